This is an optimization exercise on Yosys and OpenROAD, whose aim is small area, a short achievable clock period and few clock cycles per item, not a production implementation. At most, simulation tests tie the RTL to the original design; equivalence was not proved. Order is by start time. A run may have started before the one above it ended, and the first run may already hold edits. Some runs may be left out. An edit can pass the tests and still lose a function that they never use. No functional check of the RTL was part of runs 1, 3 to 11, 17 and 18.

`flow/design.v`:
```
module kiln_pe_lzc #(
    parameter W  = 24,
    parameter CW = 5
) (
    input  wire [W-1:0]  x,
    output reg  [CW-1:0] cnt
);
    integer i;
    always @* begin
        cnt = W[CW-1:0];
        for (i = 0; i < W; i = i + 1)
            if (x[i]) cnt = CW'(W - 1 - i);
    end
endmodule
module kiln_pe_fpdec (
    input  wire [3:0]         fmt,
    input  wire [15:0]        x,
    input  wire [7:0]         scale,
    output reg                sign,
    output reg  [10:0]        sig,
    output reg  signed [12:0] elsb,
    output reg                is_inf,
    output reg                is_nan
);
    reg [7:0]         e;       
    reg               emax;    
    reg signed [12:0] enorm;   
    always @* begin
        sign   = 1'b0;
        sig    = 11'd0;
        e      = 8'd0;
        emax   = 1'b0;
        enorm  = 13'sd0;
        is_inf = 1'b0;
        is_nan = 1'b0;
        case (fmt)
            4'h7: begin  
                sign  = x[15];
                e     = {3'd0, x[14:10]};
                sig   = {1'b0, x[9:0]};
                emax  = (x[14:10] == 5'h1F);
                enorm = -13'sd25;
                is_inf = emax && (x[9:0] == 10'd0);
                is_nan = emax && (x[9:0] != 10'd0);
                if (e != 8'd0) sig[10] = 1'b1;
            end
            4'h8: begin  
                sign  = x[15];
                e     = x[14:7];
                sig   = {4'd0, x[6:0]};
                emax  = (x[14:7] == 8'hFF);
                enorm = -13'sd134;
                is_inf = emax && (x[6:0] == 7'd0);
                is_nan = emax && (x[6:0] != 7'd0);
                if (e != 8'd0) sig[7] = 1'b1;
            end
            4'h9: begin  
                sign  = x[7];
                e     = {4'd0, x[6:3]};
                sig   = {8'd0, x[2:0]};
                enorm = -13'sd10;
                is_nan = (x[6:0] == 7'h7F);
                if (e != 8'd0) sig[3] = 1'b1;
            end
            4'hA: begin  
                sign  = x[7];
                e     = {3'd0, x[6:2]};
                sig   = {9'd0, x[1:0]};
                emax  = (x[6:2] == 5'h1F);
                enorm = -13'sd17;
                is_inf = emax && (x[1:0] == 2'd0);
                is_nan = emax && (x[1:0] != 2'd0);
                if (e != 8'd0) sig[2] = 1'b1;
            end
            default: begin  
                sign  = x[3];
                e     = {6'd0, x[2:1]};
                sig   = {10'd0, x[0]};
                enorm = -13'sd2;
                if (e != 8'd0) sig[1] = 1'b1;
            end
        endcase
        if (e == 8'd0)
            elsb = enorm + 13'sd1 + $signed({5'd0, scale}) - 13'sd127;
        else
            elsb = enorm + $signed({5'd0, e}) + $signed({5'd0, scale}) - 13'sd127;
        if (scale == 8'hFF) begin
            is_nan = 1'b1;
            is_inf = 1'b0;
        end
    end
endmodule
module kiln_pe (
    input  wire        clk,
    input  wire        rst,           
    input  wire        in_valid,      
    input  wire        in_first,      
    input  wire        in_last,       
    input  wire [3:0]  fmt_a,
    input  wire [3:0]  fmt_b,
    input  wire [15:0] a,
    input  wire [15:0] b,
    input  wire [7:0]  scale_a,
    input  wire [7:0]  scale_b,
    input  wire [31:0] in_init,       
    output reg         out_valid,
    output wire [31:0] out_acc,
    output wire        out_knv,       
    output wire        out_kof,       
    output wire        out_iov        
);
    localparam [31:0] QNAN = 32'h7FC0_0000;
    reg        r_valid, r_first, r_last;
    reg [3:0]  r_fa, r_fb;
    reg [15:0] r_a, r_b;
    reg [7:0]  r_sa, r_sb;
    reg [31:0] r_init;
    always @(posedge clk) begin
        if (rst) begin
            r_valid <= 1'b0;
            r_first <= 1'b0;
            r_last  <= 1'b0;
        end else begin
            r_valid <= in_valid;
            r_first <= in_first;
            r_last  <= in_last;
        end
        r_fa <= fmt_a;
        r_fb <= fmt_b;
        r_a  <= a;
        r_b  <= b;
        r_sa <= scale_a;
        r_sb <= scale_b;
        r_init <= in_init;
    end
    wire is_int = (r_fa == 4'h0) || (r_fa == 4'h1);
    wire is_lns = (r_fa == 4'hC);
    reg [31:0] acc;
    reg        knv, kof, iov;
    wire [31:0] acc_cur = r_first ? r_init : acc;
    wire signed [8:0]  ia = (r_fa == 4'h0) ? {r_a[7], r_a[7:0]} : {1'b0, r_a[7:0]};
    wire signed [8:0]  ib = (r_fb == 4'h0) ? {r_b[7], r_b[7:0]} : {1'b0, r_b[7:0]};
    wire signed [17:0] iprod = ia * ib;
    wire signed [32:0] isum = {acc_cur[31], acc_cur} + {{15{iprod[17]}}, iprod};
    wire               iovf = isum[32] ^ isum[31];
    wire               da_s, db_s, da_inf, db_inf, da_nan, db_nan;
    wire [10:0]        da_sig, db_sig;
    wire signed [12:0] da_e, db_e;
    kiln_pe_fpdec u_deca (
        .fmt(r_fa), .x(r_a), .scale(r_sa),
        .sign(da_s), .sig(da_sig), .elsb(da_e), .is_inf(da_inf), .is_nan(da_nan)
    );
    kiln_pe_fpdec u_decb (
        .fmt(r_fb), .x(r_b), .scale(r_sb),
        .sign(db_s), .sig(db_sig), .elsb(db_e), .is_inf(db_inf), .is_nan(db_nan)
    );
    wire [21:0] fsig = da_sig * db_sig;
    wire [5:0]        la = r_a[5:0];
    wire [5:0]        lb = r_b[5:0];
    wire signed [5:0] lq = {la[4], la[4:0]} + {lb[4], lb[4:0]};
    wire signed [3:0] li = lq[5:2];
    reg  [23:0]       lm;
    always @* begin
        case (lq[1:0])
            2'd0:    lm = 24'h80_0000;
            2'd1:    lm = 24'h98_37F0;
            2'd2:    lm = 24'hB5_04F3;
            default: lm = 24'hD7_44FD;
        endcase
    end
    reg               p_s, p_zero, p_inf, p_nan, p_gen_nan;
    reg [23:0]        p_m;
    reg signed [12:0] p_e;
    always @* begin
        p_s       = 1'b0;
        p_zero    = 1'b0;
        p_inf     = 1'b0;
        p_nan     = 1'b0;
        p_gen_nan = 1'b0;
        p_m       = 24'd0;
        p_e       = 13'sd0;
        if (is_lns) begin
            if (la == 6'h30 || lb == 6'h30 || r_sa == 8'hFF || r_sb == 8'hFF) begin
                p_nan = 1'b1;
            end else if (la == 6'h10 || lb == 6'h10) begin
                p_zero = 1'b1;
            end else begin
                p_s = la[5] ^ lb[5];
                p_m = lm;
                p_e = $signed({{9{li[3]}}, li}) - 13'sd23
                      + $signed({5'd0, r_sa}) + $signed({5'd0, r_sb}) - 13'sd254;
            end
        end else begin
            p_s = da_s ^ db_s;
            if (da_nan || db_nan) begin
                p_nan = 1'b1;
            end else if (da_inf || db_inf) begin
                if ((!da_inf && da_sig == 11'd0) || (!db_inf && db_sig == 11'd0)) begin
                    p_nan     = 1'b1;
                    p_gen_nan = 1'b1;
                end else begin
                    p_inf = 1'b1;
                end
            end else if (da_sig == 11'd0 || db_sig == 11'd0) begin
                p_zero = 1'b1;
            end else begin
                p_m = {2'b00, fsig};
                p_e = da_e + db_e;
            end
        end
    end
    wire        a_s    = acc_cur[31];
    wire [7:0]  a_ef   = acc_cur[30:23];
    wire [22:0] a_fr   = acc_cur[22:0];
    wire        a_nan  = (a_ef == 8'hFF) && (a_fr != 23'd0);
    wire        a_inf  = (a_ef == 8'hFF) && (a_fr == 23'd0);
    wire        a_zero = (a_ef == 8'h00) && (a_fr == 23'd0);
    wire [23:0] a_m    = {(a_ef != 8'h00), a_fr};
    wire signed [12:0] a_e = (a_ef == 8'h00) ? -13'sd149
                                             : $signed({5'd0, a_ef}) - 13'sd150;
    wire [4:0] a_lz, p_lz;
    kiln_pe_lzc #(.W(24), .CW(5)) u_lza (.x(a_m), .cnt(a_lz));
    kiln_pe_lzc #(.W(24), .CW(5)) u_lzp (.x(p_m), .cnt(p_lz));
    wire [23:0]        a_mn = a_m << a_lz;
    wire [23:0]        p_mn = p_m << p_lz;
    wire signed [13:0] a_msb  = a_e + 14'sd23 - $signed({9'd0, a_lz});
    wire signed [13:0] p_msb  = p_e + 14'sd23 - $signed({9'd0, p_lz});
    wire p_bigger = a_zero ? 1'b1 :
                    p_zero ? 1'b0 :
                    (p_msb > a_msb) || ((p_msb == a_msb) && (p_mn > a_mn));
    wire               x_s  = p_bigger ? p_s  : a_s;
    wire               y_s  = p_bigger ? a_s  : p_s;
    wire [23:0]        x_mn = p_bigger ? p_mn : a_mn;
    wire [23:0]        y_mn = p_bigger ? (a_zero ? 24'd0 : a_mn) : (p_zero ? 24'd0 : p_mn);
    wire signed [13:0] x_msb  = p_bigger ? p_msb  : a_msb;
    wire signed [13:0] y_msb  = p_bigger ? a_msb  : p_msb;
    wire [13:0]  d    = x_msb - y_msb;
    wire [5:0]   dcl  = (d > 14'd63) ? 6'd63 : d[5:0];
    wire [104:0] yfull = {y_mn, 81'd0} >> dcl;
    wire [52:0]  x53  = {x_mn, 29'd0};
    wire [52:0]  y53  = {yfull[104:53], |yfull[52:0]};
    wire         sub  = x_s ^ y_s;
    wire [53:0]  sum  = sub ? ({1'b0, x53} - {1'b0, y53}) : ({1'b0, x53} + {1'b0, y53});
    wire [5:0] s_lz;
    kiln_pe_lzc #(.W(54), .CW(6)) u_lzs (.x(sum), .cnt(s_lz));
    wire [53:0]        sn  = sum << s_lz;
    wire signed [13:0] r_msb = x_msb + 14'sd1 - $signed({8'd0, s_lz});
    wire               tiny  = (r_msb < -14'sd126);
    wire signed [13:0] dsub  = -14'sd126 - r_msb;
    wire [5:0]         sh2   = !tiny ? 6'd0 : (dsub > 14'sd63) ? 6'd63 : dsub[5:0];
    wire [117:0]       sd    = {sn, 64'd0} >> sh2;
    wire [23:0]        mant  = sd[117:94];
    wire               guard = sd[93];
    wire               stk   = |sd[92:0];
    wire               up    = guard & (stk | mant[0]);
    wire [24:0]        mr    = {1'b0, mant} + {24'd0, up};
    reg signed [13:0] r_ef;
    reg [22:0]        r_fr;
    always @* begin
        if (tiny) begin
            r_ef = mr[23] ? 14'sd1 : 14'sd0;
            r_fr = mr[22:0];
        end else if (mr[24]) begin
            r_ef = r_msb + 14'sd128;
            r_fr = 23'd0;
        end else begin
            r_ef = r_msb + 14'sd127;
            r_fr = mr[22:0];
        end
    end
    wire add_ovf = (r_ef > 14'sd254);
    reg [31:0] f_res;
    reg        f_nv, f_of;
    always @* begin
        f_nv = 1'b0;
        f_of = 1'b0;
        if (p_nan || a_nan) begin
            f_res = QNAN;
            f_nv  = p_gen_nan && !a_nan;
        end else if (a_inf && p_inf && (a_s != p_s)) begin
            f_res = QNAN;
            f_nv  = 1'b1;
        end else if (a_inf) begin
            f_res = acc_cur;
        end else if (p_inf) begin
            f_res = {p_s, 8'hFF, 23'd0};
        end else if (a_zero && p_zero) begin
            f_res = {a_s & p_s, 31'd0};
        end else if (sum == 54'd0) begin
            f_res = 32'd0;
        end else if (add_ovf) begin
            f_res = {x_s, 8'hFF, 23'd0};
            f_of  = 1'b1;
        end else begin
            f_res = {x_s, r_ef[7:0], r_fr};
        end
    end
    always @(posedge clk) begin
        if (r_valid) begin
            if (is_int) begin
                acc <= isum[31:0];
                knv <= 1'b0;
                kof <= 1'b0;
                iov <= (r_first ? 1'b0 : iov) | iovf;
            end else begin
                acc <= f_res;
                knv <= (r_first ? 1'b0 : knv) | f_nv;
                kof <= (r_first ? 1'b0 : kof) | f_of;
                iov <= 1'b0;
            end
        end
    end
    always @(posedge clk) begin
        if (rst)
            out_valid <= 1'b0;
        else
            out_valid <= r_valid & r_last;
    end
    assign out_acc = acc;
    assign out_knv = knv;
    assign out_kof = kof;
    assign out_iov = iov;
endmodule
```
`flow/run.sh`:
```
#!/bin/bash
# synth_recipe.tcl (not shown) runs the flow's synth.tcl, then flattens the netlist and writes it again
# the make line also repeats each setting of config.mk as NAME=value (left out here)
make -C /OpenROAD-flow-scripts/flow DESIGN_CONFIG=/design/flow/config.mk WORK_HOME=/design/flow/orfs CLKGATE_MAP_FILE= SYNTH_SCRIPT=/design/flow/synth_recipe.tcl finish
```
`flow/config.mk`:
```
export PLATFORM = sky130hd
export DESIGN_NAME = kiln_pe
export DESIGN_NICKNAME = kiln_pe
export VERILOG_FILES = /design/flow/design.v
export SDC_FILE = /design/flow/constraint.sdc
export NUM_CORES = 4
export LEC_CHECK = 0
export CAP_MARGIN = 20
export CORE_MARGIN = 2
export CORE_UTILIZATION = 40
export SLEW_MARGIN = 20
```
`flow/constraint.sdc`:
```
create_clock -name core_clock -period 32.0 [get_ports {clk}]
set_input_delay 6.4000 -clock core_clock [delete_from_list [all_inputs] [get_ports {clk}]]
set_output_delay 6.4000 -clock core_clock [all_outputs]
set_load 0.01 [all_outputs]
```
==> results of run 1 <==
-- worst paths after layout --
check	slack (ns)	to	from
min	0.41	out_valid	r_last
max	1.86	acc[13]	r_fa[0]
max reg2reg	1.86	acc[13]	r_fa[0]
min reg2reg	0.41	out_valid	r_last
-- metrics by stage --
step / instances / area [sq um]
after CTS: 8163 / 51230
after global routing: 8174 / 51410
after global placement: 8130 / 50470
after detailed placement: 8130 / 50490
after floorplan: 6657 / 47500
final: 8177 / 51410
-- repair_timing --
item	in CTS	in global routing
endpoints found under the hold margin	0	0
endpoints found under the setup margin	0	32
gates resized for setup	0	28
setup buffers	0	11
-- registers in the layout, indices dropped and copies added (netlist names) --
| signal | count |
|---|---|
| acc | 32 |
| r_init | 32 |
| r_a | 16 |
| r_b | 16 |
| r_sa | 8 |
| r_sb | 8 |
| r_fa | 4 |
| r_fb | 4 |
| iov | 1 |
| knv | 1 |
| kof | 1 |
| out_valid | 1 |
| r_first | 1 |
| r_last | 1 |
| r_valid | 1 |
-- per-layer routing --
| metal | GRT usage, % | up-vias | wire length, microns |
|---|---|---|---|
| met5 | 0 | - | 0 |
| met4 | 19.68 | 0 | 15500 |
| met3 | 7.195 | 803 | 23270 |
| met2 | 56.11 | 3536 | 98570 |
| met1 | 47.17 | 26680 | 92310 |
| li1 | - | 24720 | - |
-- cell families (layout without fill, tap and decap cells) --
kind of cell,Yosys count,after routing
AOI/OAI and AO/OA,2181,2181
adders and majority gates,613,613
muxes,193,193
buffers and inverters,929,910
xor gates and xnor gates,201,201
DFF,127,127
other,2,13
and+or+nand+nor,2403,2403
-- final cells by class --
cell class              instances  area [sq um]  share of cell area (%)
repair buffers                325          2760                   5.369
flip-flops and latches        127          2898                   5.636
well taps                    1536          1922                   3.738
clock buffers                  30         674.4                   1.312
inverters                     552          2076                   4.037
clock inverters                 3         65.06                  0.1265
diodes                          3         7.507                 0.01460
multi-input cells            5601         41010                   79.77
-- cell usage in the layout, fill, tap and decap left out, types with 69 or more instances in the layout --
cell type / synthesis / routed
and3_1: 77 / 77
a21oi_1: 428 / 424
xnor2_1: 132 / 130
o21a_1: 70 / 69
a31oi_1: 76 / 75
buf_4: 18 / 197
and2_1: 112 / 112
clkdlybuf4s50_1: 0 / 128
fa_1: 214 / 213
inv_1: 543 / 542
nand4_1: 77 / 77
mux2i_1: 148 / 147
nor2_1: 595 / 595
nand3_1: 231 / 231
nand2_1: 619 / 618
nor3_1: 227 / 222
a211oi_1: 122 / 122
nor4_1: 85 / 83
o211ai_1: 121 / 121
o22ai_1: 71 / 71
ha_1: 396 / 393
a21o_1: 98 / 97
dfxtp_1: 92 / 88
o21ai_0: 321 / 316
-- worst max-delay path: cells and delay by family (launching register included) --
family | cells | cell delay, ns
AND/OR/NAND/NOR | 32 | 8.66
flip-flops | 1 | 0.55
buffers and inverters | 16 | 2.67
XOR/XNOR | 4 | 0.93
AO/OA/AOI/OAI | 38 | 10.57
adder cells (fa/ha/maj) | 14 | 5.02
multiplexers | 4 | 1.45
==> impl_metrics.yaml, run 1 <==
drt:
  postRouteAntennaNets: 0
  drtIter0Drc: 8533
  finalWirelength_mm: 229.7
  wl_per_cell_microns: 28.09
  via_per_inst: 6.816
  vias: 55730
  drc: 0
  first_pass_iters: 8
die:
  dieArea_sq_um: 121500
  dieHeight_microns: 348.5
  rows: 126
  ioPinCount: 129
  die_w_microns: 348.5
  start_util_pct: 40.26
  core_sq_um: 117900
clock_tree:
  cts_made_buffers: 25
  clock_latency_ns: 0.51
  htreeDepth: 4
  cts.sinks: 127
  cts_buffer_depth: 3
  cts_tree: "built"
  hold_buffers: 0
  clkTransAtPathRegs_ns: 0.06
  root_buffer: "clkbuf_16"
sta:
  max_freq_ghz: 0.03318
  period_minus_slack_ns: 30.14
  worst_pin_slew_ns: 1.234
  setup_violations: 0
  holdWs_ns: 0.4101
  skew_ns: 0.02880
  maxSlewHeadroom_pct: 17.56
  setup-tns-final_ns: 0
  grt_setup_unrepaired: "no"
  drv_slew: 0
  hold_violations: 0
  min_period_over_period_pct: 94.17
  setup_ws_ns: 1.864
logic_synthesis:
  async_flop_share_pct: 0
  synth_area_leader_cell: "ha_1"
  syn_area_per_cell_sq_um: 7.140
  synthAdderAreaFrac_pct: 19.53
  synth_edf_count: 35
  synth_cell_type_count: 149
  ys_warn_count: 4
  syn_area_sq_um: 47470
  ys_ff_latch: 127
  yosys_most_used_dff: "dfxtp_1"
  synth_compound_area_share_pct: 32.90
  synth_common_cells: "619 x nand2_1, 595 x nor2_1, 543 x inv_1"
  synth-simple-area-share_pct: 25.25
  yosysTopAreaCellShare_pct: 10.44
  synth_cells: 6649
  synthMuxAreaShare_pct: 4.375
  synth_comb_area_leader: "compound AO/OA/AOI/OAI gates"
  synth_xor_xnor_area_share_pct: 3.772
  ys_seq_area_share_pct: 6.094
  yosysMostFrequentCell: "nand2_1"
  synth_area_leaders: "ha_1 10%, fa_1 9.0%, nand2_1 4.9%"
placement:
  dp_hpwl_mm: 183.9
  gp_congestion: 1.062
  pre_cts_slack_ns: 0.9794
  io_buffers: 128
worst_hold_path:
  min_path_type: "reg -> reg"
  hold_depth: 2
worst_setup_path:
  cpPeakStageDelay_ns: 0.81
  critical_path_class: "reg -> reg"
  critPathSlowestCell: "nor4_1"
  path_common_cell: "inv_1"
  required_ns: 32.26
  start_kind: "register"
  reg2reg_depth: 108
  arrival_ns: 30.40
  worst-path-max-fanout: 28
  endpoint_kind: "register"
global_route:
  grt_pass1_wl_mm: 339.4
  grt_start_max_net_pins: 75
  gr-total-overflow: 0
  grt_pass1_vias: 52080
  global_route.usage.total_pct: 36.22
  antenna_found_initial: 4
final_layout:
  final_core_util_pct: 43.60
  nNetsFinal: 7335
  syn2layout_area_growth_pct: 8.302
  nFillCells: 12440
  drive_gt1_share_pct: 7.834
run:
  maxCapViolations: 0
status:
  outcome: "timing/DRC/antenna clean"
Power of run 1 is not shown: default switching activity piles up to over one toggle a cycle in this logic, so the estimate is an artifact.
==> run 2, diff against run 1 <==
==> flow/design.v (replaced) <==
module kiln_pe_lzc #(
    parameter W  = 24,
    parameter CW = 5
) (
    input  wire [W-1:0]  x,
    output reg  [CW-1:0] cnt
);
    integer i;
    always @* begin
        cnt = W[CW-1:0];
        for (i = 0; i < W; i = i + 1)
            if (x[i]) cnt = CW'(W - 1 - i);
    end
endmodule
module kiln_pe_fpdec (
    input  wire [3:0]        fmt,
    input  wire [15:0]       x,
    input  wire [7:0]        scale,
    output reg               sign,
    output reg  [10:0]       sig,
    output reg  signed [9:0] ex,
    output reg               is_inf,
    output reg               is_nan,
    output reg               is_zero
);
    reg [7:0]        e;       
    reg [7:0]        ee;      
    reg signed [9:0] k;       
    always @* begin
        sign   = 1'b0;
        sig    = 11'd0;
        e      = 8'd0;
        k      = 10'sd0;
        is_inf = 1'b0;
        is_nan = 1'b0;
        case (fmt)
            4'h0: begin  
                sign = x[7];
                sig  = {3'd0, x[7] ? 8'd0 - x[7:0] : x[7:0]};
            end
            4'h1: begin  
                sig  = {3'd0, x[7:0]};
            end
            4'h7: begin  
                sign   = x[15];
                e      = {3'd0, x[14:10]};
                sig    = {(x[14:10] != 5'd0), x[9:0]};
                k      = -10'sd77;
                is_inf = (x[14:10] == 5'h1F) && (x[9:0] == 10'd0);
                is_nan = (x[14:10] == 5'h1F) && (x[9:0] != 10'd0);
            end
            4'h8: begin  
                sign   = x[15];
                e      = x[14:7];
                sig    = {3'd0, (x[14:7] != 8'd0), x[6:0]};
                k      = -10'sd186;
                is_inf = (x[14:7] == 8'hFF) && (x[6:0] == 7'd0);
                is_nan = (x[14:7] == 8'hFF) && (x[6:0] != 7'd0);
            end
            4'h9: begin  
                sign   = x[7];
                e      = {4'd0, x[6:3]};
                sig    = {7'd0, (x[6:3] != 4'd0), x[2:0]};
                k      = -10'sd62;
                is_nan = (x[6:0] == 7'h7F);
            end
            4'hA: begin  
                sign   = x[7];
                e      = {3'd0, x[6:2]};
                sig    = {8'd0, (x[6:2] != 5'd0), x[1:0]};
                k      = -10'sd69;
                is_inf = (x[6:2] == 5'h1F) && (x[1:0] == 2'd0);
                is_nan = (x[6:2] == 5'h1F) && (x[1:0] != 2'd0);
            end
            default: begin  
                sign   = x[3];
                e      = {6'd0, x[2:1]};
                sig    = {9'd0, (x[2:1] != 2'd0), x[0]};
                k      = -10'sd54;
            end
        endcase
        ee = (e == 8'd0) ? 8'd1 : e;
        ex = $signed({2'd0, ee}) + $signed({2'd0, scale}) + k;
        is_zero = (sig == 11'd0) && !is_inf && !is_nan;
        if (scale == 8'hFF) begin
            is_nan  = 1'b1;
            is_inf  = 1'b0;
            is_zero = 1'b0;
        end
    end
endmodule
module kiln_pe (
    input  wire        clk,
    input  wire        rst,           
    input  wire        in_valid,      
    input  wire        in_first,      
    input  wire        in_last,       
    input  wire [3:0]  fmt_a,
    input  wire [3:0]  fmt_b,
    input  wire [15:0] a,
    input  wire [15:0] b,
    input  wire [7:0]  scale_a,
    input  wire [7:0]  scale_b,
    input  wire [31:0] in_init,       
    output reg         out_valid,
    output wire [31:0] out_acc,
    output wire        out_knv,       
    output wire        out_kof,       
    output wire        out_iov        
);
    localparam [31:0] QNAN = 32'h7FC0_0000;
    reg        r_v, r_f, r_l;
    reg [3:0]  r_fa, r_fb;
    reg [15:0] r_a, r_b;
    reg [7:0]  r_sa, r_sb;
    reg [31:0] r_init;
    always @(posedge clk) begin
        if (rst) begin
            r_v <= 1'b0;
            r_f <= 1'b0;
            r_l <= 1'b0;
        end else begin
            r_v <= in_valid;
            r_f <= in_valid & in_first;
            r_l <= in_valid & in_last;
        end
        r_fa   <= fmt_a;
        r_fb   <= fmt_b;
        r_a    <= a;
        r_b    <= b;
        r_sa   <= scale_a;
        r_sb   <= scale_b;
        r_init <= in_init;
    end
    wire is_int = (r_fa[3:1] == 3'b000);
    wire is_lns = (r_fa == 4'hC);
    wire               da_s, db_s, da_inf, db_inf, da_nan, db_nan, da_z, db_z;
    wire [10:0]        da_sig, db_sig;
    wire signed [9:0]  da_x, db_x;
    kiln_pe_fpdec u_deca (
        .fmt(r_fa), .x(r_a), .scale(r_sa), .sign(da_s), .sig(da_sig), .ex(da_x),
        .is_inf(da_inf), .is_nan(da_nan), .is_zero(da_z)
    );
    kiln_pe_fpdec u_decb (
        .fmt(r_fb), .x(r_b), .scale(r_sb), .sign(db_s), .sig(db_sig), .ex(db_x),
        .is_inf(db_inf), .is_nan(db_nan), .is_zero(db_z)
    );
    wire [21:0] fsig = da_sig * db_sig;
    wire [5:0]        la = r_a[5:0];
    wire [5:0]        lb = r_b[5:0];
    wire signed [5:0] lq = {la[4], la[4:0]} + {lb[4], lb[4:0]};
    reg  [23:0]       lm;
    always @* begin
        case (lq[1:0])
            2'd0:    lm = 24'h80_0000;
            2'd1:    lm = 24'h98_37F0;
            2'd2:    lm = 24'hB5_04F3;
            default: lm = 24'hD7_44FD;
        endcase
    end
    wire l_nan  = (la == 6'h30) || (lb == 6'h30) || (r_sa == 8'hFF) || (r_sb == 8'hFF);
    wire l_zero = (la == 6'h10) || (lb == 6'h10);
    wire [23:0]        u_m  = is_lns ? lm : {2'b00, fsig};
    wire signed [10:0] base = is_lns
        ? $signed({{7{lq[5]}}, lq[5:2]}) + $signed({3'd0, r_sa}) + $signed({3'd0, r_sb}) - 11'sd127
        : $signed({da_x[9], da_x}) + $signed({db_x[9], db_x});
    wire [23:0] capbit;
    genvar gi;
    generate
        for (gi = 0; gi < 24; gi = gi + 1) begin : g_cap
            assign capbit[gi] = (base == 11'sd24 - gi);
        end
    endgenerate
    wire [4:0]  n_lz;
    kiln_pe_lzc #(.W(24), .CW(5)) u_lzp (.x(u_m | capbit), .cnt(n_lz));
    wire [23:0]        n_m = u_m << n_lz;
    wire signed [10:0] n_e = base - $signed({6'd0, n_lz});
    wire [10:0] rsh = 11'sd1 - base;
    wire [4:0]  rs  = (rsh > 11'd26) ? 5'd27 : rsh[4:0];
    reg  [26:0] dn;
    reg         dst;
    integer     j;
    always @* begin
        dn  = {u_m, 3'b000};
        dst = 1'b0;
        for (j = 0; j < 5; j = j + 1)
            if (rs[j]) begin
                dst = dst | |(dn & ((27'd1 << (1 << j)) - 27'd1));
                dn  = dn >> (1 << j);
            end
    end
    reg         p_s, p_nan, p_gnan, p_inf;
    reg [23:0]  p_m;
    reg [8:0]   p_e;
    reg [2:0]   p_t;
    always @* begin
        p_nan  = 1'b0;
        p_gnan = 1'b0;
        p_inf  = 1'b0;
        p_t    = 3'd0;
        if (base < 11'sd1) begin
            p_m = dn[26:3];
            p_t = {dn[2:1], dn[0] | dst};
            p_e = 9'd1;
        end else begin
            p_m = n_m;
            p_e = (n_e > 11'sd256) ? 9'd256 : n_e[8:0];
        end
        if (is_lns) begin
            p_s   = la[5] ^ lb[5];
            p_nan = l_nan;
            if (l_zero) begin
                p_s = 1'b0;
                p_m = 24'd0;
                p_e = 9'd0;
                p_t = 3'd0;
            end
        end else begin
            p_s    = da_s ^ db_s;
            p_gnan = !da_nan && !db_nan && ((da_inf && db_z) || (da_z && db_inf));
            p_nan  = da_nan || db_nan || p_gnan;
            p_inf  = !p_nan && (da_inf || db_inf);
            if (da_z || db_z) begin
                p_m = 24'd0;
                p_e = 9'd0;
                p_t = 3'd0;
            end
        end
        if (is_int)
            p_m = {8'd0, fsig[15:0]};
        if (!r_v) begin
            p_s    = 1'b1;
            p_m    = 24'd0;
            p_e    = 9'd0;
            p_t    = 3'd0;
            p_nan  = 1'b0;
            p_gnan = 1'b0;
            p_inf  = 1'b0;
        end
    end
    reg        q_v, q_f, q_l, q_int;
    reg        q_s, q_nan, q_gnan, q_inf;
    reg [23:0] q_m;
    reg [8:0]  q_e;
    reg [2:0]  q_t;
    reg [31:0] q_init;
    always @(posedge clk) begin
        if (rst) begin
            q_v <= 1'b0;
            q_f <= 1'b0;
            q_l <= 1'b0;
        end else begin
            q_v <= r_v;
            q_f <= r_f;
            q_l <= r_l;
        end
        if (r_v)
            q_int <= is_int;
        q_s    <= p_s;
        q_nan  <= p_nan;
        q_gnan <= p_gnan;
        q_inf  <= p_inf;
        q_m    <= p_m;
        q_e    <= p_e;
        q_t    <= p_t;
        q_init <= r_init;
    end
    reg [31:0] acc;
    reg        knv, kof, iov;
    wire [31:0] ac = q_f ? q_init : acc;
    wire [32:0] isum = {ac[31], ac} + {{16{q_s}}, {1'b0, q_m[15:0]} ^ {17{q_s}}} + {32'd0, q_s};
    wire        iovf = isum[32] ^ isum[31];
    wire        a_s   = ac[31];
    wire [7:0]  a_ef  = ac[30:23];
    wire        a_sub = (a_ef == 8'd0);
    wire        a_max = (a_ef == 8'hFF);
    wire        a_nan = a_max && (ac[22:0] != 23'd0);
    wire        a_inf = a_max && (ac[22:0] == 23'd0);
    wire [8:0]  a_e   = {1'b0, a_ef[7:1], a_ef[0] | a_sub};
    wire [23:0] a_m   = {!a_sub, ac[22:0]};
    wire        p_big = {q_e, q_m} >= {a_e, a_m};
    wire [9:0]  d_pa  = {1'b0, q_e} - {1'b0, a_e};
    wire [9:0]  d_ap  = {1'b0, a_e} - {1'b0, q_e};
    wire        x_s   = p_big ? q_s : a_s;
    wire        y_s   = p_big ? a_s : q_s;
    wire [8:0]  x_e   = p_big ? q_e : a_e;
    wire [26:0] x_x   = p_big ? {q_m, q_t} : {a_m, 3'd0};
    wire [26:0] y_x   = p_big ? {a_m, 3'd0} : {q_m, q_t};
    wire [9:0]  d     = p_big ? d_pa : d_ap;
    wire [4:0]  ash   = (d > 10'd26) ? 5'd27 : d[4:0];
    reg  [26:0] yal;
    reg         yst;
    integer     k;
    always @* begin
        yal = y_x;
        yst = 1'b0;
        for (k = 0; k < 5; k = k + 1)
            if (ash[k]) begin
                yst = yst | |(yal & ((27'd1 << (1 << k)) - 27'd1));
                yal = yal >> (1 << k);
            end
    end
    wire        sub = x_s ^ y_s;
    wire [26:0] y_al = {yal[26:1], yal[0] | yst};
    wire [27:0] sum  = {1'b0, x_x} + ({1'b0, y_al} ^ {28{sub}}) + {27'd0, sub};
    wire        s_zero = (sum == 28'd0);
    wire [26:0] lcap;
    genvar gk;
    generate
        for (gk = 0; gk < 27; gk = gk + 1) begin : g_lcap
            assign lcap[gk] = (x_e == 9'd27 - gk);
        end
    endgenerate
    wire [4:0]  s_lz;
    kiln_pe_lzc #(.W(27), .CW(5)) u_lzs (.x(sum[26:0] | lcap), .cnt(s_lz));
    wire [26:0] sl = sum[26:0] << s_lz;
    wire [23:0] r_m  = sum[27] ? sum[27:4] : sl[26:3];
    wire        r_g  = sum[27] ? sum[3]    : sl[2];
    wire        r_st = sum[27] ? |sum[2:0] : |sl[1:0];
    wire [9:0]  r_e  = sum[27] ? {1'b0, x_e} + 10'd1 : {1'b0, x_e} - {5'd0, s_lz};
    wire        up   = r_g & (r_st | r_m[0]);
    wire [7:0]  r_ef = r_m[23] ? r_e[7:0] : 8'd0;
    wire [30:0] rnd  = {r_ef, r_m[22:0]} + {30'd0, up};
    wire        ovf  = (r_m[23] && r_e >= 10'd255) || (rnd[30:23] == 8'hFF);
    reg [31:0] f_res;
    reg        f_nv, f_of;
    always @* begin
        f_nv = 1'b0;
        f_of = 1'b0;
        if (q_nan || a_nan) begin
            f_res = QNAN;
            f_nv  = q_gnan && !a_nan;
        end else if (a_inf && q_inf && (a_s != q_s)) begin
            f_res = QNAN;
            f_nv  = 1'b1;
        end else if (a_inf || q_inf) begin
            f_res = {a_inf ? a_s : q_s, 8'hFF, 23'd0};
        end else if (s_zero) begin
            f_res = {x_s & y_s, 31'd0};
        end else if (ovf) begin
            f_res = {x_s, 8'hFF, 23'd0};
            f_of  = 1'b1;
        end else begin
            f_res = {x_s, rnd};
        end
    end
    always @(posedge clk) begin
        if (q_int) begin
            acc <= isum[31:0];
            knv <= 1'b0;
            kof <= 1'b0;
            iov <= (q_f ? 1'b0 : iov) | iovf;
        end else begin
            acc <= f_res;
            knv <= (q_f ? 1'b0 : knv) | f_nv;
            kof <= (q_f ? 1'b0 : kof) | f_of;
            iov <= 1'b0;
        end
    end
    always @(posedge clk) begin
        if (rst)
            out_valid <= 1'b0;
        else
            out_valid <= q_v & q_l;
    end
    assign out_acc = acc;
    assign out_knv = knv;
    assign out_kof = kof;
    assign out_iov = iov;
endmodule
==> run 2 against run 1 <==
Net effect: register-to-register slack gained 12 ns; global-route usage shrank 3.4 points; hold slack got worse by 0.097 ns; first-iteration DRC count fell by 59%; still clean; critical path type unchanged; final cell count decreased by 37%; count of clock-buffer cells in the layout grew 3; fmax is 70% higher.
==> impl_metrics.yaml, run 2 <==
drt:
  first_pass_iters: 8
  wl_per_cell_microns: 25.46
  drc: 0
  finalWirelength_mm: 132.0
  via_per_inst: 6.345
  postRouteAntennaNets: 0
  vias: 32890
  drtIter0Drc: 3500
clock_tree:
  clock_latency_ns: 0.59
  cts_buffer_depth: 3
  htreeDepth: 1
  post_cts_resized: 0
  hold_buffers: 0
  cts_tree: "built"
  cts.sinks: 203
  clkTransAtPathRegs_ns: 0.06
  cts_made_buffers: 26
  root_buffer: "clkbuf_16"
  post_cts_buffers: 0
sta:
  setup_violations: 0
  worst_pin_slew_ns: 1.144
  grt_setup_unrepaired: "no"
  drv_slew: 0
  skew_ns: 0.04167
  hold_violations: 0
  min_period_over_period_pct: 55.39
  setup-tns-final_ns: 0
  max_freq_ghz: 0.05642
  maxSlewHeadroom_pct: 23.48
  period_minus_slack_ns: 17.73
worst_setup_path:
  worst-path-max-fanout: 34
  crit_end: "acc[9]"
  reg2reg_depth: 59
  cpPeakStageDelay_ns: 0.85
  r2r_setup_slack_ns: 14.27
  required_ns: 32.42
  worstReg2RegStart: "q_f"
  setup.worst_path.start: "q_f"
  critPathSlowestCell: "a41oi_2"
  regToRegEndpoint: "acc[9]"
  start_kind: "register"
  critical_path_class: "reg -> reg"
  endpoint_kind: "register"
  arrival_ns: 18.15
  path_common_cell: "a21oi_1"
global_route:
  grt_pass1_vias: 31310
  grt_pass1_wl_mm: 196.9
  antenna_found_initial: 0
  gr-total-overflow: 0
  grt_start_max_net_pins: 72
  global_route.usage.total_pct: 32.78
placement:
  io_buffers: 128
  gp_congestion: 1.043
  dp_hpwl_mm: 106.4
  placed_area_sq_um: 32360
worst_hold_path:
  min_path_type: "reg -> reg"
logic_synthesis:
  synth_edf_count: 1
  syn_area_sq_um: 30280
  synth_cell_type_count: 117
  yosysMostFrequentCell: "nand2_1"
  synth_area_leader_cell: "dfxtp_1"
  synth_area_leaders: "dfxtp_1 13%, ha_1 10%, fa_1 6.7%"
  ys_warn_count: 4
  yosys_most_used_dff: "dfxtp_1"
  ys_ff_latch: 203
  async_flop_share_pct: 0
  ys_seq_area_share_pct: 13.46
  yosysTopAreaCellShare_pct: 13.36
  synth_cells: 4204
  syn_area_per_cell_sq_um: 7.202
  synth_common_cells: "398 x nand2_1, 369 x nor2_1, 364 x a21oi_1"
die:
  ioPinCount: 129
  start_util_pct: 40.53
  die_w_microns: 279.1
  core_sq_um: 74700
  rows: 100
  dieArea_sq_um: 77910
  dieHeight_microns: 279.1
status:
  outcome: "timing/DRC/antenna clean"
final_layout:
  final_core_util_pct: 44.55
  syn2layout_area_growth_pct: 9.910
  final_common_cell: "nand2_1"
  top_regs: "acc: 32 flops, q_init: 32 flops, r_init: 32 flops"
  nNetsFinal: 4638
  mostFrequentLayoutCells: "397 x nand2_1, 369 x nor2_1, 363 x a21oi_1"
  antenna_cells: 0
  fin_area_sq_um: 33280
  drive_gt1_share_pct: 5.053
run:
  maxCapViolations: 0
-- run 2: worst max-delay path: cells and delay by family, from the launching register on --
kind	cells	cell delay, ns
flops	1	0.31
fa+ha+maj	4	1.63
mux	2	0.68
compound gates	30	8.32
buf+inv	6	1.88
simple gates	15	3.97
xor+xnor	2	0.71
-- run 2: how the worst min path moves through the flow --
stage                           from          to  slack (ns)  cells after the start
after floorplan            r_init[0]   q_init[0]        0.31                      0
after global placement     r_init[2]   q_init[2]        0.31                      0
after detailed placement  r_init[22]  q_init[22]        0.31                      0
after CTS                 r_init[17]  q_init[17]        0.32                      0
after global routing      r_init[17]  q_init[17]        0.33                      0
final                     r_init[17]  q_init[17]        0.31                      0
-- run 2: per-layer routing --
layer  global-route usage, %  vias up  wire length [microns]  share of wire (%)
met3                   5.062      425                  11030                8.4
met4                   16.27        0                   7709                5.8
met2                   54.58     1808                  60860                 46
li1                        -    15170                      -                  -
met5                       0        -                      0                  0
met1                   41.13    15490                  52390                 40
-- run 2: final cells by class --
| type | instances | area, sq um |
|---|---|---|
| clock buffer | 33 | 718.2 |
| clock inverter | 14 | 178.9 |
| tap | 969 | 1212 |
| fill | 7733 | 41420 |
| multi-input combinational | 3443 | 24070 |
| sequential | 203 | 4075 |
| inverter | 326 | 1226 |
| timing repair buffer | 196 | 1792 |
-- run 2: per-stage QoR --
stage               instances  setup slack, ns  hold slack (ns)
finish                   5184            14.27           0.3130
CTS                      5183            14.79           0.3199
detailed placement       5136            14.83           0.3138
global placement         5136            15.26           0.3108
global route             5184            13.09           0.3268
floorplan                4204            18.08           0.3096
-- run 2: cell families after synthesis --
group	synth area share, %
xor gates and xnor gates	6.042
muxes	5.579
DFF	13.46
and+or+nand+nor	22.68
adders and majority gates	16.93
AOI/OAI and AO/OA	28.05
buffers and inverters	7.265
Testbench counts for the RTL of run 2, summed over its fixed seeds: cycles 19,387, steps 19,363.
Power of run 2 is left out for the same reason.
==> run 3, diff against run 2 <==
--- a/flow/design.v
+++ b/flow/design.v
@@ -18,6 +18,7 @@
     input  wire [7:0]        scale,
     output reg               sign,
     output reg  [10:0]       sig,
+    output wire [3:0]        lz,
     output reg  signed [9:0] ex,
     output reg               is_inf,
     output reg               is_nan,
@@ -36,10 +37,10 @@
         case (fmt)
             4'h0: begin  
                 sign = x[7];
-                sig  = {3'd0, x[7] ? 8'd0 - x[7:0] : x[7:0]};
+                sig  = {x[7] ? 8'd0 - x[7:0] : x[7:0], 3'd0};
             end
             4'h1: begin  
-                sig  = {3'd0, x[7:0]};
+                sig  = {x[7:0], 3'd0};
             end
             4'h7: begin  
                 sign   = x[15];
@@ -52,31 +53,31 @@
             4'h8: begin  
                 sign   = x[15];
                 e      = x[14:7];
-                sig    = {3'd0, (x[14:7] != 8'd0), x[6:0]};
-                k      = -10'sd186;
+                sig    = {(x[14:7] != 8'd0), x[6:0], 3'd0};
+                k      = -10'sd189;
                 is_inf = (x[14:7] == 8'hFF) && (x[6:0] == 7'd0);
                 is_nan = (x[14:7] == 8'hFF) && (x[6:0] != 7'd0);
             end
             4'h9: begin  
                 sign   = x[7];
                 e      = {4'd0, x[6:3]};
-                sig    = {7'd0, (x[6:3] != 4'd0), x[2:0]};
-                k      = -10'sd62;
+                sig    = {(x[6:3] != 4'd0), x[2:0], 7'd0};
+                k      = -10'sd69;
                 is_nan = (x[6:0] == 7'h7F);
             end
             4'hA: begin  
                 sign   = x[7];
                 e      = {3'd0, x[6:2]};
-                sig    = {8'd0, (x[6:2] != 5'd0), x[1:0]};
-                k      = -10'sd69;
+                sig    = {(x[6:2] != 5'd0), x[1:0], 8'd0};
+                k      = -10'sd77;
                 is_inf = (x[6:2] == 5'h1F) && (x[1:0] == 2'd0);
                 is_nan = (x[6:2] == 5'h1F) && (x[1:0] != 2'd0);
             end
             default: begin  
                 sign   = x[3];
                 e      = {6'd0, x[2:1]};
-                sig    = {9'd0, (x[2:1] != 2'd0), x[0]};
-                k      = -10'sd54;
+                sig    = {(x[2:1] != 2'd0), x[0], 9'd0};
+                k      = -10'sd63;
             end
         endcase
         ee = (e == 8'd0) ? 8'd1 : e;
@@ -88,6 +89,7 @@
             is_zero = 1'b0;
         end
     end
+    kiln_pe_lzc #(.W(11), .CW(4)) u_lz (.x(sig), .cnt(lz));
 endmodule
 module kiln_pe (
     input  wire        clk,
@@ -136,13 +138,14 @@
     wire is_lns = (r_fa == 4'hC);
     wire               da_s, db_s, da_inf, db_inf, da_nan, db_nan, da_z, db_z;
     wire [10:0]        da_sig, db_sig;
+    wire [3:0]         da_lz, db_lz;
     wire signed [9:0]  da_x, db_x;
     kiln_pe_fpdec u_deca (
-        .fmt(r_fa), .x(r_a), .scale(r_sa), .sign(da_s), .sig(da_sig), .ex(da_x),
+        .fmt(r_fa), .x(r_a), .scale(r_sa), .sign(da_s), .sig(da_sig), .lz(da_lz), .ex(da_x),
         .is_inf(da_inf), .is_nan(da_nan), .is_zero(da_z)
     );
     kiln_pe_fpdec u_decb (
-        .fmt(r_fb), .x(r_b), .scale(r_sb), .sign(db_s), .sig(db_sig), .ex(db_x),
+        .fmt(r_fb), .x(r_b), .scale(r_sb), .sign(db_s), .sig(db_sig), .lz(db_lz), .ex(db_x),
         .is_inf(db_inf), .is_nan(db_nan), .is_zero(db_z)
     );
     wire [21:0] fsig = da_sig * db_sig;
@@ -164,17 +167,16 @@
     wire signed [10:0] base = is_lns
         ? $signed({{7{lq[5]}}, lq[5:2]}) + $signed({3'd0, r_sa}) + $signed({3'd0, r_sb}) - 11'sd127
         : $signed({da_x[9], da_x}) + $signed({db_x[9], db_x});
-    wire [23:0] capbit;
-    genvar gi;
-    generate
-        for (gi = 0; gi < 24; gi = gi + 1) begin : g_cap
-            assign capbit[gi] = (base == 11'sd24 - gi);
-        end
-    endgenerate
-    wire [4:0]  n_lz;
-    kiln_pe_lzc #(.W(24), .CW(5)) u_lzp (.x(u_m | capbit), .cnt(n_lz));
-    wire [23:0]        n_m = u_m << n_lz;
-    wire signed [10:0] n_e = base - $signed({6'd0, n_lz});
+    wire [4:0]         lzab = is_lns ? 5'd0 : {1'b0, da_lz} + {1'b0, db_lz} + 5'd2;
+    wire signed [10:0] t    = base - 11'sd1 - $signed({6'd0, lzab});
+    wire [4:0]         s1   = !t[10] ? lzab : base[4:0] - 5'd1;
+    wire [23:0]        v    = u_m << s1;
+    wire               one  = !v[23] && (t > 11'sd0);
+    wire [23:0]        n_m  = one ? {v[22:0], 1'b0} : v;
+    wire signed [10:0] e0   = t[10] ? 11'sd1 : t + 11'sd1;
+    wire [8:0]         e0s  = (e0 > 11'sd256) ? 9'd256 : e0[8:0];
+    wire [8:0]         e1s  = (t > 11'sd256) ? 9'd256 : t[8:0];
+    wire [8:0]         n_e  = one ? e1s : e0s;
     wire [10:0] rsh = 11'sd1 - base;
     wire [4:0]  rs  = (rsh > 11'd26) ? 5'd27 : rsh[4:0];
     reg  [26:0] dn;
@@ -204,7 +206,7 @@
             p_e = 9'd1;
         end else begin
             p_m = n_m;
-            p_e = (n_e > 11'sd256) ? 9'd256 : n_e[8:0];
+            p_e = n_e;
         end
         if (is_lns) begin
             p_s   = la[5] ^ lb[5];
@@ -227,7 +229,7 @@
             end
         end
         if (is_int)
-            p_m = {8'd0, fsig[15:0]};
+            p_m = {8'd0, fsig[21:6]};
         if (!r_v) begin
             p_s    = 1'b1;
             p_m    = 24'd0;
@@ -243,7 +245,6 @@
     reg [23:0] q_m;
     reg [8:0]  q_e;
     reg [2:0]  q_t;
-    reg [31:0] q_init;
     always @(posedge clk) begin
         if (rst) begin
             q_v <= 1'b0;
@@ -263,36 +264,38 @@
         q_m    <= p_m;
         q_e    <= p_e;
         q_t    <= p_t;
-        q_init <= r_init;
     end
-    reg [31:0] acc;
+    reg [31:0] acc, res;
+    reg        acc_h;         
     reg        knv, kof, iov;
-    wire [31:0] ac = q_f ? q_init : acc;
-    wire [32:0] isum = {ac[31], ac} + {{16{q_s}}, {1'b0, q_m[15:0]} ^ {17{q_s}}} + {32'd0, q_s};
+    wire [32:0] isum = {acc[31], acc} + {{16{q_s}}, {1'b0, q_m[15:0]} ^ {17{q_s}}} + {32'd0, q_s};
     wire        iovf = isum[32] ^ isum[31];
-    wire        a_s   = ac[31];
-    wire [7:0]  a_ef  = ac[30:23];
-    wire        a_sub = (a_ef == 8'd0);
+    wire        a_s   = acc[31];
+    wire [7:0]  a_ef  = acc[30:23];
+    wire        a_sub = !acc_h;
     wire        a_max = (a_ef == 8'hFF);
-    wire        a_nan = a_max && (ac[22:0] != 23'd0);
-    wire        a_inf = a_max && (ac[22:0] == 23'd0);
+    wire        a_nan = a_max && (acc[22:0] != 23'd0);
+    wire        a_inf = a_max && (acc[22:0] == 23'd0);
     wire [8:0]  a_e   = {1'b0, a_ef[7:1], a_ef[0] | a_sub};
-    wire [23:0] a_m   = {!a_sub, ac[22:0]};
-    wire        p_big = {q_e, q_m} >= {a_e, a_m};
+    wire [26:0] A     = {!a_sub, acc[22:0], 3'd0};
+    wire [26:0] P     = {q_m, q_t};
+    wire        sub   = a_s ^ q_s;
     wire [9:0]  d_pa  = {1'b0, q_e} - {1'b0, a_e};
     wire [9:0]  d_ap  = {1'b0, a_e} - {1'b0, q_e};
-    wire        x_s   = p_big ? q_s : a_s;
-    wire        y_s   = p_big ? a_s : q_s;
-    wire [8:0]  x_e   = p_big ? q_e : a_e;
-    wire [26:0] x_x   = p_big ? {q_m, q_t} : {a_m, 3'd0};
-    wire [26:0] y_x   = p_big ? {a_m, 3'd0} : {q_m, q_t};
-    wire [9:0]  d     = p_big ? d_pa : d_ap;
+    wire        pgt   = d_ap[9];             
+    wire        agt   = d_pa[9];             
+    wire        near  = sub && ((d_pa == 10'd0) || (d_pa == 10'd1) || (d_pa == 10'h3FF));
+    wire [8:0]  x_e   = pgt ? q_e : a_e;
+    wire        f_xs  = pgt ? q_s : a_s;
+    wire [26:0] f_x   = pgt ? P : A;
+    wire [26:0] f_y   = pgt ? A : P;
+    wire [9:0]  d     = pgt ? d_pa : d_ap;
     wire [4:0]  ash   = (d > 10'd26) ? 5'd27 : d[4:0];
     reg  [26:0] yal;
     reg         yst;
     integer     k;
     always @* begin
-        yal = y_x;
+        yal = f_y;
         yst = 1'b0;
         for (k = 0; k < 5; k = k + 1)
             if (ash[k]) begin
@@ -300,10 +303,20 @@
                 yal = yal >> (1 << k);
             end
     end
-    wire        sub = x_s ^ y_s;
-    wire [26:0] y_al = {yal[26:1], yal[0] | yst};
-    wire [27:0] sum  = {1'b0, x_x} + ({1'b0, y_al} ^ {28{sub}}) + {27'd0, sub};
-    wire        s_zero = (sum == 28'd0);
+    wire [26:0] f_ya  = {yal[26:1], yal[0] | yst};
+    wire [27:0] fsum  = {1'b0, f_x} + ({1'b0, f_ya} ^ {28{sub}}) + {27'd0, sub};
+    wire        f_l1  = sub && !fsum[26];
+    wire [23:0] f_m   = fsum[27] ? fsum[27:4] : f_l1 ? fsum[25:2] : fsum[26:3];
+    wire        f_g   = fsum[27] ? fsum[3]    : f_l1 ? fsum[1]    : fsum[2];
+    wire        f_st  = fsum[27] ? |fsum[2:0] : f_l1 ? fsum[0]    : |fsum[1:0];
+    wire [9:0]  f_e   = fsum[27] ? {1'b0, x_e} + 10'd1 : f_l1 ? {1'b0, x_e} - 10'd1 : {1'b0, x_e};
+    wire [26:0] A1    = pgt ? {1'b0, A[26:1]} : A;
+    wire [26:0] P1    = agt ? {1'b0, P[26:2], P[1] | P[0]} : P;
+    wire [27:0] n1    = {1'b0, P} - {1'b0, A1};
+    wire [27:0] n2    = {1'b0, A} - {1'b0, P1};
+    wire        use1  = pgt || (!agt && !n1[27]);
+    wire [26:0] nd    = use1 ? n1[26:0] : n2[26:0];
+    wire        n_s   = use1 ? q_s : a_s;
     wire [26:0] lcap;
     genvar gk;
     generate
@@ -311,20 +324,25 @@
             assign lcap[gk] = (x_e == 9'd27 - gk);
         end
     endgenerate
-    wire [4:0]  s_lz;
-    kiln_pe_lzc #(.W(27), .CW(5)) u_lzs (.x(sum[26:0] | lcap), .cnt(s_lz));
-    wire [26:0] sl = sum[26:0] << s_lz;
-    wire [23:0] r_m  = sum[27] ? sum[27:4] : sl[26:3];
-    wire        r_g  = sum[27] ? sum[3]    : sl[2];
-    wire        r_st = sum[27] ? |sum[2:0] : |sl[1:0];
-    wire [9:0]  r_e  = sum[27] ? {1'b0, x_e} + 10'd1 : {1'b0, x_e} - {5'd0, s_lz};
-    wire        up   = r_g & (r_st | r_m[0]);
-    wire [7:0]  r_ef = r_m[23] ? r_e[7:0] : 8'd0;
-    wire [30:0] rnd  = {r_ef, r_m[22:0]} + {30'd0, up};
-    wire        ovf  = (r_m[23] && r_e >= 10'd255) || (rnd[30:23] == 8'hFF);
+    wire [4:0]  nn_lz;
+    kiln_pe_lzc #(.W(27), .CW(5)) u_lzs (.x(nd | lcap), .cnt(nn_lz));
+    wire [26:0] nl    = nd << nn_lz;
+    wire [9:0]  nn_e  = {1'b0, x_e} - {5'd0, nn_lz};
+    wire [23:0] r_m   = near ? nl[26:3] : f_m;
+    wire        r_g   = near ? nl[2]    : f_g;
+    wire        r_st  = near ? |nl[1:0] : f_st;
+    wire [9:0]  r_e   = near ? nn_e     : f_e;
+    wire        r_zero = near ? (nd == 27'd0) : (fsum == 28'd0);
+    wire        r_s   = r_zero ? (a_s & q_s) : near ? n_s : f_xs;
+    wire        up    = r_g & (r_st | r_m[0]);
+    wire [7:0]  r_ef  = r_m[23] ? r_e[7:0] : 8'd0;
+    wire [30:0] rnd   = {r_ef, r_m[22:0]} + {30'd0, up};
+    wire        big   = r_m[23] && (r_e >= 10'd255);
+    wire        ovf   = big || (rnd[30:23] == 8'hFF);
     reg [31:0] f_res;
-    reg        f_nv, f_of;
+    reg        f_nv, f_of, f_h;
     always @* begin
+        f_h  = 1'b1;
         f_nv = 1'b0;
         f_of = 1'b0;
         if (q_nan || a_nan) begin
@@ -335,23 +353,25 @@
             f_nv  = 1'b1;
         end else if (a_inf || q_inf) begin
             f_res = {a_inf ? a_s : q_s, 8'hFF, 23'd0};
-        end else if (s_zero) begin
-            f_res = {x_s & y_s, 31'd0};
-        end else if (ovf) begin
-            f_res = {x_s, 8'hFF, 23'd0};
+        end else if (big) begin
+            f_res = {r_s, 8'hFF, 23'd0};
             f_of  = 1'b1;
         end else begin
-            f_res = {x_s, rnd};
+            f_res = {r_s, rnd};
+            f_of  = ovf;
+            f_h   = r_m[23] | rnd[23];
         end
     end
+    wire [31:0] nxt = q_int ? isum[31:0] : f_res;
     always @(posedge clk) begin
+        res <= nxt;
+        acc <= r_f ? r_init : nxt;
+        acc_h <= r_f ? (r_init[30:23] != 8'd0) : f_h;
         if (q_int) begin
-            acc <= isum[31:0];
             knv <= 1'b0;
             kof <= 1'b0;
             iov <= (q_f ? 1'b0 : iov) | iovf;
         end else begin
-            acc <= f_res;
             knv <= (q_f ? 1'b0 : knv) | f_nv;
             kof <= (q_f ? 1'b0 : kof) | f_of;
             iov <= 1'b0;
@@ -363,7 +383,7 @@
         else
             out_valid <= q_v & q_l;
     end
-    assign out_acc = acc;
+    assign out_acc = res;
     assign out_knv = knv;
     assign out_kof = kof;
     assign out_iov = iov;
--- a/flow/config.mk
+++ b/flow/config.mk
@@ -5,7 +5,8 @@
 export SDC_FILE = /design/flow/constraint.sdc
 export NUM_CORES = 4
 export LEC_CHECK = 0
-export CAP_MARGIN = 20
+export ABC_AREA = 1
+export CAP_MARGIN = 50
 export CORE_MARGIN = 2
 export CORE_UTILIZATION = 40
-export SLEW_MARGIN = 20
+export SLEW_MARGIN = 80
==> run 3 against run 2 <==
Net effect: global-route usage decreased by 0.89 points; die area increased by 6.0%; wire length increased by 2.6%; hold slack improved by 0.089 ns; critical endpoint is now kof; core utilization increased by 4.4 points; area after synthesis increased by 6.1%; critical path depth increased by 15; critical path type unchanged.
==> impl_metrics.yaml, run 3 <==
status:
  outcome: "timing/DRC/antenna clean"
clock_tree:
  cts_made_buffers: 25
  post_cts_resized: 0
  hold_buffers: 0
  post_cts_buffers: 0
  cts.sinks: 204
  cts_tree: "built"
  clkTransAtPathRegs_ns: 0.08
  htreeDepth: 1
  clock_latency_ns: 0.59
  root_buffer: "clkbuf_16"
  cts_buffer_depth: 3
die:
  core_sq_um: 79260
  die_w_microns: 287.3
  rows: 103
  start_util_pct: 40.52
  dieHeight_microns: 287.3
  ioPinCount: 129
  dieArea_sq_um: 82560
logic_synthesis:
  syn_area_sq_um: 32110
  synth_area_leaders: "nand2_1 16%, dfxtp_1 13%, ha_1 11%"
  synth-simple-area-share_pct: 34.24
  synthAdderAreaFrac_pct: 17.25
  synth_common_cells: "1370 x nand2_1, 726 x inv_1, 462 x nand3_1"
  synth_comb_area_leader: "simple AND/OR/NAND/NOR gates"
  synth_edf_count: 1
  synth_compound_area_share_pct: 17.28
  ys_warn_count: 4
  synth_area_leader_cell: "nand2_1"
  synth_xor_xnor_area_share_pct: 5.864
  synthMuxAreaShare_pct: 0.6351
  ys_seq_area_share_pct: 12.75
  ys_ff_latch: 204
  syn_area_per_cell_sq_um: 6.088
  async_flop_share_pct: 0
  synth_cell_type_count: 80
  yosysMostFrequentCell: "nand2_1"
  yosysTopAreaCellShare_pct: 16.01
  synth_cells: 5275
  yosys_most_used_dff: "dfxtp_1"
final_layout:
  nNetsFinal: 5878
  syn2layout_area_growth_pct: 20.83
  drive_gt1_share_pct: 14.63
  finalNonFillerCells: 6473
  mostFrequentLayoutCells: "1338 x nand2_1, 701 x inv_1, 454 x nand3_1"
  top_regs: "acc: 32 flops, r_init: 32 flops, res: 32 flops"
  final_common_cell: "nand2_1"
global_route:
  grt_pass1_vias: 33880
  antenna_found_initial: 2
  gr-total-overflow: 0
  grt_pass1_wl_mm: 204.0
  grt_start_max_net_pins: 44
  global_route.usage.total_pct: 31.90
worst_setup_path:
  critPathSlowestCell: "fa_1"
  reg2reg_depth: 74
  required_ns: 32.51
  critical_path_class: "reg -> reg"
  start_kind: "register"
  path_common_cell: "nand2_1"
  r2r_setup_slack_ns: 21.09
  cpPeakStageDelay_ns: 0.42
  endpoint_kind: "register"
  worst-path-max-fanout: 35
  arrival_ns: 11.42
sta:
  setup_violations: 0
  period_minus_slack_ns: 10.91
  max_freq_ghz: 0.09167
  grt_setup_unrepaired: "no"
  min_period_over_period_pct: 34.09
  worst_pin_slew_ns: 0.3222
  skew_ns: 0.02831
  hold_violations: 0
  setup-tns-final_ns: 0
  maxSlewHeadroom_pct: 78.46
  drv_slew: 0
placement:
  place_inst: 6415
  dp_hpwl_mm: 112.3
  io_buffers: 128
  gp_congestion: 1.044
drt:
  vias: 36660
  wl_per_cell_microns: 20.91
  postRouteAntennaNets: 0
  finalWirelength_mm: 135.4
  via_per_inst: 5.663
  first_pass_iters: 6
  drtIter0Drc: 4472
  drc: 0
worst_hold_path:
  hold_depth: 2
  min_path_type: "reg -> reg"
run:
  maxCapViolations: 0
==> run 3: cell count changes in the layout (fill, tap and decap cells not counted), sizes merged, moves of 50 or more <==
cell / previous run / this run
buf: 68 / 132
mux2i: 139 / 20
nor3: 150 / 63
a21oi: 366 / 294
a21o: 65 / 10
nand2: 399 / 1403
and2: 61 / 11
nand3: 114 / 483
o21ai: 268 / 441
nor2b: 50 / 0
inv: 326 / 743
xor2: 66 / 172
xnor2: 142 / 43
nor2: 371 / 449
==> run 3: layout make-up <==
class | count | area [sq um]
clock inverters | 13 | 153.9
flip-flops and latches | 204 | 4170
diodes | 1 | 2.502
multi-input cells | 4136 | 26930
well taps | 1050 | 1314
clock buffers | 32 | 734.5
inverters | 758 | 2952
repair buffers | 279 | 2541
fillers | 8281 | 40460
==> run 3: kinds of logic after synthesis <==
logic type      after synthesis
xor+xnor                    215
fa+ha+maj                   381
simple gates               2556
mux                          20
compound gates              964
flops                       204
buf+inv                     935
==> run 3: per-stage QoR <==
step | worst slack, ns | area, sq um | hold WS (ns) | util [%]
finish | 21.09 | 38800 | 0.4017 | 48.96
global route | 20.20 | 38800 | 0.4107 | 48.95
CTS | 21.10 | 38010 | 0.4028 | 47.95
detailed placement | 21.17 | 37120 | 0.3947 | 46.83
global placement | 20.31 | 34060 | 0.3948 | 42.98
floorplan | 23.26 | 32110 | 0.3883 | -
==> run 3: per-layer routing <==
layer	vias to the layer above	global-route usage (%)	part of all wire (%)
li1	17530	-	-
met1	17150	45.99	45
met2	1705	48.11	42
met3	269	4.683	8.7
met4	0	11.03	4.1
met5	-	0	0
==> run 3: final timing paths <==
kind / from / to
setup / recovery: acc_h / kof
hold / removal: r_l / q_l
setup reg to reg: acc_h / kof
hold reg to reg: r_l / q_l
==> run 3: worst max-delay path, delay by kind of cell, from the launching register on <==
| family | cells | cell delay (ns) |
|---|---|---|
| AO/OA/AOI/OAI | 11 | 1.67 |
| XOR/XNOR | 2 | 0.39 |
| flip-flops | 1 | 0.38 |
| AND/OR/NAND/NOR | 48 | 5.70 |
| buffers and inverters | 9 | 1.58 |
| adder cells (fa/ha/maj) | 4 | 1.06 |
Power of run 3 is left out for the same reason.
==> run 4, diff against run 3 <==
--- a/flow/config.mk
+++ b/flow/config.mk
@@ -6,7 +6,7 @@
 export NUM_CORES = 4
 export LEC_CHECK = 0
 export ABC_AREA = 1
-export CAP_MARGIN = 50
+export CAP_MARGIN = 20
 export CORE_MARGIN = 2
 export CORE_UTILIZATION = 40
-export SLEW_MARGIN = 80
+export SLEW_MARGIN = 20
==> run 4 against run 3 <==
Net effect: cell area down 9.8%; final cell count down 1.7%; register-to-register slack worse by 1.4 ns; fmax down 11%; count of clock-buffer cells in the layout down 4; highest routed layer unchanged; first-iteration DRC count down 5.7%; via count down 2.3%; still clean; sequential share of layout area up 0.95 points; clock skew up 0.0079 ns; synthesized cell count unchanged; worst setup slack worse by 1.4 ns; hold slack about the same.
==> impl_metrics.yaml, run 4 <==
status:
  outcome: "timing/DRC/antenna clean"
global_route:
  gr-total-overflow: 0
  antenna_found_initial: 3
  grt_pass1_vias: 33070
  grt_start_max_net_pins: 83
  grt_pass1_wl_mm: 200.6
  global_route.usage.total_pct: 31.47
final_layout:
  drive_gt1_share_pct: 4.703
  nFillCells: 8623
  top_regs: "acc: 32 flops, r_init: 32 flops, res: 32 flops"
  final_common_cell: "nand2_1"
  antenna_cells: 0
  syn2layout_area_growth_pct: 8.985
  final_core_util_pct: 44.16
  nNetsFinal: 5773
  mostFrequentLayoutCells: "1370 x nand2_1, 726 x inv_1, 462 x nand3_1"
logic_synthesis:
  ys_ff_latch: 204
  ys_seq_area_share_pct: 12.75
  synth_area_leader_cell: "nand2_1"
  ys_warn_count: 4
  syn_area_sq_um: 32110
  synth_area_leaders: "nand2_1 16%, dfxtp_1 13%, ha_1 11%"
  synth_edf_count: 1
  yosys_most_used_dff: "dfxtp_1"
  synth_common_cells: "1370 x nand2_1, 726 x inv_1, 462 x nand3_1"
  synth_cells: 5275
  async_flop_share_pct: 0
  synth_cell_type_count: 80
  syn_area_per_cell_sq_um: 6.088
  yosysMostFrequentCell: "nand2_1"
  yosysTopAreaCellShare_pct: 16.01
worst_setup_path:
  required_ns: 32.49
  cpPeakStageDelay_ns: 0.76
  endpoint_kind: "register"
  critical_path_class: "reg -> reg"
  start_kind: "register"
  critPathSlowestCell: "nand3_2"
  arrival_ns: 12.76
  worst-path-max-fanout: 82
  path_common_cell: "nand2_1"
clock_tree:
  cts_tree: "built"
  clock_latency_ns: 0.58
  post_cts_resized: 0
  cts_made_buffers: 24
  post_cts_buffers: 0
  root_buffer: "clkbuf_16"
  cts.sinks: 204
  cts_buffer_depth: 3
  clkTransAtPathRegs_ns: 0.06
  htreeDepth: 1
  hold_buffers: 0
die:
  die_w_microns: 287.3
  dieHeight_microns: 287.3
  ioPinCount: 129
  core_sq_um: 79260
  dieArea_sq_um: 82560
  start_util_pct: 40.52
  rows: 103
sta:
  worst_pin_slew_ns: 1.125
  hold_violations: 0
  grt_setup_unrepaired: "no"
  max_freq_ghz: 0.08145
  setup_violations: 0
  drv_slew: 0
  maxSlewHeadroom_pct: 24.20
  min_period_over_period_pct: 38.37
  period_minus_slack_ns: 12.28
  skew_ns: 0.03624
  setup-tns-final_ns: 0
worst_hold_path:
  min_path_type: "reg -> reg"
drt:
  drtIter0Drc: 4217
  via_per_inst: 5.628
  vias: 35830
  wl_per_cell_microns: 20.89
  postRouteAntennaNets: 0
  first_pass_iters: 6
  finalWirelength_mm: 133.0
  drc: 0
placement:
  gp_congestion: 1.044
  io_buffers: 128
  dp_hpwl_mm: 110.0
run:
  maxCapViolations: 0
==> run 4: cell counts after synthesis <==
Identical to the previous run, type by type.
==> run 4: critical path, delay by kind of cell (launching register included) <==
family	cells	cell delay, ns
XOR/XNOR	1	0.32
AND/OR/NAND/NOR	55	6.85
flip-flops	1	0.53
buffers and inverters	6	2.17
AO/OA/AOI/OAI	7	1.17
adder cells (fa/ha/maj)	3	1.00
==> run 4: cells by family (layout without fill, tap and decap cells) <==
group / after synthesis / after routing / share of synthesized area [%]
xor gates and xnor gates: 215 / 215 / 5.864
AOI/OAI and AO/OA: 964 / 964 / 17.28
adders and majority gates: 381 / 381 / 17.25
muxes: 20 / 20 / 0.6351
and+or+nand+nor: 2556 / 2556 / 34.24
buffers and inverters: 935 / 976 / 11.98
DFF: 204 / 204 / 12.75
==> run 4: layout make-up <==
class / instances / area (sq um) / share of cell area [%]
clock buffer: 28 / 655.6 / 1.873
tap: 1050 / 1314 / 3.754
multi-input combinational: 4136 / 24180 / 69.09
inverter: 758 / 2848 / 8.137
timing repair buffer: 175 / 1634 / 4.669
sequential: 204 / 4095 / 11.70
clock inverter: 15 / 271.5 / 0.7758
==> run 4: through the flow <==
step / std cells / cell area, sq um / setup WS, ns / hold slack, ns
after floorplan: 5275 / 32110 / 23.26 / 0.3883
after global placement: 6322 / 34060 / 20.31 / 0.3948
after detailed placement: 6322 / 34060 / 20.15 / 0.3947
after CTS: 6365 / 34990 / 20.07 / 0.4026
after global routing: 6366 / 35000 / 18.40 / 0.4105
final: 6366 / 35000 / 19.72 / 0.4018
==> run 4: final timing paths <==
kind	depth (start not counted)	endpoint	from	slack (ns)
min reg2reg	2	q_l	r_l	0.40
max	72	kof	q_e[5]	19.72
min	2	q_l	r_l	0.40
max reg2reg	72	kof	q_e[5]	19.72
==> run 4: per-layer routing <==
metal	part of all wire, %	GRT usage (%)
met5	0	0
met4	3.6	10.17
met3	8.6	4.429
met2	42	47.63
met1	46	45.59
Power of run 4 is left out for the same reason.
==> run 5, diff against run 4 <==
==> flow/flow/run.sh (new file) <==
#!/bin/bash
# The standard layout, with timing repair aiming for 21 ns of setup slack.
set -euo pipefail
bash standard.sh SETUP_SLACK_MARGIN=21 finish > standard.log 2>&1
==> flow/standard.sh (new file) <==
#!/bin/bash
# synth_recipe.tcl (not shown) runs the flow's synth.tcl, then flattens the netlist and writes it again
# the make line also repeats each setting of config.mk as NAME=value (left out here)
make -C /OpenROAD-flow-scripts/flow DESIGN_CONFIG=/design/flow/config.mk WORK_HOME=/design/flow/orfs CLKGATE_MAP_FILE= SYNTH_SCRIPT=/design/flow/synth_recipe.tcl "${@:-finish}"
removed: flow/run.sh
==> run 5 against run 4 <==
Net effect: sequential share of layout area fell by 0.21 points; worst setup slack improved by 1.9 ns; hold slack barely moved; first-iteration DRC count rose by 5.2%; cell area rose by 1.9%; final cell count rose by 0.71%; flip-flop and latch count did not move; synthesized cell count did not move; non-clock buffer count rose by 33; critical path depth fell by 9; register-to-register slack improved by 1.9 ns; area after synthesis did not move.
==> impl_metrics.yaml, run 5 <==
status:
  outcome: "timing/DRC/antenna clean"
final_layout:
  top_regs: "acc: 32 flops, r_init: 32 flops, res: 32 flops"
  drive_gt1_share_pct: 5.988
  syn2layout_area_growth_pct: 11.08
  nNetsFinal: 5818
  antenna_cells: 0
  final_common_cell: "nand2_1"
  final_core_util_pct: 45.01
  mostFrequentLayoutCells: "1364 x nand2_1, 724 x inv_1, 462 x nand3_1"
logic_synthesis:
  ys_seq_area_share_pct: 12.75
  synth_comb_area_leader: "simple AND/OR/NAND/NOR gates"
  ys_warn_count: 4
  yosys_most_used_dff: "dfxtp_1"
  synthMuxAreaShare_pct: 0.6351
  synth_compound_area_share_pct: 17.28
  synth_area_leader_cell: "nand2_1"
  syn_area_sq_um: 32110
  synth_common_cells: "1370 x nand2_1, 726 x inv_1, 462 x nand3_1"
  async_flop_share_pct: 0
  synthAdderAreaFrac_pct: 17.25
  synth_edf_count: 1
  synth_cell_type_count: 80
  synth_cells: 5275
  synth_xor_xnor_area_share_pct: 5.864
  yosysTopAreaCellShare_pct: 16.01
  ys_ff_latch: 204
  synth-simple-area-share_pct: 34.24
  syn_area_per_cell_sq_um: 6.088
  yosysMostFrequentCell: "nand2_1"
  synth_area_leaders: "nand2_1 16%, dfxtp_1 13%, ha_1 11%"
global_route:
  grt_pass1_vias: 33120
  grt_pass1_wl_mm: 201.2
  gr-total-overflow: 0
  global_route.usage.total_pct: 31.58
  grt_start_max_net_pins: 83
  antenna_found_initial: 4
sta:
  skew_ns: 0.03665
  drv_slew: 0
  worst_pin_slew_ns: 1.135
  setup_violations: 0
  holdWs_ns: 0.4019
  min_period_over_period_pct: 32.28
  max_freq_ghz: 0.09681
  period_minus_slack_ns: 10.33
  setup-tns-final_ns: 0
  setup_ws_ns: 21.67
  hold_violations: 0
  grt_setup_unrepaired: "yes"
  maxSlewHeadroom_pct: 24.31
placement:
  pre_cts_slack_ns: 20.15
  dp_hpwl_mm: 110.0
  gp_congestion: 1.044
  io_buffers: 128
clock_tree:
  cts_buffer_depth: 3
  clkTransAtPathRegs_ns: 0.06
  cts_made_buffers: 24
  hold_buffers: 0
  root_buffer: "clkbuf_16"
  cts_tree: "built"
  cts.sinks: 204
  htreeDepth: 1
  clock_latency_ns: 0.59
drt:
  postRouteAntennaNets: 0
  drc: 0
  drtIter0Drc: 4437
  finalWirelength_mm: 136.1
  first_pass_iters: 9
  via_per_inst: 5.677
  vias: 36400
  wl_per_cell_microns: 21.23
worst_setup_path:
  cpPeakStageDelay_ns: 0.47
  regToRegEndpoint: "kof"
  critPathSlowestCell: "a21oi_2"
  endpoint_kind: "register"
  worst-path-max-fanout: 25
  worstReg2RegStart: "q_e[7]"
  path_common_cell: "nand2_1"
  start_kind: "register"
  r2r_setup_slack_ns: 21.67
  reg2reg_depth: 63
  critical_path_class: "reg -> reg"
  required_ns: 32.48
  arrival_ns: 10.81
worst_hold_path:
  min_path_type: "reg -> reg"
  hold_depth: 2
  hold_end: "q_l"
  worstHoldStart: "r_l"
die:
  dieArea_sq_um: 82560
  rows: 103
  core_sq_um: 79260
  ioPinCount: 129
  start_util_pct: 40.52
  die_w_microns: 287.3
  dieHeight_microns: 287.3
run:
  maxCapViolations: 0
-- run 5: area by class of cell --
class	instances	area (sq um)
multi-input combinational	4143	24440
fill	8566	43590
sequential	204	4099
timing repair buffer	208	1961
tap	1050	1314
clock buffer	28	655.6
timing repair inverter	5	36.28
clock inverter	15	271.5
inverter	758	2889
-- run 5: logic make-up after synthesis --
group	after synthesis
AND/OR/NAND/NOR	2556
AO/OA/AOI/OAI	964
buffers and inverters	935
adder cells (fa/ha/maj)	381
XOR/XNOR	215
flip-flops	204
multiplexers	20
-- run 5: how the worst max path moves through the flow --
stage | to | cells after the start | start | slack, ns
5_1_grt | kof | 75 | acc_h | 20.93
2_1_floorplan | q_m[14] | 44 | r_fb[2] | 23.26
3_3_place_gp | acc[22] | 68 | q_e[5] | 20.31
3_5_place_dp | acc[22] | 69 | q_e[5] | 20.15
4_1_cts | acc[22] | 69 | q_e[5] | 20.99
6_report | kof | 63 | q_e[7] | 21.67
-- run 5: through the flow --
stage	instance area (sq um)	std cells
floorplan	32110	5275
global route	35670	6411
global placement	34060	6322
CTS	35050	6368
detailed placement	34060	6322
finish	35670	6411
-- run 5: repair_timing --
item,in CTS,in global routing
endpoints found under the setup margin,74,99
gates resized for setup,11,64
setup buffers,1,29
pin swaps,1,10
gates cloned,2,13
-- run 5: critical path: cells and delay by family, from the launching register on --
family | cells | cell delay (ns)
adders and majority gates | 2 | 0.59
buffers and inverters | 7 | 1.16
and+or+nand+nor | 40 | 4.77
AOI/OAI and AO/OA | 13 | 2.93
xor gates and xnor gates | 1 | 0.27
DFF | 1 | 0.45
-- run 5: routing by layer --
layer,global-route usage (%),vias up,part of all wire [%]
met3,4.492,266,9.8
met1,45.78,16850,45
met2,47.66,1874,41
met4,10.36,2,3.7
li1,-,17410,-
met5,0,-,0.0096
Power of run 5 is left out for the same reason.
==> run 6, diff against run 5 <==
==> flow/flow/run.sh (replaced) <==
#!/bin/bash
# The standard layout, with timing repair aiming for 23 ns of setup slack.
set -euo pipefail
bash standard.sh SETUP_SLACK_MARGIN=23 finish > standard.log 2>&1
==> run 6 against run 5 <==
Net effect: register-to-register slack better by 1.3 ns; fmax increased by 14%; non-clock buffer count is 194 higher; flip-flop and latch count stayed put; synthesized cell count unchanged; critical endpoint unchanged; via count rose by 4.4%; final cell count rose by 3.2%; still clean on timing, DRC and antenna.
==> impl_metrics.yaml, run 6 <==
status:
  outcome: "timing/DRC/antenna clean"
worst_setup_path:
  reg2reg_depth: 67
  r2r_setup_slack_ns: 22.95
  critPathSlowestCell: "dfxtp_4"
  cpPeakStageDelay_ns: 0.41
  required_ns: 32.50
  critical_path_class: "reg -> reg"
  worst-path-max-fanout: 18
  regToRegEndpoint: "kof"
  arrival_ns: 9.55
  endpoint_kind: "register"
  worstReg2RegStart: "q_e[6]"
  start_kind: "register"
clock_tree:
  cts_buffer_depth: 3
  cts.sinks: 204
  htreeDepth: 1
  cts_tree: "built"
  clock_latency_ns: 0.58
  cts_made_buffers: 24
  root_buffer: "clkbuf_16"
  clkTransAtPathRegs_ns: 0.06
drt:
  wl_met2_mm: 59.19
  drtIter0Drc: 4910
  vias: 37990
  finalWirelength_mm: 142.8
  highest_layer: "met4"
  wl_met1_mm: 62.24
  drc: 0
  via_per_inst: 5.739
  first_pass_iters: 8
  wl_met3_mm: 14.97
  wl_per_cell_microns: 21.58
  postRouteAntennaNets: 0
final_layout:
  syn2layout_area_growth_pct: 23.09
  mostFrequentLayoutCells: "1296 x nand2_1, 692 x inv_1, 399 x nor2_1"
  drive_gt1_share_pct: 15.50
  nNetsFinal: 6026
  ff_latch_area_sq_um: 4141
  multiInputGateArea_sq_um: 26220
  fin_area_sq_um: 39530
  antenna_cells: 0
  nFillCells: 8198
  top_regs: "acc: 32 flops, r_init: 32 flops, res: 32 flops"
  final_common_cell: "nand2_1"
sta:
  worst_pin_slew_ns: 1.310
  holdWs_ns: 0.4022
  period_minus_slack_ns: 9.054
  hold_violations: 0
  setup-tns-final_ns: 0
  drv_slew: 0
  setup_ws_ns: 22.95
  grt_setup_unrepaired: "yes"
  max_freq_ghz: 0.1105
  skew_ns: 0.03372
  min_period_over_period_pct: 28.29
  setup_violations: 0
  maxSlewHeadroom_pct: 12.25
logic_synthesis:
  yosysMostFrequentCell: "nand2_1"
  ys_ff_latch: 204
  synth_area_leaders: "nand2_1 16%, dfxtp_1 13%, ha_1 11%"
  syn_area_per_cell_sq_um: 6.088
  synth_cells: 5275
  yosys_most_used_dff: "dfxtp_1"
  ys_warn_count: 4
  synth_cell_type_count: 80
  syn_area_sq_um: 32110
  synth_edf_count: 1
  yosysTopAreaCellShare_pct: 16.01
  async_flop_share_pct: 0
  synth_common_cells: "1370 x nand2_1, 726 x inv_1, 462 x nand3_1"
  synth_area_leader_cell: "nand2_1"
  ys_seq_area_share_pct: 12.75
worst_hold_path:
  worstHoldStart: "r_l"
  hold_depth: 2
  hold_end: "q_l"
  min_path_type: "reg -> reg"
die:
  core_sq_um: 79260
  rows: 103
  die_w_microns: 287.3
  dieArea_sq_um: 82560
  ioPinCount: 129
  start_util_pct: 40.52
  dieHeight_microns: 287.3
placement:
  io_buffers: 128
  pre_cts_slack_ns: 20.15
  gp_congestion: 1.044
  placed_area_sq_um: 34060
  dp_hpwl_mm: 110.0
global_route:
  grt_pass1_wl_mm: 208.6
  global_route.usage.total_pct: 32.81
  gr-total-overflow: 0
  grt_pass1_vias: 34150
  grt_start_max_net_pins: 48
  antenna_found_initial: 2
run:
  maxCapViolations: 0
==> run 6: worst max-delay path by stage <==
stage / slack (ns) / to / start / depth (start not counted)
6_report: 22.95 / kof / q_e[6] / 67
5_1_grt: 22.50 / acc[1] / q_e[1] / 67
4_1_cts: 23.00 / q_m[12] / r_fb[3] / 49
3_5_place_dp: 20.15 / acc[22] / q_e[5] / 69
3_3_place_gp: 20.31 / acc[22] / q_e[5] / 68
2_1_floorplan: 23.26 / q_m[14] / r_fb[2] / 44
==> run 6: area by class of cell <==
class / instances / share of cell area (%)
inverter: 758 / 7.616
sequential: 204 / 10.48
timing repair inverter: 14 / 0.2691
multi-input combinational: 4148 / 66.34
clock buffer: 28 / 1.659
clock inverter: 15 / 0.6869
tap: 1050 / 3.324
timing repair buffer: 402 / 9.630
==> run 6: through the flow <==
step / util (%) / instances
detailed placement: 42.98 / 6322
floorplan: - / 5275
global placement: 42.98 / 6322
global route: 49.87 / 6619
CTS: 46.28 / 6454
finish: 49.87 / 6619
==> run 6: critical path, delay by kind of cell (launching register included) <==
family	cells	cell delay, ns
DFF	1	0.41
xor gates and xnor gates	1	0.24
AOI/OAI and AO/OA	11	1.39
adders and majority gates	2	0.69
buffers and inverters	6	0.98
and+or+nand+nor	47	5.18
==> run 6: cell families (layout without fill, tap and decap cells) <==
| group | Yosys count | in the layout | synth area share (%) |
|---|---|---|---|
| AOI/OAI and AO/OA | 964 | 964 | 17.28 |
| adders and majority gates | 381 | 381 | 17.25 |
| buffers and inverters | 935 | 1217 | 11.98 |
| muxes | 20 | 20 | 0.6351 |
| DFF | 204 | 204 | 12.75 |
| and+or+nand+nor | 2556 | 2568 | 34.24 |
| xor gates and xnor gates | 215 | 215 | 5.864 |
==> run 6: timing repair <==
item | in CTS | in global routing
hold buffers | 0 | 0
gates resized for setup | 228 | 393
setup buffers | 64 | 151
gates cloned | 25 | 13
endpoints found under the setup margin | 102 | 102
pin swaps | 36 | 161
==> run 6: per-layer routing <==
| metal | global-route usage [%] | vias up |
|---|---|---|
| li1 | - | 17860 |
| met1 | 47.07 | 17550 |
| met2 | 49.12 | 2196 |
| met3 | 5.317 | 387 |
| met4 | 11.88 | 0 |
| met5 | 0 | - |
Power of run 6 is left out for the same reason.
==> run 7, diff against run 6 <==
--- a/flow/design.v
+++ b/flow/design.v
@@ -12,6 +12,39 @@
             if (x[i]) cnt = CW'(W - 1 - i);
     end
 endmodule
+module kiln_pe_cadd #(
+    parameter W = 28
+) (
+    input  wire [W-1:0] x,
+    input  wire [W-1:0] y,
+    output wire [W-1:0] s0,
+    output wire [W-1:0] s1
+);
+    localparam L = $clog2(W);
+    wire [W-1:0] p = x ^ y;
+    wire [W-1:0] gg [0:L];
+    wire [W-1:0] pp [0:L];
+    assign gg[0] = x & y;
+    assign pp[0] = p;
+    genvar l, i;
+    generate
+        for (l = 0; l < L; l = l + 1) begin : g_lvl
+            for (i = 0; i < W; i = i + 1) begin : g_bit
+                if (i >= (1 << l)) begin : g_op
+                    assign gg[l+1][i] = gg[l][i] | (pp[l][i] & gg[l][i - (1 << l)]);
+                    assign pp[l+1][i] = pp[l][i] & pp[l][i - (1 << l)];
+                end else begin : g_pass
+                    assign gg[l+1][i] = gg[l][i];
+                    assign pp[l+1][i] = pp[l][i];
+                end
+            end
+        end
+    endgenerate
+    wire [W-1:0] c0 = {gg[L][W-2:0], 1'b0};
+    wire [W-1:0] c1 = {gg[L][W-2:0] | pp[L][W-2:0], 1'b1};
+    assign s0 = p ^ c0;
+    assign s1 = p ^ c1;
+endmodule
 module kiln_pe_fpdec (
     input  wire [3:0]        fmt,
     input  wire [15:0]       x,
@@ -310,13 +343,13 @@
     wire        f_g   = fsum[27] ? fsum[3]    : f_l1 ? fsum[1]    : fsum[2];
     wire        f_st  = fsum[27] ? |fsum[2:0] : f_l1 ? fsum[0]    : |fsum[1:0];
     wire [9:0]  f_e   = fsum[27] ? {1'b0, x_e} + 10'd1 : f_l1 ? {1'b0, x_e} - 10'd1 : {1'b0, x_e};
-    wire [26:0] A1    = pgt ? {1'b0, A[26:1]} : A;
-    wire [26:0] P1    = agt ? {1'b0, P[26:2], P[1] | P[0]} : P;
-    wire [27:0] n1    = {1'b0, P} - {1'b0, A1};
-    wire [27:0] n2    = {1'b0, A} - {1'b0, P1};
-    wire        use1  = pgt || (!agt && !n1[27]);
-    wire [26:0] nd    = use1 ? n1[26:0] : n2[26:0];
-    wire        n_s   = use1 ? q_s : a_s;
+    wire [26:0] n_x   = agt ? A : P;
+    wire [26:0] n_y   = pgt ? {1'b0, A[26:1]} : agt ? {1'b0, P[26:2], P[1] | P[0]} : A;
+    wire [27:0] n_s0, n_s1;
+    kiln_pe_cadd #(.W(28)) u_nadd (.x({1'b0, n_x}), .y(~{1'b0, n_y}), .s0(n_s0), .s1(n_s1));
+    wire        n_neg = n_s1[27];
+    wire [26:0] nd    = n_neg ? ~n_s0[26:0] : n_s1[26:0];
+    wire        n_s   = (n_neg || agt) ? a_s : q_s;
     wire [26:0] lcap;
     genvar gk;
     generate
==> flow/flow/run.sh (replaced) <==
#!/bin/bash
# The standard layout, with timing repair aiming for 25 ns of setup slack.
set -euo pipefail
bash standard.sh SETUP_SLACK_MARGIN=25 finish > standard.log 2>&1
==> run 7 against run 6 <==
Net effect: final cell count increased by 2.7%; critical path depth increased by 7; register-to-register slack got worse by 0.19 ns; global-route usage increased by 0.30 points; first-iteration DRC count decreased by 8.7%; sequential share of layout area decreased by 0.52 points; critical path type unchanged; critical endpoint unchanged; synthesized cell count increased by 0.36%; flip-flop and latch count unchanged; cell area increased by 6.7%; highest routed layer is now met5; non-clock buffer count increased by 162; core utilization increased by 3.8 points; still clean.
==> impl_metrics.yaml, run 7 <==
final_layout:
  mostFrequentLayoutCells: "1315 x nand2_1, 648 x inv_1, 369 x nand3_1"
  final_core_util_pct: 53.65
  drive_gt1_share_pct: 24.36
  top_regs: "acc: 32 flops, r_init: 32 flops, res: 32 flops"
  syn2layout_area_growth_pct: 33.34
  nNetsFinal: 6184
  final_common_cell: "nand2_1"
  antenna_cells: 0
sta:
  setup-tns-final_ns: 0
  period_minus_slack_ns: 9.245
  grt_setup_unrepaired: "yes"
  skew_ns: 0.01993
  maxSlewHeadroom_pct: 26.80
  worst_pin_slew_ns: 1.094
  drv_slew: 0
  setup_violations: 0
  min_period_over_period_pct: 28.89
  max_freq_ghz: 0.1082
  hold_violations: 0
die:
  start_util_pct: 40.24
  dieArea_sq_um: 81340
  ioPinCount: 129
  die_w_microns: 285.2
  dieHeight_microns: 285.2
  rows: 103
  core_sq_um: 78610
logic_synthesis:
  synth_cell_type_count: 73
  synth_cells: 5294
  yosys_most_used_dff: "dfxtp_1"
  synth_common_cells: "1463 x nand2_1, 732 x inv_1, 452 x nand3_1"
  synth_area_leaders: "nand2_1 17%, dfxtp_1 13%, ha_1 10%"
  synth_edf_count: 1
  async_flop_share_pct: 0
  ys_ff_latch: 204
  yosysTopAreaCellShare_pct: 17.36
  yosysMostFrequentCell: "nand2_1"
  ys_seq_area_share_pct: 12.94
  syn_area_sq_um: 31630
  synth_area_leader_cell: "nand2_1"
  syn_area_per_cell_sq_um: 5.975
  ys_warn_count: 5
clock_tree:
  clkTransAtPathRegs_ns: 0.06
  hold_buffers: 0
  cts.sinks: 204
  htreeDepth: 1
  cts_made_buffers: 24
  clock_latency_ns: 0.57
  cts_tree: "built"
  cts_buffer_depth: 3
  root_buffer: "clkbuf_16"
placement:
  gp_congestion: 1.041
  dp_hpwl_mm: 106.1
  io_buffers: 128
worst_setup_path:
  start_kind: "register"
  critical_path_class: "reg -> reg"
  required_ns: 32.44
  path_common_cell: "nand2_2"
  cp_num_buf_inv: 8
  endpoint_kind: "register"
  regToRegEndpoint: "kof"
  worstReg2RegStart: "acc[23]"
  cpPeakStageDelay_ns: 0.38
  reg2reg_depth: 74
  critPathSlowestCell: "dfxtp_2"
  worst-path-max-fanout: 7
  arrival_ns: 9.69
  r2r_setup_slack_ns: 22.75
  path_delay_family: "simple AND/OR/NAND/NOR gates"
worst_hold_path:
  hold_end: "out_valid"
  worstHoldStart: "q_l"
  min_path_type: "reg -> reg"
  hold_depth: 2
global_route:
  grt_pass1_vias: 35880
  gr-total-overflow: 0
  global_route.usage.total_pct: 33.11
  grt_pass1_wl_mm: 210.5
  antenna_found_initial: 1
  grt_start_max_net_pins: 48
drt:
  wl_per_cell_microns: 21.13
  postRouteAntennaNets: 0
  vias: 38820
  via_per_inst: 5.710
  drtIter0Drc: 4484
  first_pass_iters: 6
  finalWirelength_mm: 143.6
  drc: 0
run:
  maxCapViolations: 0
status:
  outcome: "timing/DRC/antenna clean"
run 7: cell types whose count changed after synthesis, sizes merged, moves of 8 or more:
cell,change
nand4,-8
mux2i,-8
nand2,+90
nor2,-25
inv,+19
buf,-21
nand3,-23
a211oi,-9
ha,-22
o211ai,+9
o21ai,+37
a21oi,-10
clkbuf,+23
run 7: area by class of cell:
cell class | instances | area, sq um
Clock inverter | 11 | 156.4
Tap cell | 1050 | 1314
Clock buffer | 31 | 688.2
Multi-Input combinational cell | 4148 | 27310
Timing Repair Buffer | 564 | 5211
Timing Repair inverter | 15 | 135.1
Fill cell | 7897 | 36430
Inverter | 775 | 3164
Sequential cell | 204 | 4199
run 7: metrics by stage:
step           hold WS (ns)  std cells  area, sq um  worst slack (ns)
2_1_floorplan        0.3883       5294        32140             24.30
3_3_place_gp         0.3896       6325        34010             20.87
3_5_place_dp         0.3994       6326        34030             20.69
4_1_cts              0.4092       6694        39820             23.26
5_1_grt              0.4248       6798        42180             22.29
6_report             0.4056       6798        42180             22.75
run 7: worst max-delay path by stage:
stage                       start      end  slack (ns)  cells after the start
after floorplan             acc_h      kof       24.30                     72
after global placement     q_e[2]   acc[2]       20.87                     67
after detailed placement   q_e[2]  acc[23]       20.69                     66
after CTS                   acc_h   acc[0]       23.26                     75
after global routing        acc_h      kof       22.29                     74
final                     acc[23]      kof       22.75                     74
run 7: logic make-up (layout without fill, tap and decap cells):
family	Yosys count	in the layout	synth area share [%]
AO/OA/AOI/OAI	984	984	17.72
multiplexers	12	12	0.3916
XOR/XNOR	211	211	5.842
AND/OR/NAND/NOR	2570	2582	34.48
buffers and inverters	954	1396	11.98
flip-flops	204	204	12.94
adder cells (fa/ha/maj)	359	359	16.64
run 7: worst reg2reg max path, delay by kind of cell, from the launching register on:
| kind | cells | cell delay, ns |
|---|---|---|
| and+or+nand+nor | 50 | 4.81 |
| adders and majority gates | 4 | 0.97 |
| buffers and inverters | 8 | 0.96 |
| xor gates and xnor gates | 2 | 0.35 |
| AOI/OAI and AO/OA | 10 | 1.65 |
| DFF | 1 | 0.38 |
run 7: layer usage:
layer / GRT usage (%) / wire [microns] / vias to the layer above
met1: 44.97 / 60480 / 18180
met5: 0 / 19 / -
met4: 14.36 / 7222 / 2
li1: - / - / 18180
met2: 51.18 / 61270 / 2048
met3: 6.056 / 14620 / 410
run 7: timing repair:
item,CTS,global route
gates cloned,38,5
setup endpoints to repair,138,138
gates resized for setup,801,403
hold endpoints to repair,0,0
pin swaps,186,223
setup buffers,288,99
Power of run 7 is left out for the same reason.
==> run 8, diff against run 7 <==
--- a/flow/design.v
+++ b/flow/design.v
@@ -12,39 +12,6 @@
             if (x[i]) cnt = CW'(W - 1 - i);
     end
 endmodule
-module kiln_pe_cadd #(
-    parameter W = 28
-) (
-    input  wire [W-1:0] x,
-    input  wire [W-1:0] y,
-    output wire [W-1:0] s0,
-    output wire [W-1:0] s1
-);
-    localparam L = $clog2(W);
-    wire [W-1:0] p = x ^ y;
-    wire [W-1:0] gg [0:L];
-    wire [W-1:0] pp [0:L];
-    assign gg[0] = x & y;
-    assign pp[0] = p;
-    genvar l, i;
-    generate
-        for (l = 0; l < L; l = l + 1) begin : g_lvl
-            for (i = 0; i < W; i = i + 1) begin : g_bit
-                if (i >= (1 << l)) begin : g_op
-                    assign gg[l+1][i] = gg[l][i] | (pp[l][i] & gg[l][i - (1 << l)]);
-                    assign pp[l+1][i] = pp[l][i] & pp[l][i - (1 << l)];
-                end else begin : g_pass
-                    assign gg[l+1][i] = gg[l][i];
-                    assign pp[l+1][i] = pp[l][i];
-                end
-            end
-        end
-    endgenerate
-    wire [W-1:0] c0 = {gg[L][W-2:0], 1'b0};
-    wire [W-1:0] c1 = {gg[L][W-2:0] | pp[L][W-2:0], 1'b1};
-    assign s0 = p ^ c0;
-    assign s1 = p ^ c1;
-endmodule
 module kiln_pe_fpdec (
     input  wire [3:0]        fmt,
     input  wire [15:0]       x,
@@ -343,13 +310,13 @@
     wire        f_g   = fsum[27] ? fsum[3]    : f_l1 ? fsum[1]    : fsum[2];
     wire        f_st  = fsum[27] ? |fsum[2:0] : f_l1 ? fsum[0]    : |fsum[1:0];
     wire [9:0]  f_e   = fsum[27] ? {1'b0, x_e} + 10'd1 : f_l1 ? {1'b0, x_e} - 10'd1 : {1'b0, x_e};
-    wire [26:0] n_x   = agt ? A : P;
-    wire [26:0] n_y   = pgt ? {1'b0, A[26:1]} : agt ? {1'b0, P[26:2], P[1] | P[0]} : A;
-    wire [27:0] n_s0, n_s1;
-    kiln_pe_cadd #(.W(28)) u_nadd (.x({1'b0, n_x}), .y(~{1'b0, n_y}), .s0(n_s0), .s1(n_s1));
-    wire        n_neg = n_s1[27];
-    wire [26:0] nd    = n_neg ? ~n_s0[26:0] : n_s1[26:0];
-    wire        n_s   = (n_neg || agt) ? a_s : q_s;
+    wire [26:0] A1    = pgt ? {1'b0, A[26:1]} : A;
+    wire [26:0] P1    = agt ? {1'b0, P[26:2], P[1] | P[0]} : P;
+    wire [27:0] n1    = {1'b0, P} - {1'b0, A1};
+    wire [27:0] n2    = {1'b0, A} - {1'b0, P1};
+    wire        use1  = pgt || (!agt && !n1[27]);
+    wire [26:0] nd    = use1 ? n1[26:0] : n2[26:0];
+    wire        n_s   = use1 ? q_s : a_s;
     wire [26:0] lcap;
     genvar gk;
     generate
==> flow/flow/run.sh (replaced) <==
#!/bin/bash
# The standard layout, with timing repair aiming for 23 ns of setup slack.
set -euo pipefail
bash standard.sh SETUP_SLACK_MARGIN=23 finish > standard.log 2>&1
--- a/flow/config.mk
+++ b/flow/config.mk
@@ -5,7 +5,6 @@
 export SDC_FILE = /design/flow/constraint.sdc
 export NUM_CORES = 4
 export LEC_CHECK = 0
-export ABC_AREA = 1
 export CAP_MARGIN = 20
 export CORE_MARGIN = 2
 export CORE_UTILIZATION = 40
==> run 8 against run 7 <==
Net effect: largest cell class unchanged; critical path type unchanged; critical endpoint unchanged; worst setup slack got worse by 0.41 ns; final cell count fell by 9.5%; highest routed layer unchanged; synthesized cell count fell by 12%; cell area rose by 2.4%; core utilization fell by 2.1 points.
==> impl_metrics.yaml, run 8 <==
status:
  outcome: "timing/DRC/antenna clean"
clock_tree:
  htreeDepth: 1
  root_buffer: "clkbuf_16"
  cts.sinks: 204
  cts_tree: "built"
  clock_latency_ns: 0.60
  hold_buffers: 0
  cts_made_buffers: 26
  cts_buffer_depth: 3
  clkTransAtPathRegs_ns: 0.07
sta:
  setup_violations: 0
  hold_violations: 0
  min_period_over_period_pct: 30.18
  worst_pin_slew_ns: 1.232
  drv_slew: 0
  maxSlewHeadroom_pct: 17.85
  period_minus_slack_ns: 9.659
  setup-tns-final_ns: 0
  grt_setup_unrepaired: "yes"
  skew_ns: 0.03822
  max_freq_ghz: 0.1035
drt:
  first_pass_iters: 8
  via_per_inst: 6.284
  vias: 38650
  drtIter0Drc: 4092
  drc: 0
  wl_per_cell_microns: 25.02
  finalWirelength_mm: 153.9
  postRouteAntennaNets: 0
logic_synthesis:
  ys_warn_count: 4
  ys_seq_area_share_pct: 12.06
  yosysMostFrequentCell: "nand2_1"
  yosysTopAreaCellShare_pct: 11.97
  syn_area_sq_um: 33950
  yosys_most_used_dff: "dfxtp_1"
  synth_cell_type_count: 130
  synth_common_cells: "562 x nand2_1, 389 x nor2_1, 324 x inv_1"
  synth_area_leaders: "dfxtp_1 12%, ha_1 10%, nand2_1 6.2%"
  ys_ff_latch: 204
  syn_area_per_cell_sq_um: 7.258
  synth_edf_count: 1
  synth_cells: 4677
  synth_area_leader_cell: "dfxtp_1"
  async_flop_share_pct: 0
die:
  dieArea_sq_um: 87210
  start_util_pct: 40.50
  ioPinCount: 129
  die_w_microns: 295.3
  core_sq_um: 83820
  rows: 106
  dieHeight_microns: 295.3
run:
  maxCapViolations: 0
placement:
  placed_area_sq_um: 36600
  dp_hpwl_mm: 113.9
  gp_congestion: 1.031
  io_buffers: 128
worst_setup_path:
  path_common_cell: "buf_4"
  arrival_ns: 10.14
  critical_path_class: "reg -> reg"
  cp_num_buf_inv: 9
  start_kind: "register"
  worst-path-max-fanout: 12
  cpPeakStageDelay_ns: 0.59
  endpoint_kind: "register"
  critPathSlowestCell: "nor3_1"
  path_delay_family: "compound AO/OA/AOI/OAI gates"
  required_ns: 32.48
final_layout:
  drive_gt1_share_pct: 20.98
  top_regs: "acc: 32 flops, r_init: 32 flops, res: 32 flops"
  syn2layout_area_growth_pct: 27.26
  nFillCells: 8188
  mostFrequentLayoutCells: "536 x nand2_1, 377 x nor2_1, 312 x inv_1"
  ff_latch_area_sq_um: 4148
  multiInputGateArea_sq_um: 30740
  nNetsFinal: 5472
  final_common_cell: "nand2_1"
  fin_area_sq_um: 43200
global_route:
  grt_pass1_vias: 36100
  grt_pass1_wl_mm: 224.0
  global_route.usage.total_pct: 33.50
  antenna_found_initial: 4
  gr-total-overflow: 0
  grt_start_max_net_pins: 50
worst_hold_path:
  min_path_type: "reg -> reg"
-- run 8: cell types whose count changed after synthesis, moves of 61 or more --
cell,change
nor3_1,+65
xor2_1,-75
o21ai_0,-145
mux2_2,+80
and3_1,+61
inv_1,-408
nand3_1,-303
xnor2_1,+105
mux2i_1,+161
a21o_1,+79
nand2_1,-901
-- run 8: per-stage QoR --
step / hold slack (ns) / worst slack, ns / instances / utilization, %
2_1_floorplan: 0.3952 / 22.75 / 4677 / -
3_3_place_gp: 0.4050 / 19.68 / 5784 / 43.66
3_5_place_dp: 0.4045 / 19.54 / 5785 / 43.67
4_1_cts: 0.4233 / 22.54 / 6014 / 48.83
5_1_grt: 0.4441 / 22.07 / 6149 / 51.54
6_report: 0.4241 / 22.34 / 6150 / 51.54
-- run 8: cells by family (layout without fill, tap and decap cells) --
| group | count (synthesis) | in the layout | synth area share, % |
|---|---|---|---|
| DFF | 204 | 204 | 12.06 |
| other | 0 | 1 | 0 |
| and+or+nand+nor | 1691 | 1706 | 24.08 |
| buffers and inverters | 562 | 882 | 6.608 |
| AOI/OAI and AO/OA | 1341 | 1344 | 26.69 |
| adders and majority gates | 381 | 381 | 16.32 |
| xor gates and xnor gates | 241 | 241 | 6.218 |
| muxes | 257 | 257 | 8.024 |
-- run 8: path summary, 6_finish.rpt --
check | startpoint | endpoint | slack, ns | cells past startpoint
worst max-delay path | acc[23] | kof | 22.34 | 40
worst min-delay path | q_l | out_valid | 0.42 | 2
worst max register to register | acc[23] | kof | 22.34 | 40
worst min register to register | q_l | out_valid | 0.42 | 2
-- run 8: worst register-to-register path, delay by kind of cell, from the launching register on --
| kind | cells | cell delay (ns) |
|---|---|---|
| buffers and inverters | 9 | 1.23 |
| AOI/OAI and AO/OA | 14 | 3.54 |
| muxes | 1 | 0.13 |
| adders and majority gates | 3 | 0.82 |
| DFF | 1 | 0.37 |
| xor gates and xnor gates | 2 | 0.32 |
| and+or+nand+nor | 11 | 3.18 |
-- run 8: timing repair --
| item | in CTS | in global routing |
|---|---|---|
| endpoints found under the setup margin | 102 | 99 |
| pin swaps | 112 | 143 |
| cloned | 20 | 10 |
| setup buffers | 164 | 125 |
| gates resized for setup | 379 | 256 |
-- run 8: cell type report --
type                            count  share of cell area, %
Clock inverter                     12                 0.3881
Multi-Input combinational cell   3929                  71.15
Tap cell                         1134                  3.284
Inverter                          334                  2.980
Antenna cell                        1               0.005793
Clock buffer                       33                  1.709
Timing Repair Buffer              503                  10.88
Sequential cell                   204                  9.601
-- run 8: per-layer routing --
layer	global-route usage, %	share of wire [%]
met1	39.95	38
met2	52.46	44
met3	7.961	9.6
met4	24.68	8.7
met5	0.6652	0.076
Power of run 8 is left out for the same reason.
==> run 9, diff against run 8 <==
--- a/flow/design.v
+++ b/flow/design.v
@@ -3,14 +3,67 @@
     parameter CW = 5
 ) (
     input  wire [W-1:0]  x,
-    output reg  [CW-1:0] cnt
+    output wire [CW-1:0] cnt
 );
-    integer i;
+    localparam G = (W + 3) / 4;
+    wire [4*G-1:0] xp = {x, {(4*G-W){1'b1}}};
+    wire [G-1:0]   nz;
+    wire [2*G-1:0] gl;
+    genvar i;
+    generate
+        for (i = 0; i < G; i = i + 1) begin : g_grp
+            wire [3:0] q = xp[4*G-1-4*i -: 4];
+            assign nz[i] = |q;
+            assign gl[2*i +: 2] = q[3] ? 2'd0 : q[2] ? 2'd1 : q[1] ? 2'd2 : 2'd3;
+        end
+    endgenerate
+    reg [4:0] hi;
+    reg [1:0] lo;
+    integer k;
     always @* begin
-        cnt = W[CW-1:0];
-        for (i = 0; i < W; i = i + 1)
-            if (x[i]) cnt = CW'(W - 1 - i);
+        hi = G[4:0];
+        lo = 2'd0;
+        for (k = G - 1; k >= 0; k = k - 1)
+            if (nz[k]) begin
+                hi = k[4:0];
+                lo = gl[2*k +: 2];
+            end
     end
+    wire [6:0] full = {hi, lo};
+    assign cnt = full[CW-1:0];
+endmodule
+module kiln_pe_cadd #(
+    parameter W = 28
+) (
+    input  wire [W-1:0] x,
+    input  wire [W-1:0] y,
+    output wire [W-1:0] s0,
+    output wire [W-1:0] s1
+);
+    localparam L = $clog2(W);
+    wire [W-1:0] p = x ^ y;
+    wire [W-1:0] gg [0:L];
+    wire [W-1:0] pp [0:L];
+    assign gg[0] = x & y;
+    assign pp[0] = p;
+    genvar l, i;
+    generate
+        for (l = 0; l < L; l = l + 1) begin : g_lvl
+            for (i = 0; i < W; i = i + 1) begin : g_bit
+                if (i >= (1 << l)) begin : g_op
+                    assign gg[l+1][i] = gg[l][i] | (pp[l][i] & gg[l][i - (1 << l)]);
+                    assign pp[l+1][i] = pp[l][i] & pp[l][i - (1 << l)];
+                end else begin : g_pass
+                    assign gg[l+1][i] = gg[l][i];
+                    assign pp[l+1][i] = pp[l][i];
+                end
+            end
+        end
+    endgenerate
+    wire [W-1:0] c0 = {gg[L][W-2:0], 1'b0};
+    wire [W-1:0] c1 = {gg[L][W-2:0] | pp[L][W-2:0], 1'b1};
+    assign s0 = p ^ c0;
+    assign s1 = p ^ c1;
 endmodule
 module kiln_pe_fpdec (
     input  wire [3:0]        fmt,
@@ -310,13 +363,13 @@
     wire        f_g   = fsum[27] ? fsum[3]    : f_l1 ? fsum[1]    : fsum[2];
     wire        f_st  = fsum[27] ? |fsum[2:0] : f_l1 ? fsum[0]    : |fsum[1:0];
     wire [9:0]  f_e   = fsum[27] ? {1'b0, x_e} + 10'd1 : f_l1 ? {1'b0, x_e} - 10'd1 : {1'b0, x_e};
-    wire [26:0] A1    = pgt ? {1'b0, A[26:1]} : A;
-    wire [26:0] P1    = agt ? {1'b0, P[26:2], P[1] | P[0]} : P;
-    wire [27:0] n1    = {1'b0, P} - {1'b0, A1};
-    wire [27:0] n2    = {1'b0, A} - {1'b0, P1};
-    wire        use1  = pgt || (!agt && !n1[27]);
-    wire [26:0] nd    = use1 ? n1[26:0] : n2[26:0];
-    wire        n_s   = use1 ? q_s : a_s;
+    wire [26:0] n_x   = agt ? A : P;
+    wire [26:0] n_y   = pgt ? {1'b0, A[26:1]} : agt ? {1'b0, P[26:2], P[1] | P[0]} : A;
+    wire [27:0] n_s0, n_s1;
+    kiln_pe_cadd #(.W(28)) u_nadd (.x({1'b0, n_x}), .y(~{1'b0, n_y}), .s0(n_s0), .s1(n_s1));
+    wire        n_neg = n_s1[27];
+    wire [26:0] nd    = n_neg ? ~n_s0[26:0] : n_s1[26:0];
+    wire        n_s   = (n_neg || agt) ? a_s : q_s;
     wire [26:0] lcap;
     genvar gk;
     generate
@@ -336,9 +389,12 @@
     wire        r_s   = r_zero ? (a_s & q_s) : near ? n_s : f_xs;
     wire        up    = r_g & (r_st | r_m[0]);
     wire [7:0]  r_ef  = r_m[23] ? r_e[7:0] : 8'd0;
-    wire [30:0] rnd   = {r_ef, r_m[22:0]} + {30'd0, up};
+    wire [30:0] rbase = {r_ef, r_m[22:0]};
+    wire [30:0] rinc  = rbase + 31'd1;
+    wire [30:0] rnd   = up ? rinc : rbase;
+    wire        ones  = &r_m[22:0];
     wire        big   = r_m[23] && (r_e >= 10'd255);
-    wire        ovf   = big || (rnd[30:23] == 8'hFF);
+    wire        ovf   = big || (r_m[23] && (r_e == 10'd254) && ones && up);
     reg [31:0] f_res;
     reg        f_nv, f_of, f_h;
     always @* begin
@@ -359,7 +415,7 @@
         end else begin
             f_res = {r_s, rnd};
             f_of  = ovf;
-            f_h   = r_m[23] | rnd[23];
+            f_h   = r_m[23] | (ones & up);
         end
     end
     wire [31:0] nxt = q_int ? isum[31:0] : f_res;
--- a/flow/config.mk
+++ b/flow/config.mk
@@ -5,6 +5,7 @@
 export SDC_FILE = /design/flow/constraint.sdc
 export NUM_CORES = 4
 export LEC_CHECK = 0
+export ABC_AREA = 1
 export CAP_MARGIN = 20
 export CORE_MARGIN = 2
 export CORE_UTILIZATION = 40
==> run 9 against run 8 <==
Net effect: area after synthesis is 3.7% lower; via count is 0.98% lower; count of clock-buffer cells in the layout is 4 lower; first-iteration DRC count is 9.8% higher; die area is 3.7% lower; critical path type unchanged; largest cell class unchanged.
==> impl_metrics.yaml, run 9 <==
sta:
  max_freq_ghz: 0.1159
  drv_slew: 0
  min_period_over_period_pct: 26.97
  grt_setup_unrepaired: "no"
  worst_pin_slew_ns: 1.055
  hold_violations: 0
  period_minus_slack_ns: 8.630
  maxSlewHeadroom_pct: 28.94
  setup-tns-final_ns: 0
  setup_violations: 0
  skew_ns: 0.02655
logic_synthesis:
  synth_edf_count: 1
  async_flop_share_pct: 0
  ys_ff_latch: 204
  synthAdderAreaFrac_pct: 16.11
  synth_area_leader_cell: "nand2_1"
  synth_compound_area_share_pct: 17.17
  ys_warn_count: 5
  synth_xor_xnor_area_share_pct: 5.225
  yosys_most_used_dff: "dfxtp_1"
  synth_area_leaders: "nand2_1 18%, dfxtp_1 12%, ha_1 9.8%"
  syn_area_sq_um: 32690
  syn_area_per_cell_sq_um: 5.875
  synth_common_cells: "1607 x nand2_1, 737 x inv_1, 464 x nor2_1"
  synthMuxAreaShare_pct: 0.3675
  yosysTopAreaCellShare_pct: 18.45
  ys_seq_area_share_pct: 12.52
  synth_cells: 5564
  synth_comb_area_leader: "simple AND/OR/NAND/NOR gates"
  synth-simple-area-share_pct: 37.05
  synth_cell_type_count: 69
  yosysMostFrequentCell: "nand2_1"
drt:
  via_per_inst: 5.641
  vias: 38270
  highest_layer: "met5"
  wl_met1_mm: 62.26
  wl_met2_mm: 59.25
  wl_met3_mm: 14.30
  postRouteAntennaNets: 0
  drc: 0
  wl_per_cell_microns: 20.70
  first_pass_iters: 7
  finalWirelength_mm: 140.4
  drtIter0Drc: 4492
global_route:
  antenna_found_initial: 5
  grt_start_max_net_pins: 77
  global_route.usage.total_pct: 31.37
  grt_pass1_wl_mm: 207.5
  grt_pass1_vias: 34700
  gr-total-overflow: 0
worst_setup_path:
  cpPeakStageDelay_ns: 0.58
  cp_num_buf_inv: 9
  start_kind: "register"
  critPathSlowestCell: "fa_2"
  critical_path_class: "reg -> reg"
  endpoint_kind: "register"
  required_ns: 32.40
  worst-path-max-fanout: 6
  path_common_cell: "nand2_1"
  path_delay_family: "adder cells"
  arrival_ns: 9.03
final_layout:
  syn2layout_area_growth_pct: 15.89
  antenna_cells: 0
  final_common_cell: "nand2_1"
  drive_gt1_share_pct: 9.890
  multiInputGateArea_sq_um: 25830
  nFillCells: 8847
  mostFrequentLayoutCells: "1566 x nand2_1, 701 x inv_1, 439 x nor2_1"
  fin_area_sq_um: 37880
  final_core_util_pct: 46.95
  ff_latch_area_sq_um: 4126
  top_regs: "acc: 32 flops, r_init: 32 flops, res: 32 flops"
  nNetsFinal: 6157
die:
  die_w_microns: 289.9
  core_sq_um: 80680
  dieArea_sq_um: 84020
  rows: 104
  start_util_pct: 40.51
  ioPinCount: 129
  dieHeight_microns: 289.9
placement:
  dp_hpwl_mm: 111.9
  placed_area_sq_um: 34740
  io_buffers: 128
  gp_congestion: 1.034
clock_tree:
  htreeDepth: 1
  root_buffer: "clkbuf_16"
  cts_made_buffers: 24
  clock_latency_ns: 0.57
  clkTransAtPathRegs_ns: 0.06
  cts_buffer_depth: 3
  cts.sinks: 204
  cts_tree: "built"
run:
  maxCapViolations: 0
status:
  outcome: "timing/DRC/antenna clean"
worst_hold_path:
  min_path_type: "reg -> reg"
==> run 9: worst paths after layout <==
| check | from | end | slack [ns] | cells after the start |
|---|---|---|---|---|
| setup / recovery | r_b[3] | q_m[9] | 23.37 | 51 |
| hold / removal | q_l | out_valid | 0.42 | 2 |
| setup reg to reg | r_b[3] | q_m[9] | 23.37 | 51 |
| hold reg to reg | q_l | out_valid | 0.42 | 2 |
==> run 9: kinds of logic (layout without fill, tap and decap cells) <==
logic type,Yosys count,in the layout
xor+xnor,195,195
flops,204,204
mux,12,12
fa+ha+maj,359,359
simple gates,2832,2839
buf+inv,956,1107
compound gates,1006,1007
==> run 9: stage by stage <==
step / hold WS [ns] / worst slack (ns) / cells
after detailed placement: 0.4049 / 20.21 / 6607
after global placement: 0.3906 / 20.06 / 6607
after CTS: 0.4174 / 23.00 / 6689
after global routing: 0.4379 / 22.96 / 6783
final: 0.4185 / 23.37 / 6783
after floorplan: 0.3883 / 23.76 / 5564
==> run 9: metal layers <==
metal | up-vias | GRT usage, %
li1 | 18410 | -
met1 | 17800 | 44.68
met2 | 1793 | 48.38
met3 | 253 | 5.170
met4 | 8 | 9.299
met5 | - | 0
==> run 9: timing repair <==
action,4_1_cts,5_1_grt
hold buffers,0,0
setup endpoints to repair,102,102
resized for setup,102,258
cloned,5,15
setup buffers,33,79
pin swaps,13,64
==> run 9: final cells by class <==
cell class / instances / area share, %
Inverter: 772 / 7.974
Timing Repair inverter: 5 / 0.08588
Tap cell: 1060 / 3.501
Timing Repair Buffer: 286 / 7.224
Clock inverter: 15 / 0.4459
Multi-Input combinational cell: 4412 / 68.19
Clock buffer: 29 / 1.688
Sequential cell: 204 / 10.89
==> run 9: worst register-to-register path: cells and delay by family, from the launching register on <==
family | cells | cell delay (ns)
adders and majority gates | 6 | 2.72
and+or+nand+nor | 21 | 2.51
AOI/OAI and AO/OA | 14 | 1.87
buffers and inverters | 9 | 0.85
DFF | 1 | 0.39
xor gates and xnor gates | 1 | 0.15
Power of run 9 is left out for the same reason.
==> run 10, diff against run 9 <==
--- a/flow/design.v
+++ b/flow/design.v
@@ -65,28 +65,40 @@
     assign s0 = p ^ c0;
     assign s1 = p ^ c1;
 endmodule
+module kiln_pe_tzc11 (
+    input  wire [10:0] x,
+    output reg  [3:0]  cnt
+);
+    integer i;
+    always @* begin
+        cnt = 4'd11;
+        for (i = 10; i >= 0; i = i - 1)
+            if (x[i]) cnt = i[3:0];
+    end
+endmodule
 module kiln_pe_fpdec (
     input  wire [3:0]        fmt,
     input  wire [15:0]       x,
     input  wire [7:0]        scale,
     output reg               sign,
     output reg  [10:0]       sig,
-    output wire [3:0]        lz,
-    output reg  signed [9:0] ex,
+    output reg  [7:0]        ee,
     output reg               is_inf,
     output reg               is_nan,
     output reg               is_zero
 );
     reg [7:0]        e;       
-    reg [7:0]        ee;      
     reg signed [9:0] k;       
+    reg              lns;
     always @* begin
-        sign   = 1'b0;
-        sig    = 11'd0;
-        e      = 8'd0;
-        k      = 10'sd0;
-        is_inf = 1'b0;
-        is_nan = 1'b0;
+        sign    = 1'b0;
+        sig     = 11'd0;
+        e       = 8'd0;
+        k       = 10'sd0;
+        is_inf  = 1'b0;
+        is_nan  = 1'b0;
+        is_zero = 1'b0;
+        lns     = 1'b0;
         case (fmt)
             4'h0: begin  
                 sign = x[7];
@@ -126,6 +138,13 @@
                 is_inf = (x[6:2] == 5'h1F) && (x[1:0] == 2'd0);
                 is_nan = (x[6:2] == 5'h1F) && (x[1:0] != 2'd0);
             end
+            4'hC: begin  
+                lns     = 1'b1;
+                sign    = x[5];
+                sig     = {6'd0, x[4:0]};
+                is_nan  = (x[5:0] == 6'h30);
+                is_zero = (x[5:0] == 6'h10);
+            end
             default: begin  
                 sign   = x[3];
                 e      = {6'd0, x[2:1]};
@@ -134,15 +153,31 @@
             end
         endcase
         ee = (e == 8'd0) ? 8'd1 : e;
-        ex = $signed({2'd0, ee}) + $signed({2'd0, scale}) + k;
-        is_zero = (sig == 11'd0) && !is_inf && !is_nan;
+        if (lns)
+            ee = 8'd0;
+        else
+            is_zero = (sig == 11'd0) && !is_inf && !is_nan;
         if (scale == 8'hFF) begin
             is_nan  = 1'b1;
             is_inf  = 1'b0;
             is_zero = 1'b0;
         end
     end
-    kiln_pe_lzc #(.W(11), .CW(4)) u_lz (.x(sig), .cnt(lz));
+endmodule
+module kiln_pe_fmtk (
+    input  wire [3:0]        fmt,
+    output reg  signed [9:0] k
+);
+    always @* begin
+        case (fmt)
+            4'h7:    k = -10'sd77;
+            4'h8:    k = -10'sd189;
+            4'h9:    k = -10'sd69;
+            4'hA:    k = -10'sd77;
+            4'hB:    k = -10'sd63;
+            default: k = 10'sd0;
+        endcase
+    end
 endmodule
 module kiln_pe (
     input  wire        clk,
@@ -164,11 +199,30 @@
     output wire        out_iov        
 );
     localparam [31:0] QNAN = 32'h7FC0_0000;
-    reg        r_v, r_f, r_l;
-    reg [3:0]  r_fa, r_fb;
-    reg [15:0] r_a, r_b;
-    reg [7:0]  r_sa, r_sb;
-    reg [31:0] r_init;
+    wire               da_s, db_s, da_inf, db_inf, da_nan, db_nan, da_z, db_z;
+    wire [10:0]        da_sig, db_sig;
+    wire [7:0]         da_e, db_e;
+    kiln_pe_fpdec u_deca (
+        .fmt(fmt_a), .x(a), .scale(scale_a), .sign(da_s), .sig(da_sig), .ee(da_e),
+        .is_inf(da_inf), .is_nan(da_nan), .is_zero(da_z)
+    );
+    kiln_pe_fpdec u_decb (
+        .fmt(fmt_b), .x(b), .scale(scale_b), .sign(db_s), .sig(db_sig), .ee(db_e),
+        .is_inf(db_inf), .is_nan(db_nan), .is_zero(db_z)
+    );
+    wire d_int  = (fmt_a[3:1] == 3'b000);
+    wire d_lns  = (fmt_a == 4'hC);
+    wire d_gnan = !da_nan && !db_nan && ((da_inf && db_z) || (da_z && db_inf));
+    wire d_nan  = da_nan || db_nan || d_gnan;
+    wire d_inf  = !d_nan && (da_inf || db_inf);
+    wire d_zero = da_z || db_z;
+    wire d_s    = (da_s ^ db_s) && !(d_lns && d_zero);
+    reg               r_v, r_f, r_l;
+    reg               r_int, r_lns, r_s, r_nan, r_gnan, r_inf, r_zero;
+    reg [10:0]        r_siga, r_sigb;
+    reg [3:0]         r_fa, r_fb;
+    reg [7:0]         r_ea, r_eb, r_sa, r_sb;
+    reg [31:0]        r_init;
     always @(posedge clk) begin
         if (rst) begin
             r_v <= 1'b0;
@@ -179,48 +233,49 @@
             r_f <= in_valid & in_first;
             r_l <= in_valid & in_last;
         end
+        r_int  <= d_int;
+        r_lns  <= d_lns;
+        r_s    <= d_s;
+        r_nan  <= d_nan;
+        r_gnan <= d_gnan;
+        r_inf  <= d_inf;
+        r_zero <= d_zero;
+        r_siga <= da_sig;
+        r_sigb <= db_sig;
         r_fa   <= fmt_a;
         r_fb   <= fmt_b;
-        r_a    <= a;
-        r_b    <= b;
+        r_ea   <= da_e;
+        r_eb   <= db_e;
         r_sa   <= scale_a;
         r_sb   <= scale_b;
         r_init <= in_init;
     end
-    wire is_int = (r_fa[3:1] == 3'b000);
-    wire is_lns = (r_fa == 4'hC);
-    wire               da_s, db_s, da_inf, db_inf, da_nan, db_nan, da_z, db_z;
-    wire [10:0]        da_sig, db_sig;
-    wire [3:0]         da_lz, db_lz;
-    wire signed [9:0]  da_x, db_x;
-    kiln_pe_fpdec u_deca (
-        .fmt(r_fa), .x(r_a), .scale(r_sa), .sign(da_s), .sig(da_sig), .lz(da_lz), .ex(da_x),
-        .is_inf(da_inf), .is_nan(da_nan), .is_zero(da_z)
-    );
-    kiln_pe_fpdec u_decb (
-        .fmt(r_fb), .x(r_b), .scale(r_sb), .sign(db_s), .sig(db_sig), .lz(db_lz), .ex(db_x),
-        .is_inf(db_inf), .is_nan(db_nan), .is_zero(db_z)
-    );
-    wire [21:0] fsig = da_sig * db_sig;
-    wire [5:0]        la = r_a[5:0];
-    wire [5:0]        lb = r_b[5:0];
-    wire signed [5:0] lq = {la[4], la[4:0]} + {lb[4], lb[4:0]};
+    wire [21:0] fsig = r_siga * r_sigb;
+    wire signed [9:0] ka, kb;
+    kiln_pe_fmtk u_ka (.fmt(r_fa), .k(ka));
+    kiln_pe_fmtk u_kb (.fmt(r_fb), .k(kb));
+    wire signed [10:0] r_xa = $signed({3'd0, r_ea}) + $signed({3'd0, r_sa}) + ka;
+    wire signed [10:0] r_xb = $signed({3'd0, r_eb}) + $signed({3'd0, r_sb}) + kb;
+    wire [3:0] lza, lzb, tza, tzb;
+    kiln_pe_lzc #(.W(11), .CW(4)) u_lza (.x(r_siga), .cnt(lza));
+    kiln_pe_lzc #(.W(11), .CW(4)) u_lzb (.x(r_sigb), .cnt(lzb));
+    kiln_pe_tzc11 u_tza (.x(r_siga), .cnt(tza));
+    kiln_pe_tzc11 u_tzb (.x(r_sigb), .cnt(tzb));
+    wire signed [5:0] lq = {r_siga[4], r_siga[4:0]} + {r_sigb[4], r_sigb[4:0]};
     reg  [23:0]       lm;
+    reg  [4:0]        ltz;
     always @* begin
         case (lq[1:0])
-            2'd0:    lm = 24'h80_0000;
-            2'd1:    lm = 24'h98_37F0;
-            2'd2:    lm = 24'hB5_04F3;
-            default: lm = 24'hD7_44FD;
+            2'd0:    begin lm = 24'h80_0000; ltz = 5'd23; end
+            2'd1:    begin lm = 24'h98_37F0; ltz = 5'd4;  end
+            2'd2:    begin lm = 24'hB5_04F3; ltz = 5'd0;  end
+            default: begin lm = 24'hD7_44FD; ltz = 5'd0;  end
         endcase
     end
-    wire l_nan  = (la == 6'h30) || (lb == 6'h30) || (r_sa == 8'hFF) || (r_sb == 8'hFF);
-    wire l_zero = (la == 6'h10) || (lb == 6'h10);
-    wire [23:0]        u_m  = is_lns ? lm : {2'b00, fsig};
-    wire signed [10:0] base = is_lns
-        ? $signed({{7{lq[5]}}, lq[5:2]}) + $signed({3'd0, r_sa}) + $signed({3'd0, r_sb}) - 11'sd127
-        : $signed({da_x[9], da_x}) + $signed({db_x[9], db_x});
-    wire [4:0]         lzab = is_lns ? 5'd0 : {1'b0, da_lz} + {1'b0, db_lz} + 5'd2;
+    wire [23:0]        u_m  = r_lns ? lm : {2'b00, fsig};
+    wire signed [10:0] base = r_xa + r_xb
+                            + (r_lns ? $signed({{7{lq[5]}}, lq[5:2]}) - 11'sd127 : 11'sd0);
+    wire [4:0]         lzab = r_lns ? 5'd0 : {1'b0, lza} + {1'b0, lzb} + 5'd2;
     wire signed [10:0] t    = base - 11'sd1 - $signed({6'd0, lzab});
     wire [4:0]         s1   = !t[10] ? lzab : base[4:0] - 5'd1;
     wire [23:0]        v    = u_m << s1;
@@ -232,27 +287,16 @@
     wire [8:0]         n_e  = one ? e1s : e0s;
     wire [10:0] rsh = 11'sd1 - base;
     wire [4:0]  rs  = (rsh > 11'd26) ? 5'd27 : rsh[4:0];
-    reg  [26:0] dn;
-    reg         dst;
-    integer     j;
-    always @* begin
-        dn  = {u_m, 3'b000};
-        dst = 1'b0;
-        for (j = 0; j < 5; j = j + 1)
-            if (rs[j]) begin
-                dst = dst | |(dn & ((27'd1 << (1 << j)) - 27'd1));
-                dn  = dn >> (1 << j);
-            end
-    end
-    reg         p_s, p_nan, p_gnan, p_inf;
+    wire [26:0] dn  = {u_m, 3'b000} >> rs;
+    wire [5:0]  utz = r_lns ? {1'b0, ltz} : {2'b0, tza} + {2'b0, tzb};
+    wire        dst = {1'b0, rs} > utz + 6'd3;
+    reg         p_s;
     reg [23:0]  p_m;
     reg [8:0]   p_e;
     reg [2:0]   p_t;
     always @* begin
-        p_nan  = 1'b0;
-        p_gnan = 1'b0;
-        p_inf  = 1'b0;
-        p_t    = 3'd0;
+        p_s = r_s;
+        p_t = 3'd0;
         if (base < 11'sd1) begin
             p_m = dn[26:3];
             p_t = {dn[2:1], dn[0] | dst};
@@ -261,38 +305,24 @@
             p_m = n_m;
             p_e = n_e;
         end
-        if (is_lns) begin
-            p_s   = la[5] ^ lb[5];
-            p_nan = l_nan;
-            if (l_zero) begin
-                p_s = 1'b0;
-                p_m = 24'd0;
-                p_e = 9'd0;
-                p_t = 3'd0;
-            end
-        end else begin
-            p_s    = da_s ^ db_s;
-            p_gnan = !da_nan && !db_nan && ((da_inf && db_z) || (da_z && db_inf));
-            p_nan  = da_nan || db_nan || p_gnan;
-            p_inf  = !p_nan && (da_inf || db_inf);
-            if (da_z || db_z) begin
-                p_m = 24'd0;
-                p_e = 9'd0;
-                p_t = 3'd0;
-            end
+        if (r_zero) begin
+            p_m = 24'd0;
+            p_e = 9'd0;
+            p_t = 3'd0;
         end
-        if (is_int)
+        if (r_int)
             p_m = {8'd0, fsig[21:6]};
         if (!r_v) begin
-            p_s    = 1'b1;
-            p_m    = 24'd0;
-            p_e    = 9'd0;
-            p_t    = 3'd0;
-            p_nan  = 1'b0;
-            p_gnan = 1'b0;
-            p_inf  = 1'b0;
+            p_s = 1'b1;
+            p_m = 24'd0;
+            p_e = 9'd0;
+            p_t = 3'd0;
         end
     end
+    wire p_nan  = r_v & r_nan;
+    wire p_gnan = r_v & r_gnan;
+    wire p_inf  = r_v & r_inf;
+    wire is_int = r_int;
     reg        q_v, q_f, q_l, q_int;
     reg        q_s, q_nan, q_gnan, q_inf;
     reg [23:0] q_m;
@@ -381,20 +411,20 @@
     kiln_pe_lzc #(.W(27), .CW(5)) u_lzs (.x(nd | lcap), .cnt(nn_lz));
     wire [26:0] nl    = nd << nn_lz;
     wire [9:0]  nn_e  = {1'b0, x_e} - {5'd0, nn_lz};
-    wire [23:0] r_m   = near ? nl[26:3] : f_m;
-    wire        r_g   = near ? nl[2]    : f_g;
-    wire        r_st  = near ? |nl[1:0] : f_st;
-    wire [9:0]  r_e   = near ? nn_e     : f_e;
-    wire        r_zero = near ? (nd == 27'd0) : (fsum == 28'd0);
-    wire        r_s   = r_zero ? (a_s & q_s) : near ? n_s : f_xs;
-    wire        up    = r_g & (r_st | r_m[0]);
-    wire [7:0]  r_ef  = r_m[23] ? r_e[7:0] : 8'd0;
-    wire [30:0] rbase = {r_ef, r_m[22:0]};
+    wire [23:0] o_m   = near ? nl[26:3] : f_m;
+    wire        o_g   = near ? nl[2]    : f_g;
+    wire        o_st  = near ? |nl[1:0] : f_st;
+    wire [9:0]  o_e   = near ? nn_e     : f_e;
+    wire        o_zero = near ? (nd == 27'd0) : (fsum == 28'd0);
+    wire        o_s   = o_zero ? (a_s & q_s) : near ? n_s : f_xs;
+    wire        up    = o_g & (o_st | o_m[0]);
+    wire [7:0]  o_ef  = o_m[23] ? o_e[7:0] : 8'd0;
+    wire [30:0] rbase = {o_ef, o_m[22:0]};
     wire [30:0] rinc  = rbase + 31'd1;
     wire [30:0] rnd   = up ? rinc : rbase;
-    wire        ones  = &r_m[22:0];
-    wire        big   = r_m[23] && (r_e >= 10'd255);
-    wire        ovf   = big || (r_m[23] && (r_e == 10'd254) && ones && up);
+    wire        ones  = &o_m[22:0];
+    wire        big   = o_m[23] && (o_e >= 10'd255);
+    wire        ovf   = big || (o_m[23] && (o_e == 10'd254) && ones && up);
     reg [31:0] f_res;
     reg        f_nv, f_of, f_h;
     always @* begin
@@ -410,12 +440,12 @@
         end else if (a_inf || q_inf) begin
             f_res = {a_inf ? a_s : q_s, 8'hFF, 23'd0};
         end else if (big) begin
-            f_res = {r_s, 8'hFF, 23'd0};
+            f_res = {o_s, 8'hFF, 23'd0};
             f_of  = 1'b1;
         end else begin
-            f_res = {r_s, rnd};
+            f_res = {o_s, rnd};
             f_of  = ovf;
-            f_h   = r_m[23] | (ones & up);
+            f_h   = o_m[23] | (ones & up);
         end
     end
     wire [31:0] nxt = q_int ? isum[31:0] : f_res;
==> run 10 against run 9 <==
Net effect: still clean on timing, DRC and antenna; critical path depth down 37; area after synthesis up 0.70%; first-iteration DRC count down 18%; fmax down 2.8%; clock skew down 0.0097 ns; final cell count down 1.4%; critical path type is now in -> reg.
==> impl_metrics.yaml, run 10 <==
status:
  outcome: "timing/DRC/antenna clean"
drt:
  finalWirelength_mm: 130.4
  via_per_inst: 5.586
  postRouteAntennaNets: 0
  first_pass_iters: 9
  drc: 0
  drtIter0Drc: 3683
  vias: 37340
  wl_per_cell_microns: 19.50
final_layout:
  mostFrequentLayoutCells: "1574 x nand2_1, 749 x inv_1, 429 x nand3_1"
  nNetsFinal: 6046
  final_common_cell: "nand2_1"
  finalNonFillerCells: 6685
  fin_area_sq_um: 37390
  final_core_util_pct: 45.76
  drive_gt1_share_pct: 7.925
  syn2layout_area_growth_pct: 13.61
  top_regs: "acc: 32 flops, r_init: 32 flops, res: 32 flops"
  antenna_cells: 0
logic_synthesis:
  yosysMostFrequentCell: "nand2_1"
  syn_area_sq_um: 32920
  ys_ff_latch: 217
  synth_area_leaders: "nand2_1 18%, dfxtp_1 13%, ha_1 9.1%"
  synth_area_leader_cell: "nand2_1"
  syn_area_per_cell_sq_um: 5.959
  async_flop_share_pct: 0
  synth_cells: 5524
  ys_seq_area_share_pct: 13.23
  yosysTopAreaCellShare_pct: 18.14
  synth_edf_count: 1
  synth_common_cells: "1591 x nand2_1, 763 x inv_1, 440 x nand3_1"
  synth_cell_type_count: 76
  ys_warn_count: 7
  yosys_most_used_dff: "dfxtp_1"
worst_setup_path:
  start_kind: "input pin"
  worst-path-max-fanout: 6
  r2r_setup_slack_ns: 23.30
  required_ns: 32.49
  worstReg2RegStart: "acc_h"
  path_common_cell: "inv_1"
  cpPeakStageDelay_ns: 0.54
  critPathSlowestCell: "clkdlybuf4s50_1"
  path_cells: "clkdlybuf4s50_1 -> inv_1 -> nor2_1 -> inv_1 -> nor3_1 -> inv_1 -> o22ai_1 -> a21oi_1 -> a31oi_1 -> nor4_4 -> o21ai_0 -> or3_1 -> nand3_1 -> a21oi_1"
  reg2reg_depth: 54
  critical_path_class: "in -> reg"
  arrival_ns: 9.37
  regToRegEndpoint: "acc[31]"
  endpoint_kind: "register"
die:
  start_util_pct: 40.28
  ioPinCount: 129
  core_sq_um: 81720
  die_w_microns: 290.9
  dieArea_sq_um: 84600
  dieHeight_microns: 290.9
  rows: 105
clock_tree:
  clock_latency_ns: 0.57
  hold_buffers: 0
  cts_buffer_depth: 3
  cts_made_buffers: 26
  root_buffer: "clkbuf_16"
  htreeDepth: 1
  clkTransAtPathRegs_ns: 0.06
  cts_tree: "built"
  cts.sinks: 217
run:
  maxCapViolations: 0
sta:
  period_minus_slack_ns: 8.875
  drv_slew: 0
  setup-tns-final_ns: 0
  skew_ns: 0.01685
  grt_setup_unrepaired: "yes"
  maxSlewHeadroom_pct: 30.61
  hold_violations: 0
  max_freq_ghz: 0.1127
  setup_violations: 0
  min_period_over_period_pct: 27.74
  worst_pin_slew_ns: 1.037
worst_hold_path:
  worstHoldStart: "r_l"
  hold_end: "q_l"
  min_path_type: "reg -> reg"
  hold_depth: 2
global_route:
  grt_pass1_wl_mm: 196.5
  global_route.usage.total_pct: 29.20
  grt_pass1_vias: 34910
  grt_start_max_net_pins: 86
  antenna_found_initial: 2
  gr-total-overflow: 0
placement:
  gp_congestion: 1.037
  placed_area_sq_um: 34820
  io_buffers: 128
  dp_hpwl_mm: 104.4
  place_inst: 6558
[run 10: routing by layer]
layer	track usage, %	routed length, microns	vias up
met4	15.81	8401	2
met3	2.947	8914	380
met5	0	7	-
met1	35.90	52080	17190
met2	50.18	60980	1661
li1	-	-	18110
[run 10: worst max-delay path by stage]
stage                    from       to  slack, ns  cells after the start
CTS                      b[1]    r_inf      23.00                     16
finish               fmt_a[3]    r_inf      23.12                     14
global route        r_sigb[2]   q_m[5]      22.92                     49
detailed placement     q_e[2]  acc[27]      21.08                     57
floorplan            fmt_a[1]    r_inf      23.33                     13
global placement       q_e[3]  acc[27]      21.28                     57
[run 10: critical path: cells and delay by family]
kind | cells | cell delay [ns]
buffers and inverters | 4 | 0.99
AND/OR/NAND/NOR | 5 | 0.95
AO/OA/AOI/OAI | 5 | 1.03
[run 10: repair_timing]
action,in CTS,in global routing
setup endpoints to repair,104,107
gates cloned,10,10
setup buffers,11,50
pin swaps,7,32
resized for setup,83,177
[run 10: cell families after synthesis]
logic type               count (synthesis)  share of synthesized area, %
XOR/XNOR                               206                         5.481
multiplexers                             2                       0.06082
adder cells (fa/ha/maj)                356                         16.20
AO/OA/AOI/OAI                          982                         17.02
flip-flops                             217                         13.23
buffers and inverters                  993                         11.97
AND/OR/NAND/NOR                       2768                         36.04
[run 10: layout make-up]
cell class	count	area, sq um
Multi-Input combinational cell	4326	25490
Timing Repair Buffer	219	2160
Timing Repair inverter	5	33.78
Clock inverter	14	171.4
Clock buffer	32	713.2
Inverter	802	3098
Sequential cell	217	4390
Fill cell	8825	44320
Tap cell	1070	1339
[run 10: metrics by stage]
stage,setup WS [ns],hold WS (ns)
floorplan,23.33,0.3864
global placement,21.28,0.4013
detailed placement,21.08,0.4014
CTS,23.00,0.4111
global route,22.92,0.4243
finish,23.12,0.4053
Power of run 10 is left out for the same reason.
==> run 11, diff against run 10 <==
==> flow/flow/run.sh (replaced) <==
#!/bin/bash
# The standard layout, with buf_4 port buffers and timing repair aiming
# for 24 ns of setup slack.
set -euo pipefail
bash standard.sh SETUP_SLACK_MARGIN=24 'BUFFER_PORTS_ARGS=-buffer_cell sky130_fd_sc_hd__buf_4' finish > standard.log 2>&1
==> run 11 against run 10 <==
Net effect: flip-flop and latch count stayed put; fmax rose by 7.3%; wire length up 7.9%; core utilization rose by 5.6 points; critical endpoint unchanged; area after synthesis unchanged; register-to-register slack improved by 0.60 ns.
==> impl_metrics.yaml, run 11 <==
status:
  outcome: "timing/DRC/antenna clean"
drt:
  wl_per_cell_microns: 20.40
  highest_layer: "met4"
  first_pass_iters: 8
  drc: 0
  wl_met2_mm: 66.56
  vias: 39110
  wl_met3_mm: 10.04
  drtIter0Drc: 3992
  via_per_inst: 5.672
  postRouteAntennaNets: 0
  wl_met1_mm: 54.37
  finalWirelength_mm: 140.7
die:
  core_sq_um: 81720
  die_w_microns: 290.9
  start_util_pct: 40.28
  rows: 105
  dieArea_sq_um: 84600
  dieHeight_microns: 290.9
  ioPinCount: 129
worst_setup_path:
  worst-path-max-fanout: 2
  path_delay_family: "simple AND/OR/NAND/NOR gates"
  critical_path_class: "in -> reg"
  path_cells: "buf_8 -> inv_8 -> ha_4 -> inv_4 -> nor3_4 -> nand2_1 -> nor2_2 -> inv_1 -> nand2_1 -> xor2_1 -> a21oi_1 -> o211ai_1 -> o41ai_4 -> nand3_2 -> or2_4 -> nand3_4 -> a21oi_4"
  endpoint_kind: "register"
  arrival_ns: 8.69
  path_common_cell: "nand2_1"
  cpPeakStageDelay_ns: 0.30
  required_ns: 32.42
  start_kind: "input pin"
  cp_num_cells: 17
  critPathSlowestCell: "o41ai_4"
  cp_num_buf_inv: 4
  reg2reg_depth: 62
logic_synthesis:
  synth_cell_type_count: 76
  async_flop_share_pct: 0
  synth_edf_count: 1
  ys_seq_area_share_pct: 13.23
  yosysTopAreaCellShare_pct: 18.14
  synth_area_leader_cell: "nand2_1"
  ys_warn_count: 7
  syn_area_per_cell_sq_um: 5.959
  synth_common_cells: "1591 x nand2_1, 763 x inv_1, 440 x nand3_1"
  yosysMostFrequentCell: "nand2_1"
  synth_area_leaders: "nand2_1 18%, dfxtp_1 13%, ha_1 9.1%"
  syn_area_sq_um: 32920
  synth_cells: 5524
  yosys_most_used_dff: "dfxtp_1"
  ys_ff_latch: 217
final_layout:
  nNetsFinal: 6256
  drive_gt1_share_pct: 21.36
  syn2layout_area_growth_pct: 27.58
  top_regs: "acc: 32 flops, r_init: 32 flops, res: 32 flops"
  final_core_util_pct: 51.39
  final_common_cell: "nand2_1"
  fin_area_sq_um: 41990
  mostFrequentLayoutCells: "1441 x nand2_1, 722 x inv_1, 358 x buf_4"
  nFillCells: 8262
  antenna_cells: 0
  finalNonFillerCells: 6895
sta:
  setup_violations: 0
  drv_slew: 0
  max_freq_ghz: 0.1209
  skew_ns: 0.02051
  setup-tns-final_ns: 0
  hold_violations: 0
  grt_setup_unrepaired: "yes"
  maxSlewHeadroom_pct: 33.09
  min_period_over_period_pct: 25.85
  worst_pin_slew_ns: 1.003
  period_minus_slack_ns: 8.272
clock_tree:
  cts_buffer_depth: 3
  clock_latency_ns: 0.55
  root_buffer: "clkbuf_16"
  htreeDepth: 1
  clkTransAtPathRegs_ns: 0.06
  hold_buffers: 0
  cts.sinks: 217
  cts_tree: "built"
  cts_made_buffers: 25
global_route:
  grt_pass1_vias: 36070
  global_route.usage.total_pct: 30.55
  gr-total-overflow: 0
  grt_start_max_net_pins: 50
  grt_pass1_wl_mm: 204.9
  antenna_found_initial: 0
placement:
  dp_hpwl_mm: 104.9
  gp_congestion: 1.037
  placed_area_sq_um: 34600
  place_inst: 6557
  io_buffers: 128
worst_hold_path:
  hold_depth: 2
  min_path_type: "reg -> reg"
run:
  maxCapViolations: 0
[run 11: changes by cell type in the layout (fill, tap and decap cells not counted), moves of 69 or more]
cell and delta:
clkdlybuf4s50_1 -118, nand3_1 -91, nand2_1 -133, nand3_2 +69, buf_4 +282, nand2_2 +90
[run 11: path summary, 6_finish.rpt]
| check | from | end | slack [ns] |
|---|---|---|---|
| min reg2reg | r_l | q_l | 0.41 |
| max reg2reg | acc_h | acc[29] | 23.90 |
| max | b[0] | r_inf | 23.73 |
| min | r_l | q_l | 0.41 |
[run 11: metal layers]
metal / track usage (%) / vias up
met5: 0 / -
li1: - / 18590
met3: 3.031 / 512
met4: 17.06 / 0
met1: 37.39 / 18130
met2: 52.50 / 1883
[run 11: layout make-up]
class	instances	area, sq um	area share (%)
clock inverters	13	168.9	0.4022
repair buffers	418	3739	8.903
multi-input cells	4334	28320	67.43
well taps	1070	1339	3.188
flip-flops and latches	217	4432	10.55
inverters	802	3211	7.646
repair inverters	9	85.08	0.2026
clock buffers	32	701.9	1.672
[run 11: worst min-delay path: stages (launching register included)]
cell,delay (ns)
dfxtp_1,0.30
inv_1,0.04
nor2_1,0.03
[run 11: stage by stage]
| step | setup slack (ns) | hold slack (ns) |
|---|---|---|
| finish | 23.73 | 0.4073 |
| global route | 23.47 | 0.4231 |
| global placement | 21.01 | 0.3910 |
| CTS | 23.70 | 0.4129 |
| detailed placement | 20.97 | 0.4025 |
| floorplan | 23.65 | 0.3864 |
[run 11: cell families (layout without fill, tap and decap cells)]
family	Yosys count	after routing	synth area share, %
AO/OA/AOI/OAI	982	983	17.02
flip-flops	217	217	13.23
XOR/XNOR	206	206	5.481
buffers and inverters	993	1274	11.97
adder cells (fa/ha/maj)	356	356	16.20
AND/OR/NAND/NOR	2768	2787	36.04
multiplexers	2	2	0.06082
[run 11: timing repair]
action	in CTS	in global routing
setup buffers	120	134
cloned	28	11
setup endpoints to repair	107	108
gates resized for setup	306	687
pin swaps	83	238
Power of run 11 is left out for the same reason.
==> run 12, diff against run 11 <==
--- a/flow/design.v
+++ b/flow/design.v
@@ -40,7 +40,7 @@
     output wire [W-1:0] s0,
     output wire [W-1:0] s1
 );
-    localparam L = $clog2(W);
+    localparam L = (W > 32) ? 6 : (W > 16) ? 5 : (W > 8) ? 4 : (W > 4) ? 3 : (W > 2) ? 2 : 1;
     wire [W-1:0] p = x ^ y;
     wire [W-1:0] gg [0:L];
     wire [W-1:0] pp [0:L];
@@ -65,40 +65,28 @@
     assign s0 = p ^ c0;
     assign s1 = p ^ c1;
 endmodule
-module kiln_pe_tzc11 (
-    input  wire [10:0] x,
-    output reg  [3:0]  cnt
-);
-    integer i;
-    always @* begin
-        cnt = 4'd11;
-        for (i = 10; i >= 0; i = i - 1)
-            if (x[i]) cnt = i[3:0];
-    end
-endmodule
 module kiln_pe_fpdec (
     input  wire [3:0]        fmt,
     input  wire [15:0]       x,
     input  wire [7:0]        scale,
     output reg               sign,
     output reg  [10:0]       sig,
-    output reg  [7:0]        ee,
+    output wire [3:0]        lz,
+    output reg  signed [9:0] ex,
     output reg               is_inf,
     output reg               is_nan,
     output reg               is_zero
 );
     reg [7:0]        e;       
+    reg [7:0]        ee;      
     reg signed [9:0] k;       
-    reg              lns;
     always @* begin
-        sign    = 1'b0;
-        sig     = 11'd0;
-        e       = 8'd0;
-        k       = 10'sd0;
-        is_inf  = 1'b0;
-        is_nan  = 1'b0;
-        is_zero = 1'b0;
-        lns     = 1'b0;
+        sign   = 1'b0;
+        sig    = 11'd0;
+        e      = 8'd0;
+        k      = 10'sd0;
+        is_inf = 1'b0;
+        is_nan = 1'b0;
         case (fmt)
             4'h0: begin  
                 sign = x[7];
@@ -138,13 +126,6 @@
                 is_inf = (x[6:2] == 5'h1F) && (x[1:0] == 2'd0);
                 is_nan = (x[6:2] == 5'h1F) && (x[1:0] != 2'd0);
             end
-            4'hC: begin  
-                lns     = 1'b1;
-                sign    = x[5];
-                sig     = {6'd0, x[4:0]};
-                is_nan  = (x[5:0] == 6'h30);
-                is_zero = (x[5:0] == 6'h10);
-            end
             default: begin  
                 sign   = x[3];
                 e      = {6'd0, x[2:1]};
@@ -153,31 +134,15 @@
             end
         endcase
         ee = (e == 8'd0) ? 8'd1 : e;
-        if (lns)
-            ee = 8'd0;
-        else
-            is_zero = (sig == 11'd0) && !is_inf && !is_nan;
+        ex = $signed({2'd0, ee}) + $signed({2'd0, scale}) + k;
+        is_zero = (sig == 11'd0) && !is_inf && !is_nan;
         if (scale == 8'hFF) begin
             is_nan  = 1'b1;
             is_inf  = 1'b0;
             is_zero = 1'b0;
         end
     end
-endmodule
-module kiln_pe_fmtk (
-    input  wire [3:0]        fmt,
-    output reg  signed [9:0] k
-);
-    always @* begin
-        case (fmt)
-            4'h7:    k = -10'sd77;
-            4'h8:    k = -10'sd189;
-            4'h9:    k = -10'sd69;
-            4'hA:    k = -10'sd77;
-            4'hB:    k = -10'sd63;
-            default: k = 10'sd0;
-        endcase
-    end
+    kiln_pe_lzc #(.W(11), .CW(4)) u_lz (.x(sig), .cnt(lz));
 endmodule
 module kiln_pe (
     input  wire        clk,
@@ -199,30 +164,11 @@
     output wire        out_iov        
 );
     localparam [31:0] QNAN = 32'h7FC0_0000;
-    wire               da_s, db_s, da_inf, db_inf, da_nan, db_nan, da_z, db_z;
-    wire [10:0]        da_sig, db_sig;
-    wire [7:0]         da_e, db_e;
-    kiln_pe_fpdec u_deca (
-        .fmt(fmt_a), .x(a), .scale(scale_a), .sign(da_s), .sig(da_sig), .ee(da_e),
-        .is_inf(da_inf), .is_nan(da_nan), .is_zero(da_z)
-    );
-    kiln_pe_fpdec u_decb (
-        .fmt(fmt_b), .x(b), .scale(scale_b), .sign(db_s), .sig(db_sig), .ee(db_e),
-        .is_inf(db_inf), .is_nan(db_nan), .is_zero(db_z)
-    );
-    wire d_int  = (fmt_a[3:1] == 3'b000);
-    wire d_lns  = (fmt_a == 4'hC);
-    wire d_gnan = !da_nan && !db_nan && ((da_inf && db_z) || (da_z && db_inf));
-    wire d_nan  = da_nan || db_nan || d_gnan;
-    wire d_inf  = !d_nan && (da_inf || db_inf);
-    wire d_zero = da_z || db_z;
-    wire d_s    = (da_s ^ db_s) && !(d_lns && d_zero);
-    reg               r_v, r_f, r_l;
-    reg               r_int, r_lns, r_s, r_nan, r_gnan, r_inf, r_zero;
-    reg [10:0]        r_siga, r_sigb;
-    reg [3:0]         r_fa, r_fb;
-    reg [7:0]         r_ea, r_eb, r_sa, r_sb;
-    reg [31:0]        r_init;
+    reg        r_v, r_f, r_l;
+    reg [3:0]  r_fa, r_fb;
+    reg [15:0] r_a, r_b;
+    reg [7:0]  r_sa, r_sb;
+    reg [31:0] r_init;
     always @(posedge clk) begin
         if (rst) begin
             r_v <= 1'b0;
@@ -233,49 +179,48 @@
             r_f <= in_valid & in_first;
             r_l <= in_valid & in_last;
         end
-        r_int  <= d_int;
-        r_lns  <= d_lns;
-        r_s    <= d_s;
-        r_nan  <= d_nan;
-        r_gnan <= d_gnan;
-        r_inf  <= d_inf;
-        r_zero <= d_zero;
-        r_siga <= da_sig;
-        r_sigb <= db_sig;
         r_fa   <= fmt_a;
         r_fb   <= fmt_b;
-        r_ea   <= da_e;
-        r_eb   <= db_e;
+        r_a    <= a;
+        r_b    <= b;
         r_sa   <= scale_a;
         r_sb   <= scale_b;
         r_init <= in_init;
     end
-    wire [21:0] fsig = r_siga * r_sigb;
-    wire signed [9:0] ka, kb;
-    kiln_pe_fmtk u_ka (.fmt(r_fa), .k(ka));
-    kiln_pe_fmtk u_kb (.fmt(r_fb), .k(kb));
-    wire signed [10:0] r_xa = $signed({3'd0, r_ea}) + $signed({3'd0, r_sa}) + ka;
-    wire signed [10:0] r_xb = $signed({3'd0, r_eb}) + $signed({3'd0, r_sb}) + kb;
-    wire [3:0] lza, lzb, tza, tzb;
-    kiln_pe_lzc #(.W(11), .CW(4)) u_lza (.x(r_siga), .cnt(lza));
-    kiln_pe_lzc #(.W(11), .CW(4)) u_lzb (.x(r_sigb), .cnt(lzb));
-    kiln_pe_tzc11 u_tza (.x(r_siga), .cnt(tza));
-    kiln_pe_tzc11 u_tzb (.x(r_sigb), .cnt(tzb));
-    wire signed [5:0] lq = {r_siga[4], r_siga[4:0]} + {r_sigb[4], r_sigb[4:0]};
+    wire is_int = (r_fa[3:1] == 3'b000);
+    wire is_lns = (r_fa == 4'hC);
+    wire               da_s, db_s, da_inf, db_inf, da_nan, db_nan, da_z, db_z;
+    wire [10:0]        da_sig, db_sig;
+    wire [3:0]         da_lz, db_lz;
+    wire signed [9:0]  da_x, db_x;
+    kiln_pe_fpdec u_deca (
+        .fmt(r_fa), .x(r_a), .scale(r_sa), .sign(da_s), .sig(da_sig), .lz(da_lz), .ex(da_x),
+        .is_inf(da_inf), .is_nan(da_nan), .is_zero(da_z)
+    );
+    kiln_pe_fpdec u_decb (
+        .fmt(r_fb), .x(r_b), .scale(r_sb), .sign(db_s), .sig(db_sig), .lz(db_lz), .ex(db_x),
+        .is_inf(db_inf), .is_nan(db_nan), .is_zero(db_z)
+    );
+    wire [21:0] fsig = da_sig * db_sig;
+    wire [5:0]        la = r_a[5:0];
+    wire [5:0]        lb = r_b[5:0];
+    wire signed [5:0] lq = {la[4], la[4:0]} + {lb[4], lb[4:0]};
     reg  [23:0]       lm;
-    reg  [4:0]        ltz;
     always @* begin
         case (lq[1:0])
-            2'd0:    begin lm = 24'h80_0000; ltz = 5'd23; end
-            2'd1:    begin lm = 24'h98_37F0; ltz = 5'd4;  end
-            2'd2:    begin lm = 24'hB5_04F3; ltz = 5'd0;  end
-            default: begin lm = 24'hD7_44FD; ltz = 5'd0;  end
+            2'd0:    lm = 24'h80_0000;
+            2'd1:    lm = 24'h98_37F0;
+            2'd2:    lm = 24'hB5_04F3;
+            default: lm = 24'hD7_44FD;
         endcase
     end
-    wire [23:0]        u_m  = r_lns ? lm : {2'b00, fsig};
-    wire signed [10:0] base = r_xa + r_xb
-                            + (r_lns ? $signed({{7{lq[5]}}, lq[5:2]}) - 11'sd127 : 11'sd0);
-    wire [4:0]         lzab = r_lns ? 5'd0 : {1'b0, lza} + {1'b0, lzb} + 5'd2;
+    wire l_nan  = (la == 6'h30) || (lb == 6'h30) || (r_sa == 8'hFF) || (r_sb == 8'hFF);
+    wire l_zero = (la == 6'h10) || (lb == 6'h10);
+    wire [23:0]        u_m  = is_lns ? lm : {2'b00, fsig};
+    wire signed [10:0] base = is_lns
+        ? $signed({{7{lq[5]}}, lq[5:2]}) + $signed({3'd0, r_sa}) + $signed({3'd0, r_sb}) - 11'sd127
+        : $signed({da_x[9], da_x}) + $signed({db_x[9], db_x});
+    wire [4:0]         lzab = is_lns ? 5'd0 : {1'b0, da_lz} + {1'b0, db_lz} + 5'd2;
     wire signed [10:0] t    = base - 11'sd1 - $signed({6'd0, lzab});
     wire [4:0]         s1   = !t[10] ? lzab : base[4:0] - 5'd1;
     wire [23:0]        v    = u_m << s1;
@@ -287,16 +232,27 @@
     wire [8:0]         n_e  = one ? e1s : e0s;
     wire [10:0] rsh = 11'sd1 - base;
     wire [4:0]  rs  = (rsh > 11'd26) ? 5'd27 : rsh[4:0];
-    wire [26:0] dn  = {u_m, 3'b000} >> rs;
-    wire [5:0]  utz = r_lns ? {1'b0, ltz} : {2'b0, tza} + {2'b0, tzb};
-    wire        dst = {1'b0, rs} > utz + 6'd3;
-    reg         p_s;
+    reg  [26:0] dn;
+    reg         dst;
+    integer     j;
+    always @* begin
+        dn  = {u_m, 3'b000};
+        dst = 1'b0;
+        for (j = 0; j < 5; j = j + 1)
+            if (rs[j]) begin
+                dst = dst | |(dn & ((27'd1 << (1 << j)) - 27'd1));
+                dn  = dn >> (1 << j);
+            end
+    end
+    reg         p_s, p_nan, p_gnan, p_inf;
     reg [23:0]  p_m;
     reg [8:0]   p_e;
     reg [2:0]   p_t;
     always @* begin
-        p_s = r_s;
-        p_t = 3'd0;
+        p_nan  = 1'b0;
+        p_gnan = 1'b0;
+        p_inf  = 1'b0;
+        p_t    = 3'd0;
         if (base < 11'sd1) begin
             p_m = dn[26:3];
             p_t = {dn[2:1], dn[0] | dst};
@@ -305,24 +261,38 @@
             p_m = n_m;
             p_e = n_e;
         end
-        if (r_zero) begin
-            p_m = 24'd0;
-            p_e = 9'd0;
-            p_t = 3'd0;
+        if (is_lns) begin
+            p_s   = la[5] ^ lb[5];
+            p_nan = l_nan;
+            if (l_zero) begin
+                p_s = 1'b0;
+                p_m = 24'd0;
+                p_e = 9'd0;
+                p_t = 3'd0;
+            end
+        end else begin
+            p_s    = da_s ^ db_s;
+            p_gnan = !da_nan && !db_nan && ((da_inf && db_z) || (da_z && db_inf));
+            p_nan  = da_nan || db_nan || p_gnan;
+            p_inf  = !p_nan && (da_inf || db_inf);
+            if (da_z || db_z) begin
+                p_m = 24'd0;
+                p_e = 9'd0;
+                p_t = 3'd0;
+            end
         end
-        if (r_int)
+        if (is_int)
             p_m = {8'd0, fsig[21:6]};
         if (!r_v) begin
-            p_s = 1'b1;
-            p_m = 24'd0;
-            p_e = 9'd0;
-            p_t = 3'd0;
+            p_s    = 1'b1;
+            p_m    = 24'd0;
+            p_e    = 9'd0;
+            p_t    = 3'd0;
+            p_nan  = 1'b0;
+            p_gnan = 1'b0;
+            p_inf  = 1'b0;
         end
     end
-    wire p_nan  = r_v & r_nan;
-    wire p_gnan = r_v & r_gnan;
-    wire p_inf  = r_v & r_inf;
-    wire is_int = r_int;
     reg        q_v, q_f, q_l, q_int;
     reg        q_s, q_nan, q_gnan, q_inf;
     reg [23:0] q_m;
@@ -411,20 +381,20 @@
     kiln_pe_lzc #(.W(27), .CW(5)) u_lzs (.x(nd | lcap), .cnt(nn_lz));
     wire [26:0] nl    = nd << nn_lz;
     wire [9:0]  nn_e  = {1'b0, x_e} - {5'd0, nn_lz};
-    wire [23:0] o_m   = near ? nl[26:3] : f_m;
-    wire        o_g   = near ? nl[2]    : f_g;
-    wire        o_st  = near ? |nl[1:0] : f_st;
-    wire [9:0]  o_e   = near ? nn_e     : f_e;
-    wire        o_zero = near ? (nd == 27'd0) : (fsum == 28'd0);
-    wire        o_s   = o_zero ? (a_s & q_s) : near ? n_s : f_xs;
-    wire        up    = o_g & (o_st | o_m[0]);
-    wire [7:0]  o_ef  = o_m[23] ? o_e[7:0] : 8'd0;
-    wire [30:0] rbase = {o_ef, o_m[22:0]};
+    wire [23:0] r_m   = near ? nl[26:3] : f_m;
+    wire        r_g   = near ? nl[2]    : f_g;
+    wire        r_st  = near ? |nl[1:0] : f_st;
+    wire [9:0]  r_e   = near ? nn_e     : f_e;
+    wire        r_zero = near ? (nd == 27'd0) : (fsum == 28'd0);
+    wire        r_s   = r_zero ? (a_s & q_s) : near ? n_s : f_xs;
+    wire        up    = r_g & (r_st | r_m[0]);
+    wire [7:0]  r_ef  = r_m[23] ? r_e[7:0] : 8'd0;
+    wire [30:0] rbase = {r_ef, r_m[22:0]};
     wire [30:0] rinc  = rbase + 31'd1;
     wire [30:0] rnd   = up ? rinc : rbase;
-    wire        ones  = &o_m[22:0];
-    wire        big   = o_m[23] && (o_e >= 10'd255);
-    wire        ovf   = big || (o_m[23] && (o_e == 10'd254) && ones && up);
+    wire        ones  = &r_m[22:0];
+    wire        big   = r_m[23] && (r_e >= 10'd255);
+    wire        ovf   = big || (r_m[23] && (r_e == 10'd254) && ones && up);
     reg [31:0] f_res;
     reg        f_nv, f_of, f_h;
     always @* begin
@@ -440,12 +410,12 @@
         end else if (a_inf || q_inf) begin
             f_res = {a_inf ? a_s : q_s, 8'hFF, 23'd0};
         end else if (big) begin
-            f_res = {o_s, 8'hFF, 23'd0};
+            f_res = {r_s, 8'hFF, 23'd0};
             f_of  = 1'b1;
         end else begin
-            f_res = {o_s, rnd};
+            f_res = {r_s, rnd};
             f_of  = ovf;
-            f_h   = o_m[23] | (ones & up);
+            f_h   = r_m[23] | (ones & up);
         end
     end
     wire [31:0] nxt = q_int ? isum[31:0] : f_res;
==> flow/flow/run.sh (replaced) <==
#!/bin/bash
# The standard layout, with timing repair aiming for 23 ns of setup slack.
set -euo pipefail
bash standard.sh SETUP_SLACK_MARGIN=23 finish > standard.log 2>&1
==> run 12 against run 11 <==
Net effect: still clean on timing, DRC and antenna; hold slack improved by 0.011 ns; area after synthesis decreased by 0.70%; sequential share of layout area increased by 0.34 points; first-iteration DRC count increased by 13%; worst setup slack got worse by 0.36 ns; core utilization decreased by 4.4 points; final cell count decreased by 1.6%; fmax decreased by 4.1%; flip-flop and latch count decreased by 13; critical path type is now reg -> reg; largest cell class unchanged.
==> impl_metrics.yaml, run 12 <==
status:
  outcome: "timing/DRC/antenna clean"
drt:
  wl_met1_mm: 62.26
  finalWirelength_mm: 140.4
  drtIter0Drc: 4492
  wl_met3_mm: 14.30
  drc: 0
  postRouteAntennaNets: 0
  via_per_inst: 5.641
  wl_met2_mm: 59.25
  highest_layer: "met5"
  first_pass_iters: 7
  vias: 38270
  wl_per_cell_microns: 20.70
logic_synthesis:
  ys_ff_latch: 204
  async_flop_share_pct: 0
  synth-simple-area-share_pct: 37.05
  yosys_most_used_dff: "dfxtp_1"
  syn_area_sq_um: 32690
  ys_seq_area_share_pct: 12.52
  synth_xor_xnor_area_share_pct: 5.225
  yosysMostFrequentCell: "nand2_1"
  ys_warn_count: 5
  synth_comb_area_leader: "simple AND/OR/NAND/NOR gates"
  synth_common_cells: "1607 x nand2_1, 737 x inv_1, 464 x nor2_1"
  synth_area_leaders: "nand2_1 18%, dfxtp_1 12%, ha_1 9.8%"
  synth_compound_area_share_pct: 17.17
  synth_edf_count: 1
  synth_area_leader_cell: "nand2_1"
  synth_cell_type_count: 69
  yosysTopAreaCellShare_pct: 18.45
  synthAdderAreaFrac_pct: 16.11
  syn_area_per_cell_sq_um: 5.875
  synthMuxAreaShare_pct: 0.3675
  synth_cells: 5564
placement:
  io_buffers: 128
  placed_area_sq_um: 34740
  dp_hpwl_mm: 111.9
  gp_congestion: 1.034
  pre_cts_slack_ns: 20.21
worst_setup_path:
  cp_num_buf_inv: 9
  path_common_cell: "nand2_1"
  endpoint_kind: "register"
  regToRegEndpoint: "q_m[9]"
  worst-path-max-fanout: 6
  cp_num_cells: 51
  crit_end: "q_m[9]"
  required_ns: 32.40
  critPathSlowestCell: "fa_2"
  setup.worst_path.start: "r_b[3]"
  path_delay_family: "adder cells"
  cpPeakStageDelay_ns: 0.58
  start_kind: "register"
  worstReg2RegStart: "r_b[3]"
  critical_path_class: "reg -> reg"
  reg2reg_depth: 51
  arrival_ns: 9.03
  r2r_setup_slack_ns: 23.37
sta:
  maxSlewHeadroom_pct: 28.94
  skew_ns: 0.02655
  worst_pin_slew_ns: 1.055
  grt_setup_unrepaired: "no"
  min_period_over_period_pct: 26.97
  setup-tns-final_ns: 0
  setup_violations: 0
  period_minus_slack_ns: 8.630
  max_freq_ghz: 0.1159
  hold_violations: 0
  setup_ws_ns: 23.37
  drv_slew: 0
final_layout:
  syn2layout_area_growth_pct: 15.89
  nNetsFinal: 6157
  fin_area_sq_um: 37880
  final_common_cell: "nand2_1"
  drive_gt1_share_pct: 9.890
  antenna_cells: 0
  mostFrequentLayoutCells: "1566 x nand2_1, 701 x inv_1, 439 x nor2_1"
  top_regs: "acc: 32 flops, r_init: 32 flops, res: 32 flops"
clock_tree:
  hold_buffers: 0
  cts_buffer_depth: 3
  htreeDepth: 1
  cts.sinks: 204
  clock_latency_ns: 0.57
  cts_tree: "built"
  root_buffer: "clkbuf_16"
  cts_made_buffers: 24
  clkTransAtPathRegs_ns: 0.06
die:
  rows: 104
  start_util_pct: 40.51
  ioPinCount: 129
  dieArea_sq_um: 84020
  die_w_microns: 289.9
  dieHeight_microns: 289.9
  core_sq_um: 80680
global_route:
  gr-total-overflow: 0
  grt_start_max_net_pins: 77
  grt_pass1_wl_mm: 207.5
  antenna_found_initial: 5
  grt_pass1_vias: 34700
  global_route.usage.total_pct: 31.37
run:
  maxCapViolations: 0
worst_hold_path:
  min_path_type: "reg -> reg"
-- run 12: changes by cell type in the layout (fill, tap and decap cells not counted), sizes merged, moves of 11 or more --
cell	previous run	this run
buf	410	152
clkdlybuf4s50	0	128
dfxtp	216	203
fa	117	103
ha	239	256
inv	790	750
nor2	426	491
nor3	89	67
o211ai	40	25
o21ai	474	500
xnor2	51	40
-- run 12: area by class of cell --
class | count | area [sq um]
Timing Repair inverter | 5 | 32.53
Tap cell | 1060 | 1326
Clock buffer | 29 | 639.4
Sequential cell | 204 | 4126
Clock inverter | 15 | 168.9
Timing Repair Buffer | 286 | 2736
Fill cell | 8847 | 42800
Inverter | 772 | 3020
Multi-Input combinational cell | 4412 | 25830
-- run 12: cell families after synthesis --
| logic type | after synthesis |
|---|---|
| XOR/XNOR | 195 |
| buffers and inverters | 956 |
| adder cells (fa/ha/maj) | 359 |
| AND/OR/NAND/NOR | 2832 |
| AO/OA/AOI/OAI | 1006 |
| flip-flops | 204 |
| multiplexers | 12 |
-- run 12: what timing repair did --
action                     CTS  global route
setup endpoints to repair  102           102
setup buffers               33            79
pin swaps                   13            64
gates resized for setup    102           258
gates cloned                 5            15
-- run 12: how the worst min path moves through the flow --
stage	slack (ns)	startpoint	endpoint	depth (start not counted)
6_report	0.42	q_l	out_valid	2
5_1_grt	0.44	r_l	q_l	2
4_1_cts	0.42	r_l	q_l	2
3_5_place_dp	0.40	r_l	q_l	2
3_3_place_gp	0.39	r_l	q_l	2
2_1_floorplan	0.39	r_l	q_l	2
-- run 12: worst reg2reg max path: cells and delay by family (launching register included) --
kind	cells	cell delay, ns
adders and majority gates	6	2.72
and+or+nand+nor	21	2.51
AOI/OAI and AO/OA	14	1.87
buffers and inverters	9	0.85
DFF	1	0.39
xor gates and xnor gates	1	0.15
-- run 12: stage by stage --
| step | instances | util (%) | hold WS (ns) |
|---|---|---|---|
| after floorplan | 5564 | - | 0.3883 |
| after global placement | 6607 | 43.06 | 0.3906 |
| after detailed placement | 6607 | 43.06 | 0.4049 |
| after CTS | 6689 | 44.80 | 0.4174 |
| after global routing | 6783 | 46.95 | 0.4379 |
| final | 6783 | 46.95 | 0.4185 |
-- run 12: layer usage --
layer | track usage [%] | vias up
li1 | - | 18410
met1 | 44.68 | 17800
met2 | 48.38 | 1793
met3 | 5.170 | 253
met4 | 9.299 | 8
met5 | 0 | -
Testbench counts for the RTL of run 12, summed over its fixed seeds: cycles 19,387, steps 19,363.
Power of run 12 is left out for the same reason.
==> run 13, diff against run 12 <==
==> flow/flow/run.sh (replaced) <==
#!/bin/bash
# The standard layout, with adders left to ABC (no full-adder cells), buf_4
# port buffers, and timing repair aiming for 24 ns of setup slack.
set -euo pipefail
bash standard.sh ADDER_MAP_FILE= SETUP_SLACK_MARGIN=24 'BUFFER_PORTS_ARGS=-buffer_cell sky130_fd_sc_hd__buf_4' finish > standard.log 2>&1
==> run 13 against run 12 <==
Net effect: still clean; sequential share of layout area shrank 0.67 points; clock skew shrank 0.010 ns; global-route usage grew 5.4 points; register-to-register slack gained 1.1 ns; first-iteration DRC count grew 30%; area after synthesis grew 11%; synthesized cell count grew 31%; fmax grew 14%.
==> impl_metrics.yaml, run 13 <==
sta:
  max_freq_ghz: 0.1321
  hold_violations: 0
  setup-tns-final_ns: 0
  grt_setup_unrepaired: "yes"
  period_minus_slack_ns: 7.571
  maxSlewHeadroom_pct: 21.83
  setup_violations: 0
  drv_slew: 0
  skew_ns: 0.01650
  worst_pin_slew_ns: 1.160
  min_period_over_period_pct: 23.66
logic_synthesis:
  ys_warn_count: 5
  yosys_most_used_dff: "dfxtp_1"
  synth_area_leaders: "nand2_1 30%, nand3_1 16%, dfxtp_1 11%"
  synth_area_leader_cell: "nand2_1"
  yosysMostFrequentCell: "nand2_1"
  synth_edf_count: 1
  yosysTopAreaCellShare_pct: 29.73
  synth_cell_type_count: 71
  async_flop_share_pct: 0
  syn_area_sq_um: 36200
  synth_cells: 7315
  ys_seq_area_share_pct: 11.31
  syn_area_per_cell_sq_um: 4.949
  ys_ff_latch: 204
  synth_common_cells: "2868 x nand2_1, 1125 x nand3_1, 847 x inv_1"
worst_setup_path:
  path_common_cell: "nand2_1"
  regToRegEndpoint: "acc[3]"
  r2r_setup_slack_ns: 24.43
  critical_path_class: "reg -> reg"
  cpPeakStageDelay_ns: 0.44
  cp_num_buf_inv: 8
  worstReg2RegStart: "acc[24]"
  worst-path-max-fanout: 39
  endpoint_kind: "register"
  reg2reg_depth: 49
  critPathSlowestCell: "dfxtp_1"
  arrival_ns: 8.06
  path_delay_family: "simple AND/OR/NAND/NOR gates"
  required_ns: 32.49
  start_kind: "register"
global_route:
  grt_pass1_wl_mm: 265.4
  met1_usage_pct: 46.23
  global_route.usage.total_pct: 36.76
  use_met2_pct: 60.12
  grt_pass1_vias: 43880
  grt_start_max_net_pins: 79
  gr-total-overflow: 0
  antenna_found_initial: 1
  busiest_layer: "met2"
  grtUsageMet3_pct: 5.598
clock_tree:
  cts_tree: "built"
  clock_latency_ns: 0.57
  root_buffer: "clkbuf_16"
  hold_buffers: 0
  cts.sinks: 204
  cts_buffer_depth: 3
  clkTransAtPathRegs_ns: 0.07
  cts_made_buffers: 23
  htreeDepth: 1
run:
  maxCapViolations: 0
placement:
  io_buffers: 128
  gp_congestion: 1.120
  placed_area_sq_um: 37830
  dp_hpwl_mm: 145.6
status:
  outcome: "timing/DRC/antenna clean"
die:
  dieHeight_microns: 304.9
  rows: 110
  core_sq_um: 89870
  die_w_microns: 304.9
  ioPinCount: 129
  start_util_pct: 40.28
  dieArea_sq_um: 92930
worst_hold_path:
  hold_depth: 2
  hold_end: "q_l"
  min_path_type: "reg -> reg"
  worstHoldStart: "r_l"
drt:
  drtIter0Drc: 5844
  first_pass_iters: 7
  postRouteAntennaNets: 0
  vias: 48640
  finalWirelength_mm: 181.4
  via_per_inst: 5.674
  wl_per_cell_microns: 21.16
  drc: 0
final_layout:
  nFillCells: 10350
  mostFrequentLayoutCells: "2833 x nand2_1, 1113 x nand3_1, 842 x inv_1"
  drive_gt1_share_pct: 8.790
  top_regs: "acc: 32 flops, r_init: 32 flops, res: 32 flops"
  nNetsFinal: 7472
  syn2layout_area_growth_pct: 10.83
  fin_area_sq_um: 40130
  final_common_cell: "nand2_1"
run 13: worst register-to-register path: cells and delay by family, from the launching register on:
kind                   cells  cell delay, ns
AO/OA/AOI/OAI              6            1.34
buffers and inverters      8            1.39
flip-flops                 1            0.44
AND/OR/NAND/NOR           35            4.30
run 13: how the worst max path moves through the flow:
stage | end | depth (start not counted) | from | slack (ns)
floorplan | out_iov | 0 | iov | 25.25
finish | acc[3] | 49 | acc[24] | 24.43
CTS | q_m[20] | 43 | r_fa[3] | 24.00
global route | acc[28] | 45 | acc[29] | 23.92
global placement | acc[29] | 42 | acc[28] | 21.89
detailed placement | acc[29] | 42 | acc[28] | 21.96
run 13: cell families (layout without fill, tap and decap cells):
family,after synthesis,in the layout,share of synthesized area (%)
other cells,0,1,0
fa+ha+maj,2,2,0.05530
simple gates,5108,5125,60.95
flops,204,204,11.31
buf+inv,1133,1195,12.69
xor+xnor,146,146,3.705
compound gates,722,723,11.29
run 13: timing repair:
action | 4_1_cts | 5_1_grt
pin swaps | 11 | 15
endpoints found under the setup margin | 98 | 97
resized for setup | 64 | 126
setup buffers | 13 | 48
gates cloned | 12 | 11
run 13: layout make-up:
type	count	area [sq um]	area share, %
tap	1176	1471	3.667
multi-input combinational	5996	28350	70.65
clock inverter	13	153.9	0.3835
sequential	204	4103	10.22
antenna	1	2.502	0.006236
timing repair inverter	3	20.02	0.04989
clock buffer	28	614.3	1.531
inverter	917	3485	8.684
timing repair buffer	234	1929	4.808
run 13: per-stage QoR:
stage / instances / utilization, % / worst slack (ns) / hold slack, ns
floorplan: 7315 / - / 25.25 / 0.3883
global placement: 8446 / 42.10 / 21.89 / 0.3890
detailed placement: 8446 / 42.10 / 21.96 / 0.4001
CTS: 8512 / 43.53 / 24.00 / 0.4137
global route: 8571 / 44.64 / 23.92 / 0.4399
finish: 8572 / 44.65 / 24.43 / 0.4086
run 13: per-layer routing:
| metal | wire [microns] | vias to the layer above |
|---|---|---|
| met5 | 12 | - |
| met4 | 12340 | 2 |
| met3 | 15860 | 499 |
| met2 | 79950 | 2196 |
| met1 | 73210 | 22310 |
| li1 | - | 23640 |
Power of run 13 is left out for the same reason.
==> run 14, diff against run 13 <==
==> flow/flow/run.sh (replaced) <==
#!/bin/bash
# The standard layout with these changes: SETUP_SLACK_MARGIN=23 'BUFFER_PORTS_ARGS=-buffer_cell sky130_fd_sc_hd__buf_2'
set -euo pipefail
bash standard.sh SETUP_SLACK_MARGIN=23 'BUFFER_PORTS_ARGS=-buffer_cell sky130_fd_sc_hd__buf_2' finish > standard.log 2>&1
==> run 14 against run 13 <==
Net effect: still clean; global-route usage fell by 4.8 points; worst setup slack worse by 1.0 ns; sequential share of layout area is 0.82 points higher; fmax fell by 12%; count of clock-buffer cells in the layout down 2; non-clock buffer count increased by 47; critical path depth rose by 2; critical endpoint is now q_e[3]; largest cell class unchanged.
==> impl_metrics.yaml, run 14 <==
status:
  outcome: "timing/DRC/antenna clean"
final_layout:
  mostFrequentLayoutCells: "1569 x nand2_1, 710 x inv_1, 445 x nor2_1"
  antenna_cells: 0
  drive_gt1_share_pct: 11.70
  finalNonFillerCells: 6779
  final_core_util_pct: 46.15
  final_common_cell: "nand2_1"
  nNetsFinal: 6153
  top_regs: "acc: 32 flops, r_init: 32 flops, res: 32 flops"
  fin_area_sq_um: 37240
  syn2layout_area_growth_pct: 13.92
placement:
  placed_area_sq_um: 34180
  gp_congestion: 1.076
  io_buffers: 128
  dp_hpwl_mm: 115.0
  place_inst: 6617
global_route:
  antenna_found_initial: 3
  grt_pass1_wl_mm: 209.4
  grt_pass1_vias: 34660
  gr-total-overflow: 0
  grt_start_max_net_pins: 60
  global_route.usage.total_pct: 31.98
run:
  maxCapViolations: 0
die:
  ioPinCount: 129
  die_w_microns: 289.9
  dieHeight_microns: 289.9
  start_util_pct: 40.51
  core_sq_um: 80680
  rows: 104
  dieArea_sq_um: 84020
drt:
  highest_layer: "met5"
  first_pass_iters: 6
  drc: 0
  postRouteAntennaNets: 0
  finalWirelength_mm: 142.4
  drtIter0Drc: 4893
  wl_met2_mm: 59.29
  wl_per_cell_microns: 21.01
  wl_met3_mm: 14.79
  via_per_inst: 5.653
  vias: 38330
  wl_met1_mm: 63.70
worst_setup_path:
  path_delay_family: "adder cells"
  cp_num_buf_inv: 9
  start_kind: "register"
  cpPeakStageDelay_ns: 0.58
  critPathSlowestCell: "fa_1"
  endpoint_kind: "register"
  arrival_ns: 9.04
  required_ns: 32.45
  path_common_cell: "nand2_1"
  critical_path_class: "reg -> reg"
  worst-path-max-fanout: 10
logic_synthesis:
  synth_common_cells: "1607 x nand2_1, 737 x inv_1, 464 x nor2_1"
  ys_seq_area_share_pct: 12.52
  ys_warn_count: 5
  async_flop_share_pct: 0
  synth_area_leader_cell: "nand2_1"
  yosys_most_used_dff: "dfxtp_1"
  synth_edf_count: 1
  yosysTopAreaCellShare_pct: 18.45
  synth_area_leaders: "nand2_1 18%, dfxtp_1 12%, ha_1 9.8%"
  synth_cell_type_count: 69
  syn_area_sq_um: 32690
  synth_cells: 5564
  syn_area_per_cell_sq_um: 5.875
  yosysMostFrequentCell: "nand2_1"
  ys_ff_latch: 204
sta:
  hold_violations: 0
  setup_violations: 0
  skew_ns: 0.01128
  grt_setup_unrepaired: "no"
  maxSlewHeadroom_pct: 20.95
  worst_pin_slew_ns: 1.173
  drv_slew: 0
  setup-tns-final_ns: 0
  min_period_over_period_pct: 26.84
  period_minus_slack_ns: 8.589
  max_freq_ghz: 0.1164
clock_tree:
  cts_made_buffers: 24
  htreeDepth: 1
  clkTransAtPathRegs_ns: 0.07
  clock_latency_ns: 0.57
  cts.sinks: 204
  root_buffer: "clkbuf_16"
  cts_buffer_depth: 3
  hold_buffers: 0
  cts_tree: "built"
worst_hold_path:
  min_path_type: "reg -> reg"
==> run 14: cell type report <==
type	count	area [sq um]
Tap cell	1060	1326
Fill cell	8733	43440
Sequential cell	204	4113
Clock inverter	18	332.8
Multi-Input combinational cell	4412	25710
Inverter	772	3010
Timing Repair Buffer	281	2081
Clock buffer	26	618.1
Timing Repair inverter	6	40.04
==> run 14: metrics by stage <==
step | hold slack (ns) | worst slack [ns]
6_report | 0.4025 | 23.41
5_1_grt | 0.4274 | 22.93
4_1_cts | 0.4037 | 23.01
3_5_place_dp | 0.3948 | 21.32
3_3_place_gp | 0.3898 | 21.24
2_1_floorplan | 0.3883 | 23.76
==> run 14: kinds of logic after synthesis <==
kind of cell | Yosys count | share of synthesized area [%]
compound gates | 1006 | 17.17
mux | 12 | 0.3675
flops | 204 | 12.52
simple gates | 2832 | 37.05
fa+ha+maj | 359 | 16.11
xor+xnor | 195 | 5.225
buf+inv | 956 | 11.55
==> run 14: final timing paths <==
path | startpoint | to | slack (ns) | depth (start not counted)
max | r_a[1] | q_e[3] | 23.41 | 51
min | r_l | q_l | 0.40 | 2
max reg2reg | r_a[1] | q_e[3] | 23.41 | 51
min reg2reg | r_l | q_l | 0.40 | 2
==> run 14: metal layers <==
| metal | track usage, % | vias to the layer above |
|---|---|---|
| met1 | 46.07 | 17770 |
| met3 | 5.829 | 236 |
| met2 | 48.31 | 1890 |
| met4 | 9.261 | 2 |
| li1 | - | 18420 |
| met5 | 0 | - |
==> run 14: timing repair <==
| item | 4_1_cts | 5_1_grt |
|---|---|---|
| setup endpoints to repair | 102 | 102 |
| gates resized for setup | 98 | 222 |
| gates cloned | 6 | 15 |
| setup buffers | 36 | 61 |
| pin swaps | 12 | 44 |
| endpoints found under the hold margin | 0 | 0 |
==> run 14: worst min-delay path, cell delays in order, from the launching register on <==
cell and delay [ns]:
dfxtp_1 0.30, inv_1 0.04, nor2_1 0.03
Power of run 14 is left out for the same reason.
==> run 15, diff against run 14 <==
==> flow/flow/run.sh (replaced) <==
#!/bin/bash
# The standard layout with these changes: ADDER_MAP_FILE= SETUP_SLACK_MARGIN=23 'BUFFER_PORTS_ARGS=-buffer_cell sky130_fd_sc_hd__buf_2'
set -euo pipefail
bash standard.sh ADDER_MAP_FILE= SETUP_SLACK_MARGIN=23 'BUFFER_PORTS_ARGS=-buffer_cell sky130_fd_sc_hd__buf_2' finish > standard.log 2>&1
==> run 15 against run 14 <==
Net effect: fmax shrank 1.3%; wire length grew 26%; core utilization fell by 3.0 points; critical endpoint is now acc[27]; largest cell class unchanged; critical path depth decreased by 11; critical path type unchanged.
==> impl_metrics.yaml, run 15 <==
sta:
  setup_violations: 0
  drv_slew: 0
  max_freq_ghz: 0.1149
  period_minus_slack_ns: 8.703
  hold_violations: 0
  worst_pin_slew_ns: 1.151
  setup_ws_ns: 23.30
  maxSlewHeadroom_pct: 22.72
  grt_setup_unrepaired: "no"
  skew_ns: 0.02844
  setup-tns-final_ns: 0
  min_period_over_period_pct: 27.20
drt:
  drc: 0
  wl_per_cell_microns: 21.01
  via_per_inst: 5.671
  postRouteAntennaNets: 0
  wl_met2_mm: 78.88
  wl_met3_mm: 15.09
  wl_met1_mm: 71.85
  highest_layer: "met5"
  vias: 48290
  drtIter0Drc: 5156
  finalWirelength_mm: 178.9
  first_pass_iters: 9
worst_hold_path:
  hold_depth: 2
  hold_end: "q_l"
  worstHoldStart: "r_l"
  min_path_type: "reg -> reg"
clock_tree:
  cts_tree: "built"
  cts.sinks: 204
  htreeDepth: 1
  hold_buffers: 0
  cts_buffer_depth: 3
  clock_latency_ns: 0.58
  clkTransAtPathRegs_ns: 0.06
  cts_made_buffers: 24
  root_buffer: "clkbuf_16"
worst_setup_path:
  r2r_setup_slack_ns: 23.30
  worst-path-max-fanout: 36
  start_kind: "register"
  cpPeakStageDelay_ns: 0.76
  endpoint_kind: "register"
  arrival_ns: 9.15
  critPathSlowestCell: "clkinvlp_2"
  regToRegEndpoint: "acc[27]"
  worstReg2RegStart: "q_e[8]"
  critical_path_class: "reg -> reg"
  required_ns: 32.44
  reg2reg_depth: 40
  path_common_cell: "nand2_1"
die:
  ioPinCount: 129
  dieHeight_microns: 304.9
  die_w_microns: 304.9
  core_sq_um: 89870
  rows: 110
  dieArea_sq_um: 92930
  start_util_pct: 40.28
logic_synthesis:
  yosys_most_used_dff: "dfxtp_1"
  synth_common_cells: "2868 x nand2_1, 1125 x nand3_1, 847 x inv_1"
  yosysTopAreaCellShare_pct: 29.73
  ys_seq_area_share_pct: 11.31
  ys_ff_latch: 204
  synth_comb_area_leader: "simple AND/OR/NAND/NOR gates"
  synth_xor_xnor_area_share_pct: 3.705
  synth_cells: 7315
  syn_area_per_cell_sq_um: 4.949
  synth_area_leader_cell: "nand2_1"
  async_flop_share_pct: 0
  synth-simple-area-share_pct: 60.95
  synth_edf_count: 1
  synthMuxAreaShare_pct: 0
  synth_compound_area_share_pct: 11.29
  ys_warn_count: 5
  syn_area_sq_um: 36200
  synthAdderAreaFrac_pct: 0.05529
  synth_area_leaders: "nand2_1 30%, nand3_1 16%, dfxtp_1 11%"
  synth_cell_type_count: 71
  yosysMostFrequentCell: "nand2_1"
global_route:
  grt_start_max_net_pins: 60
  grt_pass1_wl_mm: 262.9
  antenna_found_initial: 6
  grt_pass1_vias: 43940
  global_route.usage.total_pct: 36.42
  gr-total-overflow: 0
final_layout:
  top_regs: "acc: 32 flops, r_init: 32 flops, res: 32 flops"
  nNetsFinal: 7414
  mostFrequentLayoutCells: "2863 x nand2_1, 1122 x nand3_1, 843 x inv_1"
  final_core_util_pct: 43.17
  syn2layout_area_growth_pct: 7.171
  final_common_cell: "nand2_1"
  drive_gt1_share_pct: 7.031
placement:
  gp_congestion: 1.071
  dp_hpwl_mm: 146.7
  io_buffers: 128
  pre_cts_slack_ns: 21.86
run:
  maxCapViolations: 0
status:
  outcome: "timing/DRC/antenna clean"
-- run 15: cell count changes after synthesis, sizes merged, moves of 103 or more --
cell   change
ha       -256
nand3    +682
nor2     +208
o21ai    -160
fa       -103
inv      +153
nand2   +1297
-- run 15: worst max-delay path by stage --
stage               endpoint  cells past startpoint  slack, ns    start
finish               acc[27]                     40      23.30   q_e[8]
CTS                  res[29]                     43      23.03  acc[25]
global route         acc[30]                     44      22.96  acc[25]
floorplan            out_iov                      0      25.25      iov
global placement     res[29]                     46      21.85  acc[23]
detailed placement   res[29]                     43      21.86  acc[23]
-- run 15: area by class of cell --
cell class,instances,area [sq um]
Antenna cell,1,2.502
Clock buffer,24,600.6
Clock inverter,20,246.5
Fill cell,10380,51070
Inverter,917,3472
Multi-Input combinational cell,5990,27830
Sequential cell,204,4095
Tap cell,1176,1471
Timing Repair Buffer,181,1070
Timing Repair inverter,3,17.52
-- run 15: routing by layer --
| metal | vias to the layer above | track usage, % |
|---|---|---|
| met5 | - | 0 |
| met4 | 8 | 21.84 |
| met3 | 559 | 6.043 |
| met2 | 2275 | 59.27 |
| met1 | 21900 | 45.04 |
| li1 | 23560 | - |
-- run 15: logic make-up (layout without fill, tap and decap cells) --
logic type / count (synthesis) / after routing
simple gates: 5108 / 5120
buf+inv: 1133 / 1145
compound gates: 722 / 722
flops: 204 / 204
xor+xnor: 146 / 146
fa+ha+maj: 2 / 2
other cells: 0 / 1
-- run 15: worst max-delay path: cells and delay by family (launching register included) --
family | cells | cell delay (ns)
AOI/OAI and AO/OA | 2 | 0.71
xor gates and xnor gates | 1 | 0.27
buffers and inverters | 7 | 2.33
DFF | 1 | 0.71
and+or+nand+nor | 30 | 4.49
-- run 15: stage by stage --
| step | instance area (sq um) | cells | hold slack [ns] |
|---|---|---|---|
| 2_1_floorplan | 36200 | 7315 | 0.3883 |
| 3_3_place_gp | 37510 | 8446 | 0.3967 |
| 3_5_place_dp | 37510 | 8446 | 0.4034 |
| 4_1_cts | 38450 | 8493 | 0.4121 |
| 5_1_grt | 38800 | 8515 | 0.4265 |
| 6_report | 38800 | 8516 | 0.4062 |
-- run 15: what timing repair did --
item	CTS	global route
endpoints found under the setup margin	94	94
gates resized for setup	13	36
pin swaps	2	7
gates cloned	3	12
setup buffers	0	10
Power of run 15 is left out for the same reason.
==> run 16, diff against run 15 <==
--- a/flow/design.v
+++ b/flow/design.v
@@ -65,28 +65,40 @@
     assign s0 = p ^ c0;
     assign s1 = p ^ c1;
 endmodule
+module kiln_pe_tzc11 (
+    input  wire [10:0] x,
+    output reg  [3:0]  cnt
+);
+    integer i;
+    always @* begin
+        cnt = 4'd11;
+        for (i = 10; i >= 0; i = i - 1)
+            if (x[i]) cnt = i[3:0];
+    end
+endmodule
 module kiln_pe_fpdec (
     input  wire [3:0]        fmt,
     input  wire [15:0]       x,
     input  wire [7:0]        scale,
     output reg               sign,
     output reg  [10:0]       sig,
-    output wire [3:0]        lz,
-    output reg  signed [9:0] ex,
+    output reg  [7:0]        ee,
     output reg               is_inf,
     output reg               is_nan,
     output reg               is_zero
 );
     reg [7:0]        e;       
-    reg [7:0]        ee;      
     reg signed [9:0] k;       
+    reg              lns;
     always @* begin
-        sign   = 1'b0;
-        sig    = 11'd0;
-        e      = 8'd0;
-        k      = 10'sd0;
-        is_inf = 1'b0;
-        is_nan = 1'b0;
+        sign    = 1'b0;
+        sig     = 11'd0;
+        e       = 8'd0;
+        k       = 10'sd0;
+        is_inf  = 1'b0;
+        is_nan  = 1'b0;
+        is_zero = 1'b0;
+        lns     = 1'b0;
         case (fmt)
             4'h0: begin  
                 sign = x[7];
@@ -126,6 +138,13 @@
                 is_inf = (x[6:2] == 5'h1F) && (x[1:0] == 2'd0);
                 is_nan = (x[6:2] == 5'h1F) && (x[1:0] != 2'd0);
             end
+            4'hC: begin  
+                lns     = 1'b1;
+                sign    = x[5];
+                sig     = {6'd0, x[4:0]};
+                is_nan  = (x[5:0] == 6'h30);
+                is_zero = (x[5:0] == 6'h10);
+            end
             default: begin  
                 sign   = x[3];
                 e      = {6'd0, x[2:1]};
@@ -134,15 +153,31 @@
             end
         endcase
         ee = (e == 8'd0) ? 8'd1 : e;
-        ex = $signed({2'd0, ee}) + $signed({2'd0, scale}) + k;
-        is_zero = (sig == 11'd0) && !is_inf && !is_nan;
+        if (lns)
+            ee = 8'd0;
+        else
+            is_zero = (sig == 11'd0) && !is_inf && !is_nan;
         if (scale == 8'hFF) begin
             is_nan  = 1'b1;
             is_inf  = 1'b0;
             is_zero = 1'b0;
         end
     end
-    kiln_pe_lzc #(.W(11), .CW(4)) u_lz (.x(sig), .cnt(lz));
+endmodule
+module kiln_pe_fmtk (
+    input  wire [3:0]        fmt,
+    output reg  signed [9:0] k
+);
+    always @* begin
+        case (fmt)
+            4'h7:    k = -10'sd77;
+            4'h8:    k = -10'sd189;
+            4'h9:    k = -10'sd69;
+            4'hA:    k = -10'sd77;
+            4'hB:    k = -10'sd63;
+            default: k = 10'sd0;
+        endcase
+    end
 endmodule
 module kiln_pe (
     input  wire        clk,
@@ -164,11 +199,30 @@
     output wire        out_iov        
 );
     localparam [31:0] QNAN = 32'h7FC0_0000;
-    reg        r_v, r_f, r_l;
-    reg [3:0]  r_fa, r_fb;
-    reg [15:0] r_a, r_b;
-    reg [7:0]  r_sa, r_sb;
-    reg [31:0] r_init;
+    wire               da_s, db_s, da_inf, db_inf, da_nan, db_nan, da_z, db_z;
+    wire [10:0]        da_sig, db_sig;
+    wire [7:0]         da_e, db_e;
+    kiln_pe_fpdec u_deca (
+        .fmt(fmt_a), .x(a), .scale(scale_a), .sign(da_s), .sig(da_sig), .ee(da_e),
+        .is_inf(da_inf), .is_nan(da_nan), .is_zero(da_z)
+    );
+    kiln_pe_fpdec u_decb (
+        .fmt(fmt_b), .x(b), .scale(scale_b), .sign(db_s), .sig(db_sig), .ee(db_e),
+        .is_inf(db_inf), .is_nan(db_nan), .is_zero(db_z)
+    );
+    wire d_int  = (fmt_a[3:1] == 3'b000);
+    wire d_lns  = (fmt_a == 4'hC);
+    wire d_gnan = !da_nan && !db_nan && ((da_inf && db_z) || (da_z && db_inf));
+    wire d_nan  = da_nan || db_nan || d_gnan;
+    wire d_inf  = !d_nan && (da_inf || db_inf);
+    wire d_zero = da_z || db_z;
+    wire d_s    = (da_s ^ db_s) && !(d_lns && d_zero);
+    reg               r_v, r_f, r_l;
+    reg               r_int, r_lns, r_s, r_nan, r_gnan, r_inf, r_zero;
+    reg [10:0]        r_siga, r_sigb;
+    reg [3:0]         r_fa, r_fb;
+    reg [7:0]         r_ea, r_eb, r_sa, r_sb;
+    reg [31:0]        r_init;
     always @(posedge clk) begin
         if (rst) begin
             r_v <= 1'b0;
@@ -179,48 +233,49 @@
             r_f <= in_valid & in_first;
             r_l <= in_valid & in_last;
         end
+        r_int  <= d_int;
+        r_lns  <= d_lns;
+        r_s    <= d_s;
+        r_nan  <= d_nan;
+        r_gnan <= d_gnan;
+        r_inf  <= d_inf;
+        r_zero <= d_zero;
+        r_siga <= da_sig;
+        r_sigb <= db_sig;
         r_fa   <= fmt_a;
         r_fb   <= fmt_b;
-        r_a    <= a;
-        r_b    <= b;
+        r_ea   <= da_e;
+        r_eb   <= db_e;
         r_sa   <= scale_a;
         r_sb   <= scale_b;
         r_init <= in_init;
     end
-    wire is_int = (r_fa[3:1] == 3'b000);
-    wire is_lns = (r_fa == 4'hC);
-    wire               da_s, db_s, da_inf, db_inf, da_nan, db_nan, da_z, db_z;
-    wire [10:0]        da_sig, db_sig;
-    wire [3:0]         da_lz, db_lz;
-    wire signed [9:0]  da_x, db_x;
-    kiln_pe_fpdec u_deca (
-        .fmt(r_fa), .x(r_a), .scale(r_sa), .sign(da_s), .sig(da_sig), .lz(da_lz), .ex(da_x),
-        .is_inf(da_inf), .is_nan(da_nan), .is_zero(da_z)
-    );
-    kiln_pe_fpdec u_decb (
-        .fmt(r_fb), .x(r_b), .scale(r_sb), .sign(db_s), .sig(db_sig), .lz(db_lz), .ex(db_x),
-        .is_inf(db_inf), .is_nan(db_nan), .is_zero(db_z)
-    );
-    wire [21:0] fsig = da_sig * db_sig;
-    wire [5:0]        la = r_a[5:0];
-    wire [5:0]        lb = r_b[5:0];
-    wire signed [5:0] lq = {la[4], la[4:0]} + {lb[4], lb[4:0]};
+    wire [21:0] fsig = r_siga * r_sigb;
+    wire signed [9:0] ka, kb;
+    kiln_pe_fmtk u_ka (.fmt(r_fa), .k(ka));
+    kiln_pe_fmtk u_kb (.fmt(r_fb), .k(kb));
+    wire signed [10:0] r_xa = $signed({3'd0, r_ea}) + $signed({3'd0, r_sa}) + ka;
+    wire signed [10:0] r_xb = $signed({3'd0, r_eb}) + $signed({3'd0, r_sb}) + kb;
+    wire [3:0] lza, lzb, tza, tzb;
+    kiln_pe_lzc #(.W(11), .CW(4)) u_lza (.x(r_siga), .cnt(lza));
+    kiln_pe_lzc #(.W(11), .CW(4)) u_lzb (.x(r_sigb), .cnt(lzb));
+    kiln_pe_tzc11 u_tza (.x(r_siga), .cnt(tza));
+    kiln_pe_tzc11 u_tzb (.x(r_sigb), .cnt(tzb));
+    wire signed [5:0] lq = {r_siga[4], r_siga[4:0]} + {r_sigb[4], r_sigb[4:0]};
     reg  [23:0]       lm;
+    reg  [4:0]        ltz;
     always @* begin
         case (lq[1:0])
-            2'd0:    lm = 24'h80_0000;
-            2'd1:    lm = 24'h98_37F0;
-            2'd2:    lm = 24'hB5_04F3;
-            default: lm = 24'hD7_44FD;
+            2'd0:    begin lm = 24'h80_0000; ltz = 5'd23; end
+            2'd1:    begin lm = 24'h98_37F0; ltz = 5'd4;  end
+            2'd2:    begin lm = 24'hB5_04F3; ltz = 5'd0;  end
+            default: begin lm = 24'hD7_44FD; ltz = 5'd0;  end
         endcase
     end
-    wire l_nan  = (la == 6'h30) || (lb == 6'h30) || (r_sa == 8'hFF) || (r_sb == 8'hFF);
-    wire l_zero = (la == 6'h10) || (lb == 6'h10);
-    wire [23:0]        u_m  = is_lns ? lm : {2'b00, fsig};
-    wire signed [10:0] base = is_lns
-        ? $signed({{7{lq[5]}}, lq[5:2]}) + $signed({3'd0, r_sa}) + $signed({3'd0, r_sb}) - 11'sd127
-        : $signed({da_x[9], da_x}) + $signed({db_x[9], db_x});
-    wire [4:0]         lzab = is_lns ? 5'd0 : {1'b0, da_lz} + {1'b0, db_lz} + 5'd2;
+    wire [23:0]        u_m  = r_lns ? lm : {2'b00, fsig};
+    wire signed [10:0] base = r_xa + r_xb
+                            + (r_lns ? $signed({{7{lq[5]}}, lq[5:2]}) - 11'sd127 : 11'sd0);
+    wire [4:0]         lzab = r_lns ? 5'd0 : {1'b0, lza} + {1'b0, lzb} + 5'd2;
     wire signed [10:0] t    = base - 11'sd1 - $signed({6'd0, lzab});
     wire [4:0]         s1   = !t[10] ? lzab : base[4:0] - 5'd1;
     wire [23:0]        v    = u_m << s1;
@@ -232,27 +287,16 @@
     wire [8:0]         n_e  = one ? e1s : e0s;
     wire [10:0] rsh = 11'sd1 - base;
     wire [4:0]  rs  = (rsh > 11'd26) ? 5'd27 : rsh[4:0];
-    reg  [26:0] dn;
-    reg         dst;
-    integer     j;
-    always @* begin
-        dn  = {u_m, 3'b000};
-        dst = 1'b0;
-        for (j = 0; j < 5; j = j + 1)
-            if (rs[j]) begin
-                dst = dst | |(dn & ((27'd1 << (1 << j)) - 27'd1));
-                dn  = dn >> (1 << j);
-            end
-    end
-    reg         p_s, p_nan, p_gnan, p_inf;
+    wire [26:0] dn  = {u_m, 3'b000} >> rs;
+    wire [5:0]  utz = r_lns ? {1'b0, ltz} : {2'b0, tza} + {2'b0, tzb};
+    wire        dst = {1'b0, rs} > utz + 6'd3;
+    reg         p_s;
     reg [23:0]  p_m;
     reg [8:0]   p_e;
     reg [2:0]   p_t;
     always @* begin
-        p_nan  = 1'b0;
-        p_gnan = 1'b0;
-        p_inf  = 1'b0;
-        p_t    = 3'd0;
+        p_s = r_s;
+        p_t = 3'd0;
         if (base < 11'sd1) begin
             p_m = dn[26:3];
             p_t = {dn[2:1], dn[0] | dst};
@@ -261,38 +305,24 @@
             p_m = n_m;
             p_e = n_e;
         end
-        if (is_lns) begin
-            p_s   = la[5] ^ lb[5];
-            p_nan = l_nan;
-            if (l_zero) begin
-                p_s = 1'b0;
-                p_m = 24'd0;
-                p_e = 9'd0;
-                p_t = 3'd0;
-            end
-        end else begin
-            p_s    = da_s ^ db_s;
-            p_gnan = !da_nan && !db_nan && ((da_inf && db_z) || (da_z && db_inf));
-            p_nan  = da_nan || db_nan || p_gnan;
-            p_inf  = !p_nan && (da_inf || db_inf);
-            if (da_z || db_z) begin
-                p_m = 24'd0;
-                p_e = 9'd0;
-                p_t = 3'd0;
-            end
+        if (r_zero) begin
+            p_m = 24'd0;
+            p_e = 9'd0;
+            p_t = 3'd0;
         end
-        if (is_int)
+        if (r_int)
             p_m = {8'd0, fsig[21:6]};
         if (!r_v) begin
-            p_s    = 1'b1;
-            p_m    = 24'd0;
-            p_e    = 9'd0;
-            p_t    = 3'd0;
-            p_nan  = 1'b0;
-            p_gnan = 1'b0;
-            p_inf  = 1'b0;
+            p_s = 1'b1;
+            p_m = 24'd0;
+            p_e = 9'd0;
+            p_t = 3'd0;
         end
     end
+    wire p_nan  = r_v & r_nan;
+    wire p_gnan = r_v & r_gnan;
+    wire p_inf  = r_v & r_inf;
+    wire is_int = r_int;
     reg        q_v, q_f, q_l, q_int;
     reg        q_s, q_nan, q_gnan, q_inf;
     reg [23:0] q_m;
@@ -381,20 +411,20 @@
     kiln_pe_lzc #(.W(27), .CW(5)) u_lzs (.x(nd | lcap), .cnt(nn_lz));
     wire [26:0] nl    = nd << nn_lz;
     wire [9:0]  nn_e  = {1'b0, x_e} - {5'd0, nn_lz};
-    wire [23:0] r_m   = near ? nl[26:3] : f_m;
-    wire        r_g   = near ? nl[2]    : f_g;
-    wire        r_st  = near ? |nl[1:0] : f_st;
-    wire [9:0]  r_e   = near ? nn_e     : f_e;
-    wire        r_zero = near ? (nd == 27'd0) : (fsum == 28'd0);
-    wire        r_s   = r_zero ? (a_s & q_s) : near ? n_s : f_xs;
-    wire        up    = r_g & (r_st | r_m[0]);
-    wire [7:0]  r_ef  = r_m[23] ? r_e[7:0] : 8'd0;
-    wire [30:0] rbase = {r_ef, r_m[22:0]};
+    wire [23:0] o_m   = near ? nl[26:3] : f_m;
+    wire        o_g   = near ? nl[2]    : f_g;
+    wire        o_st  = near ? |nl[1:0] : f_st;
+    wire [9:0]  o_e   = near ? nn_e     : f_e;
+    wire        o_zero = near ? (nd == 27'd0) : (fsum == 28'd0);
+    wire        o_s   = o_zero ? (a_s & q_s) : near ? n_s : f_xs;
+    wire        up    = o_g & (o_st | o_m[0]);
+    wire [7:0]  o_ef  = o_m[23] ? o_e[7:0] : 8'd0;
+    wire [30:0] rbase = {o_ef, o_m[22:0]};
     wire [30:0] rinc  = rbase + 31'd1;
     wire [30:0] rnd   = up ? rinc : rbase;
-    wire        ones  = &r_m[22:0];
-    wire        big   = r_m[23] && (r_e >= 10'd255);
-    wire        ovf   = big || (r_m[23] && (r_e == 10'd254) && ones && up);
+    wire        ones  = &o_m[22:0];
+    wire        big   = o_m[23] && (o_e >= 10'd255);
+    wire        ovf   = big || (o_m[23] && (o_e == 10'd254) && ones && up);
     reg [31:0] f_res;
     reg        f_nv, f_of, f_h;
     always @* begin
@@ -410,12 +440,12 @@
         end else if (a_inf || q_inf) begin
             f_res = {a_inf ? a_s : q_s, 8'hFF, 23'd0};
         end else if (big) begin
-            f_res = {r_s, 8'hFF, 23'd0};
+            f_res = {o_s, 8'hFF, 23'd0};
             f_of  = 1'b1;
         end else begin
-            f_res = {r_s, rnd};
+            f_res = {o_s, rnd};
             f_of  = ovf;
-            f_h   = r_m[23] | (ones & up);
+            f_h   = o_m[23] | (ones & up);
         end
     end
     wire [31:0] nxt = q_int ? isum[31:0] : f_res;
==> flow/flow/run.sh (replaced) <==
#!/bin/bash
# The standard layout, with adders left to ABC (no full-adder cells), buf_4
# port buffers, and timing repair aiming for 24 ns of setup slack.
set -euo pipefail
bash standard.sh ADDER_MAP_FILE= SETUP_SLACK_MARGIN=24 'BUFFER_PORTS_ARGS=-buffer_cell sky130_fd_sc_hd__buf_4' finish > standard.log 2>&1
==> run 16 against run 15 <==
Net effect: critical path type is now in -> reg; critical path depth is 19 lower; register-to-register slack better by 1.1 ns; area after synthesis is 4.8% lower; clock skew is 0.0055 ns lower; wire length is 17% lower; core utilization is 1.6 points higher; hold slack worse by 0.0027 ns; final cell count is 6.1% lower; critical endpoint is now r_inf; still clean on timing, DRC and antenna.
==> impl_metrics.yaml, run 16 <==
status:
  outcome: "timing/DRC/antenna clean"
placement:
  pre_cts_slack_ns: 22.91
  place_inst: 7880
  dp_hpwl_mm: 120.3
  io_buffers: 128
  gp_congestion: 1.032
sta:
  setup_ws_ns: 23.85
  worst_pin_slew_ns: 1.245
  hold_violations: 0
  setup-tns-final_ns: 0
  skew_ns: 0.02296
  period_minus_slack_ns: 8.150
  holdWs_ns: 0.4034
  max_freq_ghz: 0.1227
  maxSlewHeadroom_pct: 16.22
  drv_slew: 0
  grt_setup_unrepaired: "yes"
  min_period_over_period_pct: 25.47
  setup_violations: 0
drt:
  postRouteAntennaNets: 0
  drc: 0
  first_pass_iters: 6
  finalWirelength_mm: 148.3
  vias: 43790
  via_per_inst: 5.475
  drtIter0Drc: 4326
  wl_per_cell_microns: 18.54
logic_synthesis:
  synth_common_cells: "2499 x nand2_1, 913 x nand3_1, 778 x inv_1"
  synth_area_leader_cell: "nand2_1"
  syn_area_per_cell_sq_um: 5.088
  yosysTopAreaCellShare_pct: 27.21
  async_flop_share_pct: 0
  synth_cell_type_count: 77
  yosys_most_used_dff: "dfxtp_1"
  ys_warn_count: 7
  ys_ff_latch: 217
  yosysMostFrequentCell: "nand2_1"
  ys_seq_area_share_pct: 12.63
  synth_cells: 6775
  synth_edf_count: 1
  syn_area_sq_um: 34470
  synth_area_leaders: "nand2_1 27%, nand3_1 13%, dfxtp_1 13%"
final_layout:
  antenna_cells: 0
  drive_gt1_share_pct: 9.543
  nNetsFinal: 6926
  finalNonFillerCells: 7997
  final_common_cell: "nand2_1"
  top_regs: "acc: 32 flops, r_init: 32 flops, res: 32 flops"
  mostFrequentLayoutCells: "2490 x nand2_1, 910 x nand3_1, 754 x inv_1"
  syn2layout_area_growth_pct: 10.81
clock_tree:
  hold_buffers: 0
  cts_made_buffers: 26
  cts_tree: "built"
  root_buffer: "clkbuf_16"
  htreeDepth: 1
  clock_latency_ns: 0.56
  clkTransAtPathRegs_ns: 0.06
  cts_buffer_depth: 3
  cts.sinks: 217
worst_setup_path:
  reg2reg_depth: 45
  critical_path_class: "in -> reg"
  path_delay_family: "simple AND/OR/NAND/NOR gates"
  endpoint_kind: "register"
  r2r_setup_slack_ns: 24.42
  start_kind: "input pin"
  path_cells: "buf_12 -> clkinv_8 -> nor2_4 -> inv_2 -> buf_4 -> nor3_4 -> nor3_2 -> inv_1 -> nor3_4 -> inv_2 -> buf_4 -> a32oi_2 -> nor3_2 -> nand3_1 -> a21oi_2 -> o21ai_2 -> or2_4 -> o21ai_4 -> inv_2 -> nand2_2 -> a21oi_2"
  worstReg2RegStart: "q_e[6]"
  worst-path-max-fanout: 4
  cpPeakStageDelay_ns: 0.26
  path_common_cell: "inv_2"
  arrival_ns: 8.59
  critPathSlowestCell: "or2_4"
  required_ns: 32.44
  regToRegEndpoint: "acc[26]"
  cp_num_buf_inv: 8
die:
  dieArea_sq_um: 88530
  dieHeight_microns: 297.5
  ioPinCount: 129
  rows: 107
  core_sq_um: 85280
  start_util_pct: 40.42
  die_w_microns: 297.5
global_route:
  grt_pass1_wl_mm: 224.3
  grt_start_max_net_pins: 64
  antenna_found_initial: 0
  global_route.usage.total_pct: 31.77
  gr-total-overflow: 0
  grt_pass1_vias: 39970
worst_hold_path:
  hold_end: "q_l"
  worstHoldStart: "r_l"
  hold_depth: 2
  min_path_type: "reg -> reg"
run:
  maxCapViolations: 0
==> run 16: area by class of cell <==
class	instances	area, sq um
Clock buffer	29	693.2
Clock inverter	19	209.0
Fill cell	9642	47090
Inverter	851	3304
Multi-Input combinational cell	5523	26480
Sequential cell	217	4358
Tap cell	1144	1431
Timing Repair Buffer	211	1699
Timing Repair inverter	3	22.52
==> run 16: logic make-up (layout without fill, tap and decap cells) <==
family	Yosys count	after routing	synth area share, %
compound gates	807	807	13.49
simple gates	4496	4506	56.16
mux	2	2	0.05808
flops	217	217	12.63
fa+ha+maj	2	2	0.05808
xor+xnor	206	206	5.278
buf+inv	1045	1113	12.32
==> run 16: worst max-delay path by stage <==
stage                  start    end  cells past startpoint
finish              fmt_a[3]  r_inf                     21
detailed placement  fmt_a[3]  r_inf                     18
global placement    fmt_b[3]  r_inf                     18
floorplan           fmt_a[3]  r_inf                     21
global route        fmt_a[3]  r_inf                     22
CTS                     a[3]  r_inf                     20
==> run 16: per-stage QoR <==
step                area, sq um  utilization, %
detailed placement        36130           42.36
global route              38190           44.79
finish                    38190           44.79
CTS                       37570           44.05
floorplan                 34590               -
global placement          36130           42.36
==> run 16: worst reg2reg max path: cells and delay by family, from the launching register on <==
family          cells  cell delay [ns]
compound gates      4             1.24
buf+inv             9             1.36
xor+xnor            1             0.16
simple gates       31             4.30
flops               1             0.40
==> run 16: what timing repair did <==
item                                    4_1_cts  5_1_grt
gates resized for setup                      81       83
gates cloned                                  5        8
setup buffers                                24       32
endpoints found under the setup margin      100      105
pin swaps                                    35       21
==> run 16: per-layer routing <==
| metal | wire length, microns | GRT usage (%) | share of wire, % |
|---|---|---|---|
| met5 | 0 | 0 | 0 |
| met4 | 10780 | 19.72 | 7.3 |
| met3 | 9886 | 2.929 | 6.7 |
| met2 | 67690 | 53.54 | 46 |
| met1 | 59920 | 38.96 | 40 |
Testbench counts for the RTL of run 16, summed over its fixed seeds: cycles 19,387, steps 19,363.
Power of run 16 is left out for the same reason.
==> run 17, diff against run 16 <==
--- a/flow/design.v
+++ b/flow/design.v
@@ -76,6 +76,35 @@
             if (x[i]) cnt = i[3:0];
     end
 endmodule
+module kiln_pe_mul11 (
+    input  wire [10:0] x,
+    input  wire [10:0] y,
+    output wire [21:0] p
+);
+    wire [12:0] yb = {1'b0, y, 1'b0};    
+    wire [12:0] row [0:5];
+    wire [5:0]  neg;
+    genvar j;
+    generate
+        for (j = 0; j < 6; j = j + 1) begin : g_pp
+            wire b0 = yb[2*j];         
+            wire b1 = yb[2*j + 1];     
+            wire b2 = (2*j + 2 <= 12) ? yb[2*j + 2] : 1'b0;   
+            wire one = b0 ^ b1;
+            wire two = (b2 & ~b1 & ~b0) | (~b2 & b1 & b0);
+            assign neg[j] = b2 & ~(b1 & b0);
+            wire [11:0] mag = one ? {1'b0, x} : two ? {x, 1'b0} : 12'd0;
+            wire [12:0] r = {1'b0, mag} ^ {13{neg[j]}};
+            assign row[j] = {~r[12], r[11:0]};
+        end
+    endgenerate
+    localparam [23:0] C = 24'h0 - 24'h555000;
+    wire [23:0] sum = {11'd0, row[0]} + {9'd0, row[1], 2'd0} + {7'd0, row[2], 4'd0}
+                    + {5'd0, row[3], 6'd0} + {3'd0, row[4], 8'd0} + {1'd0, row[5], 10'd0}
+                    + {13'd0, neg[5], 1'b0, neg[4], 1'b0, neg[3], 1'b0, neg[2], 1'b0, neg[1], 1'b0, neg[0]}
+                    + C;
+    assign p = sum[21:0];
+endmodule
 module kiln_pe_fpdec (
     input  wire [3:0]        fmt,
     input  wire [15:0]       x,
@@ -212,13 +241,8 @@
     );
     wire d_int  = (fmt_a[3:1] == 3'b000);
     wire d_lns  = (fmt_a == 4'hC);
-    wire d_gnan = !da_nan && !db_nan && ((da_inf && db_z) || (da_z && db_inf));
-    wire d_nan  = da_nan || db_nan || d_gnan;
-    wire d_inf  = !d_nan && (da_inf || db_inf);
-    wire d_zero = da_z || db_z;
-    wire d_s    = (da_s ^ db_s) && !(d_lns && d_zero);
     reg               r_v, r_f, r_l;
-    reg               r_int, r_lns, r_s, r_nan, r_gnan, r_inf, r_zero;
+    reg               r_int, r_lns, ra_s, rb_s, ra_inf, rb_inf, ra_nan, rb_nan, ra_z, rb_z;
     reg [10:0]        r_siga, r_sigb;
     reg [3:0]         r_fa, r_fb;
     reg [7:0]         r_ea, r_eb, r_sa, r_sb;
@@ -235,11 +259,14 @@
         end
         r_int  <= d_int;
         r_lns  <= d_lns;
-        r_s    <= d_s;
-        r_nan  <= d_nan;
-        r_gnan <= d_gnan;
-        r_inf  <= d_inf;
-        r_zero <= d_zero;
+        ra_s   <= da_s;
+        rb_s   <= db_s;
+        ra_inf <= da_inf;
+        rb_inf <= db_inf;
+        ra_nan <= da_nan;
+        rb_nan <= db_nan;
+        ra_z   <= da_z;
+        rb_z   <= db_z;
         r_siga <= da_sig;
         r_sigb <= db_sig;
         r_fa   <= fmt_a;
@@ -250,7 +277,13 @@
         r_sb   <= scale_b;
         r_init <= in_init;
     end
-    wire [21:0] fsig = r_siga * r_sigb;
+    wire [21:0] fsig;
+    kiln_pe_mul11 u_mul (.x(r_siga), .y(r_sigb), .p(fsig));
+    wire r_gnan = !ra_nan && !rb_nan && ((ra_inf && rb_z) || (ra_z && rb_inf));
+    wire r_nan  = ra_nan || rb_nan || r_gnan;
+    wire r_inf  = !r_nan && (ra_inf || rb_inf);
+    wire r_zero = ra_z || rb_z;
+    wire r_s    = (ra_s ^ rb_s) && !(r_lns && r_zero);
     wire signed [9:0] ka, kb;
     kiln_pe_fmtk u_ka (.fmt(r_fa), .k(ka));
     kiln_pe_fmtk u_kb (.fmt(r_fb), .k(kb));
==> flow/flow/run.sh (replaced) <==
#!/bin/bash
# The standard layout with these changes: ADDER_MAP_FILE= SETUP_SLACK_MARGIN=24 'BUFFER_PORTS_ARGS=-buffer_cell sky130_fd_sc_hd__buf_2'
set -euo pipefail
bash standard.sh ADDER_MAP_FILE= SETUP_SLACK_MARGIN=24 'BUFFER_PORTS_ARGS=-buffer_cell sky130_fd_sc_hd__buf_2' finish > standard.log 2>&1
==> run 17 against run 16 <==
Net effect: still clean; cell area is 1.1% higher; first-iteration DRC count is 3.7% higher; fmax is 3.5% higher; largest cell class unchanged; highest routed layer is now met5.
==> impl_metrics.yaml, run 17 <==
final_layout:
  final_common_cell: "nand2_1"
  mostFrequentLayoutCells: "2503 x nand2_1, 971 x nand3_1, 839 x inv_1"
  drive_gt1_share_pct: 9.407
  nFillCells: 10290
  syn2layout_area_growth_pct: 7.085
  nNetsFinal: 7113
  top_regs: "acc: 32 flops, r_init: 32 flops, res: 32 flops"
die:
  ioPinCount: 129
  start_util_pct: 40.18
  dieArea_sq_um: 92570
  rows: 110
  dieHeight_microns: 304.3
  die_w_microns: 304.3
  core_sq_um: 89740
sta:
  hold_violations: 0
  setup_violations: 0
  setup-tns-final_ns: 0
  drv_slew: 0
  maxSlewHeadroom_pct: 26.83
  worst_pin_slew_ns: 1.086
  grt_setup_unrepaired: "yes"
  period_minus_slack_ns: 7.872
  min_period_over_period_pct: 24.60
  skew_ns: 0.03307
  max_freq_ghz: 0.1270
worst_setup_path:
  required_ns: 32.47
  start_kind: "input pin"
  worst-path-max-fanout: 8
  critical_path_class: "in -> reg"
  endpoint_kind: "register"
  arrival_ns: 8.35
placement:
  dp_hpwl_mm: 131.5
  gp_congestion: 1.071
  io_buffers: 128
clock_tree:
  clkTransAtPathRegs_ns: 0.06
  htreeDepth: 1
  cts_buffer_depth: 3
  cts.sinks: 220
  cts_made_buffers: 26
  clock_latency_ns: 0.56
  root_buffer: "clkbuf_16"
  cts_tree: "built"
drt:
  drc: 0
  vias: 45270
  via_per_inst: 5.511
  finalWirelength_mm: 159.0
  first_pass_iters: 6
  drtIter0Drc: 4486
  wl_per_cell_microns: 19.36
  postRouteAntennaNets: 0
global_route:
  grt_pass1_vias: 41620
  global_route.usage.total_pct: 32.81
  grt_pass1_wl_mm: 239.5
  grt_start_max_net_pins: 84
  antenna_found_initial: 3
  gr-total-overflow: 0
status:
  outcome: "timing/DRC/antenna clean"
logic_synthesis:
  synth_area_leaders: "nand2_1 26%, nand3_1 14%, dfxtp_1 12%"
  async_flop_share_pct: 0
  ys_ff_latch: 220
  synth_area_leader_cell: "nand2_1"
  synth_common_cells: "2506 x nand2_1, 973 x nand3_1, 852 x inv_1"
  synth_edf_count: 1
  ys_seq_area_share_pct: 12.24
  synth_cell_type_count: 84
  synth_cells: 7006
  syn_area_per_cell_sq_um: 5.147
  ys_warn_count: 8
  syn_area_sq_um: 36060
  yosysMostFrequentCell: "nand2_1"
  yosysTopAreaCellShare_pct: 26.09
  yosys_most_used_dff: "dfxtp_1"
worst_hold_path:
  min_path_type: "reg -> reg"
run:
  maxCapViolations: 0
[run 17: worst paths after layout]
kind         cells after the start       to  slack (ns)  startpoint
min                              2      q_l        0.41         r_l
min reg2reg                      2      q_l        0.41         r_l
max reg2reg                     37  res[25]       24.48     acc[26]
max                             13     rb_z       24.13    fmt_b[1]
[run 17: kinds of logic after synthesis]
kind of cell | after synthesis | synth area share (%)
buffers and inverters | 1144 | 13.74
multiplexers | 3 | 0.08328
AND/OR/NAND/NOR | 4660 | 56.42
XOR/XNOR | 173 | 4.337
AO/OA/AOI/OAI | 804 | 13.12
flip-flops | 220 | 12.24
adder cells (fa/ha/maj) | 2 | 0.05552
[run 17: metal layers]
layer / vias to the layer above / share of wire [%] / track usage, %
li1: 22550 / - / -
met1: 20320 / 39 / 38.17
met5: - / 0.0044 / 0
met2: 1910 / 47 / 57.69
met4: 2 / 7.8 / 21.53
met3: 483 / 5.9 / 2.744
[run 17: through the flow]
| stage | std cells | util (%) | cell area (sq um) | setup WS (ns) | hold WS [ns] |
|---|---|---|---|---|---|
| final | 8214 | 43.03 | 38610 | 24.13 | 0.4104 |
| after global routing | 8213 | 43.03 | 38610 | 23.94 | 0.4502 |
| after CTS | 8187 | 42.41 | 38060 | 23.99 | 0.4116 |
| after detailed placement | 8129 | 41.25 | 37020 | 22.96 | 0.4004 |
| after global placement | 8129 | 41.25 | 37020 | 23.00 | 0.4015 |
| after floorplan | 7006 | - | 36100 | 23.97 | 0.3883 |
[run 17: repair_timing]
item / 4_1_cts / 5_1_grt
pin swaps: 7 / 22
hold buffers: 0 / 0
cloned: 3 / 5
setup buffers: 10 / 21
resized for setup: 33 / 91
endpoints found under the setup margin: 69 / 104
[run 17: worst max-delay path, stage by stage]
cell	delay [ns]
buf_2	0.14
inv_1	0.11
nand2_2	0.12
nor2_2	0.10
nor3_2	0.24
inv_1	0.09
nor3_4	0.32
inv_2	0.07
nor3_1	0.14
a31oi_1	0.09
nor3_1	0.15
nand4_1	0.18
a21oi_2	0.17
[run 17: final cells by class]
type	instances	area [sq um]	share of cell area [%]
Timing Repair Buffer	191	1179	3.052
Multi-Input combinational cell	5647	27140	70.28
Clock inverter	9	98.84	0.2560
Sequential cell	220	4417	11.44
Inverter	931	3570	9.244
Timing Repair inverter	3	20.02	0.05184
Clock buffer	36	718.2	1.860
Antenna cell	1	2.502	0.006480
Tap cell	1176	1471	3.811
Power of run 17 is left out for the same reason.
==> run 18, diff against run 17 <==
--- a/flow/design.v
+++ b/flow/design.v
@@ -76,35 +76,6 @@
             if (x[i]) cnt = i[3:0];
     end
 endmodule
-module kiln_pe_mul11 (
-    input  wire [10:0] x,
-    input  wire [10:0] y,
-    output wire [21:0] p
-);
-    wire [12:0] yb = {1'b0, y, 1'b0};    
-    wire [12:0] row [0:5];
-    wire [5:0]  neg;
-    genvar j;
-    generate
-        for (j = 0; j < 6; j = j + 1) begin : g_pp
-            wire b0 = yb[2*j];         
-            wire b1 = yb[2*j + 1];     
-            wire b2 = (2*j + 2 <= 12) ? yb[2*j + 2] : 1'b0;   
-            wire one = b0 ^ b1;
-            wire two = (b2 & ~b1 & ~b0) | (~b2 & b1 & b0);
-            assign neg[j] = b2 & ~(b1 & b0);
-            wire [11:0] mag = one ? {1'b0, x} : two ? {x, 1'b0} : 12'd0;
-            wire [12:0] r = {1'b0, mag} ^ {13{neg[j]}};
-            assign row[j] = {~r[12], r[11:0]};
-        end
-    endgenerate
-    localparam [23:0] C = 24'h0 - 24'h555000;
-    wire [23:0] sum = {11'd0, row[0]} + {9'd0, row[1], 2'd0} + {7'd0, row[2], 4'd0}
-                    + {5'd0, row[3], 6'd0} + {3'd0, row[4], 8'd0} + {1'd0, row[5], 10'd0}
-                    + {13'd0, neg[5], 1'b0, neg[4], 1'b0, neg[3], 1'b0, neg[2], 1'b0, neg[1], 1'b0, neg[0]}
-                    + C;
-    assign p = sum[21:0];
-endmodule
 module kiln_pe_fpdec (
     input  wire [3:0]        fmt,
     input  wire [15:0]       x,
@@ -277,8 +248,7 @@
         r_sb   <= scale_b;
         r_init <= in_init;
     end
-    wire [21:0] fsig;
-    kiln_pe_mul11 u_mul (.x(r_siga), .y(r_sigb), .p(fsig));
+    wire [21:0] fsig = r_siga * r_sigb;
     wire r_gnan = !ra_nan && !rb_nan && ((ra_inf && rb_z) || (ra_z && rb_inf));
     wire r_nan  = ra_nan || rb_nan || r_gnan;
     wire r_inf  = !r_nan && (ra_inf || rb_inf);
@@ -343,8 +313,10 @@
             p_e = 9'd0;
             p_t = 3'd0;
         end
-        if (r_int)
+        if (r_int) begin
             p_m = {8'd0, fsig[21:6]};
+            p_t = 3'd0;
+        end
         if (!r_v) begin
             p_s = 1'b1;
             p_m = 24'd0;
@@ -384,8 +356,6 @@
     reg [31:0] acc, res;
     reg        acc_h;         
     reg        knv, kof, iov;
-    wire [32:0] isum = {acc[31], acc} + {{16{q_s}}, {1'b0, q_m[15:0]} ^ {17{q_s}}} + {32'd0, q_s};
-    wire        iovf = isum[32] ^ isum[31];
     wire        a_s   = acc[31];
     wire [7:0]  a_ef  = acc[30:23];
     wire        a_sub = !acc_h;
@@ -426,22 +396,21 @@
     wire        f_g   = fsum[27] ? fsum[3]    : f_l1 ? fsum[1]    : fsum[2];
     wire        f_st  = fsum[27] ? |fsum[2:0] : f_l1 ? fsum[0]    : |fsum[1:0];
     wire [9:0]  f_e   = fsum[27] ? {1'b0, x_e} + 10'd1 : f_l1 ? {1'b0, x_e} - 10'd1 : {1'b0, x_e};
-    wire [26:0] n_x   = agt ? A : P;
+    wire [34:0] A_x   = {q_int ? acc[31:23] : {8'd0, acc_h}, acc[22:0], 3'd0};
+    wire [34:0] n_x   = (agt || q_int) ? A_x : {8'd0, P};
     wire [26:0] n_y   = pgt ? {1'b0, A[26:1]} : agt ? {1'b0, P[26:2], P[1] | P[0]} : A;
-    wire [27:0] n_s0, n_s1;
-    kiln_pe_cadd #(.W(28)) u_nadd (.x({1'b0, n_x}), .y(~{1'b0, n_y}), .s0(n_s0), .s1(n_s1));
-    wire        n_neg = n_s1[27];
+    wire [35:0] n_b   = q_int ? ({9'd0, P} ^ {36{q_s}}) : ~{9'd0, n_y};
+    wire [35:0] n_s0, n_s1;
+    kiln_pe_cadd #(.W(36)) u_nadd (.x({1'b0, n_x}), .y(n_b), .s0(n_s0), .s1(n_s1));
+    wire        n_neg = n_s1[35];
     wire [26:0] nd    = n_neg ? ~n_s0[26:0] : n_s1[26:0];
     wire        n_s   = (n_neg || agt) ? a_s : q_s;
-    wire [26:0] lcap;
-    genvar gk;
-    generate
-        for (gk = 0; gk < 27; gk = gk + 1) begin : g_lcap
-            assign lcap[gk] = (x_e == 9'd27 - gk);
-        end
-    endgenerate
-    wire [4:0]  nn_lz;
-    kiln_pe_lzc #(.W(27), .CW(5)) u_lzs (.x(nd | lcap), .cnt(nn_lz));
+    wire [31:0] isum  = q_s ? n_s1[34:3] : n_s0[34:3];
+    wire        iovf  = (acc[31] == q_s) && (isum[31] != acc[31]);
+    wire [4:0]  nl_lz;
+    kiln_pe_lzc #(.W(27), .CW(5)) u_lzs (.x(nd), .cnt(nl_lz));
+    wire [8:0]  x_e1  = x_e - 9'd1;
+    wire [4:0]  nn_lz = (x_e1 < {4'd0, nl_lz}) ? x_e1[4:0] : nl_lz;
     wire [26:0] nl    = nd << nn_lz;
     wire [9:0]  nn_e  = {1'b0, x_e} - {5'd0, nn_lz};
     wire [23:0] o_m   = near ? nl[26:3] : f_m;
@@ -481,7 +450,7 @@
             f_h   = o_m[23] | (ones & up);
         end
     end
-    wire [31:0] nxt = q_int ? isum[31:0] : f_res;
+    wire [31:0] nxt = q_int ? isum : f_res;
     always @(posedge clk) begin
         res <= nxt;
         acc <= r_f ? r_init : nxt;
==> run 18 against run 17 <==
Net effect: clock skew shrank 0.0096 ns; synthesized cell count fell by 9.1%; final cell count is 7.2% lower; core utilization rose by 4.7 points; fmax shrank 1.7%; sequential share of layout area hardly changed; die area fell by 8.5%; critical path depth up 1; cell area rose by 1.2%; flip-flop and latch count is the same; largest cell class unchanged.
==> impl_metrics.yaml, run 18 <==
status:
  outcome: "timing/DRC/antenna clean"
global_route:
  grt_start_max_net_pins: 59
  grt_pass1_wl_mm: 224.3
  global_route.usage.total_pct: 33.60
  antenna_found_initial: 4
  gr-total-overflow: 0
  grt_pass1_vias: 38600
worst_setup_path:
  endpoint_kind: "register"
  cp_num_buf_inv: 4
  arrival_ns: 8.50
  path_delay_family: "simple AND/OR/NAND/NOR gates"
  worst-path-max-fanout: 2
  r2r_setup_slack_ns: 24.17
  required_ns: 32.49
  start_kind: "input pin"
  regToRegEndpoint: "acc[21]"
  cpPeakStageDelay_ns: 0.50
  critPathSlowestCell: "or4_4"
  critical_path_class: "in -> reg"
  reg2reg_depth: 59
  path_cells: "buf_8 -> inv_4 -> nand2_2 -> nor2_1 -> inv_1 -> nor2_2 -> buf_4 -> o21ai_0 -> nand3_1 -> o2111ai_4 -> nor4_4 -> nand2_1 -> or4_4 -> a21oi_2"
  worstReg2RegStart: "q_e[5]"
drt:
  via_per_inst: 5.703
  finalWirelength_mm: 154.0
  drtIter0Drc: 4723
  drc: 0
  wl_per_cell_microns: 20.21
  postRouteAntennaNets: 0
  vias: 43460
  first_pass_iters: 9
sta:
  drv_slew: 0
  hold_violations: 0
  period_minus_slack_ns: 8.010
  skew_ns: 0.02352
  worst_pin_slew_ns: 1.214
  min_period_over_period_pct: 25.03
  max_freq_ghz: 0.1248
  grt_setup_unrepaired: "yes"
  setup_violations: 0
  maxSlewHeadroom_pct: 18.24
  setup-tns-final_ns: 0
logic_synthesis:
  async_flop_share_pct: 0
  yosysTopAreaCellShare_pct: 25.44
  synth_common_cells: "2233 x nand2_1, 719 x nand3_1, 702 x inv_1"
  yosys_most_used_dff: "dfxtp_1"
  synth_cells: 6366
  synth_edf_count: 1
  ys_warn_count: 7
  synth_cell_type_count: 73
  syn_area_sq_um: 32950
  yosysMostFrequentCell: "nand2_1"
  syn_area_per_cell_sq_um: 5.176
  synth_area_leaders: "nand2_1 25%, dfxtp_1 13%, nand3_1 11%"
  ys_ff_latch: 220
  ys_seq_area_share_pct: 13.40
  synth_area_leader_cell: "nand2_1"
final_layout:
  multiInputGateArea_sq_um: 26840
  nFillCells: 9037
  mostFrequentLayoutCells: "2133 x nand2_1, 691 x nand3_1, 677 x inv_1"
  final_core_util_pct: 47.75
  top_regs: "acc: 32 flops, r_init: 32 flops, res: 32 flops"
  drive_gt1_share_pct: 15.37
  ff_latch_area_sq_um: 4457
  nNetsFinal: 6620
  syn2layout_area_growth_pct: 18.61
  final_common_cell: "nand2_1"
die:
  dieHeight_microns: 291.0
  rows: 105
  core_sq_um: 81850
  dieArea_sq_um: 84690
  ioPinCount: 129
  die_w_microns: 291.0
  start_util_pct: 40.26
clock_tree:
  clkTransAtPathRegs_ns: 0.06
  htreeDepth: 1
  cts_tree: "built"
  cts_buffer_depth: 3
  root_buffer: "clkbuf_16"
  cts_made_buffers: 25
  cts.sinks: 220
  clock_latency_ns: 0.57
worst_hold_path:
  hold_end: "q_l"
  min_path_type: "reg -> reg"
  worstHoldStart: "r_l"
  hold_depth: 2
run:
  maxCapViolations: 0
placement:
  io_buffers: 128
  dp_hpwl_mm: 118.7
  gp_congestion: 1.008
[run 18: kinds of logic (layout without fill, tap and decap cells)]
group | count (synthesis) | after routing | share of synthesized area (%)
and+or+nand+nor | 3951 | 3970 | 51.48
buffers and inverters | 989 | 1149 | 11.94
AOI/OAI and AO/OA | 974 | 974 | 17.00
xor gates and xnor gates | 227 | 227 | 6.034
DFF | 220 | 220 | 13.40
adders and majority gates | 3 | 3 | 0.09114
muxes | 2 | 2 | 0.06076
other | 0 | 6 | 0
[run 18: metal layers]
metal | GRT usage (%) | routed length, microns | vias up
met2 | 55.13 | 67490 | 2224
li1 | - | - | 21020
met4 | 14.75 | 8727 | 0
met3 | 4.726 | 14370 | 414
met5 | 0 | 0 | -
met1 | 43.76 | 63410 | 19810
[run 18: worst reg2reg max path, delay by kind of cell, from the launching register on]
kind                   cells  cell delay, ns
XOR/XNOR                   1            0.25
buffers and inverters      9            1.13
AND/OR/NAND/NOR           43            4.94
AO/OA/AOI/OAI              6            1.01
flip-flops                 1            0.38
[run 18: worst max path at each step]
stage | from | depth (start not counted) | endpoint | slack (ns)
global placement | acc[26] | 45 | acc[15] | 21.89
floorplan | a[1] | 15 | ra_z | 23.59
CTS | a[1] | 16 | ra_z | 23.93
global route | acc[24] | 61 | acc[30] | 23.78
finish | a[1] | 14 | ra_z | 23.99
detailed placement | acc[26] | 51 | acc[15] | 21.90
[run 18: final cells by class]
class                           count  area share [%]
Antenna cell                        6         0.03842
Clock buffer                       34           1.793
Clock inverter                     11          0.4770
Inverter                          769           7.779
Multi-Input combinational cell   5176           68.68
Sequential cell                   220           11.40
Tap cell                         1070           3.426
Timing Repair Buffer              327           6.272
Timing Repair inverter              8          0.1345
[run 18: per-stage QoR]
step / instances / instance area [sq um] / hold WS, ns / worst slack (ns)
3_3_place_gp: 7384 / 34220 / 0.3883 / 21.89
4_1_cts: 7485 / 36400 / 0.4076 / 23.93
3_5_place_dp: 7384 / 34220 / 0.3993 / 21.90
2_1_floorplan: 6366 / 32960 / 0.3883 / 23.59
5_1_grt: 7619 / 39080 / 0.4250 / 23.78
6_report: 7621 / 39080 / 0.4048 / 23.99
[run 18: repair_timing]
| action | CTS | global route |
|---|---|---|
| pin swaps | 23 | 89 |
| gates resized for setup | 183 | 443 |
| gates cloned | 15 | 19 |
| setup buffers | 41 | 110 |
| setup endpoints to repair | 107 | 105 |
| hold buffers | 0 | 0 |
Power of run 18 is left out for the same reason.
==> run 19, diff against run 18 <==
--- a/flow/design.v
+++ b/flow/design.v
@@ -313,10 +313,8 @@
             p_e = 9'd0;
             p_t = 3'd0;
         end
-        if (r_int) begin
+        if (r_int)
             p_m = {8'd0, fsig[21:6]};
-            p_t = 3'd0;
-        end
         if (!r_v) begin
             p_s = 1'b1;
             p_m = 24'd0;
@@ -356,6 +354,8 @@
     reg [31:0] acc, res;
     reg        acc_h;         
     reg        knv, kof, iov;
+    wire [32:0] isum = {acc[31], acc} + {{16{q_s}}, {1'b0, q_m[15:0]} ^ {17{q_s}}} + {32'd0, q_s};
+    wire        iovf = isum[32] ^ isum[31];
     wire        a_s   = acc[31];
     wire [7:0]  a_ef  = acc[30:23];
     wire        a_sub = !acc_h;
@@ -396,21 +396,22 @@
     wire        f_g   = fsum[27] ? fsum[3]    : f_l1 ? fsum[1]    : fsum[2];
     wire        f_st  = fsum[27] ? |fsum[2:0] : f_l1 ? fsum[0]    : |fsum[1:0];
     wire [9:0]  f_e   = fsum[27] ? {1'b0, x_e} + 10'd1 : f_l1 ? {1'b0, x_e} - 10'd1 : {1'b0, x_e};
-    wire [34:0] A_x   = {q_int ? acc[31:23] : {8'd0, acc_h}, acc[22:0], 3'd0};
-    wire [34:0] n_x   = (agt || q_int) ? A_x : {8'd0, P};
+    wire [26:0] n_x   = agt ? A : P;
     wire [26:0] n_y   = pgt ? {1'b0, A[26:1]} : agt ? {1'b0, P[26:2], P[1] | P[0]} : A;
-    wire [35:0] n_b   = q_int ? ({9'd0, P} ^ {36{q_s}}) : ~{9'd0, n_y};
-    wire [35:0] n_s0, n_s1;
-    kiln_pe_cadd #(.W(36)) u_nadd (.x({1'b0, n_x}), .y(n_b), .s0(n_s0), .s1(n_s1));
-    wire        n_neg = n_s1[35];
+    wire [27:0] n_s0, n_s1;
+    kiln_pe_cadd #(.W(28)) u_nadd (.x({1'b0, n_x}), .y(~{1'b0, n_y}), .s0(n_s0), .s1(n_s1));
+    wire        n_neg = n_s1[27];
     wire [26:0] nd    = n_neg ? ~n_s0[26:0] : n_s1[26:0];
     wire        n_s   = (n_neg || agt) ? a_s : q_s;
-    wire [31:0] isum  = q_s ? n_s1[34:3] : n_s0[34:3];
-    wire        iovf  = (acc[31] == q_s) && (isum[31] != acc[31]);
-    wire [4:0]  nl_lz;
-    kiln_pe_lzc #(.W(27), .CW(5)) u_lzs (.x(nd), .cnt(nl_lz));
-    wire [8:0]  x_e1  = x_e - 9'd1;
-    wire [4:0]  nn_lz = (x_e1 < {4'd0, nl_lz}) ? x_e1[4:0] : nl_lz;
+    wire [26:0] lcap;
+    genvar gk;
+    generate
+        for (gk = 0; gk < 27; gk = gk + 1) begin : g_lcap
+            assign lcap[gk] = (x_e == 9'd27 - gk);
+        end
+    endgenerate
+    wire [4:0]  nn_lz;
+    kiln_pe_lzc #(.W(27), .CW(5)) u_lzs (.x(nd | lcap), .cnt(nn_lz));
     wire [26:0] nl    = nd << nn_lz;
     wire [9:0]  nn_e  = {1'b0, x_e} - {5'd0, nn_lz};
     wire [23:0] o_m   = near ? nl[26:3] : f_m;
@@ -450,7 +451,7 @@
             f_h   = o_m[23] | (ones & up);
         end
     end
-    wire [31:0] nxt = q_int ? isum : f_res;
+    wire [31:0] nxt = q_int ? isum[31:0] : f_res;
     always @(posedge clk) begin
         res <= nxt;
         acc <= r_f ? r_init : nxt;
==> flow/flow/run.sh (replaced) <==
#!/bin/bash
# The standard layout with these changes: ADDER_MAP_FILE= SETUP_SLACK_MARGIN=24.5 'BUFFER_PORTS_ARGS=-buffer_cell sky130_fd_sc_hd__buf_2'
set -euo pipefail
bash standard.sh ADDER_MAP_FILE= SETUP_SLACK_MARGIN=24.5 'BUFFER_PORTS_ARGS=-buffer_cell sky130_fd_sc_hd__buf_2' finish > standard.log 2>&1
==> run 19 against run 18 <==
Net effect: core utilization down 2.4 points; first-iteration DRC count increased by 10%; sequential share of layout area increased by 0.070 points; wire length is 1.3% higher; final cell count rose by 6.5%; flip-flop and latch count stayed put; clock skew decreased by 0.0088 ns; cell area decreased by 0.83%; count of clock-buffer cells in the layout down 1; hold slack improved by 0.0034 ns; via count up 4.4%; highest routed layer is now met5.
==> impl_metrics.yaml, run 19 <==
worst_setup_path:
  endpoint_kind: "register"
  cp_num_buf_inv: 10
  path_common_cell: "buf_4"
  cp_num_cells: 16
  critical_path_class: "in -> reg"
  worst-path-max-fanout: 3
  critPathSlowestCell: "nor3_2"
  arrival_ns: 8.18
  path_cells: "buf_6 -> clkinvlp_4 -> nand2_2 -> buf_4 -> buf_4 -> buf_4 -> buf_4 -> buf_4 -> buf_4 -> buf_4 -> buf_4 -> nand2_2 -> nand3_2 -> nor3_2 -> nand4_1 -> a21oi_2"
  required_ns: 32.51
  r2r_setup_slack_ns: 24.86
  path_delay_family: "buffers and inverters"
  reg2reg_depth: 44
  cpPeakStageDelay_ns: 0.17
  start_kind: "input pin"
global_route:
  grt_start_max_net_pins: 82
  grt_pass1_wl_mm: 232.1
  antenna_found_initial: 4
  gr-total-overflow: 0
  grt_pass1_vias: 40380
  global_route.usage.total_pct: 32.85
placement:
  gp_congestion: 1.080
  io_buffers: 128
  pre_cts_slack_ns: 23.29
  dp_hpwl_mm: 126.5
die:
  dieHeight_microns: 298.3
  rows: 107
  ioPinCount: 129
  die_w_microns: 298.3
  core_sq_um: 85550
  dieArea_sq_um: 89000
  start_util_pct: 40.51
sta:
  hold_violations: 0
  skew_ns: 0.01469
  setup-tns-final_ns: 0
  setup_ws_ns: 24.34
  drv_slew: 0
  holdWs_ns: 0.4082
  setup_violations: 0
  maxSlewHeadroom_pct: 30.95
  grt_setup_unrepaired: "yes"
  min_period_over_period_pct: 23.95
  max_freq_ghz: 0.1305
  worst_pin_slew_ns: 1.034
  period_minus_slack_ns: 7.664
final_layout:
  top_regs: "acc: 32 flops, r_init: 32 flops, res: 32 flops"
  ff_latch_area_sq_um: 4447
  antenna_cells: 0
  drive_gt1_share_pct: 10.24
  nFillCells: 9716
  final_common_cell: "nand2_1"
  multiInputGateArea_sq_um: 26910
  nNetsFinal: 7047
  mostFrequentLayoutCells: "2606 x nand2_1, 928 x nand3_1, 723 x inv_1"
  syn2layout_area_growth_pct: 11.85
run:
  maxCapViolations: 0
status:
  outcome: "timing/DRC/antenna clean"
drt:
  postRouteAntennaNets: 0
  first_pass_iters: 9
  vias: 45380
  wl_per_cell_microns: 19.22
  via_per_inst: 5.592
  finalWirelength_mm: 156.0
  drc: 0
  drtIter0Drc: 5194
clock_tree:
  clkTransAtPathRegs_ns: 0.07
  cts.sinks: 220
  cts_tree: "built"
  root_buffer: "clkbuf_16"
  htreeDepth: 1
  cts_made_buffers: 25
  clock_latency_ns: 0.57
  cts_buffer_depth: 3
logic_synthesis:
  ys_warn_count: 7
  yosysTopAreaCellShare_pct: 28.48
  ys_ff_latch: 220
  yosys_most_used_dff: "dfxtp_1"
  ys_seq_area_share_pct: 12.74
  yosysMostFrequentCell: "nand2_1"
  synth_cells: 6867
  synth_common_cells: "2629 x nand2_1, 933 x nand3_1, 760 x inv_1"
  syn_area_per_cell_sq_um: 5.046
  synth_cell_type_count: 75
  syn_area_sq_um: 34650
  synth_edf_count: 1
  synth_area_leader_cell: "nand2_1"
  async_flop_share_pct: 0
  synth_area_leaders: "nand2_1 28%, nand3_1 13%, dfxtp_1 13%"
worst_hold_path:
  min_path_type: "reg -> reg"
  hold_depth: 2
==> run 19: repair_timing <==
item                                    in CTS  in global routing
cloned                                       7                 15
hold buffers                                 0                  0
resized for setup                          113                159
pin swaps                                   30                 48
setup buffers                               46                 42
endpoints found under the setup margin     119                114
==> run 19: routing by layer <==
| layer | vias to the layer above | GRT usage [%] | share of wire [%] |
|---|---|---|---|
| met2 | 2089 | 55.04 | 45 |
| met4 | 8 | 16.68 | 6.2 |
| met3 | 442 | 4.580 | 8.0 |
| met1 | 20550 | 41.09 | 40 |
| li1 | 22290 | - | - |
| met5 | - | 0 | 0.033 |
==> run 19: cell type report <==
| class | instances | share of cell area [%] |
|---|---|---|
| Clock buffer | 33 | 1.876 |
| Timing Repair inverter | 7 | 0.1065 |
| Inverter | 828 | 8.416 |
| Multi-Input combinational cell | 5622 | 69.43 |
| Clock inverter | 11 | 0.3487 |
| Tap cell | 1144 | 3.693 |
| Timing Repair Buffer | 250 | 4.655 |
| Sequential cell | 220 | 11.47 |
==> run 19: path summary, 6_finish.rpt <==
path                            startpoint       to
worst max-delay path                  a[2]     ra_z
worst min-delay path                   r_l      q_l
worst max register to register     acc[28]  acc[11]
worst min register to register         r_l      q_l
==> run 19: logic make-up (layout without fill, tap and decap cells) <==
family	Yosys count	count (layout)	share of synthesized area (%)
buffers and inverters	1037	1129	12.14
adder cells (fa/ha/maj)	4	4	0.1155
XOR/XNOR	202	202	5.171
AO/OA/AOI/OAI	763	764	12.62
multiplexers	1	1	0.02889
flip-flops	220	220	12.74
AND/OR/NAND/NOR	4640	4651	57.19
==> run 19: worst reg2reg max path: cells and delay by family, from the launching register on <==
kind	cells	cell delay [ns]
AOI/OAI and AO/OA	5	1.10
DFF	1	0.40
and+or+nand+nor	34	4.82
buffers and inverters	5	0.79
==> run 19: per-stage QoR <==
step | area (sq um) | std cells | utilization, %
after floorplan | 34830 | 6867 | -
after global placement | 36040 | 7960 | 42.13
after detailed placement | 36070 | 7961 | 42.16
after CTS | 37700 | 8058 | 44.07
after global routing | 38760 | 8115 | 45.30
final | 38760 | 8115 | 45.30
Testbench counts for the RTL of run 19, summed over its fixed seeds: cycles 19,387, steps 19,363.
Power of run 19 is left out for the same reason.
==> run 20, diff against run 19 <==
==> flow/flow/run.sh (replaced) <==
#!/bin/bash
# The standard layout with these changes: ADDER_MAP_FILE= SETUP_SLACK_MARGIN=24 'BUFFER_PORTS_ARGS=-buffer_cell sky130_fd_sc_hd__buf_2'
set -euo pipefail
bash standard.sh ADDER_MAP_FILE= SETUP_SLACK_MARGIN=24 'BUFFER_PORTS_ARGS=-buffer_cell sky130_fd_sc_hd__buf_2' finish > standard.log 2>&1
==> run 20 against run 19 <==
Net effect: first-iteration DRC count rose by 6.0%; hold slack barely moved; critical path type unchanged; fmax fell by 2.7%; register-to-register slack got worse by 0.35 ns; core utilization fell by 1.5 points; wire length fell by 5.2%.
==> impl_metrics.yaml, run 20 <==
global_route:
  grt_start_max_net_pins: 84
  global_route.usage.total_pct: 31.17
  grt_pass1_vias: 39620
  grtUsageMet3_pct: 4.166
  grt_pass1_wl_mm: 222.8
  busiest_layer: "met2"
  use_met2_pct: 51.07
  met1_usage_pct: 39.84
  antenna_found_initial: 3
  gr-total-overflow: 0
drt:
  via_per_inst: 5.586
  vias: 44900
  drtIter0Drc: 5508
  finalWirelength_mm: 147.9
  postRouteAntennaNets: 0
  drc: 0
  wl_per_cell_microns: 18.40
  first_pass_iters: 6
die:
  rows: 107
  core_sq_um: 85550
  dieArea_sq_um: 89000
  dieHeight_microns: 298.3
  ioPinCount: 129
  start_util_pct: 40.51
  die_w_microns: 298.3
final_layout:
  finalNonFillerCells: 8039
  fin_area_sq_um: 37430
  mostFrequentLayoutCells: "2620 x nand2_1, 931 x nand3_1, 746 x inv_1"
  drive_gt1_share_pct: 7.833
  nFillCells: 9662
  nNetsFinal: 6970
  ff_latch_area_sq_um: 4422
  final_common_cell: "nand2_1"
  multiInputGateArea_sq_um: 26390
  syn2layout_area_growth_pct: 8.030
  top_regs: "acc: 32 flops, r_init: 32 flops, res: 32 flops"
worst_setup_path:
  worst-path-max-fanout: 6
  path_cells: "buf_2 -> nor2_2 -> inv_1 -> nor2_1 -> nand2_1 -> inv_1 -> nand2_1 -> nor3_4 -> buf_4 -> nand2_1 -> nand3_1 -> o221ai_1 -> a21oi_1 -> o21ai_0"
  cpPeakStageDelay_ns: 0.25
  cp_num_cells: 14
  path_delay_family: "simple AND/OR/NAND/NOR gates"
  path_common_cell: "nand2_1"
  endpoint_kind: "register"
  start_kind: "input pin"
  arrival_ns: 8.29
  cp_num_buf_inv: 4
  critical_path_class: "in -> reg"
  reg2reg_depth: 46
  required_ns: 32.42
  critPathSlowestCell: "a21oi_1"
sta:
  setup_ws_ns: 24.13
  maxSlewHeadroom_pct: 29.34
  setup_violations: 0
  skew_ns: 0.02583
  worst_pin_slew_ns: 1.049
  hold_violations: 0
  min_period_over_period_pct: 24.61
  drv_slew: 0
  max_freq_ghz: 0.1270
  grt_setup_unrepaired: "no"
  setup-tns-final_ns: 0
  period_minus_slack_ns: 7.875
placement:
  gp_congestion: 1.094
  placed_area_sq_um: 35930
  dp_hpwl_mm: 119.8
  io_buffers: 128
  place_inst: 7964
  pre_cts_slack_ns: 23.10
logic_synthesis:
  synth_edf_count: 1
  synth_common_cells: "2629 x nand2_1, 933 x nand3_1, 760 x inv_1"
  synth_cell_type_count: 75
  yosysMostFrequentCell: "nand2_1"
  ys_warn_count: 7
  syn_area_sq_um: 34650
  async_flop_share_pct: 0
  synth_cells: 6867
  yosys_most_used_dff: "dfxtp_1"
  ys_seq_area_share_pct: 12.74
  synth_area_leader_cell: "nand2_1"
  ys_ff_latch: 220
  yosysTopAreaCellShare_pct: 28.48
  syn_area_per_cell_sq_um: 5.046
  synth_area_leaders: "nand2_1 28%, nand3_1 13%, dfxtp_1 13%"
clock_tree:
  cts_made_buffers: 25
  htreeDepth: 1
  cts.sinks: 220
  hold_buffers: 0
  clock_latency_ns: 0.56
  cts_buffer_depth: 3
  clkTransAtPathRegs_ns: 0.06
  cts_tree: "built"
  root_buffer: "clkbuf_16"
worst_hold_path:
  hold_depth: 2
  min_path_type: "reg -> reg"
status:
  outcome: "timing/DRC/antenna clean"
run:
  maxCapViolations: 0
run 20: kinds of logic (layout without fill, tap and decap cells):
family / count (synthesis) / after routing / synth area share, %
and+or+nand+nor: 4640 / 4645 / 57.19
buffers and inverters: 1037 / 1058 / 12.14
AOI/OAI and AO/OA: 763 / 764 / 12.62
DFF: 220 / 220 / 12.74
xor gates and xnor gates: 202 / 202 / 5.171
adders and majority gates: 4 / 4 / 0.1155
muxes: 1 / 1 / 0.02889
other: 0 / 1 / 0
run 20: stage by stage:
step | utilization [%] | hold slack (ns)
4_1_cts | 43.09 | 0.4105
3_5_place_dp | 42.00 | 0.4012
2_1_floorplan | - | 0.3883
5_1_grt | 43.76 | 0.4290
6_report | 43.76 | 0.4086
3_3_place_gp | 41.98 | 0.3999
run 20: worst register-to-register path, delay by kind of cell, from the launching register on:
kind / cells / cell delay (ns)
simple gates: 35 / 4.64
flops: 1 / 0.39
xor+xnor: 1 / 0.37
buf+inv: 5 / 0.94
compound gates: 5 / 1.14
run 20: final timing paths:
check / from / endpoint / slack [ns]
worst max register to register: acc[29] / acc[14] / 24.51
worst min-delay path: r_l / q_l / 0.41
worst max-delay path: b[1] / rb_nan / 24.13
worst min register to register: r_l / q_l / 0.41
run 20: timing repair:
item | CTS | global route
hold endpoints to repair | 0 | 0
setup buffers | 4 | 14
pin swaps | 2 | 19
cloned | 1 | 11
resized for setup | 13 | 102
endpoints found under the setup margin | 69 | 100
run 20: cell type report:
cell class / count / area share [%]
Clock inverter: 13 / 0.3977
Timing Repair Buffer: 183 / 3.095
Tap cell: 1144 / 3.824
Multi-Input combinational cell: 5616 / 70.48
Timing Repair inverter: 3 / 0.04011
Sequential cell: 220 / 11.81
Antenna cell: 1 / 0.006685
Inverter: 828 / 8.503
Clock buffer: 31 / 1.838
run 20: routing by layer:
metal / wire, microns / vias to the layer above
li1: - / 22120
met1: 60040 / 20100
met2: 65470 / 2238
met3: 13140 / 440
met4: 9245 / 6
met5: 37 / -
Power of run 20 is left out for the same reason.
==> run 21, diff against run 20 <==
--- a/flow/design.v
+++ b/flow/design.v
@@ -155,8 +155,14 @@
         ee = (e == 8'd0) ? 8'd1 : e;
         if (lns)
             ee = 8'd0;
+        else if (fmt == 4'h7 || fmt == 4'h8)
+            is_zero = (x[14:0] == 15'd0);
+        else if (fmt == 4'h9 || fmt == 4'hA)
+            is_zero = (x[6:0] == 7'd0);
+        else if (fmt == 4'hB)
+            is_zero = (x[2:0] == 3'd0);
         else
-            is_zero = (sig == 11'd0) && !is_inf && !is_nan;
+            is_zero = (x[7:0] == 8'd0);
         if (scale == 8'hFF) begin
             is_nan  = 1'b1;
             is_inf  = 1'b0;
==> flow/flow/run.sh (replaced) <==
#!/bin/bash
# The standard layout with these changes: ADDER_MAP_FILE= SETUP_SLACK_MARGIN=24.5 'BUFFER_PORTS_ARGS=-buffer_cell sky130_fd_sc_hd__buf_2'
set -euo pipefail
bash standard.sh ADDER_MAP_FILE= SETUP_SLACK_MARGIN=24.5 'BUFFER_PORTS_ARGS=-buffer_cell sky130_fd_sc_hd__buf_2' finish > standard.log 2>&1
==> run 21 against run 20 <==
Net effect: clock skew is 0.0082 ns higher; critical path depth shrank 13; global-route usage grew 2.0 points; still clean; via count increased by 3.7%; largest cell class unchanged.
==> impl_metrics.yaml, run 21 <==
sta:
  setup-tns-final_ns: 0
  skew_ns: 0.03400
  hold_violations: 0
  period_minus_slack_ns: 7.479
  max_freq_ghz: 0.1337
  maxSlewHeadroom_pct: 30.90
  grt_setup_unrepaired: "yes"
  min_period_over_period_pct: 23.37
  setup_violations: 0
  drv_slew: 0
  worst_pin_slew_ns: 1.026
final_layout:
  final_common_cell: "nand2_1"
  multiInputGateArea_sq_um: 27840
  ff_latch_area_sq_um: 4449
  mostFrequentLayoutCells: "2454 x nand2_1, 980 x nand3_1, 768 x inv_1"
  nFillCells: 10070
  syn2layout_area_growth_pct: 10.43
  nNetsFinal: 7108
  drive_gt1_share_pct: 11.95
  top_regs: "acc: 32 flops, r_init: 32 flops, res: 32 flops"
die:
  dieArea_sq_um: 92250
  core_sq_um: 88650
  ioPinCount: 129
  die_w_microns: 303.7
  dieHeight_microns: 303.7
  start_util_pct: 40.53
  rows: 109
logic_synthesis:
  yosys_most_used_dff: "dfxtp_1"
  synth_cell_type_count: 86
  synth_area_leaders: "nand2_1 26%, nand3_1 14%, dfxtp_1 12%"
  synth_common_cells: "2477 x nand2_1, 984 x nand3_1, 795 x inv_1"
  syn_area_per_cell_sq_um: 5.182
  async_flop_share_pct: 0
  synth_edf_count: 1
  synth_area_leader_cell: "nand2_1"
  ys_warn_count: 7
  yosysTopAreaCellShare_pct: 25.87
  syn_area_sq_um: 35930
  ys_ff_latch: 220
  synth_cells: 6934
  yosysMostFrequentCell: "nand2_1"
  ys_seq_area_share_pct: 12.28
worst_setup_path:
  critical_path_class: "reg -> out"
  arrival_ns: 1.08
  reg2reg_depth: 41
  path_delay_family: "flip-flops"
  r2r_setup_slack_ns: 24.82
  start_kind: "register"
  cp_num_cells: 1
  regToRegEndpoint: "acc[27]"
  worst-path-max-fanout: 1
  cpPeakStageDelay_ns: 0.36
  cp_num_buf_inv: 1
  worstReg2RegStart: "acc[29]"
  critPathSlowestCell: "dfxtp_4"
  path_cells: "buf_6"
  endpoint_kind: "output port"
  required_ns: 25.60
placement:
  io_buffers: 128
  gp_congestion: 1.087
  dp_hpwl_mm: 130.7
global_route:
  gr-total-overflow: 0
  grt_start_max_net_pins: 74
  grt_pass1_vias: 40760
  grt_pass1_wl_mm: 240.5
  antenna_found_initial: 7
  global_route.usage.total_pct: 33.13
clock_tree:
  cts_tree: "built"
  cts_made_buffers: 27
  clkTransAtPathRegs_ns: 0.06
  cts.sinks: 220
  clock_latency_ns: 0.60
  cts_buffer_depth: 3
  htreeDepth: 1
  root_buffer: "clkbuf_16"
drt:
  wl_per_cell_microns: 20.09
  drc: 0
  via_per_inst: 5.677
  drtIter0Drc: 5388
  finalWirelength_mm: 164.9
  postRouteAntennaNets: 0
  first_pass_iters: 9
  vias: 46580
worst_hold_path:
  worstHoldStart: "r_l"
  min_path_type: "reg -> reg"
  hold_depth: 2
  hold_end: "q_l"
status:
  outcome: "timing/DRC/antenna clean"
run:
  maxCapViolations: 0
run 21: what timing repair did:
item | CTS | global route
setup buffers | 7 | 71
hold buffers | 0 | 0
setup endpoints to repair | 117 | 117
gates resized for setup | 78 | 172
gates cloned | 9 | 17
pin swaps | 8 | 37
run 21: worst reg2reg max path: cells and delay by family (launching register included):
kind / cells / cell delay, ns
flops: 1 / 0.46
compound gates: 2 / 0.94
buf+inv: 6 / 0.99
simple gates: 33 / 4.65
run 21: kinds of logic after synthesis:
family,synth area share (%)
and+or+nand+nor,57.00
AOI/OAI and AO/OA,12.70
xor gates and xnor gates,4.906
adders and majority gates,0.08357
muxes,0.02786
buffers and inverters,13.00
DFF,12.28
run 21: metal layers:
layer / vias up / routed length [microns] / track usage (%)
met5: - / 46 / 0
met4: 6 / 9388 / 15.46
met3: 504 / 15000 / 4.802
met2: 2377 / 71710 / 53.59
met1: 21120 / 68710 / 43.35
li1: 22570 / - / -
run 21: cell type report:
cell class                 count  share of cell area, %
multi-input combinational   5660                  70.16
sequential                   220                  11.21
inverter                     865                  8.580
timing repair buffer         237                  4.077
tap                         1165                  3.674
clock buffer                  32                  1.801
clock inverter                18                 0.4131
timing repair inverter         4                0.06307
antenna                        3                0.01892
run 21: worst max-delay path by stage:
| stage | end | startpoint |
|---|---|---|
| after floorplan | r_siga[9] | a[1] |
| after global placement | acc_h | q_e[8] |
| after detailed placement | acc_h | q_e[8] |
| after CTS | r_sigb[9] | fmt_b[1] |
| after global routing | acc[30] | q_e[8] |
| final | out_acc[3] | res[3] |
run 21: stage by stage:
| stage | util, % | setup WS [ns] | hold slack [ns] | instances | cell area (sq um) |
|---|---|---|---|---|---|
| global route | 44.76 | 24.42 | 0.4310 | 8203 | 39680 |
| detailed placement | 41.78 | 23.04 | 0.3979 | 8047 | 37030 |
| global placement | 41.77 | 23.15 | 0.4051 | 8047 | 37030 |
| floorplan | - | 24.40 | 0.3883 | 6934 | 36100 |
| finish | 44.76 | 24.52 | 0.4068 | 8204 | 39680 |
| CTS | 43.23 | 24.44 | 0.4106 | 8113 | 38320 |
Testbench counts for the RTL of run 21, summed over its fixed seeds: cycles 19,387, steps 19,363.
Power of run 21 is left out for the same reason.
==> run 22, diff against run 21 <==
==> flow/flow/run.sh (replaced) <==
#!/bin/bash
# The standard layout with these changes: ADDER_MAP_FILE= SETUP_SLACK_MARGIN=24 'BUFFER_PORTS_ARGS=-buffer_cell sky130_fd_sc_hd__buf_2'
set -euo pipefail
bash standard.sh ADDER_MAP_FILE= SETUP_SLACK_MARGIN=24 'BUFFER_PORTS_ARGS=-buffer_cell sky130_fd_sc_hd__buf_2' finish > standard.log 2>&1
==> run 22 against run 21 <==
Net effect: global-route usage rose by 0.59 points; still clean on timing, DRC and antenna; die area did not move; hold slack worse by 0.0018 ns; core utilization down 1.3 points; critical path type is now in -> reg; clock skew shrank 0.020 ns; register-to-register slack got worse by 0.37 ns; first-iteration DRC count up 1.3%; via count down 1.8%; critical path depth is 11 higher.
==> impl_metrics.yaml, run 22 <==
global_route:
  global_route.usage.total_pct: 33.72
  antenna_found_initial: 3
  grt_pass1_wl_mm: 244.5
  grt_start_max_net_pins: 78
  grt_pass1_vias: 41300
  gr-total-overflow: 0
final_layout:
  mostFrequentLayoutCells: "2469 x nand2_1, 980 x nand3_1, 790 x inv_1"
  multiInputGateArea_sq_um: 27220
  top_regs: "acc: 32 flops, r_init: 32 flops, res: 32 flops"
  ff_latch_area_sq_um: 4431
  nNetsFinal: 7039
  nFillCells: 10050
  final_common_cell: "nand2_1"
  drive_gt1_share_pct: 9.689
  syn2layout_area_growth_pct: 7.250
  fin_area_sq_um: 38540
sta:
  setup_violations: 0
  hold_violations: 0
  maxSlewHeadroom_pct: 23.05
  min_period_over_period_pct: 24.28
  max_freq_ghz: 0.1287
  skew_ns: 0.01412
  grt_setup_unrepaired: "no"
  worst_pin_slew_ns: 1.142
  setup-tns-final_ns: 0
  period_minus_slack_ns: 7.769
  drv_slew: 0
clock_tree:
  clkTransAtPathRegs_ns: 0.06
  clock_latency_ns: 0.58
  cts_buffer_depth: 3
  cts_tree: "built"
  hold_buffers: 0
  root_buffer: "clkbuf_16"
  cts_made_buffers: 27
  htreeDepth: 1
  cts.sinks: 220
drt:
  first_pass_iters: 7
  wl_per_cell_microns: 20.21
  finalWirelength_mm: 164.4
  postRouteAntennaNets: 0
  drtIter0Drc: 5458
  via_per_inst: 5.621
  drc: 0
  vias: 45720
die:
  start_util_pct: 40.53
  dieArea_sq_um: 92250
  ioPinCount: 129
  die_w_microns: 303.7
  core_sq_um: 88650
  rows: 109
  dieHeight_microns: 303.7
logic_synthesis:
  syn_area_per_cell_sq_um: 5.182
  ys_warn_count: 7
  ys_seq_area_share_pct: 12.28
  synth_area_leaders: "nand2_1 26%, nand3_1 14%, dfxtp_1 12%"
  async_flop_share_pct: 0
  yosysMostFrequentCell: "nand2_1"
  synth_edf_count: 1
  yosysTopAreaCellShare_pct: 25.87
  synth_cell_type_count: 86
  synth_area_leader_cell: "nand2_1"
  syn_area_sq_um: 35930
  synth_common_cells: "2477 x nand2_1, 984 x nand3_1, 795 x inv_1"
  yosys_most_used_dff: "dfxtp_1"
  ys_ff_latch: 220
  synth_cells: 6934
worst_setup_path:
  critical_path_class: "in -> reg"
  path_delay_family: "compound AO/OA/AOI/OAI gates"
  endpoint_kind: "register"
  start_kind: "input pin"
  path_common_cell: "inv_1"
  required_ns: 32.40
  critPathSlowestCell: "o21ai_0"
  cp_num_buf_inv: 5
  cpPeakStageDelay_ns: 0.52
  path_cells: "buf_2 -> inv_1 -> nand2_1 -> nor2_1 -> inv_1 -> nor2_1 -> inv_1 -> nor2_1 -> inv_1 -> nand2_1 -> o21ai_0 -> o21ai_0"
  arrival_ns: 8.17
  worst-path-max-fanout: 9
status:
  outcome: "timing/DRC/antenna clean"
placement:
  gp_congestion: 1.074
  dp_hpwl_mm: 133.5
  io_buffers: 128
  placed_area_sq_um: 36910
worst_hold_path:
  min_path_type: "reg -> reg"
run:
  maxCapViolations: 0
## run 22: cell counts after synthesis
Identical to the previous run, type by type.
## run 22: stage by stage
| step | util, % | std cells | worst slack (ns) | hold WS [ns] |
|---|---|---|---|---|
| 5_1_grt | 43.47 | 8132 | 24.02 | 0.4350 |
| 6_report | 43.47 | 8133 | 24.23 | 0.4051 |
| 3_3_place_gp | 41.64 | 8054 | 22.99 | 0.3954 |
| 3_5_place_dp | 41.64 | 8054 | 22.97 | 0.3980 |
| 2_1_floorplan | - | 6934 | 24.10 | 0.3883 |
| 4_1_cts | 42.79 | 8105 | 24.00 | 0.4059 |
## run 22: logic make-up (layout without fill, tap and decap cells)
logic type      count (synthesis)  after routing  share of synthesized area, %
compound gates                787            788                         12.70
fa+ha+maj                       3              3                       0.08357
other cells                     0              1                             0
buf+inv                      1074           1098                         13.00
mux                             1              1                       0.02786
xor+xnor                      197            197                         4.906
flops                         220            220                         12.28
simple gates                 4652           4660                         57.00
## run 22: layout make-up
class,instances,area share [%]
sequential,220,11.50
clock buffer,35,1.909
inverter,865,8.610
multi-input combinational,5649,70.63
clock inverter,15,0.5876
antenna,1,0.006493
tap,1165,3.782
timing repair inverter,1,0.01299
timing repair buffer,182,2.967
## run 22: timing repair
| item | 4_1_cts | 5_1_grt |
|---|---|---|
| cloned | 1 | 11 |
| resized for setup | 17 | 86 |
| pin swaps | 1 | 13 |
| setup buffers | 0 | 16 |
| setup endpoints to repair | 97 | 104 |
## run 22: path summary, 6_finish.rpt
kind,from,endpoint,slack (ns),cells after the start
max,b[1],r_sigb[8],24.23,12
min,r_l,q_l,0.41,2
max reg2reg,acc[27],kof,24.45,39
min reg2reg,r_l,q_l,0.41,2
## run 22: worst register-to-register path, delay by kind of cell (launching register included)
kind	cells	cell delay (ns)
flops	1	0.47
compound gates	2	1.03
buf+inv	4	0.66
xor+xnor	1	0.59
simple gates	32	4.72
## run 22: layer usage
| layer | global-route usage (%) | vias up | part of all wire (%) |
|---|---|---|---|
| met3 | 4.000 | 388 | 8.0 |
| met1 | 44.18 | 20780 | 42 |
| met4 | 14.40 | 2 | 5.1 |
| met2 | 55.76 | 2160 | 45 |
| li1 | - | 22390 | - |
| met5 | 0 | - | 0.0079 |
Power of run 22 is left out for the same reason.

[separate check: timing with driven ports]
The results above use ideal ports. As a check the final layouts listed here were re-extracted and re-timed, cells and wires unchanged. Step 1: set_driving_cell puts a clkbuf_16 on clk and a buf_2 on each other input, an assumption about the parent block. Step 2, shift: input delay + t, output delay - t, t = (earliest + latest rising clock arrival at the registers) / 2. This alone moves slack from input paths to output paths. Three values: ideal ports, drivers, drivers and shift; two values: the first two.
run	t (ns)	setup slack, ns	hold slack, ns
run 1	0.542	1.864 / 1.864 / 1.864	0.410 / 0.410 / 0.410
run 2	0.629	14.275 / 14.275 / 14.275	0.313 / 0.313 / 0.313
run 3	0.645	21.091 / 21.091 / 21.091	0.402 / 0.402 / 0.402
run 4	0.633	19.723 / 19.723 / 19.723	0.402 / 0.402 / 0.402
run 5	0.635	21.670 / 21.670 / 21.670	0.402 / 0.402 / 0.402
run 6	0.636	22.946 / 22.946 / 22.946	0.402 / 0.402 / 0.402
run 7	0.623	22.755 / 22.755 / 22.755	0.406 / 0.406 / 0.406
run 8	0.649	22.341 / 22.341 / 22.341	0.424 / 0.424 / 0.424
run 9	0.621	23.370 / 23.370 / 23.370	0.419 / 0.419 / 0.419
run 10	0.617	23.125 / 23.149 / 22.532	0.405 / 0.405 / 0.405
run 11	0.595	23.728 / 23.727 / 23.133	0.407 / 0.407 / 0.407
run 12	0.621	23.370 / 23.370 / 23.370	0.419 / 0.419 / 0.419
run 13	0.626	24.429 / 24.429 / 24.429	0.409 / 0.409 / 0.409
run 14	0.627	23.411 / 23.411 / 23.411	0.403 / 0.403 / 0.403
run 15	0.637	23.297 / 23.297 / 23.297	0.406 / 0.406 / 0.406
run 16	0.612	23.850 / 23.849 / 23.237	0.403 / 0.403 / 0.403
run 17	0.601	24.129 / 24.156 / 23.555	0.410 / 0.410 / 0.410
run 18	0.615	23.990 / 23.997 / 23.383	0.405 / 0.405 / 0.405
run 19	0.621	24.336 / 24.353 / 23.733	0.408 / 0.408 / 0.408
run 20	0.604	24.125 / 24.153 / 23.549	0.409 / 0.409 / 0.409
run 21	0.647	24.521 / 24.459 / 23.932	0.407 / 0.407 / 0.407
run 22	0.635	24.231 / 24.251 / 23.617	0.405 / 0.405 / 0.405
After both steps every run listed still meets setup and hold. The setup slack of run 22, which loses most, moves by +0.020 ns with the drivers and by -0.614 ns with both steps.
